Source: an optimization exercise on an open RTL-to-GDS flow (aim: small area, a short achievable clock period and few clock cycles per item). Production flows keep margins and buffers that such runs may drop. At most, simulation tests tie the RTL to the original design; equivalence was not proved. Runs are listed by start time; runs that overlapped did not see each other's results, and the first one shown may already differ from the original design. Not every run is shown, and edits may drop behaviour that the tests do not exercise. No functional check of the RTL was part of runs 3 to 8, 19 and 20. Power is estimated from default activity; no workload was simulated.

==> flow/config.mk <==
export PLATFORM = sky130hd
export DESIGN_NAME = glade_div
export DESIGN_NICKNAME = glade_div
export VERILOG_FILES = /design/flow/design.v
export SDC_FILE = /design/flow/constraint.sdc
export NUM_CORES = 4
export LEC_CHECK = 0
export CAP_MARGIN = 20
export CORE_MARGIN = 2
export CORE_UTILIZATION = 40
export PLACE_DENSITY = 0.6
export SLEW_MARGIN = 20
==> flow/constraint.sdc <==
create_clock -name core_clock -period 5.0 [get_ports {clk}]
set_input_delay 1.0000 -clock core_clock [delete_from_list [all_inputs] [get_ports {clk}]]
set_output_delay 1.0000 -clock core_clock [all_outputs]
set_load 0.01 [all_outputs]
==> flow/design.v <==
module glade_div (
    input  wire        clk,
    input  wire        rst,
    input  wire        start,
    input  wire [1:0]  op,
    input  wire [63:0] a,
    input  wire [63:0] b,
    output wire        ready,
    output wire        done,
    output reg  [63:0] result
);
    localparam [1:0] S_IDLE = 2'd0,
                     S_RUN  = 2'd1,
                     S_FIX  = 2'd2,
                     S_DONE = 2'd3;
    reg [1:0]  state;
    reg [6:0]  count;
    reg        want_rem;      
    reg        neg_q;         
    reg        neg_r;         
    reg        div_zero;      
    reg [63:0] a_orig;        
    reg [63:0] divisor;       
    reg [63:0] quo;           
    reg [63:0] rem;           
    wire is_signed = op[0];
    wire a_neg     = is_signed & a[63];
    wire b_neg     = is_signed & b[63];
    wire [63:0] a_mag = a_neg ? (~a + 64'd1) : a;
    wire [63:0] b_mag = b_neg ? (~b + 64'd1) : b;
    wire [64:0] rem_shift = {rem, quo[63]};
    wire [64:0] diff      = rem_shift - {1'b0, divisor};
    wire        fits      = ~diff[64];
    wire [63:0] rem_next  = fits ? diff[63:0] : rem_shift[63:0];
    wire [63:0] quo_next  = {quo[62:0], fits};
    wire accept = start & ready;
    assign ready = (state == S_IDLE) | (state == S_DONE);
    assign done  = (state == S_DONE);
    always @(posedge clk) begin
        if (rst) begin
            state <= S_IDLE;
        end else begin
            case (state)
                S_IDLE, S_DONE: begin
                    if (accept) state <= S_RUN;
                    else        state <= S_IDLE;
                end
                S_RUN: begin
                    if (count == 7'd1) state <= S_FIX;
                end
                S_FIX: begin
                    state <= S_DONE;
                end
                default: state <= S_IDLE;
            endcase
        end
    end
    always @(posedge clk) begin
        if (accept) begin
            want_rem <= op[1];
            neg_q    <= a_neg ^ b_neg;
            neg_r    <= a_neg;
            div_zero <= (b == 64'd0);
            a_orig   <= a;
            divisor  <= b_mag;
            quo      <= a_mag;
            rem      <= 64'd0;
            count    <= 7'd64;
        end else if (state == S_RUN) begin
            quo      <= quo_next;
            rem      <= rem_next;
            count    <= count - 7'd1;
        end
    end
    always @(posedge clk) begin
        if (state == S_FIX) begin
            if (div_zero)
                result <= want_rem ? a_orig : 64'hFFFF_FFFF_FFFF_FFFF;
            else if (want_rem)
                result <= neg_r ? (~rem + 64'd1) : rem;
            else
                result <= neg_q ? (~quo + 64'd1) : quo;
        end
    end
endmodule
==> flow/run.sh <==
#!/bin/bash
# synth_recipe.tcl (not shown) runs the flow's synth.tcl, then flattens the netlist and writes it again
# the make line also repeats each setting of config.mk as NAME=value (left out here)
make -C /OpenROAD-flow-scripts/flow DESIGN_CONFIG=/design/flow/config.mk WORK_HOME=/design/flow/orfs CLKGATE_MAP_FILE= SYNTH_SCRIPT=/design/flow/synth_recipe.tcl finish
==> run_results.csv, run 1 <==
group,metric,value,unit
status,status,"finished clean",
clock_network,cts.htree.levels,2,
final_layout,drive_gt1_frac,0.0474,
critical_path,crit_type,"in2reg",
timing,final_max_slew_viol_count,0,
logic_synthesis,synthesis.area,22300,um^2
hold_path,worstHoldStart,"count[0]",
logic_synthesis,synth_area_per_cell,9.01,um^2
place,dp_slack,0.0451,ns
final_layout,diodes,0,
logic_synthesis,synth_cell_types,78,
final_layout,num-nets-final,2812,
drt,dr.pass1.iters,7,
final_layout,fin_area,26300,um^2
place,place_area,25000,um^2
clock_network,cts_inserted_buffers,39,
drt,drc,0,
die,rows,86,
place,io_buffer_count,198,
clock_network,clockRootBuffer,"clkbuf_16",
critical_path,critical-path-top-delay-family,"simple AND/OR/NAND/NOR gates",
drt,antenna_left,0,
global_routing,grt_overflow_total,0,
global_routing,grt_usage,0.243,
logic_synthesis,synth_cells,2474,
power_and_ir_drop,power_leakage,0.00967,uW
global_routing,grt_max_degree,96,
timing,fin_crit,4.40,ns
final_layout,final_common_cell,"edfxtp_1",
clock_network,clkTransAtPathRegs,0.06,ns
flow_run,maxCapViolations,0,
hold_path,hold_class,"reg2reg",
critical_path,worstPathRequired,5.30,ns
drt,post_drt_wl_per_cell,20.8,um
timing,setup_tns,0,ns
logic_synthesis,synth-seq-area-share,0.416,
timing,fmax,227,MHz
critical_path,crit_slowest_cell,"or4_1",
final_layout,syn2layout_area_growth,17.9,%
clock_network,clock-sinks,333,
critical_path,path_buf_inv,2,
die,die-area,57600,um^2
timing,finalWorstSetupSlack,0.603,ns
logic_synthesis,synth_edf_count,260,
logic_synthesis,yosys_warnings,1,
clock_network,clkLatencyLatePin,0.58,ns
drt,avgViaCountPerCell,5.71,
critical_path,cpPeakStageDelay,0.56,ns
die,core_area,55100,um^2
global_routing,grt_pass1_wl,108,mm
drt,first_iter_violations,1330,
logic_synthesis,synth_nets,2681,
critical_path,end_kind,"register",
timing,clock_skew,0.0282,ns
drt,wirelength,70.2,mm
logic_synthesis,yosys_most_used_dff,"edfxtp_1",
die,ioPinCount,199,
die,die_x,240,um
logic_synthesis,ys_ff_latch,333,
final_layout,final.fill_count,5323,
clock_network,hold_buffers,0,
logic_synthesis,async_reset_ff_frac,0,
timing,rsz0062_at_grt,"no",
timing,worstMarginPinSlew,1.06,ns
clock_network,cts_tree,"built",
critical_path,crit_path_start,"b[9]",
die,start_util,0.405,
timing,final_hold_viol_count,0,
global_routing,antenna_found_initial,0,
clock_network,clockBufferDepth,3,
clock_network,post_cts_resized,0,
drt,vias,19300,
critical_path,start_kind,"input pin",
die,die_y,240,um
critical_path,crit_chain,"clkdlybuf4s50_1 > or4_1 > nor3_1 > nand4_1 > nor4_1 > buf_4 > nand2_1 > nor4_2 > nand2_1 > or4_1 > o41ai_1 > xnor2_1",
timing,setup_viol,0,
critical_path,r2r_start,"quo[23]",
critical_path,crit_fanout,8,
critical_path,arrival,4.70,ns
final_layout,mostFrequentLayoutCells,"edfxtp_1 (260), nand2_1 (226), a21oi_1 (214)",
place,hpwl,52.8,mm
place,finalWeightedCongestion,0.902,
power_and_ir_drop,ir_drop,0.000352,V
clock_network,post-cts-setup-buffers,0,
timing,timing.hold.ws,0.503,ns
place,dp_cells,3312,
timing,period_share,0.879,
power_and_ir_drop,powerDensity,562,nW/um^2
timing,maxSlewHeadroom,0.291,
final_layout,instances_no_fill,3383,
global_routing,grt_pass1_vias,19200,
==> cell families after synthesis <==
| group | after synthesis | share of synthesized area |
|---|---|---|
| flops | 333 | 0.416 |
| simple gates | 727 | 0.157 |
| compound gates | 746 | 0.206 |
| xor+xnor | 296 | 0.116 |
| buf+inv | 254 | 0.0430 |
| fa+ha+maj | 74 | 0.0419 |
| mux | 44 | 0.0198 |
==> sequential cells by signal, indices dropped and copies added (netlist names) <==
| name | cells |
|---|---|
| div_zero | 1 |
| result | 64 |
| want_rem | 1 |
| state | 2 |
| quo | 64 |
| neg_q | 1 |
| count | 7 |
| neg_r | 1 |
| divisor | 64 |
| a_orig | 64 |
| rem | 64 |
==> per-stage QoR <==
step,total power [uW],util
final,14800,0.477
after global routing,15700,0.477
after CTS,14800,0.477
after detailed placement,11900,0.454
after global placement,11800,0.454
after floorplan,9530,-
==> metal layers <==
metal | wire (um) | vias to the layer above | share of wire | GRT usage
li1 | - | 9352 | - | -
met1 | 29100 | 9277 | 0.41 | 0.295
met2 | 35700 | 542 | 0.51 | 0.439
met3 | 2970 | 131 | 0.042 | 0.0266
met4 | 2470 | 0 | 0.035 | 0.0913
met5 | 0 | - | 0 | 0
==> power breakdown <==
group          internal (uW)  switching [uW]  total, uW
logic                   2510            4170       6680
clock network           1710            1200       2910
registers               4300             876       5170
==> cell type report <==
| class | count | area (um^2) | share of cell area |
|---|---|---|---|
| clock buffers | 48 | 1020 | 0.0388 |
| multi-input cells | 1887 | 12100 | 0.460 |
| well taps | 748 | 936 | 0.0356 |
| repair buffers | 233 | 2310 | 0.0877 |
| flip-flops and latches | 333 | 9270 | 0.352 |
| inverters | 111 | 422 | 0.0160 |
| clock inverters | 23 | 256 | 0.00975 |
==> worst reg2reg max path: cells and delay by family, from the launching register on <==
| family | cells | cell delay (ns) |
|---|---|---|
| compound gates | 3 | 0.62 |
| xor+xnor | 1 | 0.11 |
| flops | 1 | 0.45 |
| simple gates | 6 | 2.79 |
==> final timing paths <==
path	endpoint	slack (ns)	depth (start not counted)
min	count[0]	0.50	2
max	divisor[60]	0.60	12
max reg2reg	result[63]	0.75	10
min reg2reg	count[0]	0.50	2
==> cells in the mapped netlist (all sizes together) (7+ instances only) <==
| cell type | instances | area (um^2) |
|---|---|---|
| edfxtp | 260 | 7810 |
| nand2 | 228 | 856 |
| a21oi | 214 | 1070 |
| o21ai | 213 | 1070 |
| nor2 | 190 | 713 |
| xnor2 | 167 | 1460 |
| clkbuf | 132 | 495 |
| xor2 | 129 | 1130 |
| inv | 110 | 413 |
| dfxtp | 73 | 1460 |
| ha | 73 | 913 |
| o31ai | 55 | 413 |
| nor3 | 53 | 270 |
| a22oi | 45 | 338 |
| mux2i | 43 | 430 |
| nand3 | 38 | 190 |
| or3 | 38 | 238 |
| nand4 | 36 | 231 |
| a211oi | 35 | 263 |
| nor4 | 32 | 234 |
| a21o | 30 | 225 |
| or4 | 28 | 221 |
| o41ai | 26 | 228 |
| a31oi | 23 | 144 |
| o22ai | 23 | 144 |
| nand2b | 20 | 125 |
| or2 | 15 | 93.8 |
| o21bai | 13 | 97.6 |
| nor2b | 12 | 75.1 |
| and3 | 11 | 68.8 |
| buf | 11 | 46.3 |
| and2 | 10 | 62.6 |
| o21a | 10 | 75.1 |
| o211ai | 7 | 52.6 |
| o32a | 7 | 70.1 |
Testbench counts, summed over its fixed seeds: cycles 158,400, items 2,400.
==> run 2: changes to the inputs <==
==> flow/design.v (replaced) <==
module glade_div (
    input  wire        clk,
    input  wire        rst,
    input  wire        start,
    input  wire [1:0]  op,
    input  wire [63:0] a,
    input  wire [63:0] b,
    output wire        ready,
    output wire        done,
    output wire [63:0] result
);
    reg st_s1, st_s2, st_run, st_fix1, st_fix2, st_done;
    reg rdy;
    reg [63:0] rem;        
    reg [65:0] opd;        
    reg        cin;        
    reg [63:0] bq;         
    reg [5:0]  cnt;        
    reg        want_rem;   
    reg        sa;         
    reg        sb;         
    reg        dz;         
    function [6:0] nlz64(input [63:0] x);
        reg [15:0] v4;
        reg [31:0] c4;
        reg [7:0]  v8;
        reg [23:0] c8;
        reg [3:0]  v16;
        reg [15:0] c16;
        reg [1:0]  v32;
        reg [9:0]  c32;
        reg [3:0]  n;
        integer i;
        begin
            for (i = 0; i < 16; i = i + 1) begin
                n = x[4*i +: 4];
                v4[i] = |n;
                c4[2*i +: 2] = n[3] ? 2'd0 : n[2] ? 2'd1 : n[1] ? 2'd2 : 2'd3;
            end
            for (i = 0; i < 8; i = i + 1) begin
                v8[i] = v4[2*i+1] | v4[2*i];
                c8[3*i +: 3] = v4[2*i+1] ? {1'b0, c4[2*(2*i+1) +: 2]} : {1'b1, c4[2*(2*i) +: 2]};
            end
            for (i = 0; i < 4; i = i + 1) begin
                v16[i] = v8[2*i+1] | v8[2*i];
                c16[4*i +: 4] = v8[2*i+1] ? {1'b0, c8[3*(2*i+1) +: 3]} : {1'b1, c8[3*(2*i) +: 3]};
            end
            for (i = 0; i < 2; i = i + 1) begin
                v32[i] = v16[2*i+1] | v16[2*i];
                c32[5*i +: 5] = v16[2*i+1] ? {1'b0, c16[4*(2*i+1) +: 4]} : {1'b1, c16[4*(2*i) +: 4]};
            end
            if (v32[1])      nlz64 = {2'b00, c32[9:5]};
            else if (v32[0]) nlz64 = {2'b01, c32[4:0]};
            else             nlz64 = 7'd64;
        end
    endfunction
    wire [65:0] sum = {2'b00, rem} + opd + {65'd0, cin};
    wire        fit = ~sum[65];
    wire [63:0] bmag1 = bq ^ {64{sb}};           
    wire [6:0]  nlz_a = nlz64(opd[63:0]);        
    wire [6:0]  nlz_b = nlz64(bmag1);
    wire [5:0]  nlz_b6 = nlz_b[6] ? 6'd63 : nlz_b[5:0];
    wire [7:0]  s8 = {2'b00, nlz_b6} + {7'd0, sa} - {1'b0, nlz_a};
    wire        b_zero = ~|bq;
    wire        skip = s8[7] | b_zero;
    wire [65:0] bext = {{2{sb}}, bq};
    wire [65:0] bsh  = bext << cnt;
    wire        fix_neg = want_rem ? sa : (~dz & (sa ^ sb));
    wire [63:0] fix_x   = want_rem ? rem : (dz ? 64'hFFFF_FFFF_FFFF_FFFF : bq);
    wire        a_neg = op[0] & a[63];
    assign ready  = rdy;
    assign done   = st_done;
    assign result = rem;
    always @(posedge clk) begin
        if (rst) begin
            st_s1   <= 1'b0;
            st_s2   <= 1'b0;
            st_run  <= 1'b0;
            st_fix1 <= 1'b0;
            st_fix2 <= 1'b0;
            st_done <= 1'b0;
            rdy     <= 1'b1;
        end else begin
            st_s1   <= rdy & start;
            st_s2   <= st_s1 & ~skip;
            st_run  <= st_s2 | (st_run & (cnt != 6'd0));
            st_fix1 <= (st_s1 & skip) | (st_run & (cnt == 6'd0));
            st_fix2 <= st_fix1;
            st_done <= st_fix2;
            rdy     <= st_fix2 | (rdy & ~start);
        end
    end
    always @(posedge clk) begin
        if (rdy) begin
            rem      <= 64'd0;
            opd      <= {2'b00, a ^ {64{a_neg}}};
            cin      <= a_neg;
            bq       <= b;
            want_rem <= op[1];
            sa       <= a_neg;
            sb       <= op[0] & b[63];
        end
        if (st_s1) begin
            rem <= sum[63:0];
            dz  <= b_zero;
            cnt <= s8[5:0];
            if (skip) bq <= 64'd0;
        end
        if (st_s2) begin
            opd <= bsh ^ {66{~sb}};
            cin <= ~sb;
            bq  <= 64'd0;
        end
        if (st_run) begin
            if (fit) rem <= sum[63:0];
            bq  <= {bq[62:0], fit};
            opd <= {1'b1, opd[65:1]};
            cnt <= cnt - 6'd1;
        end
        if (st_fix1) begin
            rem <= 64'd0;
            opd <= {2'b00, fix_x ^ {64{fix_neg}}};
            cin <= fix_neg;
        end
        if (st_fix2) begin
            rem <= sum[63:0];
        end
    end
endmodule
==> run 2 against run 1 <==
Area after synthesis grew 3.2%. Die area grew 3.1%. Register-to-register slack lost 0.45 ns. Worst setup slack lost 0.31 ns. Critical path type is now reg2reg. Highest routed layer unchanged. Count of clock-buffer cells in the layout shrank 6. Final cell count grew 12%. Via count grew 23%. Clock skew shrank 0.0081 ns.
==> run_results.csv, run 2 <==
group,metric,value,unit
clock_network,clock-sinks,212,
timing,final_hold_viol_count,0,
timing,fin_crit,4.70,ns
hold_path,whs_path_depth,1,
logic_synthesis,yosysTopAreaCellShare,0.119,
logic_synthesis,ys_ff_latch,212,
timing,maxSlewHeadroom,0.301,
clock_network,clockRootBuffer,"clkbuf_16",
timing,clock_skew,0.0201,ns
clock_network,cts.htree.levels,1,
logic_synthesis,ys_top_cells_by_area,"dfxtp_1 (12%), edfxtp_1 (9.8%), mux4_2 (6.7%)",
power_and_ir_drop,power_leakage,0.0108,uW
die,die_x,244,um
logic_synthesis,synth_cells,2885,
die,die-area,59400,um^2
timing,setup_viol,0,
power_and_ir_drop,ir_drop,0.000328,V
clock_network,cts_tree,"built",
timing,period_share,0.941,
critical_path,critical-path-top-delay-family,"compound AO/OA/AOI/OAI gates",
clock_network,clkLatencyLatePin,0.60,ns
timing,fmax,213,MHz
critical_path,cpPeakStageDelay,0.57,ns
critical_path,crit_slowest_cell,"or4_1",
drt,wirelength,91.0,mm
logic_synthesis,yosys.area.top_type,"dfxtp_1",
drt,post_drt_wl_per_cell,24.0,um
final_layout,top_register,"opd",
final_layout,largest_reg_flops,66,
drt,first_iter_violations,2403,
critical_path,crit_path_start,"bq[11]",
logic_synthesis,synth_area_per_cell,7.97,um^2
critical_path,worstPathRequired,5.47,ns
clock_network,clkTransAtPathRegs,0.06,ns
place,hpwl,67.8,mm
logic_synthesis,yosys_warnings,1,
final_layout,drive_gt1_frac,0.135,
flow_run,maxCapViolations,0,
die,start_util,0.406,
die,rows,87,
drt,vias,23700,
power_and_ir_drop,powerDensity,787,nW/um^2
final_layout,final_util,0.481,
drt,drc,0,
logic_synthesis,async_reset_ff_frac,0,
final_layout,num-nets-final,3228,
critical_path,crit_type,"reg2reg",
timing,setup_tns,0,ns
global_routing,grt_pass1_wl,135,mm
global_routing,grt_max_degree,119,
drt,dr.pass1.iters,6,
critical_path,path_buf_inv,2,
place,io_buffer_count,198,
logic_synthesis,yosysMostFrequentCell,"nand2_1",
logic_synthesis,synth_edf_count,75,
critical_path,start_kind,"register",
timing,final_max_slew_viol_count,0,
drt,avgViaCountPerCell,6.24,
hold_path,worstHoldStart,"st_fix2",
final_layout,final_common_cell,"nand2_1",
global_routing,grt_overflow_total,0,
timing,worstMarginPinSlew,1.05,ns
clock_network,cts_inserted_buffers,29,
final_layout,mostFrequentLayoutCells,"nand2_1 (290), nor2_1 (223), o21ai_0 (210)",
timing,rsz0062_at_grt,"no",
die,die_y,244,um
final_layout,syn2layout_area_growth,18.2,%
critical_path,crit_chain,"or4_1 > o22ai_2 > inv_1 > or2_2 > a211oi_1 > nor3_1 > a221oi_2 > o21ai_0 > a21boi_1 > a2111oi_1 > ha_1 > ha_1 > a21o_1 > a21oi_1 > o21bai_1 > a21oi_2 > nor2b_1 > o21a_1 > o21bai_1 > nand2_1 > nand2_4 > buf_6 > o21ai_0",
global_routing,grt_pass1_vias,22100,
critical_path,end_kind,"register",
die,core_area,56600,um^2
critical_path,crit_fanout,16,
critical_path,r2r_start,"bq[11]",
critical_path,rr_worst_depth,23,
critical_path,arrival,5.18,ns
clock_network,hold_buffers,0,
drt,antenna_left,0,
logic_synthesis,synth_nets,3099,
logic_synthesis,synthesis.area,23000,um^2
logic_synthesis,synth_common_cells,"nand2_1 (291), nor2_1 (224), o21ai_0 (210), a21oi_1 (204), clkbuf_1 (184)",
global_routing,grt_usage,0.290,
hold_path,hold_class,"reg2reg",
final_layout,largestRegisters,"opd: 66 flops, bq: 64 flops, rem: 64 flops",
critical_path,crit_cells,23,
final_layout,diodes,0,
status,status,"finished clean",
logic_synthesis,synth-seq-area-share,0.217,
logic_synthesis,synth_cell_types,90,
logic_synthesis,yosys_most_used_dff,"dfxtp_1",
global_routing,antenna_found_initial,0,
die,ioPinCount,199,
clock_network,clockBufferDepth,3,
place,finalWeightedCongestion,0.938,
-- run 2: where the power goes --
group	total (uW)	internal (uW)	switching (uW)
Sequential	3970	2740	1230
Clock	2100	1210	896
Combinational	15300	6500	8820
-- run 2: cell type report --
type,instances,area (um^2)
flip-flops and latches,212,5010
inverters,70,263
multi-input cells,2315,16500
clock buffers,42,877
repair buffers,386,3510
well taps,756,946
clock inverters,11,61.3
fillers,5619,29400
-- run 2: cells by family (layout without fill, tap and decap cells) --
logic type,after synthesis,after routing,synth area share
XOR/XNOR,260,260,0.0990
AO/OA/AOI/OAI,968,968,0.270
multiplexers,251,251,0.154
buffers and inverters,358,509,0.0682
adder cells (fa/ha/maj),81,81,0.0450
flip-flops,212,212,0.217
AND/OR/NAND/NOR,755,755,0.147
-- run 2: through the flow --
step / std cells / hold slack, ns / cell area [um^2] / setup WS [ns] / total power [uW]
after global routing: 3792 / 0.530 / 27200 / 0.0188 / 22700
final: 3792 / 0.511 / 27200 / 0.296 / 21400
after detailed placement: 3737 / 0.511 / 26200 / 0.0486 / 18900
after floorplan: 2885 / 0.455 / 23000 / 0.676 / 13800
after global placement: 3737 / 0.507 / 26200 / 0.124 / 18700
after CTS: 3790 / 0.519 / 27100 / 0.0159 / 21000
-- run 2: final timing paths --
kind	to	slack, ns
max	bq[48]	0.30
min	st_done	0.51
max reg2reg	bq[48]	0.30
min reg2reg	st_done	0.51
-- run 2: routing by layer --
metal / part of all wire / GRT usage / wire (um)
met1: 0.43 / 0.410 / 39400
met2: 0.45 / 0.458 / 40900
met3: 0.082 / 0.0358 / 7430
met4: 0.035 / 0.0913 / 3220
met5: 0 / 0 / 0
-- run 2: what timing repair did --
| item | in CTS | in global routing |
|---|---|---|
| resized for setup | 0 | 12 |
| setup buffers | 0 | 0 |
| setup endpoints to repair | 0 | 64 |
-- run 2: worst reg2reg max path, stage by stage, from the launching register on --
cell and delay, ns:
dfxtp_1 0.31, or4_1 0.57, o22ai_2 0.19, inv_1 0.05, or2_2 0.33, a211oi_1 0.23, nor3_1 0.10, a221oi_2 0.19
o21ai_0 0.12, a21boi_1 0.21, a2111oi_1 0.09, ha_1 0.32, ha_1 0.28, a21o_1 0.15, a21oi_1 0.18, o21bai_1 0.10
a21oi_2 0.15, nor2b_1 0.06, o21a_1 0.16, o21bai_1 0.17, nand2_1 0.13, nand2_4 0.14, buf_6 0.23, o21ai_0 0.12
Testbench counts for the RTL of run 2, summed over its fixed seeds: cycles 50,695, items 2,400.
==> run 3: changes to the inputs <==
--- a/flow/design.v
+++ b/flow/design.v
@@ -20,6 +20,7 @@
     reg        sa;         
     reg        sb;         
     reg        dz;         
+    reg        zq;         
     function [6:0] nlz64(input [63:0] x);
         reg [15:0] v4;
         reg [31:0] c4;
@@ -63,10 +64,13 @@
     wire [7:0]  s8 = {2'b00, nlz_b6} + {7'd0, sa} - {1'b0, nlz_a};
     wire        b_zero = ~|bq;
     wire        skip = s8[7] | b_zero;
-    wire [65:0] bext = {{2{sb}}, bq};
-    wire [65:0] bsh  = bext << cnt;
     wire        fix_neg = want_rem ? sa : (~dz & (sa ^ sb));
-    wire [63:0] fix_x   = want_rem ? rem : (dz ? 64'hFFFF_FFFF_FFFF_FFFF : bq);
+    wire [63:0] qval    = (bq & {64{~zq}}) | {64{dz}};
+    wire [63:0] shin    = ~st_fix1 ? bq : (want_rem ? rem : qval);
+    wire [65:0] bext    = {{2{sb & ~st_fix1}}, shin};
+    wire [5:0]  shamt   = cnt & {6{~st_fix1}};
+    wire        inv     = st_fix1 ? fix_neg : ~sb;
+    wire [65:0] bsh     = (bext << shamt) ^ {66{inv}};
     wire        a_neg = op[0] & a[63];
     assign ready  = rdy;
     assign done   = st_done;
@@ -103,11 +107,11 @@
         if (st_s1) begin
             rem <= sum[63:0];
             dz  <= b_zero;
+            zq  <= skip;
             cnt <= s8[5:0];
-            if (skip) bq <= 64'd0;
         end
         if (st_s2) begin
-            opd <= bsh ^ {66{~sb}};
+            opd <= bsh;
             cin <= ~sb;
             bq  <= 64'd0;
         end
@@ -119,7 +123,7 @@
         end
         if (st_fix1) begin
             rem <= 64'd0;
-            opd <= {2'b00, fix_x ^ {64{fix_neg}}};
+            opd <= bsh;
             cin <= fix_neg;
         end
         if (st_fix2) begin
--- a/flow/config.mk
+++ b/flow/config.mk
@@ -5,8 +5,10 @@
 export SDC_FILE = /design/flow/constraint.sdc
 export NUM_CORES = 4
 export LEC_CHECK = 0
+export ABC_CLOCK_PERIOD_IN_PS = 2500
 export CAP_MARGIN = 20
 export CORE_MARGIN = 2
 export CORE_UTILIZATION = 40
 export PLACE_DENSITY = 0.6
+export SETUP_SLACK_MARGIN = 2.5
 export SLEW_MARGIN = 20
==> run 3 against run 2 <==
Still clean. Non-clock buffer count increased by 175. Critical path depth decreased by 5. Sequential share of layout area decreased by 0.093 points. Wire length increased by 18%. First-iteration DRC count increased by 36%. Critical endpoint is now cnt[5]. Largest cell class unchanged. Largest power group unchanged. Highest routed layer is now met5.
==> run_results.csv, run 3 <==
group,metric,value,unit
status,status,"finished clean",
die,die-area,55000,um^2
logic_synthesis,synth_cell_types,86,
critical_path,crit_fanout,5,
final_layout,final_common_cell,"nand2_1",
clock_network,cts.htree.levels,1,
critical_path,rr_worst_depth,18,
drt,wirelength,107,mm
critical_path,worstPathRequired,5.32,ns
critical_path,crit_chain,"nor4_1 > nand3_1 > nor2_1 > nor2b_2 > nor3b_4 > o31ai_1 > a211oi_1 > buf_4 > ha_2 > inv_2 > ha_4 > a21o_1 > a21oi_2 > nor2b_1 > o21a_1 > or3_1 > a21oi_1 > a21oi_1",
logic_synthesis,synth_common_cells,"nand2_1 (274), a21oi_1 (197), o21ai_0 (181), nor2_1 (175), clkbuf_1 (157)",
global_routing,grt_pass1_vias,23300,
global_routing,use_met1,0.491,
logic_synthesis,async_reset_ff_frac,0,
clock_network,cts_tree,"built",
clock_network,clock-sinks,213,
drt,first_iter_violations,3264,
critical_path,cp_common_cell,"a21oi_1",
timing,clock_skew,0.0265,ns
timing,maxSlewHeadroom,0.278,
critical_path,r2r_start,"opd[15]",
power_and_ir_drop,pwr-share-seq,0.178,
global_routing,grt_pass1_wl,152,mm
place,hpwl,68.8,mm
timing,fmax,230,MHz
power_and_ir_drop,ir_drop,0.000339,V
clock_network,cts_inserted_buffers,29,
power_and_ir_drop,p_comb_frac,0.722,
drt,dr.pass1.iters,8,
power_and_ir_drop,power_leakage,0.0123,uW
flow_run,maxCapViolations,0,
die,die_x,235,um
drt,vias,24800,
critical_path,cpPeakStageDelay,0.52,ns
timing,fin_crit,4.35,ns
critical_path,end_kind,"register",
clock_network,clkLatencyLatePin,0.60,ns
critical_path,start_kind,"register",
place,finalWeightedCongestion,1.01,
place,place_area,24100,um^2
power_and_ir_drop,p_sw,10500,uW
final_layout,fin_area,31800,um^2
timing,setup_viol,0,
critical_path,arrival,4.67,ns
logic_synthesis,yosysTopAreaCellShare,0.200,
critical_path,crit_path_start,"opd[15]",
place,io_buffer_count,198,
hold_path,hold_class,"reg2reg",
logic_synthesis,synth_cells,2622,
final_layout,final_util,0.605,
global_routing,grt.met3_usage,0.0703,
global_routing,grt_max_degree,67,
power_and_ir_drop,swShare,0.494,
clock_network,clockRootBuffer,"clkbuf_16",
power_and_ir_drop,powerDensity,670,nW/um^2
timing,final_hold_viol_count,0,
power_and_ir_drop,fin_total_pwr,21300,uW
critical_path,crit_type,"reg2reg",
timing,worstMarginPinSlew,1.07,ns
die,die_y,235,um
final_layout,syn2layout_area_growth,49.5,%
timing,final_max_slew_viol_count,0,
timing,setup_tns,0,ns
drt,post_drt_wl_per_cell,29.0,um
drt,antenna_left,0,
die,start_util,0.405,
logic_synthesis,synth-seq-area-share,0.267,
logic_synthesis,yosys.area.top_type,"edfxtp_1",
timing,rsz0062_at_grt,"yes",
clock_network,clkTransAtPathRegs,0.06,ns
final_layout,drive_gt1_frac,0.330,
logic_synthesis,yosys_most_used_dff,"edfxtp_1",
die,ioPinCount,199,
logic_synthesis,synth_edf_count,142,
die,rows,84,
logic_synthesis,synth_area_per_cell,8.11,um^2
critical_path,crit_slowest_cell,"edfxtp_1",
critical_path,r2r-end,"cnt[5]",
global_routing,grt_overflow_total,0,
global_routing,busiest_layer,"met2",
final_layout,largest_reg_flops,66,
final_layout,mostFrequentLayoutCells,"nand2_1 (238), buf_4 (212), a21oi_1 (148)",
timing,period_share,0.869,
logic_synthesis,yosys_warnings,1,
critical_path,crit_end,"cnt[5]",
clock_network,clockBufferDepth,3,
global_routing,grtUsageMet2,0.541,
drt,drc,0,
drt,avgViaCountPerCell,6.73,
die,core_area,52600,um^2
final_layout,top_register,"opd",
logic_synthesis,yosysMostFrequentCell,"nand2_1",
global_routing,grt_usage,0.357,
critical_path,reg2reg_slack,0.65,ns
power_and_ir_drop,intPower,10800,uW
final_layout,largestRegisters,"opd: 66 flops, bq: 64 flops, rem: 64 flops",
final_layout,num-nets-final,3188,
logic_synthesis,ys_ff_latch,213,
global_routing,antenna_found_initial,4,
logic_synthesis,synthesis.area,21300,um^2
logic_synthesis,ys_top_cells_by_area,"edfxtp_1 (20%), dfxtp_1 (6.7%), mux2i_1 (6.5%)",
logic_synthesis,synth_nets,2836,
power_and_ir_drop,power_frac_clock,0.100,
run 3: changes by cell type after synthesis, moves of 30 or more:
cell      before  now
dfxtp_1      137   71
mux4_2        68    8
xor2_1       136   49
o21ai_1       33    3
o22ai_1      102   69
a22o_1        60  106
edfxtp_1      75  142
nor2_1       224  175
a211oi_1     114   48
run 3: kinds of logic after synthesis:
kind of cell | after synthesis | synth area share
compound gates | 928 | 0.298
xor+xnor | 190 | 0.0782
flops | 213 | 0.267
mux | 183 | 0.0930
buf+inv | 304 | 0.0593
fa+ha+maj | 81 | 0.0487
simple gates | 723 | 0.156
run 3: worst max-delay path: cells and delay by family (launching register included):
family | cells | cell delay (ns)
buffers and inverters | 2 | 0.20
AO/OA/AOI/OAI | 7 | 1.12
adder cells (fa/ha/maj) | 2 | 0.46
AND/OR/NAND/NOR | 7 | 1.77
flip-flops | 1 | 0.52
run 3: power groups by stage:
stage          logic (uW)  registers, uW  clock network, uW
3_5_place_dp        10200           3680                  0
4_1_cts             13200           3730               2140
5_1_grt             16000           3840               2200
2_1_floorplan        7250           3160                  0
3_3_place_gp        10200           3680                  0
6_report            15400           3800               2120
run 3: routing by layer:
layer  wire length, um  share of wire
met3             12200           0.11
met1             41800           0.39
met4              6300          0.059
met2             46600           0.44
met5               110         0.0010
run 3: area by class of cell:
| class | instances | area, um^2 |
|---|---|---|
| clock buffer | 42 | 795 |
| fill | 4396 | 20700 |
| antenna | 1 | 2.50 |
| sequential | 213 | 5830 |
| inverter | 61 | 238 |
| timing repair buffer | 561 | 6090 |
| clock inverter | 11 | 126 |
| tap | 688 | 861 |
| multi-input combinational | 2108 | 17900 |
run 3: worst min path at each step:
stage                 start  slack (ns)  endpoint  cells past startpoint
floorplan           st_fix2        0.47       rdy                      2
global placement    st_fix2        0.54   st_done                      1
detailed placement  st_fix2        0.55   st_done                      1
CTS                 rem[51]        0.54   rem[51]                      1
global route        rem[51]        0.55   rem[51]                      1
finish              rem[51]        0.54   rem[51]                      1
run 3: timing repair:
action / 4_1_cts / 5_1_grt
pin swaps: 183 / 173
endpoints found under the setup margin: 269 / 270
resized for setup: 678 / 259
gates cloned: 34 / 3
setup buffers: 173 / 72
endpoints found under the hold margin: 0 / 0
hold buffers: 0 / 0
run 3: metrics by stage:
step | hold slack, ns | cells | worst slack, ns
after floorplan | 0.472 | 2622 | 0.960
after global placement | 0.537 | 3349 | 0.225
after detailed placement | 0.547 | 3349 | 0.263
after CTS | 0.535 | 3609 | 0.753
after global routing | 0.551 | 3684 | 0.480
final | 0.541 | 3685 | 0.653
==> run 4: changes to the inputs <==
--- a/flow/config.mk
+++ b/flow/config.mk
@@ -5,7 +5,7 @@
 export SDC_FILE = /design/flow/constraint.sdc
 export NUM_CORES = 4
 export LEC_CHECK = 0
-export ABC_CLOCK_PERIOD_IN_PS = 2500
+export ABC_AREA = 1
 export CAP_MARGIN = 20
 export CORE_MARGIN = 2
 export CORE_UTILIZATION = 40
==> run 4 against run 3 <==
Total power up 24%. Critical path type unchanged. Area after synthesis up 13%. Non-clock buffer count down 89.
==> run_results.csv, run 4 <==
group,metric,value,unit
global_routing,antenna_found_initial,1,
timing,worstMarginPinSlew,1.12,ns
logic_synthesis,synth-seq-area-share,0.236,
final_layout,diodes,0,
critical_path,start_kind,"register",
place,dp_cells,4737,
clock_network,cts.htree.levels,1,
timing,fmax,242,MHz
final_layout,mostFrequentLayoutCells,"nand2_1 (954), nand3_2 (354), inv_1 (264)",
logic_synthesis,ys_ff_latch,213,
timing,final_max_slew_viol_count,0,
final_layout,instances_no_fill,5037,
die,die_x,249,um
clock_network,cts_tree,"built",
logic_synthesis,synth_area_per_cell,6.10,um^2
timing,fin_crit,4.14,ns
timing,maxSlewHeadroom,0.252,
global_routing,grt_usage,0.383,
critical_path,arrival,4.58,ns
critical_path,end_kind,"register",
logic_synthesis,synthesis.area,24100,um^2
critical_path,crit_fanout,6,
critical_path,cp_common_cell,"inv_1",
clock_network,clockRootBuffer,"clkbuf_16",
final_layout,syn2layout_area_growth,54.0,%
global_routing,grt_pass1_vias,28900,
final_layout,drive_gt1_frac,0.348,
global_routing,grt_pass1_wl,182,mm
logic_synthesis,synth_edf_count,142,
logic_synthesis,synth_nets,4158,
final_layout,final_common_cell,"nand2_1",
drt,avgViaCountPerCell,6.30,
clock_network,clkTransAtPathRegs,0.07,ns
final_layout,largestRegisters,"opd: 66 flops, bq: 64 flops, rem: 64 flops",
hold_path,worstHoldStart,"st_s1",
drt,drc,0,
drt,first_iter_violations,4237,
logic_synthesis,synth_cell_types,57,
die,ioPinCount,199,
timing,period_share,0.827,
timing,setup_tns,0,ns
power_and_ir_drop,ir_drop,0.000420,V
final_layout,largest_reg_flops,66,
logic_synthesis,async_reset_ff_frac,0,
die,die_y,249,um
logic_synthesis,ys_top_cells_by_area,"nand2_1 (19%), edfxtp_1 (18%), nand3_1 (15%)",
place,io_buffer_count,198,
place,place_area,26400,um^2
timing,clock_skew,0.0252,ns
critical_path,cpPeakStageDelay,0.47,ns
logic_synthesis,synth_common_cells,"nand2_1 (1199), nand3_1 (706), inv_1 (290), nor2_1 (254), a21oi_1 (211)",
place,finalWeightedCongestion,0.997,
timing,rsz0062_at_grt,"yes",
die,core_area,59200,um^2
die,rows,89,
global_routing,grt_overflow_total,0,
critical_path,worstPathRequired,5.45,ns
place,hpwl,84.3,mm
logic_synthesis,yosysMostFrequentCell,"nand2_1",
clock_network,clock-sinks,213,
logic_synthesis,yosys_warnings,1,
logic_synthesis,synth_cells,3944,
hold_path,hold_class,"reg2reg",
die,die-area,62200,um^2
logic_synthesis,yosysTopAreaCellShare,0.187,
drt,dr.pass1.iters,6,
power_and_ir_drop,power_leakage,0.0160,uW
final_layout,final.fill_count,5203,
drt,post_drt_wl_per_cell,26.4,um
timing,final_hold_viol_count,0,
global_routing,grt_max_degree,87,
power_and_ir_drop,powerDensity,712,nW/um^2
timing,setup_viol,0,
die,start_util,0.406,
final_layout,fin_area,37100,um^2
critical_path,crit_path_start,"sb",
logic_synthesis,yosys.area.top_type,"nand2_1",
drt,vias,31700,
final_layout,num-nets-final,4455,
clock_network,cts_inserted_buffers,29,
drt,wirelength,133,mm
final_layout,top_register,"opd",
clock_network,clkLatencyLatePin,0.62,ns
flow_run,maxCapViolations,0,
critical_path,crit_type,"reg2reg",
critical_path,crit_slowest_cell,"edfxtp_1",
status,status,"finished clean",
clock_network,hold_buffers,0,
logic_synthesis,yosys_most_used_dff,"edfxtp_1",
clock_network,clockBufferDepth,3,
drt,antenna_left,0,
critical_path,r2r_start,"sb",
run 4: power by group:
| group | internal, uW | switching, uW | total (uW) |
|---|---|---|---|
| Sequential | 2810 | 1360 | 4170 |
| Clock | 1250 | 943 | 2190 |
| Combinational | 7130 | 12900 | 20000 |
run 4: logic make-up (layout without fill, tap and decap cells):
| family | Yosys count | count (layout) | synth area share |
|---|---|---|---|
| AO/OA/AOI/OAI | 625 | 625 | 0.150 |
| flip-flops | 213 | 213 | 0.236 |
| XOR/XNOR | 130 | 130 | 0.0473 |
| adder cells (fa/ha/maj) | 81 | 81 | 0.0430 |
| buffers and inverters | 540 | 850 | 0.0961 |
| multiplexers | 1 | 1 | 0.000416 |
| AND/OR/NAND/NOR | 2354 | 2364 | 0.427 |
run 4: final timing paths:
path,endpoint,slack (ns),depth (start not counted)
worst max-delay path,st_s2,0.86,28
worst min-delay path,dz,0.56,0
worst max register to register,st_s2,0.86,28
worst min register to register,dz,0.56,0
run 4: timing repair:
item                                     CTS  global route
pin swaps                                284           424
setup buffers                            126            62
resized for setup                       1045           635
gates cloned                              43            15
endpoints found under the setup margin   295           164
run 4: layer usage:
layer  up-vias  part of all wire  GRT usage
li1      14100                 -          -
met1     14800              0.38      0.506
met2      2222              0.42      0.586
met3       595              0.12     0.0697
met4         0             0.086      0.219
met5         -                 0          0
run 4: critical path, delay by kind of cell, from the launching register on:
family | cells | cell delay, ns
and+or+nand+nor | 9 | 0.95
DFF | 1 | 0.47
buffers and inverters | 9 | 0.92
xor gates and xnor gates | 1 | 0.17
adders and majority gates | 2 | 0.48
AOI/OAI and AO/OA | 7 | 0.97
run 4: cell type report:
cell class	count	area (um^2)	share of cell area
Clock inverter	18	181	0.00490
Inverter	315	1290	0.0349
Timing Repair inverter	9	97.6	0.00263
Sequential cell	213	5900	0.159
Timing Repair Buffer	472	5410	0.146
Clock buffer	36	772	0.0208
Tap cell	773	967	0.0261
Multi-Input combinational cell	3201	22400	0.605
run 4: metrics by stage:
step	hold WS (ns)	setup WS (ns)	power, uW	util
after floorplan	0.463	1.39	12100	-
after global placement	0.512	0.719	16500	0.446
after detailed placement	0.521	0.603	16400	0.446
after CTS	0.527	0.992	22300	0.563
after global routing	0.550	0.675	27500	0.626
final	0.556	0.865	26400	0.626
==> run 5: changes to the inputs <==
==> flow/design.v (replaced) <==
module glade_div (
    input  wire        clk,
    input  wire        rst,
    input  wire        start,
    input  wire [1:0]  op,
    input  wire [63:0] a,
    input  wire [63:0] b,
    output wire        ready,
    output wire        done,
    output wire [63:0] result
);
    reg st_s1, st_run, st_move, st_fix1, st_fix2, st_done;
    reg rdy;
    reg [63:0] rem;        
    reg [65:0] opd;        
    reg        cin;        
    reg [63:0] bq;         
    reg [5:0]  cnt;        
    reg [6:0]  nla;        
    reg [6:0]  nlb;        
    reg        want_rem;   
    reg        sa;         
    reg        sb;         
    function [6:0] nlz64(input [63:0] x);
        reg [15:0] v4;
        reg [31:0] c4;
        reg [7:0]  v8;
        reg [23:0] c8;
        reg [3:0]  v16;
        reg [15:0] c16;
        reg [1:0]  v32;
        reg [9:0]  c32;
        reg [3:0]  n;
        integer i;
        begin
            for (i = 0; i < 16; i = i + 1) begin
                n = x[4*i +: 4];
                v4[i] = |n;
                c4[2*i +: 2] = n[3] ? 2'd0 : n[2] ? 2'd1 : n[1] ? 2'd2 : 2'd3;
            end
            for (i = 0; i < 8; i = i + 1) begin
                v8[i] = v4[2*i+1] | v4[2*i];
                c8[3*i +: 3] = v4[2*i+1] ? {1'b0, c4[2*(2*i+1) +: 2]} : {1'b1, c4[2*(2*i) +: 2]};
            end
            for (i = 0; i < 4; i = i + 1) begin
                v16[i] = v8[2*i+1] | v8[2*i];
                c16[4*i +: 4] = v8[2*i+1] ? {1'b0, c8[3*(2*i+1) +: 3]} : {1'b1, c8[3*(2*i) +: 3]};
            end
            for (i = 0; i < 2; i = i + 1) begin
                v32[i] = v16[2*i+1] | v16[2*i];
                c32[5*i +: 5] = v16[2*i+1] ? {1'b0, c16[4*(2*i+1) +: 4]} : {1'b1, c16[4*(2*i) +: 4]};
            end
            if (v32[1])      nlz64 = {2'b00, c32[9:5]};
            else if (v32[0]) nlz64 = {2'b01, c32[4:0]};
            else             nlz64 = 7'd64;
        end
    endfunction
    wire [65:0] sum = {2'b00, rem} + opd + {65'd0, cin};
    wire        fit = ~sum[65];
    wire        a_neg = op[0] & a[63];
    wire        b_neg = op[0] & b[63];
    wire [63:0] ax    = a ^ {64{a_neg}};         
    wire [63:0] bx    = b ^ {64{b_neg}};         
    wire [5:0]  nlb6   = nlb[6] ? 6'd63 : nlb[5:0];
    wire [7:0]  s8     = {2'b00, nlb6} + {7'd0, sa} - {1'b0, nla};
    wire        b_zero = ~|bq;
    wire        skip   = s8[7] | b_zero;
    wire [63:0] skipval = want_rem ? (opd[63:0] ^ {64{sa}}) : {64{b_zero}};
    wire [63:0] shin  = st_fix1 ? (want_rem ? rem : bq) : bq;
    wire [65:0] bext  = {{2{sb & ~st_fix1}}, shin};
    wire [5:0]  shamt = s8[5:0] & {6{~st_fix1}};
    wire        inv   = st_fix1 | ~sb;
    wire [65:0] bsh   = (bext << shamt) ^ {66{inv}};
    wire        neg   = want_rem ? sa : (sa ^ sb);
    wire        last  = (cnt == 6'd0);
    assign ready  = rdy;
    assign done   = st_done;
    assign result = rem;
    always @(posedge clk) begin
        if (rst) begin
            st_s1   <= 1'b0;
            st_run  <= 1'b0;
            st_move <= 1'b0;
            st_fix1 <= 1'b0;
            st_fix2 <= 1'b0;
            st_done <= 1'b0;
            rdy     <= 1'b1;
        end else begin
            st_s1   <= rdy & start;
            st_run  <= (st_s1 & ~skip) | (st_run & ~last);
            st_move <= st_run & last & ~want_rem & ~neg;
            st_fix1 <= st_run & last & neg;
            st_fix2 <= st_fix1;
            st_done <= (st_s1 & skip) | (st_run & last & want_rem & ~neg) |
                       st_move | st_fix2;
            rdy     <= (st_s1 & skip) | (st_run & last & want_rem & ~neg) |
                       st_move | st_fix2 | (rdy & ~start);
        end
    end
    always @(posedge clk) begin
        if (rdy) begin
            rem      <= 64'd0;
            opd      <= {2'b00, ax};
            cin      <= a_neg;
            bq       <= b;
            nla      <= nlz64(ax);
            nlb      <= nlz64(bx);
            want_rem <= op[1];
            sa       <= a_neg;
            sb       <= b_neg;
        end
        if (st_s1) begin
            rem <= skip ? skipval : sum[63:0];
            cnt <= s8[5:0];
            opd <= bsh;
            cin <= ~sb;
            bq  <= 64'd0;
        end
        if (st_run) begin
            if (fit) rem <= sum[63:0];
            bq  <= {bq[62:0], fit};
            opd <= {1'b1, opd[65:1]};
            cnt <= cnt - 6'd1;
        end
        if (st_move) begin
            rem <= bq;
        end
        if (st_fix1) begin
            rem <= 64'd0;
            opd <= bsh;
            cin <= 1'b1;
        end
        if (st_fix2) begin
            rem <= sum[63:0];
        end
    end
endmodule
--- a/flow/config.mk
+++ b/flow/config.mk
@@ -5,10 +5,10 @@
 export SDC_FILE = /design/flow/constraint.sdc
 export NUM_CORES = 4
 export LEC_CHECK = 0
-export ABC_AREA = 1
+export ABC_CLOCK_PERIOD_IN_PS = 3000
 export CAP_MARGIN = 20
 export CORE_MARGIN = 2
 export CORE_UTILIZATION = 40
 export PLACE_DENSITY = 0.6
-export SETUP_SLACK_MARGIN = 2.5
+export SETUP_SLACK_MARGIN = 2.0
 export SLEW_MARGIN = 20
==> run 5 against run 4 <==
Flip-flop and latch count is 12 higher. Count of clock-buffer cells in the layout rose by 6. Highest routed layer is now met5. Fmax down 5.7%. Sequential power shrank 6.2%. Area after synthesis increased by 8.2%. Critical endpoint is now opd[48]. Final area is 4.8% lower. Clock skew decreased by 0.0040 ns. Die area is 8.0% higher. Via count shrank 2.2%. Critical path depth down 13.
==> run_results.csv, run 5 <==
group,metric,value,unit
timing,clock_skew,0.0212,ns
die,core_area,64500,um^2
critical_path,cpPeakStageDelay,0.56,ns
critical_path,crit_slowest_cell,"mux4_2",
logic_synthesis,synthesis.area,26000,um^2
final_layout,final.fill_count,6036,
logic_synthesis,ys_ff_latch,225,
hold_path,whs_endpoint,"st_run",
place,dp_cells,4290,
clock_network,clock-sinks,225,
timing,fmax,228,MHz
timing,finalWorstSetupSlack,0.614,ns
critical_path,crit_type,"reg2reg",
clock_network,clkTransAtPathRegs,0.07,ns
timing,setup_viol,0,
final_layout,mostFrequentLayoutCells,"nand2_1 (332), nor2_1 (240), a21oi_1 (238)",
timing,fin_crit,4.39,ns
logic_synthesis,yosys.area.top_type,"edfxtp_1",
die,die-area,67200,um^2
final_layout,largest_reg_flops,66,
clock_network,cts_tree,"built",
final_layout,num-nets-final,3863,
global_routing,grt_pass1_vias,28400,
status,status,"finished clean",
die,die_x,259,um
power_and_ir_drop,power_leakage,0.0134,uW
final_layout,multiInputGateArea,21300,um^2
clock_network,clockRootBuffer,"clkbuf_16",
place,dp_slack,0.362,ns
critical_path,reg2reg_slack,0.61,ns
logic_synthesis,synth_edf_count,153,
timing,period_share,0.877,
power_and_ir_drop,ir_drop,0.000458,V
logic_synthesis,yosys_warnings,1,
timing,rsz0062_at_grt,"yes",
critical_path,rr_worst_depth,15,
logic_synthesis,async_reset_ff_frac,0,
critical_path,arrival,4.75,ns
power_and_ir_drop,powerDensity,705,nW/um^2
final_layout,instances_no_fill,4531,
clock_network,hold_buffers,0,
final_layout,largestRegisters,"opd: 66 flops, bq: 64 flops, rem: 64 flops",
drt,first_iter_violations,4636,
global_routing,grt_usage,0.424,
critical_path,end_kind,"register",
drt,antenna_left,0,
timing,maxSlewHeadroom,0.203,
die,die_y,259,um
timing,setup_tns,0,ns
logic_synthesis,yosysMostFrequentCell,"nand2_1",
final_layout,top_register,"opd",
critical_path,start_kind,"register",
clock_network,cts.htree.levels,1,
die,start_util,0.404,
logic_synthesis,yosysTopAreaCellShare,0.176,
final_layout,drive_gt1_frac,0.259,
hold_path,worstHoldStart,"st_run",
logic_synthesis,synth_cells,3378,
hold_path,whs_path_depth,2,
logic_synthesis,synth_area_per_cell,7.71,um^2
drt,post_drt_wl_per_cell,32.9,um
final_layout,regArea,6050,um^2
logic_synthesis,ys_top_cells_by_area,"edfxtp_1 (18%), xnor2_1 (7.0%), mux2i_1 (6.6%)",
global_routing,grt_pass1_wl,207,mm
critical_path,critical-path-top-delay-family,"multiplexers",
hold_path,hold_class,"reg2reg",
logic_synthesis,yosys_most_used_dff,"edfxtp_1",
flow_run,maxCapViolations,0,
logic_synthesis,synth_common_cells,"nand2_1 (361), a21oi_1 (316), nor2_1 (272), o21ai_0 (251), xnor2_1 (207)",
clock_network,cts_inserted_buffers,30,
place,hpwl,107,mm
drt,wirelength,149,mm
global_routing,grt_overflow_total,0,
global_routing,antenna_found_initial,4,
critical_path,crit_chain,"ha_1 > inv_2 > ha_4 > fa_2 > buf_12 > nand2b_4 > mux2_4 > mux4_2 > nor2_4 > a21oi_4 > mux4_2 > mux2i_1 > xnor2_1 > a222oi_1 > mux2i_1",
global_routing,grt_max_degree,87,
timing,worstMarginPinSlew,1.20,ns
place,finalWeightedCongestion,1.11,
critical_path,r2r-end,"opd[48]",
place,io_buffer_count,198,
logic_synthesis,synth_nets,3591,
clock_network,clkLatencyLatePin,0.62,ns
final_layout,final_common_cell,"nand2_1",
timing,final_max_slew_viol_count,0,
drt,avgViaCountPerCell,6.84,
critical_path,r2r_start,"nla[0]",
critical_path,worstPathRequired,5.36,ns
final_layout,syn2layout_area_growth,35.5,%
drt,drc,0,
critical_path,path_buf_inv,2,
die,rows,93,
logic_synthesis,synth-seq-area-share,0.232,
critical_path,crit_fanout,6,
clock_network,clockBufferDepth,3,
logic_synthesis,synth_cell_types,96,
drt,vias,31000,
timing,final_hold_viol_count,0,
die,ioPinCount,199,
drt,dr.pass1.iters,8,
==> run 5: power by group <==
| group | switching [uW] | total (uW) | internal, uW |
|---|---|---|---|
| sequential | 1280 | 3910 | 2640 |
| combinational | 10700 | 18600 | 7880 |
| clock | 992 | 2380 | 1390 |
| total | 13000 | 24900 | 11900 |
==> run 5: metal layers <==
metal,global-route usage,share of wire,vias up
met2,0.597,0.40,2239
met3,0.157,0.15,493
met1,0.548,0.37,15000
li1,-,-,13300
met4,0.259,0.075,4
met5,0,0.00019,-
==> run 5: final cells by class <==
type | instances | share of cell area
repair buffers | 530 | 0.155
clock buffers | 42 | 0.0240
clock inverters | 14 | 0.00536
diodes | 2 | 0.000142
multi-input cells | 2774 | 0.603
flip-flops and latches | 225 | 0.172
well taps | 855 | 0.0303
inverters | 89 | 0.00990
==> run 5: worst reg2reg max path, cell delays in order, from the launching register on <==
cell      delay (ns)
edfxtp_1        0.52
ha_1            0.36
inv_2           0.04
ha_4            0.15
fa_2            0.55
buf_12          0.14
nand2b_4        0.11
mux2_4          0.32
mux4_2          0.56
nor2_4          0.16
a21oi_4         0.06
mux4_2          0.51
mux2i_1         0.20
xnor2_1         0.11
a222oi_1        0.25
mux2i_1         0.11
==> run 5: repair_timing <==
item | 4_1_cts | 5_1_grt
resized for setup | 415 | 251
pin swaps | 114 | 137
cloned | 20 | 2
endpoints found under the setup margin | 147 | 139
setup buffers | 121 | 40
==> run 5: cells by family (layout without fill, tap and decap cells) <==
logic type / Yosys count / in the layout / share of synthesized area
simple gates: 1031 / 1035 / 0.182
buf+inv: 383 / 675 / 0.0616
compound gates: 1195 / 1195 / 0.307
xor+xnor: 233 / 233 / 0.0784
flops: 225 / 225 / 0.232
mux: 231 / 231 / 0.0998
other cells: 0 / 2 / 0
fa+ha+maj: 80 / 80 / 0.0393
==> run 5: stage by stage <==
step | hold WS, ns | power (uW) | cell area [um^2] | utilization
2_1_floorplan | 0.491 | 12300 | 26500 | -
4_1_cts | 0.598 | 22900 | 33900 | 0.526
6_report | 0.614 | 24900 | 35300 | 0.547
5_1_grt | 0.638 | 25400 | 35300 | 0.547
3_5_place_dp | 0.585 | 17400 | 29500 | 0.457
3_3_place_gp | 0.580 | 17500 | 29500 | 0.457
==> run 5: worst max path at each step <==
stage               startpoint      end  slack (ns)  depth (start not counted)
finish                  nla[0]  opd[48]        0.61                         15
global route            nla[0]  opd[48]        0.57                         15
CTS                     nla[0]  opd[48]        0.70                         15
detailed placement       op[0]   nla[1]        0.36                         11
global placement         op[0]   nla[1]        0.42                         12
floorplan               nlb[6]  opd[48]        1.17                         14
==> run 6: changes to the inputs <==
--- a/flow/config.mk
+++ b/flow/config.mk
@@ -5,7 +5,6 @@
 export SDC_FILE = /design/flow/constraint.sdc
 export NUM_CORES = 4
 export LEC_CHECK = 0
-export ABC_CLOCK_PERIOD_IN_PS = 3000
 export CAP_MARGIN = 20
 export CORE_MARGIN = 2
 export CORE_UTILIZATION = 40
==> run 6 against run 5 <==
Still clean on timing, DRC and antenna. Final area unchanged. Synthesized cell count unchanged. Non-clock buffer count did not move. Flip-flop and latch count did not move. Count of clock-buffer cells in the layout is the same. Register-to-register slack is essentially flat. Final cell count unchanged. Sequential power is essentially flat. Clock skew is the same. Largest cell class unchanged. Highest routed layer unchanged.
==> run_results.csv, run 6 <==
group,metric,value,unit
global_routing,busiest_layer,"met2",
timing,finalWorstSetupSlack,0.614,ns
clock_network,clockBufferDepth,3,
logic_synthesis,synthesis.area,26000,um^2
logic_synthesis,yosysTopAreaCellShare,0.176,
die,start_util,0.404,
place,io_buffer_count,198,
critical_path,worstPathRequired,5.36,ns
power_and_ir_drop,power_leakage,0.0134,uW
global_routing,grt.met3_usage,0.157,
drt,post_drt_wl_per_cell,32.9,um
critical_path,crit_path_start,"nla[0]",
logic_synthesis,yosys.area.top_type,"edfxtp_1",
clock_network,cts_tree,"built",
timing,setup_tns,0,ns
logic_synthesis,yosys_warnings,1,
global_routing,grt_max_degree,87,
logic_synthesis,synth_cell_types,96,
drt,antenna_left,0,
place,dp_cells,4290,
logic_synthesis,yosysMostFrequentCell,"nand2_1",
logic_synthesis,synth_nets,3591,
drt,avgViaCountPerCell,6.84,
final_layout,top_register,"opd",
die,ioPinCount,199,
final_layout,num-nets-final,3863,
global_routing,antenna_found_initial,4,
critical_path,start_kind,"register",
clock_network,cts_inserted_buffers,30,
logic_synthesis,synth_edf_count,153,
logic_synthesis,ys_ff_latch,225,
final_layout,drive_gt1_frac,0.259,
flow_run,maxCapViolations,0,
clock_network,clockRootBuffer,"clkbuf_16",
critical_path,r2r_start,"nla[0]",
logic_synthesis,synth-seq-area-share,0.232,
timing,fin_crit,4.39,ns
global_routing,use_met1,0.548,
critical_path,crit_type,"reg2reg",
final_layout,final.fill_count,6036,
logic_synthesis,yosys_most_used_dff,"edfxtp_1",
global_routing,grt_pass1_vias,28400,
final_layout,mostFrequentLayoutCells,"nand2_1 (332), nor2_1 (240), a21oi_1 (238)",
clock_network,clkLatencyLatePin,0.62,ns
final_layout,syn2layout_area_growth,35.5,%
die,die_x,259,um
die,die_y,259,um
place,dp_slack,0.362,ns
critical_path,arrival,4.75,ns
logic_synthesis,synth_cells,3378,
critical_path,end_kind,"register",
place,finalWeightedCongestion,1.11,
logic_synthesis,async_reset_ff_frac,0,
global_routing,grtUsageMet2,0.597,
final_layout,final_common_cell,"nand2_1",
logic_synthesis,synth_area_per_cell,7.71,um^2
power_and_ir_drop,powerDensity,705,nW/um^2
hold_path,worstHoldStart,"st_run",
status,status,"finished clean",
drt,wirelength,149,mm
timing,setup_viol,0,
timing,period_share,0.877,
logic_synthesis,ys_top_cells_by_area,"edfxtp_1 (18%), xnor2_1 (7.0%), mux2i_1 (6.6%)",
timing,final_max_slew_viol_count,0,
drt,first_iter_violations,4636,
die,die-area,67200,um^2
drt,vias,31000,
power_and_ir_drop,ir_drop,0.000458,V
clock_network,cts.htree.levels,1,
clock_network,clock-sinks,225,
drt,drc,0,
logic_synthesis,synth_common_cells,"nand2_1 (361), a21oi_1 (316), nor2_1 (272), o21ai_0 (251), xnor2_1 (207)",
final_layout,largest_reg_flops,66,
timing,fmax,228,MHz
global_routing,grt_overflow_total,0,
die,core_area,64500,um^2
final_layout,largestRegisters,"opd: 66 flops, bq: 64 flops, rem: 64 flops",
critical_path,reg2reg_slack,0.61,ns
drt,dr.pass1.iters,8,
timing,worstMarginPinSlew,1.20,ns
final_layout,final_util,0.547,
timing,rsz0062_at_grt,"yes",
timing,maxSlewHeadroom,0.203,
hold_path,hold_class,"reg2reg",
clock_network,clkTransAtPathRegs,0.07,ns
place,hpwl,107,mm
timing,clock_skew,0.0212,ns
global_routing,grt_pass1_wl,207,mm
timing,final_hold_viol_count,0,
global_routing,grt_usage,0.424,
final_layout,instances_no_fill,4531,
die,rows,93,
critical_path,crit_fanout,6,
## run 6: final timing paths
| check | to | depth (start not counted) |
|---|---|---|
| worst max-delay path | opd[48] | 15 |
| worst min-delay path | st_run | 2 |
| worst max register to register | opd[48] | 15 |
| worst min register to register | st_run | 2 |
## run 6: cell type report
| class | count | area [um^2] | share of cell area |
|---|---|---|---|
| Clock inverter | 14 | 189 | 0.00536 |
| Tap cell | 855 | 1070 | 0.0303 |
| Inverter | 89 | 349 | 0.00990 |
| Clock buffer | 42 | 847 | 0.0240 |
| Antenna cell | 2 | 5.00 | 0.000142 |
| Multi-Input combinational cell | 2774 | 21300 | 0.603 |
| Sequential cell | 225 | 6050 | 0.172 |
| Timing Repair Buffer | 530 | 5480 | 0.155 |
## run 6: critical path: stages (launching register included)
cell and delay [ns]:
edfxtp_1 0.52, ha_1 0.36, inv_2 0.04, ha_4 0.15
fa_2 0.55, buf_12 0.14, nand2b_4 0.10, mux2_4 0.31
mux4_2 0.56, nor2_4 0.16, a21oi_4 0.06, mux4_2 0.51
mux2i_1 0.20, xnor2_1 0.11, a222oi_1 0.25, mux2i_1 0.11
## run 6: power by group
part	internal [uW]	switching, uW
sequential	2640	1280
combinational	7880	10700
clock	1390	992
total	11900	13000
## run 6: cell families (layout without fill, tap and decap cells)
kind of cell | Yosys count | in the layout | share of synthesized area
AOI/OAI and AO/OA | 1195 | 1195 | 0.307
xor gates and xnor gates | 233 | 233 | 0.0784
adders and majority gates | 80 | 80 | 0.0393
buffers and inverters | 383 | 675 | 0.0616
DFF | 225 | 225 | 0.232
muxes | 231 | 231 | 0.0998
other | 0 | 2 | 0
and+or+nand+nor | 1031 | 1035 | 0.182
## run 6: through the flow
| stage | hold WS, ns | total power, uW | instance area (um^2) |
|---|---|---|---|
| finish | 0.614 | 24900 | 35300 |
| global placement | 0.580 | 17500 | 29500 |
| global route | 0.638 | 25400 | 35300 |
| CTS | 0.598 | 22900 | 33900 |
| floorplan | 0.491 | 12300 | 26500 |
| detailed placement | 0.585 | 17400 | 29500 |
## run 6: timing repair
action	4_1_cts	5_1_grt
cloned	20	2
pin swaps	114	137
hold buffers	0	0
setup endpoints to repair	147	139
resized for setup	415	251
setup buffers	121	40
## run 6: routing by layer
layer	wire length, um	vias to the layer above
li1	-	13300
met1	55800	15000
met2	59900	2239
met3	22000	493
met4	11200	4
met5	29	-
==> run 7: changes to the inputs <==
--- a/flow/design.v
+++ b/flow/design.v
@@ -9,7 +9,7 @@
     output wire        done,
     output wire [63:0] result
 );
-    reg st_s1, st_run, st_move, st_fix1, st_fix2, st_done;
+    reg st_s1, st_s2, st_run, st_move, st_fix1, st_fix2, st_done;
     reg rdy;
     reg [63:0] rem;        
     reg [65:0] opd;        
@@ -68,17 +68,25 @@
     wire [63:0] skipval = want_rem ? (opd[63:0] ^ {64{sa}}) : {64{b_zero}};
     wire [63:0] shin  = st_fix1 ? (want_rem ? rem : bq) : bq;
     wire [65:0] bext  = {{2{sb & ~st_fix1}}, shin};
-    wire [5:0]  shamt = s8[5:0] & {6{~st_fix1}};
+    wire [5:0]  shamt = cnt & {6{~st_fix1}};
     wire        inv   = st_fix1 | ~sb;
     wire [65:0] bsh   = (bext << shamt) ^ {66{inv}};
     wire        neg   = want_rem ? sa : (sa ^ sb);
     wire        last  = (cnt == 6'd0);
+    wire        busy  = st_s1 | st_s2 | st_run | st_move | st_fix1 | st_fix2;
+    wire        fin   = (st_s1 & skip) | (st_run & last & want_rem & ~neg) |
+                        st_move | st_fix2;
+    wire        take_sum = (st_run & fit) | (st_s1 & ~skip) | st_fix2;
+    wire [63:0] rem_alt  = (~busy | st_fix1) ? 64'd0 :
+                           st_s1   ? skipval :
+                           st_move ? bq : rem;
     assign ready  = rdy;
     assign done   = st_done;
     assign result = rem;
     always @(posedge clk) begin
         if (rst) begin
             st_s1   <= 1'b0;
+            st_s2   <= 1'b0;
             st_run  <= 1'b0;
             st_move <= 1'b0;
             st_fix1 <= 1'b0;
@@ -87,19 +95,18 @@
             rdy     <= 1'b1;
         end else begin
             st_s1   <= rdy & start;
-            st_run  <= (st_s1 & ~skip) | (st_run & ~last);
+            st_s2   <= st_s1 & ~skip;
+            st_run  <= st_s2 | (st_run & ~last);
             st_move <= st_run & last & ~want_rem & ~neg;
             st_fix1 <= st_run & last & neg;
             st_fix2 <= st_fix1;
-            st_done <= (st_s1 & skip) | (st_run & last & want_rem & ~neg) |
-                       st_move | st_fix2;
-            rdy     <= (st_s1 & skip) | (st_run & last & want_rem & ~neg) |
-                       st_move | st_fix2 | (rdy & ~start);
+            st_done <= fin;
+            rdy     <= fin | (rdy & ~start);
         end
     end
     always @(posedge clk) begin
-        if (rdy) begin
-            rem      <= 64'd0;
+        rem <= take_sum ? sum[63:0] : rem_alt;
+        if (~busy) begin
             opd      <= {2'b00, ax};
             cin      <= a_neg;
             bq       <= b;
@@ -110,28 +117,21 @@
             sb       <= b_neg;
         end
         if (st_s1) begin
-            rem <= skip ? skipval : sum[63:0];
             cnt <= s8[5:0];
+        end
+        if (st_s2) begin
             opd <= bsh;
             cin <= ~sb;
             bq  <= 64'd0;
         end
         if (st_run) begin
-            if (fit) rem <= sum[63:0];
             bq  <= {bq[62:0], fit};
             opd <= {1'b1, opd[65:1]};
             cnt <= cnt - 6'd1;
         end
-        if (st_move) begin
-            rem <= bq;
-        end
         if (st_fix1) begin
-            rem <= 64'd0;
             opd <= bsh;
             cin <= 1'b1;
         end
-        if (st_fix2) begin
-            rem <= sum[63:0];
-        end
     end
 endmodule
--- a/flow/config.mk
+++ b/flow/config.mk
@@ -9,5 +9,4 @@
 export CORE_MARGIN = 2
 export CORE_UTILIZATION = 40
 export PLACE_DENSITY = 0.6
-export SETUP_SLACK_MARGIN = 2.0
 export SLEW_MARGIN = 20
==> run 7 against run 6 <==
Still clean on timing, DRC and antenna. Worst setup slack lost 0.37 ns. Utilization down 8.1 points. Total power decreased by 38%. Count of clock-buffer cells in the layout down 8. Largest power group unchanged.
==> run_results.csv, run 7 <==
group,metric,value,unit
critical_path,start_kind,"register",
logic_synthesis,synth_nets,3294,
logic_synthesis,synth_cell_types,87,
drt,route.met3.wl,12.9,mm
logic_synthesis,synth_edf_count,217,
critical_path,crit_fanout,5,
logic_synthesis,yosys_most_used_dff,"edfxtp_1",
drt,vias,26800,
global_routing,grt_pass1_wl,175,mm
power_and_ir_drop,ir_drop,0.000338,V
hold_path,hold_class,"reg2reg",
timing,fmax,210,MHz
power_and_ir_drop,fin_total_pwr,15500,uW
timing,worstMarginPinSlew,1.09,ns
final_layout,fin_area,29900,um^2
place,place_area,28800,um^2
hold_path,whs_endpoint,"st_s1",
critical_path,worstPathRequired,5.36,ns
logic_synthesis,synth_area_per_cell,8.39,um^2
drt,wl_met1,48.8,mm
final_layout,final_common_cell,"a21oi_1",
critical_path,end_kind,"register",
final_layout,mostFrequentLayoutCells,"a21oi_1 (279), nor2_1 (260), nand2_1 (257)",
die,die-area,66600,um^2
clock_network,clock-sinks,226,
logic_synthesis,yosysTopAreaCellShare,0.252,
clock_network,post_cts_resized,0,
drt,first_iter_violations,3297,
timing,final_hold_viol_count,0,
final_layout,syn2layout_area_growth,15.6,%
final_layout,drive_gt1_frac,0.108,
drt,highest_layer,"met5",
die,core_area,64100,um^2
critical_path,r2r_start,"opd[12]",
logic_synthesis,yosys.area.top_type,"edfxtp_1",
hold_path,whs_path_depth,2,
drt,post_drt_wl_per_cell,29.8,um
die,die_x,258,um
global_routing,antenna_found_initial,5,
timing,setup_tns,0,ns
clock_network,clkLatencyLatePin,0.62,ns
critical_path,r2r-end,"rem[62]",
die,ioPinCount,199,
timing,rsz0062_at_grt,"no",
logic_synthesis,synth-seq-area-share,0.259,
drt,avgViaCountPerCell,6.58,
logic_synthesis,synth_common_cells,"a21oi_1 (279), nor2_1 (267), nand2_1 (264), mux2i_1 (229), edfxtp_1 (217)",
timing,setup_viol,0,
logic_synthesis,yosysMostFrequentCell,"a21oi_1",
logic_synthesis,async_reset_ff_frac,0,
critical_path,crit_path_start,"opd[12]",
drt,dr_wl_met2,52.8,mm
place,io_buffer_count,198,
logic_synthesis,ys_ff_latch,226,
timing,clock_skew,0.0174,ns
global_routing,grt_pass1_vias,25100,
clock_network,hold_buffers,0,
final_layout,num-nets-final,3396,
status,status,"finished clean",
place,finalWeightedCongestion,1.08,
clock_network,clockBufferDepth,3,
logic_synthesis,ys_top_cells_by_area,"edfxtp_1 (25%), mux2i_1 (8.9%), xnor2_1 (7.1%)",
critical_path,reg2reg_slack,0.24,ns
timing,timing.hold.ws,0.454,ns
clock_network,cts_tree,"built",
die,start_util,0.403,
final_layout,largestRegisters,"opd: 66 flops, bq: 64 flops, rem: 64 flops",
power_and_ir_drop,power_leakage,0.0116,uW
critical_path,rr_worst_depth,11,
drt,antenna_left,0,
critical_path,crit_type,"reg2reg",
critical_path,cpPeakStageDelay,0.87,ns
timing,fin_crit,4.76,ns
flow_run,maxCapViolations,0,
clock_network,cts_inserted_buffers,31,
critical_path,crit_slowest_cell,"a2111oi_0",
place,dp_slack,0.376,ns
timing,maxSlewHeadroom,0.270,
drt,dr.pass1.iters,8,
hold_path,worstHoldStart,"rdy",
critical_path,cp_common_cell,"a2111oi_0",
place,hpwl,94.0,mm
timing,finalWorstSetupSlack,0.241,ns
power_and_ir_drop,powerDensity,520,nW/um^2
final_layout,top_register,"opd",
clock_network,clockRootBuffer,"clkbuf_16",
clock_network,cts.htree.levels,1,
die,rows,93,
clock_network,clkTransAtPathRegs,0.07,ns
logic_synthesis,yosys_warnings,1,
clock_network,post-cts-setup-buffers,0,
global_routing,grt_max_degree,68,
critical_path,crit_chain,"ha_1 > nand2_1 > a2111oi_0 > a221oi_2 > a2111oi_0 > nor2_1 > buf_4 > o31ai_1 > a41oi_1 > xnor2_1 > mux2_4",
timing,period_share,0.952,
critical_path,arrival,5.12,ns
timing,final_max_slew_viol_count,0,
drt,wirelength,121,mm
final_layout,largest_reg_flops,66,
drt,drc,0,
die,die_y,258,um
global_routing,grt_usage,0.352,
global_routing,grt_overflow_total,0,
logic_synthesis,synth_cells,3081,
logic_synthesis,synthesis.area,25800,um^2
## run 7: how the worst max path moves through the flow
stage,endpoint,slack (ns),cells past startpoint
final,rem[62],0.24,11
after global routing,rem[62],0.13,11
after CTS,rem[1],0.35,13
after detailed placement,rem[11],0.38,13
after global placement,rem[62],0.48,11
after floorplan,rem[0],0.19,13
## run 7: cell families (layout without fill, tap and decap cells)
family,count (synthesis),count (layout),synth area share
buf+inv,324,449,0.0533
flops,226,226,0.259
simple gates,916,916,0.164
other cells,0,6,0
fa+ha+maj,80,80,0.0396
compound gates,933,933,0.234
xor+xnor,241,241,0.0817
mux,361,361,0.167
## run 7: area by class of cell
| cell class | count | area, um^2 |
|---|---|---|
| Sequential cell | 226 | 6710 |
| Fill cell | 6177 | 34300 |
| Antenna cell | 6 | 15.0 |
| Tap cell | 855 | 1070 |
| Clock inverter | 22 | 244 |
| Inverter | 91 | 342 |
| Timing Repair Buffer | 302 | 2860 |
| Multi-Input combinational cell | 2531 | 17800 |
| Clock buffer | 34 | 787 |
## run 7: worst max-delay path, delay by kind of cell, from the launching register on
kind / cells / cell delay [ns]
xor+xnor: 1 / 0.17
buf+inv: 1 / 0.20
mux: 1 / 0.26
flops: 1 / 0.44
fa+ha+maj: 1 / 0.43
compound gates: 5 / 2.72
simple gates: 2 / 0.28
## run 7: routing by layer
| layer | track usage | up-vias |
|---|---|---|
| met1 | 0.469 | 13000 |
| met3 | 0.0779 | 292 |
| met5 | 0 | - |
| met2 | 0.546 | 1677 |
| met4 | 0.159 | 4 |
| li1 | - | 11800 |
## run 7: metrics by stage
stage / std cells / utilization
CTS: 4061 / 0.466
detailed placement: 4005 / 0.449
finish: 4067 / 0.466
global placement: 4005 / 0.449
global route: 4061 / 0.466
floorplan: 3081 / -
## run 7: where the power goes
group / internal (uW) / total [uW] / switching (uW)
sequential: 2800 / 3720 / 926
clock: 1380 / 2350 / 969
combinational: 3800 / 9460 / 5660
total: 7980 / 15500 / 7550
==> run 8: changes to the inputs <==
--- a/flow/config.mk
+++ b/flow/config.mk
@@ -9,4 +9,5 @@
 export CORE_MARGIN = 2
 export CORE_UTILIZATION = 40
 export PLACE_DENSITY = 0.6
+export SETUP_SLACK_MARGIN = 2.0
 export SLEW_MARGIN = 20
==> run 8 against run 7 <==
First-iteration DRC count is 13% higher. Count of clock-buffer cells in the layout up 2. Worst setup slack gained 0.57 ns. Synthesized cell count unchanged. Register-to-register slack better by 0.57 ns. Clock skew rose by 0.0044 ns. Global-route usage increased by 3.8 points. Area after synthesis unchanged. Sequential power grew 1%. Hold slack better by 0.0052 ns. Non-clock buffer count up 239. Sequential share of layout area shrank 3.8 points. Critical endpoint is now rem[9]. Largest cell class unchanged.
==> run_results.csv, run 8 <==
group,metric,value,unit
die,die-area,66600,um^2
logic_synthesis,synth-seq-area-share,0.259,
logic_synthesis,synth_cells,3081,
timing,fmax,239,MHz
timing,final_max_slew_viol_count,0,
final_layout,drive_gt1_frac,0.274,
drt,drc,0,
critical_path,arrival,4.57,ns
timing,setup_viol,0,
critical_path,worstPathRequired,5.38,ns
drt,avgViaCountPerCell,6.64,
die,core_area,64100,um^2
final_layout,mostFrequentLayoutCells,"nor2_1 (246), nand2_1 (233), a21oi_1 (224)",
logic_synthesis,synth_area_per_cell,8.39,um^2
logic_synthesis,ys_ff_latch,226,
logic_synthesis,yosys_most_used_dff,"edfxtp_1",
die,die_y,258,um
die,rows,93,
place,dp_cells,4006,
clock_network,cts_tree,"built",
place,hpwl,95.1,mm
logic_synthesis,async_reset_ff_frac,0,
global_routing,grt_pass1_wl,192,mm
logic_synthesis,synth_common_cells,"a21oi_1 (279), nor2_1 (267), nand2_1 (264), mux2i_1 (229), edfxtp_1 (217)",
logic_synthesis,yosys.area.top_type,"edfxtp_1",
final_layout,largestRegisters,"opd: 66 flops, bq: 64 flops, rem: 64 flops",
critical_path,start_kind,"register",
global_routing,grt_max_degree,93,
critical_path,end_kind,"register",
hold_path,hold_class,"reg2reg",
drt,first_iter_violations,3718,
global_routing,grt_usage,0.391,
final_layout,syn2layout_area_growth,38.9,%
final_layout,final_common_cell,"nor2_1",
die,ioPinCount,199,
final_layout,top_register,"opd",
critical_path,crit_type,"reg2reg",
timing,final_hold_viol_count,0,
clock_network,cts_inserted_buffers,30,
logic_synthesis,yosysTopAreaCellShare,0.252,
clock_network,hold_buffers,0,
place,finalWeightedCongestion,1.02,
die,start_util,0.403,
drt,post_drt_wl_per_cell,31.7,um
clock_network,clkTransAtPathRegs,0.06,ns
flow_run,maxCapViolations,0,
power_and_ir_drop,power_leakage,0.0141,uW
timing,worstMarginPinSlew,1.20,ns
logic_synthesis,synth_edf_count,217,
final_layout,largest_reg_flops,66,
clock_network,clockBufferDepth,3,
logic_synthesis,yosys_warnings,1,
logic_synthesis,synth_nets,3294,
drt,antenna_left,0,
power_and_ir_drop,powerDensity,519,nW/um^2
timing,period_share,0.838,
clock_network,clock-sinks,226,
timing,maxSlewHeadroom,0.195,
clock_network,cts.htree.levels,1,
power_and_ir_drop,ir_drop,0.000314,V
logic_synthesis,synthesis.area,25800,um^2
final_layout,num-nets-final,3638,
timing,fin_crit,4.19,ns
logic_synthesis,ys_top_cells_by_area,"edfxtp_1 (25%), mux2i_1 (8.9%), xnor2_1 (7.1%)",
clock_network,clockRootBuffer,"clkbuf_16",
final_layout,diodes,0,
timing,setup_tns,0,ns
clock_network,clkLatencyLatePin,0.63,ns
logic_synthesis,synth_cell_types,87,
place,dp_slack,0.156,ns
global_routing,grt_pass1_vias,27000,
timing,clock_skew,0.0218,ns
global_routing,antenna_found_initial,1,
place,io_buffer_count,198,
timing,rsz0062_at_grt,"yes",
critical_path,crit_fanout,7,
die,die_x,258,um
drt,vias,28600,
drt,dr.pass1.iters,6,
final_layout,final_util,0.560,
final_layout,instances_no_fill,4303,
status,status,"finished clean",
global_routing,grt_overflow_total,0,
drt,wirelength,136,mm
timing,finalWorstSetupSlack,0.810,ns
logic_synthesis,yosysMostFrequentCell,"a21oi_1",
run 8: changes by cell type in the layout (fill, tap and decap cells not counted), moves of 30 or more:
cell,change
buf_4,+107
clkdlybuf4s50_1,-30
o21ai_1,+39
a21oi_1,-55
a21oi_2,+30
buf_6,+59
mux2i_4,+32
o21ai_0,-65
mux2i_1,-52
run 8: final cells by class:
type,count,area (um^2)
timing repair buffer,541,6070
clock inverter,19,262
fill,5608,28200
inverter,91,377
clock buffer,36,783
multi-input combinational,2532,20600
sequential,226,6710
tap,855,1070
timing repair inverter,3,22.5
run 8: path summary, 6_finish.rpt:
kind	startpoint	end	slack [ns]	cells past startpoint
worst min-delay path	rdy	st_s1	0.46	2
worst max-delay path	rem[20]	rem[9]	0.81	17
worst min register to register	rdy	st_s1	0.46	2
worst max register to register	rem[20]	rem[9]	0.81	17
run 8: layer usage:
layer | wire [um] | part of all wire | GRT usage
met5 | 13 | 0.000095 | 0
met1 | 52200 | 0.38 | 0.501
met2 | 58700 | 0.43 | 0.595
met4 | 9940 | 0.073 | 0.223
met3 | 15300 | 0.11 | 0.102
run 8: what timing repair did:
| item | 4_1_cts | 5_1_grt |
|---|---|---|
| hold endpoints to repair | 0 | 0 |
| resized for setup | 533 | 223 |
| pin swaps | 124 | 117 |
| setup buffers | 141 | 68 |
| setup endpoints to repair | 270 | 238 |
| cloned | 28 | 5 |
run 8: cells by family after synthesis:
group           count (synthesis)  synth area share
buf+inv                       324            0.0533
mux                           361             0.167
fa+ha+maj                      80            0.0396
simple gates                  916             0.164
compound gates                933             0.234
flops                         226             0.259
xor+xnor                      241            0.0817
run 8: through the flow:
stage	instance area, um^2	total power, uW	hold WS [ns]
2_1_floorplan	26100	9480	0.447
3_3_place_gp	29000	12900	0.433
3_5_place_dp	29000	13000	0.445
4_1_cts	34400	17400	0.463
5_1_grt	35900	19300	0.480
6_report	35900	18600	0.460
run 8: critical path: stages, from the launching register on:
cell      delay, ns
edfxtp_1       0.46
ha_1           0.41
a21oi_1        0.25
o21ai_0        0.14
a21oi_1        0.27
a21oi_1        0.14
a311oi_2       0.24
buf_4          0.20
o32ai_4        0.11
buf_12         0.16
a22oi_2        0.23
xor2_2         0.15
a221oi_4       0.34
buf_12         0.22
buf_12         0.13
nand2_8        0.10
buf_12         0.21
buf_16         0.15
run 8: report_power, final:
group / leakage (uW) / total (uW) / internal [uW] / switching [uW]
Combinational: 0.0112 / 12500 / 5530 / 6960
Sequential: 0.00238 / 3760 / 2790 / 964
Clock: 0.000507 / 2400 / 1420 / 976
==> run 9: changes to the inputs <==
--- a/flow/design.v
+++ b/flow/design.v
@@ -12,10 +12,10 @@
     reg st_s1, st_s2, st_run, st_move, st_fix1, st_fix2, st_done;
     reg rdy;
     reg [63:0] rem;        
-    reg [65:0] opd;        
+    reg [67:0] opd;        
     reg        cin;        
     reg [63:0] bq;         
-    reg [5:0]  cnt;        
+    reg [4:0]  cnt;        
     reg [6:0]  nla;        
     reg [6:0]  nlb;        
     reg        want_rem;   
@@ -55,8 +55,17 @@
             else             nlz64 = 7'd64;
         end
     endfunction
-    wire [65:0] sum = {2'b00, rem} + opd + {65'd0, cin};
-    wire        fit = ~sum[65];
+    wire [67:0] rx   = {4'b0000, rem};
+    wire [67:0] opd2 = {opd[66:0], cin};
+    wire [67:0] sum  = rx + opd + {67'd0, cin};
+    wire [67:0] sum2 = rx + opd2 + {67'd0, cin};
+    wire [67:0] cs_s = rx ^ opd ^ opd2;
+    wire [67:0] cs_c = (rx & opd) | (rx & opd2) | (opd & opd2);
+    wire [67:0] sum3 = cs_s + {cs_c[66:0], cin} + {67'd0, cin};
+    wire        fit1 = ~sum[67];
+    wire        fit2 = ~sum2[67];
+    wire        fit3 = ~sum3[67];
+    wire [63:0] rnext = fit3 ? sum3[63:0] : fit2 ? sum2[63:0] : sum[63:0];
     wire        a_neg = op[0] & a[63];
     wire        b_neg = op[0] & b[63];
     wire [63:0] ax    = a ^ {64{a_neg}};         
@@ -67,16 +76,16 @@
     wire        skip   = s8[7] | b_zero;
     wire [63:0] skipval = want_rem ? (opd[63:0] ^ {64{sa}}) : {64{b_zero}};
     wire [63:0] shin  = st_fix1 ? (want_rem ? rem : bq) : bq;
-    wire [65:0] bext  = {{2{sb & ~st_fix1}}, shin};
-    wire [5:0]  shamt = cnt & {6{~st_fix1}};
+    wire [67:0] bext  = {{4{sb & ~st_fix1}}, shin};
+    wire [5:0]  shamt = {cnt, 1'b0} & {6{~st_fix1}};
     wire        inv   = st_fix1 | ~sb;
-    wire [65:0] bsh   = (bext << shamt) ^ {66{inv}};
+    wire [67:0] bsh   = (bext << shamt) ^ {68{inv}};
     wire        neg   = want_rem ? sa : (sa ^ sb);
-    wire        last  = (cnt == 6'd0);
+    wire        last  = (cnt == 5'd0);
     wire        busy  = st_s1 | st_s2 | st_run | st_move | st_fix1 | st_fix2;
     wire        fin   = (st_s1 & skip) | (st_run & last & want_rem & ~neg) |
                         st_move | st_fix2;
-    wire        take_sum = (st_run & fit) | (st_s1 & ~skip) | st_fix2;
+    wire        take_sum = (st_run & fit1) | (st_s1 & ~skip) | st_fix2;
     wire [63:0] rem_alt  = (~busy | st_fix1) ? 64'd0 :
                            st_s1   ? skipval :
                            st_move ? bq : rem;
@@ -105,9 +114,9 @@
         end
     end
     always @(posedge clk) begin
-        rem <= take_sum ? sum[63:0] : rem_alt;
+        rem <= take_sum ? (st_run ? rnext : sum[63:0]) : rem_alt;
         if (~busy) begin
-            opd      <= {2'b00, ax};
+            opd      <= {4'b0000, ax};
             cin      <= a_neg;
             bq       <= b;
             nla      <= nlz64(ax);
@@ -117,7 +126,7 @@
             sb       <= b_neg;
         end
         if (st_s1) begin
-            cnt <= s8[5:0];
+            cnt <= s8[5:1];
         end
         if (st_s2) begin
             opd <= bsh;
@@ -125,9 +134,9 @@
             bq  <= 64'd0;
         end
         if (st_run) begin
-            bq  <= {bq[62:0], fit};
-            opd <= {1'b1, opd[65:1]};
-            cnt <= cnt - 6'd1;
+            bq  <= {bq[61:0], fit2, fit1 & (fit3 | ~fit2)};
+            opd <= {2'b11, opd[67:2]};
+            cnt <= cnt - 5'd1;
         end
         if (st_fix1) begin
             opd <= bsh;
--- a/flow/config.mk
+++ b/flow/config.mk
@@ -9,5 +9,5 @@
 export CORE_MARGIN = 2
 export CORE_UTILIZATION = 40
 export PLACE_DENSITY = 0.6
-export SETUP_SLACK_MARGIN = 2.0
+export SETUP_SLACK_MARGIN = 1.5
 export SLEW_MARGIN = 20
==> run 9 against run 8 <==
Still clean on timing, DRC and antenna. Worst setup slack worse by 0.25 ns. Critical endpoint is now rem[0]. Largest cell class unchanged. Critical path depth is 2 lower. Non-clock buffer count is 217 higher. Register-to-register slack worse by 0.25 ns. Utilization is 2.5 points lower.
==> run_results.csv, run 9 <==
group,metric,value,unit
critical_path,crit_fanout,6,
drt,drc,0,
critical_path,start_kind,"register",
die,start_util,0.403,
timing,final_hold_viol_count,0,
power_and_ir_drop,p_comb_frac,0.825,
timing,period_share,0.888,
place,hpwl,135,mm
critical_path,end_kind,"register",
logic_synthesis,async_reset_ff_frac,0,
critical_path,worstPathRequired,5.42,ns
critical_path,crit_type,"reg2reg",
final_layout,mostFrequentLayoutCells,"buf_4 (459), a21oi_1 (428), nand2_1 (324)",
timing,final_max_slew_viol_count,0,
hold_path,whs_path_depth,2,
global_routing,grt_overflow_total,0,
final_layout,largest_reg_flops,68,
clock_network,clockBufferDepth,3,
timing,setup_tns,0,ns
place,io_buffer_count,198,
final_layout,drive_gt1_frac,0.243,
timing,setup_viol,0,
timing,clock_skew,0.0271,ns
place,place_area,39300,um^2
global_routing,busiest_layer,"met2",
drt,first_iter_violations,5369,
logic_synthesis,synth_cell_types,100,
die,core_area,85100,um^2
die,die_x,297,um
final_layout,largestRegisters,"opd: 68 flops, bq: 64 flops, rem: 64 flops",
power_and_ir_drop,power_leakage,0.0183,uW
final_layout,syn2layout_area_growth,32.6,%
logic_synthesis,synth_cells,4276,
die,die-area,88200,um^2
timing,timing.hold.ws,0.439,ns
timing,maxSlewHeadroom,0.245,
critical_path,reg2reg_slack,0.56,ns
status,status,"finished clean",
die,rows,107,
hold_path,whs_endpoint,"st_s1",
global_routing,grt_pass1_vias,35500,
power_and_ir_drop,powerDensity,802,nW/um^2
flow_run,maxCapViolations,0,
drt,dr.pass1.iters,8,
final_layout,final_common_cell,"buf_4",
clock_network,cts_tree,"built",
global_routing,grt.met3_usage,0.0754,
clock_network,cts_inserted_buffers,29,
place,dp_cells,5622,
logic_synthesis,synth_nets,4691,
logic_synthesis,ys_top_cells_by_area,"edfxtp_1 (19%), ha_1 (7.8%), xnor2_1 (7.3%)",
power_and_ir_drop,power_frac_clock,0.065,
power_and_ir_drop,p_sw,19800,uW
timing,fmax,225,MHz
power_and_ir_drop,pwr-share-seq,0.110,
timing,rsz0062_at_grt,"yes",
global_routing,grt_pass1_wl,242,mm
final_layout,fin_area,45500,um^2
power_and_ir_drop,swShare,0.541,
clock_network,clkLatencyLatePin,0.63,ns
logic_synthesis,synthesis.area,34300,um^2
die,ioPinCount,199,
logic_synthesis,synth_area_per_cell,8.03,um^2
hold_path,hold_class,"reg2reg",
logic_synthesis,yosysMostFrequentCell,"a21oi_1",
global_routing,use_met1,0.496,
timing,worstMarginPinSlew,1.13,ns
place,finalWeightedCongestion,1.09,
logic_synthesis,yosysTopAreaCellShare,0.191,
drt,wirelength,178,mm
clock_network,cts.htree.levels,1,
critical_path,rr_worst_depth,15,
hold_path,worstHoldStart,"rdy",
critical_path,r2r_start,"opd[0]",
drt,vias,39300,
power_and_ir_drop,ir_drop,0.000359,V
logic_synthesis,yosys.area.top_type,"edfxtp_1",
clock_network,clockRootBuffer,"clkbuf_16",
logic_synthesis,ys_ff_latch,227,
drt,post_drt_wl_per_cell,29.9,um
drt,antenna_left,0,
logic_synthesis,synth-seq-area-share,0.196,
clock_network,clock-sinks,227,
logic_synthesis,synth_common_cells,"a21oi_1 (484), nor2_1 (359), nand2_1 (354), xnor2_1 (286), o21ai_0 (238)",
logic_synthesis,synth_edf_count,218,
power_and_ir_drop,intPower,16800,uW
logic_synthesis,yosys_warnings,1,
global_routing,grt_max_degree,72,
final_layout,instances_no_fill,5949,
global_routing,antenna_found_initial,9,
global_routing,grtUsageMet2,0.562,
timing,fin_crit,4.44,ns
final_layout,final.fill_count,8097,
critical_path,arrival,4.86,ns
clock_network,clkTransAtPathRegs,0.07,ns
final_layout,num-nets-final,5195,
final_layout,top_register,"opd",
logic_synthesis,yosys_most_used_dff,"edfxtp_1",
critical_path,r2r-end,"rem[0]",
drt,avgViaCountPerCell,6.60,
die,die_y,297,um
global_routing,grt_usage,0.365,
## run 9: cell count changes in the layout (fill, tap and decap cells not counted), sizes merged, moves of 89 or more
cell,change
buf,+211
a21oi,+204
ha,+137
nor2,+93
mux2i,-92
nand2,+89
## run 9: layout make-up
type                    count  area (um^2)  area share
multi-input cells        3631        28600       0.628
repair buffers            758         7230       0.159
flip-flops and latches    227         6740       0.148
well taps                1144         1430      0.0314
clock buffers              30          729      0.0160
inverters                 133          512      0.0112
clock inverters            23          285     0.00626
diodes                      3         7.51    0.000165
## run 9: what timing repair did
item / in CTS / in global routing
cloned: 2 / 26
setup buffers: 110 / 133
resized for setup: 94 / 516
pin swaps: 30 / 169
setup endpoints to repair: 236 / 249
hold endpoints to repair: 0 / 0
hold buffers: 0 / 0
## run 9: power groups by stage
stage | Combinational, uW | Sequential, uW | Clock (uW)
final | 30100 | 4030 | 2370
after global routing | 31800 | 4050 | 2410
after CTS | 26100 | 3970 | 2370
after detailed placement | 24600 | 4250 | 0
after global placement | 24700 | 4230 | 0
after floorplan | 16200 | 3860 | 0
## run 9: worst max path at each step
stage	startpoint	endpoint	slack, ns	cells past startpoint
finish	opd[0]	rem[0]	0.56	15
global route	opd[35]	rem[44]	0.50	18
CTS	opd[22]	rem[0]	0.71	15
detailed placement	rem[32]	rem[1]	0.005	13
global placement	rem[32]	rem[55]	-0.03	16
floorplan	opd[56]	rem[41]	1.11	16
## run 9: per-stage QoR
stage	util	setup slack, ns	power (uW)
floorplan	-	1.11	20000
global placement	0.461	-0.0288	29000
detailed placement	0.461	0.00467	28800
CTS	0.489	0.711	32400
global route	0.535	0.504	38200
finish	0.535	0.561	36500
## run 9: critical path: stages (launching register included)
cell      delay [ns]
edfxtp_1        0.44
fa_2            0.63
ha_4            0.22
a211oi_4        0.26
o211ai_1        0.22
nand4_1         0.21
nand3_4         0.13
o311ai_4        0.46
nand4_1         0.20
buf_6           0.19
nand3_4         0.06
mux2_4          0.32
nand2b_4        0.26
buf_12          0.24
a211o_1         0.29
o31ai_2         0.08
## run 9: routing by layer
metal	part of all wire	wire [um]
met5	0.00025	44
met4	0.065	11500
met3	0.12	21100
met2	0.42	75500
met1	0.39	69700
## run 9: cell families (layout without fill, tap and decap cells)
group,after synthesis,after routing,synth area share
xor+xnor,375,375,0.0959
compound gates,1518,1518,0.287
buf+inv,418,944,0.0496
flops,227,227,0.196
mux,247,247,0.0896
simple gates,1209,1209,0.164
other cells,0,3,0
fa+ha+maj,282,282,0.118
Testbench counts for the RTL of run 9, summed over its fixed seeds: cycles 27,688, items 2,400.
==> run 10: changes to the inputs <==
--- a/flow/config.mk
+++ b/flow/config.mk
@@ -9,5 +9,4 @@
 export CORE_MARGIN = 2
 export CORE_UTILIZATION = 40
 export PLACE_DENSITY = 0.6
-export SETUP_SLACK_MARGIN = 1.5
 export SLEW_MARGIN = 20
==> run 10 against run 9 <==
Clock skew shrank 0.014 ns. Largest cell class unchanged. Sequential share of layout area grew 2.0 points. Still clean. Total power shrank 13%. Final cell count shrank 4.5%. Largest power group unchanged. Flip-flop and latch count is the same. Hold slack gained 0.0034 ns.
==> run_results.csv, run 10 <==
group,metric,value,unit
status,status,"finished clean",
power_and_ir_drop,powerDensity,794,nW/um^2
drt,avgViaCountPerCell,6.55,
place,finalWeightedCongestion,1.04,
logic_synthesis,yosys_warnings,1,
timing,final_max_slew_viol_count,0,
logic_synthesis,yosys_most_used_dff,"edfxtp_1",
global_routing,grt_usage,0.361,
hold_path,hold_class,"reg2reg",
timing,worstMarginPinSlew,0.966,ns
final_layout,final.fill_count,8511,
logic_synthesis,yosysTopAreaCellShare,0.191,
die,start_util,0.403,
logic_synthesis,ys_ff_latch,227,
global_routing,grt_pass1_vias,34500,
global_routing,grt_pass1_wl,239,mm
timing,fin_crit,4.94,ns
final_layout,largest_reg_flops,68,
timing,period_share,0.988,
logic_synthesis,synth_area_per_cell,8.03,um^2
place,dp_slack,0.142,ns
global_routing,grt_max_degree,89,
clock_network,cts.htree.levels,1,
final_layout,regArea,6740,um^2
drt,wirelength,167,mm
power_and_ir_drop,power_leakage,0.0161,uW
timing,maxSlewHeadroom,0.356,
critical_path,crit_fanout,29,
logic_synthesis,synth_edf_count,218,
clock_network,cts_inserted_buffers,29,
critical_path,worstPathRequired,5.35,ns
global_routing,grt_overflow_total,0,
clock_network,clkTransAtPathRegs,0.06,ns
die,ioPinCount,199,
logic_synthesis,synthesis.area,34300,um^2
final_layout,mostFrequentLayoutCells,"a21oi_1 (484), nor2_1 (354), nand2_1 (348)",
die,die_y,297,um
timing,setup_tns,0,ns
die,die_x,297,um
final_layout,num-nets-final,4930,
timing,finalWorstSetupSlack,0.0594,ns
timing,setup_viol,0,
die,core_area,85100,um^2
logic_synthesis,synth_cell_types,100,
logic_synthesis,synth_common_cells,"a21oi_1 (484), nor2_1 (359), nand2_1 (354), xnor2_1 (286), o21ai_0 (238)",
drt,first_iter_violations,5074,
timing,clock_skew,0.0136,ns
place,hpwl,136,mm
final_layout,drive_gt1_frac,0.116,
power_and_ir_drop,ir_drop,0.000325,V
final_layout,multiInputGateArea,26000,um^2
drt,post_drt_wl_per_cell,29.3,um
clock_network,clockBufferDepth,3,
timing,fmax,202,MHz
critical_path,arrival,5.29,ns
clock_network,clockRootBuffer,"clkbuf_16",
drt,antenna_left,0,
critical_path,crit_type,"reg2reg",
die,die-area,88200,um^2
drt,dr.pass1.iters,5,
clock_network,cts_tree,"built",
logic_synthesis,async_reset_ff_frac,0,
clock_network,clkLatencyLatePin,0.61,ns
critical_path,end_kind,"register",
place,io_buffer_count,198,
logic_synthesis,ys_top_cells_by_area,"edfxtp_1 (19%), ha_1 (7.8%), xnor2_1 (7.3%)",
clock_network,clock-sinks,227,
logic_synthesis,synth_cells,4276,
logic_synthesis,synth-seq-area-share,0.196,
logic_synthesis,yosys.area.top_type,"edfxtp_1",
timing,rsz0062_at_grt,"no",
final_layout,syn2layout_area_growth,16.7,%
die,rows,107,
logic_synthesis,yosysMostFrequentCell,"a21oi_1",
drt,vias,37200,
critical_path,start_kind,"register",
final_layout,final_common_cell,"a21oi_1",
final_layout,largestRegisters,"opd: 68 flops, bq: 64 flops, rem: 64 flops",
final_layout,top_register,"opd",
logic_synthesis,synth_nets,4691,
drt,drc,0,
timing,final_hold_viol_count,0,
flow_run,maxCapViolations,0,
global_routing,antenna_found_initial,6,
==> run 10: where the power goes <==
group	internal, uW	switching, uW
Sequential	2910	1300
Combinational	9920	15600
Clock	1170	943
Total	14000	17800
==> run 10: logic make-up (layout without fill, tap and decap cells) <==
group	count (synthesis)	count (layout)	synth area share
compound gates	1518	1518	0.287
xor+xnor	375	375	0.0959
fa+ha+maj	282	282	0.118
buf+inv	418	678	0.0496
flops	227	227	0.196
mux	247	247	0.0896
other cells	0	2	0
simple gates	1209	1209	0.164
==> run 10: metrics by stage <==
step	total power [uW]	instance area, um^2	hold slack [ns]	cells	utilization
global placement	28900	39000	0.423	5619	0.459
CTS	30900	40000	0.444	5671	0.469
detailed placement	28700	39100	0.426	5619	0.459
finish	31800	40100	0.443	5682	0.471
global route	33600	40100	0.490	5680	0.471
floorplan	19600	34300	0.467	4276	-
==> run 10: layout make-up <==
class	count	area share
multi-input cells	3631	0.650
flip-flops and latches	227	0.168
repair buffers	493	0.111
well taps	1144	0.0357
clock buffers	37	0.0189
inverters	133	0.0125
clock inverters	15	0.00362
diodes	2	0.000125
==> run 10: path summary, 6_finish.rpt <==
| path | startpoint | end | slack, ns | depth (start not counted) |
|---|---|---|---|---|
| setup / recovery | opd[15] | rem[6] | 0.06 | 14 |
| hold / removal | rdy | st_s1 | 0.44 | 2 |
| setup reg to reg | opd[15] | rem[6] | 0.06 | 14 |
| hold reg to reg | rdy | st_s1 | 0.44 | 2 |
==> run 10: layer usage <==
layer / track usage / part of all wire
met3: 0.0606 / 0.10
met5: 0 / 0.00019
met4: 0.141 / 0.046
met2: 0.543 / 0.43
met1: 0.514 / 0.42
==> run 10: worst max-delay path, cell delays in order, from the launching register on <==
cell	delay [ns]
edfxtp_1	0.60
ha_1	0.52
nand2_1	0.16
nor4_2	0.43
o211ai_1	0.35
a311oi_1	0.35
buf_4	0.20
o21ai_1	0.18
buf_4	0.22
and4b_1	0.22
nor3_4	0.23
buf_12	0.15
nand3_2	0.19
or3_4	0.57
buf_12	0.24
==> run 10: what timing repair did <==
| action | CTS | global route |
|---|---|---|
| gates resized for setup | 0 | 9 |
| setup buffers | 0 | 9 |
| hold endpoints to repair | 0 | 0 |
| hold buffers | 0 | 0 |
| setup endpoints to repair | 0 | 45 |
==> run 11: changes to the inputs <==
--- a/flow/design.v
+++ b/flow/design.v
@@ -9,18 +9,17 @@
     output wire        done,
     output wire [63:0] result
 );
-    reg st_s1, st_s2, st_run, st_move, st_fix1, st_fix2, st_done;
+    reg st_s1, st_run, st_move, st_neg, st_done;
     reg rdy;
     reg [63:0] rem;        
     reg [67:0] opd;        
     reg        cin;        
     reg [63:0] bq;         
     reg [4:0]  cnt;        
-    reg [6:0]  nla;        
-    reg [6:0]  nlb;        
     reg        want_rem;   
     reg        sa;         
     reg        sb;         
+    reg        qsel;       
     function [6:0] nlz64(input [63:0] x);
         reg [15:0] v4;
         reg [31:0] c4;
@@ -70,77 +69,75 @@
     wire        b_neg = op[0] & b[63];
     wire [63:0] ax    = a ^ {64{a_neg}};         
     wire [63:0] bx    = b ^ {64{b_neg}};         
+    wire [6:0]  nla    = nlz64(ax);
+    wire [6:0]  nlb    = nlz64(bx);
     wire [5:0]  nlb6   = nlb[6] ? 6'd63 : nlb[5:0];
-    wire [7:0]  s8     = {2'b00, nlb6} + {7'd0, sa} - {1'b0, nla};
-    wire        b_zero = ~|bq;
+    wire [7:0]  s8     = {2'b00, nlb6} + {7'd0, a_neg} - {1'b0, nla};
+    wire        b_zero = ~|b;
     wire        skip   = s8[7] | b_zero;
-    wire [63:0] skipval = want_rem ? (opd[63:0] ^ {64{sa}}) : {64{b_zero}};
-    wire [63:0] shin  = st_fix1 ? (want_rem ? rem : bq) : bq;
-    wire [67:0] bext  = {{4{sb & ~st_fix1}}, shin};
-    wire [5:0]  shamt = {cnt, 1'b0} & {6{~st_fix1}};
-    wire        inv   = st_fix1 | ~sb;
-    wire [67:0] bsh   = (bext << shamt) ^ {68{inv}};
+    wire [63:0] accval = skip ? (op[1] ? a : {64{b_zero}}) : 64'd0;
+    wire [67:0] bext  = {{4{sb}}, bq};
+    wire [67:0] bsh   = (bext << {cnt, 1'b0}) ^ {68{~sb}};
     wire        neg   = want_rem ? sa : (sa ^ sb);
     wire        last  = (cnt == 5'd0);
-    wire        busy  = st_s1 | st_s2 | st_run | st_move | st_fix1 | st_fix2;
-    wire        fin   = (st_s1 & skip) | (st_run & last & want_rem & ~neg) |
-                        st_move | st_fix2;
-    wire        take_sum = (st_run & fit1) | (st_s1 & ~skip) | st_fix2;
-    wire [63:0] rem_alt  = (~busy | st_fix1) ? 64'd0 :
-                           st_s1   ? skipval :
-                           st_move ? bq : rem;
+    wire        busy  = st_s1 | st_run | st_move | st_neg;
+    wire        acc   = rdy & start;
+    wire        fin   = (acc & skip) | (st_run & last & ~neg) | st_neg;
     assign ready  = rdy;
     assign done   = st_done;
-    assign result = rem;
+    assign result = qsel ? bq : rem;
     always @(posedge clk) begin
         if (rst) begin
             st_s1   <= 1'b0;
-            st_s2   <= 1'b0;
             st_run  <= 1'b0;
             st_move <= 1'b0;
-            st_fix1 <= 1'b0;
-            st_fix2 <= 1'b0;
+            st_neg  <= 1'b0;
             st_done <= 1'b0;
             rdy     <= 1'b1;
         end else begin
-            st_s1   <= rdy & start;
-            st_s2   <= st_s1 & ~skip;
-            st_run  <= st_s2 | (st_run & ~last);
-            st_move <= st_run & last & ~want_rem & ~neg;
-            st_fix1 <= st_run & last & neg;
-            st_fix2 <= st_fix1;
+            st_s1   <= acc & ~skip;
+            st_run  <= st_s1 | (st_run & ~last);
+            st_move <= st_run & last & neg & ~want_rem;
+            st_neg  <= (st_run & last & neg & want_rem) | st_move;
             st_done <= fin;
             rdy     <= fin | (rdy & ~start);
         end
     end
     always @(posedge clk) begin
-        rem <= take_sum ? (st_run ? rnext : sum[63:0]) : rem_alt;
+        if (st_run & fit1)
+            rem <= rnext;
+        else if (st_s1)
+            rem <= sum[63:0];
+        else if (st_neg)
+            rem <= ~sum[63:0];
+        else if (st_move)
+            rem <= bq;
+        else if (~busy)
+            rem <= accval;
         if (~busy) begin
             opd      <= {4'b0000, ax};
             cin      <= a_neg;
             bq       <= b;
-            nla      <= nlz64(ax);
-            nlb      <= nlz64(bx);
+            cnt      <= s8[5:1];
             want_rem <= op[1];
             sa       <= a_neg;
             sb       <= b_neg;
+            qsel     <= ~skip & ~op[1] & ~(a_neg ^ b_neg);
         end
         if (st_s1) begin
-            cnt <= s8[5:1];
-        end
-        if (st_s2) begin
             opd <= bsh;
             cin <= ~sb;
             bq  <= 64'd0;
         end
         if (st_run) begin
             bq  <= {bq[61:0], fit2, fit1 & (fit3 | ~fit2)};
-            opd <= {2'b11, opd[67:2]};
             cnt <= cnt - 5'd1;
-        end
-        if (st_fix1) begin
-            opd <= bsh;
-            cin <= 1'b1;
+            if (last) begin
+                opd <= {68{1'b1}};
+                cin <= 1'b0;
+            end else begin
+                opd <= {2'b11, opd[67:2]};
+            end
         end
     end
 endmodule
==> run 11 against run 10 <==
Critical path type is now in2reg. The layout now fails its checks (setup timing). Flip-flop and latch count is 15 lower. Utilization grew 3.2 points. Global-route usage up 1.7 points. Synthesized cell count up 2.0%. Die area shrank 1.7%. Sequential power down 7.4%. Critical endpoint is now rem[44].
==> run_results.csv, run 11 <==
group,metric,value,unit
hold_path,hold_class,"reg2reg",
status,status,"failed layout checks",
clock_network,clockBufferDepth,3,
timing,setup_viol,45,
timing,worstMarginPinSlew,1.31,ns
clock_network,cts.htree.levels,1,
clock_network,clkTransAtPathRegs,0.07,ns
critical_path,worstPathRequired,5.46,ns
place,finalWeightedCongestion,1.06,
logic_synthesis,yosys.area.top_type,"edfxtp_1",
final_layout,final_common_cell,"buf_4",
die,rows,106,
power_and_ir_drop,power_leakage,0.0172,uW
place,hpwl,137,mm
final_layout,syn2layout_area_growth,24.4,%
final_layout,top_register,"opd",
timing,fmax,192,MHz
timing,clock_skew,0.0166,ns
global_routing,grt_overflow_total,0,
logic_synthesis,synth_nets,4776,
clock_network,cts_tree,"built",
clock_network,cts_inserted_buffers,26,
logic_synthesis,async_reset_ff_frac,0,
global_routing,grt_pass1_wl,241,mm
flow_run,maxCapViolations,0,
timing,maxSlewHeadroom,0.121,
global_routing,use_met1,0.539,
final_layout,mostFrequentLayoutCells,"buf_4 (523), nand2_1 (511), a21oi_1 (443)",
logic_synthesis,ys_ff_latch,212,
timing,timing.hold.ws,0.469,ns
logic_synthesis,synth_edf_count,205,
global_routing,antenna_found_initial,8,
drt,dr.pass1.iters,6,
final_layout,largest_reg_flops,68,
timing,final_max_slew_viol_count,0,
global_routing,grtUsageMet2,0.550,
die,die_x,294,um
drt,post_drt_wl_per_cell,28.5,um
timing,fin_crit,5.21,ns
die,start_util,0.404,
critical_path,crit_end,"rem[44]",
drt,first_iter_violations,5111,
logic_synthesis,yosys_warnings,1,
timing,finalWorstSetupSlack,-0.215,ns
logic_synthesis,yosys_most_used_dff,"edfxtp_1",
global_routing,grt_pass1_vias,35900,
place,dp_slack,-1.46,ns
logic_synthesis,synth_cell_types,106,
logic_synthesis,synth_common_cells,"nand2_1 (516), a21oi_1 (464), o21ai_0 (363), nor2_1 (340), xnor2_1 (216)",
clock_network,clock-sinks,212,
power_and_ir_drop,ir_drop,0.000394,V
die,ioPinCount,199,
drt,drc,0,
logic_synthesis,synthesis.area,33700,um^2
die,die-area,86700,um^2
place,io_buffer_count,198,
critical_path,crit_fanout,7,
logic_synthesis,synth-seq-area-share,0.187,
global_routing,grt_usage,0.378,
clock_network,clockRootBuffer,"clkbuf_16",
logic_synthesis,yosysTopAreaCellShare,0.182,
drt,antenna_left,0,
critical_path,rr_worst_depth,17,
critical_path,crit_type,"in2reg",
die,die_y,294,um
final_layout,drive_gt1_frac,0.189,
critical_path,start_kind,"input pin",
timing,rsz0062_at_grt,"yes",
timing,period_share,1.04,
critical_path,arrival,5.68,ns
global_routing,grt.met3_usage,0.0869,
critical_path,end_kind,"register",
logic_synthesis,yosysMostFrequentCell,"nand2_1",
critical_path,reg2reg_slack,0.04,ns
critical_path,r2r_start,"opd[4]",
global_routing,busiest_layer,"met2",
power_and_ir_drop,powerDensity,761,nW/um^2
die,core_area,83600,um^2
timing,final_hold_viol_count,0,
clock_network,clkLatencyLatePin,0.60,ns
logic_synthesis,synth_area_per_cell,7.74,um^2
clock_network,hold_buffers,0,
drt,wirelength,169,mm
critical_path,r2r-end,"rem[41]",
critical_path,crit_path_start,"a[16]",
drt,avgViaCountPerCell,6.40,
logic_synthesis,synth_cells,4362,
drt,vias,38100,
global_routing,grt_max_degree,153,
final_layout,largestRegisters,"opd: 68 flops, bq: 64 flops, rem: 64 flops",
logic_synthesis,ys_top_cells_by_area,"edfxtp_1 (18%), ha_1 (7.9%), a21oi_1 (6.9%)",
final_layout,num-nets-final,5265,
status,violations,"setup timing",
run 11: per-layer routing:
metal,vias to the layer above,share of wire
met5,-,0.000077
met4,2,0.043
met1,18400,0.43
li1,17300,-
met2,2126,0.41
met3,310,0.12
run 11: layout make-up:
class	count	area, um^2
tap	1080	1350
timing repair buffer	753	6420
fill	8351	41600
sequential	212	6300
multi-input combinational	3751	26600
antenna	2	5.00
clock buffer	36	759
inverter	107	412
clock inverter	12	150
run 11: repair_timing:
| item | 4_1_cts | 5_1_grt |
|---|---|---|
| resized for setup | 141 | 104 |
| endpoints found under the setup margin | 67 | 64 |
| endpoints found under the hold margin | 0 | 0 |
| setup buffers | 14 | 12 |
| pin swaps | 55 | 68 |
run 11: worst min-delay path by stage:
stage,from,endpoint,slack (ns),cells after the start
3_5_place_dp,rdy,st_s1,0.47,2
2_1_floorplan,want_rem,st_move,0.44,1
5_1_grt,rdy,st_s1,0.50,2
4_1_cts,rdy,st_s1,0.47,2
3_3_place_gp,rdy,st_s1,0.46,2
6_report,rdy,st_s1,0.47,2
run 11: kinds of logic (layout without fill, tap and decap cells):
| kind of cell | count (synthesis) | after routing | share of synthesized area |
|---|---|---|---|
| buffers and inverters | 399 | 908 | 0.0476 |
| xor gates and xnor gates | 302 | 302 | 0.0786 |
| other | 0 | 2 | 0 |
| DFF | 212 | 212 | 0.187 |
| AOI/OAI and AO/OA | 1556 | 1556 | 0.292 |
| adders and majority gates | 281 | 281 | 0.119 |
| muxes | 251 | 251 | 0.0895 |
| and+or+nand+nor | 1361 | 1361 | 0.186 |
run 11: critical path: stages:
cell and delay (ns):
clkdlybuf4s50_1 0.64, nor3_1 0.10, o21ai_0 0.48, o211ai_1 0.23, a221o_1 0.38, nand2_1 0.09, o211ai_1 0.12, ha_4 0.34
ha_4 0.19, and4b_1 0.19, o211a_1 0.23, o21ai_2 0.15, a21oi_2 0.09, o31ai_4 0.35, and2_4 0.26, buf_12 0.14
buf_8 0.13, o21ai_2 0.05, and4_1 0.23, a211oi_2 0.14, a31o_2 0.12
run 11: where the power goes:
group / total [uW] / leakage, uW / switching, uW / internal, uW
clock network: 2110 / 0.000430 / 895 / 1210
logic: 25900 / 0.0145 / 16000 / 9990
registers: 3890 / 0.00229 / 1300 / 2590
run 11: per-stage QoR:
step	instances	total power, uW	utilization	TNS [ns]	area (um^2)
after floorplan	4362	19300	-	-5.94	34000
after global placement	5880	28800	0.482	-85.07	40300
after detailed placement	5880	28600	0.482	-87.46	40300
after CTS	5941	30900	0.498	-0.707	41600
after global routing	5951	33700	0.502	-15.72	42000
final	5953	31900	0.502	-4.00	42000
Testbench counts for the RTL of run 11, summed over its fixed seeds: cycles 24,582, items 2,400.
==> run 12: changes to the inputs <==
==> flow/config.mk (replaced) <==
export PLATFORM = sky130hd
export DESIGN_NAME = glade_div
export DESIGN_NICKNAME = glade_div
export VERILOG_FILES = /design/flow/design.v
export SDC_FILE = /design/flow/constraint.sdc
export NUM_CORES = 4
export LEC_CHECK = 0
export CAP_MARGIN = 5
export CORE_MARGIN = 2
export CORE_UTILIZATION = 65
export PLACE_DENSITY = 0.8
export SLEW_MARGIN = 5
==> run 12 against run 11 <==
The layout still fails its checks (setup timing). Register-to-register slack worse by 0.23 ns. Largest power group unchanged. Final cell count is 8.0% lower. Critical endpoint is now rem[40]. Fmax is 4.5% lower. Sequential share of layout area is 0.36 points higher. Non-clock buffer count is 74 lower. Worst setup slack worse by 0.24 ns.
==> run_results.csv, run 12 <==
group,metric,value,unit
logic_synthesis,yosys_warnings,1,
final_layout,largest_reg_flops,68,
drt,first_iter_violations,7990,
final_layout,syn2layout_area_growth,21.4,%
clock_network,clkLatencyLatePin,0.59,ns
critical_path,worstPathRequired,5.43,ns
power_and_ir_drop,powerDensity,759,nW/um^2
place,io_buffer_count,198,
final_layout,fin_area,41000,um^2
die,ioPinCount,199,
logic_synthesis,synth_common_cells,"nand2_1 (516), a21oi_1 (464), o21ai_0 (363), nor2_1 (340), xnor2_1 (216)",
critical_path,end_kind,"register",
logic_synthesis,synth_compound_area_frac,0.292,
clock_network,clkTransAtPathRegs,0.08,ns
global_routing,antenna_found_initial,3,
timing,clock_skew,0.0317,ns
critical_path,cpPeakStageDelay,0.36,ns
critical_path,critical-path-top-delay-family,"compound AO/OA/AOI/OAI gates",
place,dp_slack,-1.53,ns
logic_synthesis,synth_mux_area_frac,0.0895,
critical_path,crit_type,"in2reg",
timing,rsz0062_at_grt,"yes",
critical_path,start_kind,"input pin",
timing,setup_viol,64,
critical_path,arrival,5.89,ns
logic_synthesis,synthesis.area,33700,um^2
clock_network,clockRootBuffer,"clkbuf_16",
critical_path,crit_slowest_cell,"dlygate4sd2_1",
drt,dr.pass1.iters,10,
drt,avgViaCountPerCell,7.43,
clock_network,cts_tree,"built",
timing,final_max_slew_viol_count,0,
logic_synthesis,synth-seq-area-share,0.187,
clock_network,clock-sinks,212,
timing,final_hold_viol_count,0,
clock_network,clockBufferDepth,3,
die,die_x,232,um
final_layout,final.fill_count,3534,
drt,post_drt_wl_per_cell,28.2,um
global_routing,grt_max_degree,101,
logic_synthesis,async_reset_ff_frac,0,
logic_synthesis,synth-simple-area-share,0.186,
logic_synthesis,synth_area_per_cell,7.74,um^2
final_layout,final_util,0.799,
logic_synthesis,synth_cells,4362,
timing,finalWorstSetupSlack,-0.459,ns
die,start_util,0.658,
timing,fmax,183,MHz
final_layout,drive_gt1_frac,0.176,
logic_synthesis,yosys_most_used_dff,"edfxtp_1",
place,place_area,39100,um^2
drt,wirelength,155,mm
logic_synthesis,synth_comb_area_leader,"compound AO/OA/AOI/OAI gates",
logic_synthesis,synth_xor_area_frac,0.0786,
hold_path,hold_class,"reg2reg",
final_layout,num-nets-final,5190,
logic_synthesis,yosysTopAreaCellShare,0.182,
global_routing,grt_overflow_total,0,
final_layout,regArea,6300,um^2
global_routing,grt_pass1_vias,36800,
final_layout,final_common_cell,"nand2_1",
place,finalWeightedCongestion,1.17,
flow_run,maxCapViolations,0,
logic_synthesis,ys_top_cells_by_area,"edfxtp_1 (18%), ha_1 (7.9%), a21oi_1 (6.9%)",
power_and_ir_drop,power_leakage,0.0169,uW
power_and_ir_drop,fin_total_pwr,31100,uW
final_layout,instances_no_fill,5476,
global_routing,grt_usage,0.544,
final_layout,multiInputGateArea,26600,um^2
global_routing,grt_pass1_wl,221,mm
logic_synthesis,ys_ff_latch,212,
final_layout,mostFrequentLayoutCells,"nand2_1 (510), buf_4 (441), a21oi_1 (437)",
timing,worstMarginPinSlew,1.25,ns
die,die_y,232,um
clock_network,cts.htree.levels,1,
die,core_area,51300,um^2
status,violations,"setup timing",
drt,vias,40700,
die,die-area,53800,um^2
logic_synthesis,synth_nets,4776,
timing,maxSlewHeadroom,0.164,
logic_synthesis,synth_edf_count,205,
status,status,"failed layout checks",
timing,fin_crit,5.46,ns
place,dp_cells,5398,
power_and_ir_drop,ir_drop,0.000383,V
final_layout,largestRegisters,"opd: 68 flops, bq: 64 flops, rem: 64 flops",
critical_path,path_buf_inv,5,
die,rows,83,
logic_synthesis,yosys.area.top_type,"edfxtp_1",
timing,period_share,1.09,
logic_synthesis,synth_adder_area_share,0.119,
place,hpwl,117,mm
drt,drc,0,
critical_path,cp_common_cell,"a21oi_1",
logic_synthesis,yosysMostFrequentCell,"nand2_1",
final_layout,top_register,"opd",
logic_synthesis,synth_cell_types,106,
clock_network,cts_inserted_buffers,24,
drt,antenna_left,0,
critical_path,crit_fanout,6,
[run 12: cell counts after synthesis]
Identical to the previous run, type by type.
[run 12: cell type report]
type	instances	share of cell area
repair buffers	679	0.145
clock buffers	27	0.0159
diodes	2	0.000122
inverters	107	0.0101
clock inverters	17	0.00479
repair inverters	1	0.000153
flip-flops and latches	212	0.154
multi-input cells	3751	0.650
well taps	680	0.0208
[run 12: per-layer routing]
layer	part of all wire	global-route usage	up-vias
li1	-	-	17200
met1	0.34	0.686	18700
met2	0.39	0.762	3862
met3	0.18	0.230	1024
met4	0.083	0.336	10
met5	0.0014	0.0156	-
[run 12: report_power, final]
part	switching (uW)	total (uW)	internal (uW)
combinational	15600	25200	9570
sequential	1340	3920	2590
clock	908	2020	1110
[run 12: metrics by stage]
| stage | TNS [ns] | hold WS (ns) |
|---|---|---|
| final | -18.65 | 0.501 |
| after global routing | -26.48 | 0.529 |
| after CTS | -8.01 | 0.501 |
| after detailed placement | -92.41 | 0.462 |
| after global placement | -82.98 | 0.453 |
| after floorplan | -5.94 | 0.443 |
[run 12: path summary, 6_finish.rpt]
kind	from	end	slack, ns	depth (start not counted)
min	rdy	st_s1	0.50	2
max	a[18]	rem[40]	-0.46	27
min reg2reg	rdy	st_s1	0.50	2
max reg2reg	opd[6]	rem[58]	-0.19	14
[run 12: repair_timing]
action                     CTS  global route
setup buffers               22            12
pin swaps                   56            77
gates resized for setup    112           141
hold buffers                 0             0
setup endpoints to repair   69            67
cloned                       2             0
[run 12: logic make-up (layout without fill, tap and decap cells)]
family          count (synthesis)  in the layout
other cells                     0              2
mux                           251            251
simple gates                 1361           1361
buf+inv                       399            831
compound gates               1556           1556
flops                         212            212
xor+xnor                      302            302
fa+ha+maj                     281            281
[run 12: worst reg2reg max path: stages (launching register included)]
cell       delay [ns]
edfxtp_1         0.58
ha_1             0.44
nand4_1          0.16
or4_1            0.69
o21bai_1         0.36
a31oi_2          0.27
o2111ai_2        0.24
a21boi_2         0.37
o41ai_2          0.15
buf_4            0.18
xor2_4           0.46
buf_4            0.36
nor2b_1          0.11
a311oi_1         0.44
a211oi_1         0.11
==> run 13: changes to the inputs <==
--- a/flow/design.v
+++ b/flow/design.v
@@ -20,6 +20,8 @@
     reg        sa;         
     reg        sb;         
     reg        qsel;       
+    reg        sk;         
+    reg        dz;         
     function [6:0] nlz64(input [63:0] x);
         reg [15:0] v4;
         reg [31:0] c4;
@@ -75,7 +77,7 @@
     wire [7:0]  s8     = {2'b00, nlb6} + {7'd0, a_neg} - {1'b0, nla};
     wire        b_zero = ~|b;
     wire        skip   = s8[7] | b_zero;
-    wire [63:0] accval = skip ? (op[1] ? a : {64{b_zero}}) : 64'd0;
+    wire [63:0] skipres = want_rem ? (opd[63:0] ^ {64{sa}}) : {64{dz}};
     wire [67:0] bext  = {{4{sb}}, bq};
     wire [67:0] bsh   = (bext << {cnt, 1'b0}) ^ {68{~sb}};
     wire        neg   = want_rem ? sa : (sa ^ sb);
@@ -85,7 +87,7 @@
     wire        fin   = (acc & skip) | (st_run & last & ~neg) | st_neg;
     assign ready  = rdy;
     assign done   = st_done;
-    assign result = qsel ? bq : rem;
+    assign result = sk ? skipres : qsel ? bq : rem;
     always @(posedge clk) begin
         if (rst) begin
             st_s1   <= 1'b0;
@@ -113,7 +115,7 @@
         else if (st_move)
             rem <= bq;
         else if (~busy)
-            rem <= accval;
+            rem <= 64'd0;
         if (~busy) begin
             opd      <= {4'b0000, ax};
             cin      <= a_neg;
@@ -122,7 +124,9 @@
             want_rem <= op[1];
             sa       <= a_neg;
             sb       <= b_neg;
-            qsel     <= ~skip & ~op[1] & ~(a_neg ^ b_neg);
+            qsel     <= ~op[1] & ~(a_neg ^ b_neg);
+            sk       <= skip;
+            dz       <= b_zero;
         end
         if (st_s1) begin
             opd <= bsh;
==> flow/config.mk (replaced) <==
export PLATFORM = sky130hd
export DESIGN_NAME = glade_div
export DESIGN_NICKNAME = glade_div
export VERILOG_FILES = /design/flow/design.v
export SDC_FILE = /design/flow/constraint.sdc
export NUM_CORES = 4
export LEC_CHECK = 0
export CAP_MARGIN = 20
export CORE_MARGIN = 2
export CORE_UTILIZATION = 40
export PLACE_DENSITY = 0.6
export SLEW_MARGIN = 20
==> run 13 against run 12 <==
Now clean on timing, DRC and antenna. Clock skew shrank 0.0098 ns. Flip-flop and latch count increased by 2. Register-to-register slack better by 0.30 ns. Utilization decreased by 31 points. Global-route usage decreased by 21 points. First-iteration DRC count shrank 45%. Area after synthesis grew 1.9%. Largest cell class unchanged. Highest routed layer is now met4.
==> run_results.csv, run 13 <==
group,metric,value,unit
status,status,"finished clean",
clock_network,clock-sinks,214,
clock_network,cts_inserted_buffers,26,
logic_synthesis,synth_cell_types,105,
final_layout,regArea,6360,um^2
logic_synthesis,synthesis.area,34400,um^2
critical_path,arrival,5.39,ns
place,place_area,40500,um^2
timing,fmax,204,MHz
clock_network,cts.htree.levels,1,
critical_path,crit_fanout,3,
critical_path,rr_worst_depth,16,
place,io_buffer_count,198,
hold_path,worstHoldStart,"rdy",
drt,wirelength,154,mm
timing,maxSlewHeadroom,0.296,
final_layout,final_util,0.488,
logic_synthesis,yosys_most_used_dff,"edfxtp_1",
power_and_ir_drop,power_frac_clock,0.078,
logic_synthesis,synth_area_per_cell,7.78,um^2
global_routing,grt_max_degree,129,
clock_network,clockRootBuffer,"clkbuf_16",
clock_network,clockBufferDepth,3,
place,hpwl,125,mm
drt,drc,0,
drt,post_drt_wl_per_cell,25.7,um
final_layout,multiInputGateArea,26600,um^2
timing,final_hold_viol_count,0,
final_layout,drive_gt1_frac,0.141,
hold_path,hold_class,"reg2reg",
global_routing,grt_pass1_wl,227,mm
timing,fin_crit,4.91,ns
die,start_util,0.404,
timing,setup_viol,0,
power_and_ir_drop,ir_drop,0.000285,V
power_and_ir_drop,p_comb_frac,0.782,
drt,dr.pass1.iters,7,
critical_path,r2r_start,"opd[1]",
timing,worstMarginPinSlew,1.06,ns
logic_synthesis,synth-seq-area-share,0.185,
global_routing,grt_overflow_total,0,
logic_synthesis,async_reset_ff_frac,0,
hold_path,whs_path_depth,1,
final_layout,top_register,"opd",
drt,avgViaCountPerCell,6.27,
critical_path,end_kind,"register",
die,ioPinCount,199,
die,die_y,297,um
final_layout,final_common_cell,"a21oi_1",
logic_synthesis,ys_ff_latch,214,
critical_path,crit_path_start,"a[7]",
timing,rsz0062_at_grt,"yes",
die,core_area,85100,um^2
final_layout,largest_reg_flops,68,
final_layout,final.fill_count,8544,
power_and_ir_drop,power_leakage,0.0171,uW
final_layout,diodes,0,
timing,clock_skew,0.0219,ns
die,rows,107,
clock_network,clkLatencyLatePin,0.59,ns
clock_network,clkTransAtPathRegs,0.06,ns
critical_path,start_kind,"input pin",
die,die-area,88300,um^2
final_layout,fin_area,41600,um^2
clock_network,cts_tree,"built",
die,die_x,297,um
logic_synthesis,yosysTopAreaCellShare,0.181,
power_and_ir_drop,powerDensity,603,nW/um^2
clock_network,hold_buffers,0,
logic_synthesis,synth_nets,4834,
timing,period_share,0.981,
final_layout,mostFrequentLayoutCells,"a21oi_1 (534), buf_4 (465), nand2_1 (417)",
critical_path,worstPathRequired,5.48,ns
global_routing,antenna_found_initial,0,
critical_path,crit_type,"in2reg",
final_layout,num-nets-final,5239,
logic_synthesis,ys_top_cells_by_area,"edfxtp_1 (18%), a21oi_1 (7.8%), ha_1 (7.7%)",
final_layout,syn2layout_area_growth,20.8,%
logic_synthesis,synth_cells,4420,
timing,timing.hold.ws,0.587,ns
timing,final_max_slew_viol_count,0,
global_routing,grt_pass1_vias,35500,
logic_synthesis,synth_common_cells,"a21oi_1 (537), nand2_1 (420), nor2_1 (372), o21ai_0 (327), xnor2_1 (285)",
flow_run,maxCapViolations,0,
logic_synthesis,yosysMostFrequentCell,"a21oi_1",
logic_synthesis,yosys.area.top_type,"edfxtp_1",
final_layout,largestRegisters,"opd: 68 flops, bq: 64 flops, rem: 64 flops",
power_and_ir_drop,swShare,0.549,
drt,antenna_left,0,
power_and_ir_drop,intPower,11300,uW
logic_synthesis,yosys_warnings,1,
drt,vias,37600,
place,finalWeightedCongestion,1.05,
drt,first_iter_violations,4396,
global_routing,grt_usage,0.335,
power_and_ir_drop,p_sw,13800,uW
logic_synthesis,synth_edf_count,207,
power_and_ir_drop,pwr-share-seq,0.140,
==> run 13: cell types whose count changed after synthesis, sizes merged, moves of 21 or more <==
cell	delta
a21oi	+73
buf	+27
a22o	+64
o21ai	-41
nor2	+30
mux2i	+45
mux2	-73
a221oi	+41
inv	+21
xnor2	+70
nand2	-97
==> run 13: metal layers <==
metal,wire length [um],track usage,vias up
met2,66000,0.509,2024
met1,64600,0.463,17800
met5,0,0,-
met3,15900,0.0618,318
li1,-,-,17400
met4,7570,0.147,0
==> run 13: repair_timing <==
action / in CTS / in global routing
setup endpoints to repair: 6 / 124
gates resized for setup: 14 / 52
setup buffers: 0 / 3
pin swaps: 0 / 22
==> run 13: metrics by stage <==
step	setup slack (ns)	power (uW)	cells	TNS, ns
after detailed placement	-0.858	22400	5938	-5.51
after CTS	0.00278	24500	5986	0
after global routing	-0.164	26700	5989	-0.231
final	0.0945	25100	5989	0
after floorplan	0.0525	15900	4420	0
after global placement	-0.799	22400	5938	-4.95
==> run 13: power by group through the flow <==
stage	registers, uW	logic, uW	clock network, uW
finish	3520	19600	1950
global route	3510	21200	2010
detailed placement	3480	18900	0
global placement	3480	18900	0
floorplan	2970	12900	0
CTS	3440	19100	1960
==> run 13: cells by family (layout without fill, tap and decap cells) <==
group	count (synthesis)	in the layout	share of synthesized area
mux	222	222	0.0759
buf+inv	431	856	0.0506
fa+ha+maj	281	281	0.117
xor+xnor	375	375	0.0963
compound gates	1642	1642	0.307
simple gates	1255	1255	0.168
flops	214	214	0.185
==> run 13: layout make-up <==
cell class,count,share of cell area
multi-input combinational,3775,0.640
sequential,214,0.153
timing repair buffer,682,0.141
tap,1144,0.0344
clock buffer,29,0.0162
inverter,126,0.0116
clock inverter,19,0.00400
==> run 13: critical path: stages <==
cell	delay (ns)
clkdlybuf4s50_1	0.46
or3_4	0.40
o31ai_4	0.26
a22oi_2	0.14
o211ai_1	0.18
o21ai_1	0.11
o21ai_1	0.15
a21oi_1	0.09
a221oi_2	0.25
buf_4	0.16
o32ai_1	0.08
mux2i_1	0.13
buf_4	0.16
ha_4	0.13
inv_1	0.04
ha_1	0.28
a21oi_2	0.05
o21ai_1	0.16
a21o_1	0.13
a21o_1	0.12
a21oi_1	0.07
nor2b_1	0.14
o21ai_2	0.11
a221o_1	0.36
a211o_1	0.22
==> run 13: worst paths after layout <==
check / endpoint / slack [ns]
hold / removal: rdy / 0.59
setup reg to reg: rem[11] / 0.11
hold reg to reg: rdy / 0.59
setup / recovery: rdy / 0.09
Testbench counts for the RTL of run 13, summed over its fixed seeds: cycles 24,582, items 2,400.
==> run 14: changes to the inputs <==
--- a/flow/config.mk
+++ b/flow/config.mk
@@ -5,8 +5,8 @@
 export SDC_FILE = /design/flow/constraint.sdc
 export NUM_CORES = 4
 export LEC_CHECK = 0
-export CAP_MARGIN = 20
+export CAP_MARGIN = 0
 export CORE_MARGIN = 2
 export CORE_UTILIZATION = 40
 export PLACE_DENSITY = 0.6
-export SLEW_MARGIN = 20
+export SLEW_MARGIN = 0
==> run 14 against run 13 <==
Still clean. Wire length is the same. Count of clock-buffer cells in the layout is the same. Synthesized cell count is the same. Sequential power is essentially flat. Total power is the same. Clock skew is the same. Flip-flop and latch count is the same. Final area is the same. Register-to-register slack is essentially flat. Area after synthesis is the same. Clock power is essentially flat. Die area is the same. Highest routed layer unchanged.
==> run_results.csv, run 14 <==
group,metric,value,unit
final_layout,num-nets-final,5239,
critical_path,arrival,5.39,ns
logic_synthesis,ys_top_cells_by_area,"edfxtp_1 (18%), a21oi_1 (7.8%), ha_1 (7.7%)",
critical_path,cpPeakStageDelay,0.46,ns
critical_path,end_kind,"register",
place,io_buffer_count,198,
drt,first_iter_violations,4396,
logic_synthesis,yosysMostFrequentCell,"a21oi_1",
logic_synthesis,yosysTopAreaCellShare,0.181,
critical_path,worstPathRequired,5.48,ns
final_layout,largestRegisters,"opd: 68 flops, bq: 64 flops, rem: 64 flops",
flow_run,maxCapViolations,0,
final_layout,syn2layout_area_growth,20.8,%
timing,fin_crit,4.91,ns
drt,dr.pass1.iters,7,
critical_path,critical-path-top-delay-family,"compound AO/OA/AOI/OAI gates",
timing,setup_viol,0,
critical_path,start_kind,"input pin",
final_layout,top_register,"opd",
final_layout,final_common_cell,"a21oi_1",
logic_synthesis,synth_common_cells,"a21oi_1 (537), nand2_1 (420), nor2_1 (372), o21ai_0 (327), xnor2_1 (285)",
global_routing,antenna_found_initial,0,
logic_synthesis,yosys_most_used_dff,"edfxtp_1",
logic_synthesis,synth-seq-area-share,0.185,
logic_synthesis,yosys.area.top_type,"edfxtp_1",
global_routing,grt_overflow_total,0,
clock_network,clkTransAtPathRegs,0.06,ns
die,ioPinCount,199,
timing,setup_tns,0,ns
power_and_ir_drop,power_leakage,0.0171,uW
timing,final_max_slew_viol_count,0,
logic_synthesis,synth_nets,4834,
timing,period_share,0.981,
final_layout,diodes,0,
global_routing,grt_pass1_wl,227,mm
clock_network,cts_tree,"built",
critical_path,crit_slowest_cell,"clkdlybuf4s50_1",
drt,vias,37600,
critical_path,cp_common_cell,"o21ai_1",
final_layout,final.fill_count,8544,
logic_synthesis,async_reset_ff_frac,0,
final_layout,drive_gt1_frac,0.141,
clock_network,hold_buffers,0,
drt,wirelength,154,mm
global_routing,grt_usage,0.335,
drt,drc,0,
power_and_ir_drop,ir_drop,0.000285,V
timing,final_hold_viol_count,0,
logic_synthesis,synth_cell_types,105,
timing,fmax,204,MHz
logic_synthesis,ys_ff_latch,214,
die,die-area,88300,um^2
clock_network,cts_inserted_buffers,26,
global_routing,grt_pass1_vias,35500,
die,core_area,85100,um^2
power_and_ir_drop,powerDensity,603,nW/um^2
die,start_util,0.404,
drt,antenna_left,0,
die,die_y,297,um
logic_synthesis,synthesis.area,34400,um^2
clock_network,clockRootBuffer,"clkbuf_16",
global_routing,grt_max_degree,129,
clock_network,cts.htree.levels,1,
timing,worstMarginPinSlew,1.06,ns
timing,rsz0062_at_grt,"yes",
critical_path,path_buf_inv,4,
logic_synthesis,synth_edf_count,207,
final_layout,largest_reg_flops,68,
logic_synthesis,yosys_warnings,1,
critical_path,crit_type,"in2reg",
status,status,"finished clean",
die,rows,107,
timing,maxSlewHeadroom,0.296,
hold_path,hold_class,"reg2reg",
place,hpwl,125,mm
critical_path,crit_fanout,3,
drt,post_drt_wl_per_cell,25.7,um
timing,timing.hold.ws,0.587,ns
logic_synthesis,synth_cells,4420,
place,finalWeightedCongestion,1.05,
clock_network,clockBufferDepth,3,
drt,avgViaCountPerCell,6.27,
timing,clock_skew,0.0219,ns
clock_network,clkLatencyLatePin,0.59,ns
logic_synthesis,synth_area_per_cell,7.78,um^2
final_layout,final_util,0.488,
die,die_x,297,um
final_layout,mostFrequentLayoutCells,"a21oi_1 (534), buf_4 (465), nand2_1 (417)",
clock_network,clock-sinks,214,
==> run 14: cell counts after synthesis <==
Identical to the previous run, type by type.
==> run 14: path summary, 6_finish.rpt <==
kind / start / to / slack (ns) / cells past startpoint
hold reg to reg: rdy / rdy / 0.59 / 1
hold / removal: rdy / rdy / 0.59 / 1
setup / recovery: a[7] / rdy / 0.09 / 25
setup reg to reg: opd[1] / rem[11] / 0.11 / 16
==> run 14: cell type report <==
type	count	area [um^2]	area share
Clock buffer	29	672	0.0162
Clock inverter	19	166	0.00400
Inverter	126	480	0.0116
Multi-Input combinational cell	3775	26600	0.640
Sequential cell	214	6360	0.153
Tap cell	1144	1430	0.0344
Timing Repair Buffer	682	5840	0.141
==> run 14: cell families after synthesis <==
family / after synthesis / synth area share
and+or+nand+nor: 1255 / 0.168
buffers and inverters: 431 / 0.0506
DFF: 214 / 0.185
xor gates and xnor gates: 375 / 0.0963
AOI/OAI and AO/OA: 1642 / 0.307
adders and majority gates: 281 / 0.117
muxes: 222 / 0.0759
==> run 14: stage by stage <==
step / instance area, um^2 / cells / worst slack (ns) / total power, uW
after floorplan: 34400 / 4420 / 0.0525 / 15900
after CTS: 41300 / 5986 / 0.00278 / 24500
final: 41600 / 5989 / 0.0945 / 25100
after detailed placement: 40500 / 5938 / -0.858 / 22400
after global placement: 40500 / 5938 / -0.799 / 22400
after global routing: 41600 / 5989 / -0.164 / 26700
==> run 14: timing repair <==
| item | in CTS | in global routing |
|---|---|---|
| gates resized for setup | 14 | 52 |
| pin swaps | 0 | 22 |
| setup buffers | 0 | 3 |
| setup endpoints to repair | 6 | 124 |
| gates cloned | 0 | 0 |
==> run 14: power breakdown <==
group	internal, uW	switching (uW)
clock network	1040	906
logic	7800	11800
registers	2460	1050
==> run 14: worst register-to-register path: stages, from the launching register on <==
cell and delay, ns:
edfxtp_1 0.52, buf_4 0.20, ha_1 0.36, o21ai_1 0.11
a221oi_2 0.51, nand2_1 0.11, o211ai_1 0.18, nand4_1 0.43
a211o_1 0.53, a2111oi_2 0.44, nor3_2 0.12, buf_12 0.18
buf_12 0.19, buf_12 0.24, mux2i_1 0.11, o21ai_0 0.21
o21ai_0 0.16
==> run 14: routing by layer <==
layer | vias to the layer above | share of wire | track usage
met5 | - | 0 | 0
met4 | 0 | 0.049 | 0.147
met3 | 318 | 0.10 | 0.0618
met2 | 2024 | 0.43 | 0.509
met1 | 17800 | 0.42 | 0.463
li1 | 17400 | - | -
==> run 15: changes to the inputs <==
--- a/flow/design.v
+++ b/flow/design.v
@@ -56,13 +56,37 @@
             else             nlz64 = 7'd64;
         end
     endfunction
+    function [67:0] add68(input [67:0] x, input [67:0] y, input ci);
+        reg [67:0] g, p;
+        integer i, l;
+        begin
+            p = x ^ y;
+            g = x & y;
+            g[0] = g[0] | (p[0] & ci);
+            add68[0] = p[0] ^ ci;
+            for (l = 0; l < 7; l = l + 1)
+                for (i = 67; i >= 0; i = i - 1)
+                    if ((i % (2 << l)) == (2 << l) - 1) begin
+                        g[i] = g[i] | (p[i] & g[i - (1 << l)]);
+                        p[i] = p[i] & p[i - (1 << l)];
+                    end
+            for (l = 5; l >= 0; l = l - 1)
+                for (i = 67; i >= 0; i = i - 1)
+                    if (i >= (3 << l) - 1 && (i % (2 << l)) == (1 << l) - 1) begin
+                        g[i] = g[i] | (p[i] & g[i - (1 << l)]);
+                        p[i] = p[i] & p[i - (1 << l)];
+                    end
+            for (i = 1; i < 68; i = i + 1)
+                add68[i] = x[i] ^ y[i] ^ g[i - 1];
+        end
+    endfunction
     wire [67:0] rx   = {4'b0000, rem};
     wire [67:0] opd2 = {opd[66:0], cin};
-    wire [67:0] sum  = rx + opd + {67'd0, cin};
-    wire [67:0] sum2 = rx + opd2 + {67'd0, cin};
+    wire [67:0] sum  = add68(rx, opd, cin);
+    wire [67:0] sum2 = add68(rx, opd2, cin);
     wire [67:0] cs_s = rx ^ opd ^ opd2;
     wire [67:0] cs_c = (rx & opd) | (rx & opd2) | (opd & opd2);
-    wire [67:0] sum3 = cs_s + {cs_c[66:0], cin} + {67'd0, cin};
+    wire [67:0] sum3 = add68(cs_s, {cs_c[66:0], cin}, cin);
     wire        fit1 = ~sum[67];
     wire        fit2 = ~sum2[67];
     wire        fit3 = ~sum3[67];
@@ -78,8 +102,14 @@
     wire        b_zero = ~|b;
     wire        skip   = s8[7] | b_zero;
     wire [63:0] skipres = want_rem ? (opd[63:0] ^ {64{sa}}) : {64{dz}};
-    wire [67:0] bext  = {{4{sb}}, bq};
-    wire [67:0] bsh   = (bext << {cnt, 1'b0}) ^ {68{~sb}};
+    reg  [67:0] bsl;
+    integer k;
+    always @* begin
+        bsl = {{4{sb}}, bq};
+        for (k = 4; k >= 0; k = k - 1)
+            if (cnt[k]) bsl = bsl << (2 << k);
+    end
+    wire [67:0] bsh   = bsl ^ {68{~sb}};
     wire        neg   = want_rem ? sa : (sa ^ sb);
     wire        last  = (cnt == 5'd0);
     wire        busy  = st_s1 | st_run | st_move | st_neg;
--- a/flow/config.mk
+++ b/flow/config.mk
@@ -5,8 +5,8 @@
 export SDC_FILE = /design/flow/constraint.sdc
 export NUM_CORES = 4
 export LEC_CHECK = 0
-export CAP_MARGIN = 0
+export CAP_MARGIN = 20
 export CORE_MARGIN = 2
 export CORE_UTILIZATION = 40
 export PLACE_DENSITY = 0.6
-export SLEW_MARGIN = 0
+export SLEW_MARGIN = 20
==> run 15 against run 14 <==
Still clean on timing, DRC and antenna. Clock power up 7%. Final area down 9.0%. Combinational power down 23%. Via count down 20%. Final cell count down 15%. Critical path type unchanged. Critical endpoint unchanged.
==> run_results.csv, run 15 <==
group,metric,value,unit
clock_network,cts_tree,"built",
logic_synthesis,ys_top_cells_by_area,"edfxtp_1 (20%), fa_1 (11%), ha_1 (8.4%)",
hold_path,whs_path_depth,2,
global_routing,antenna_found_initial,4,
logic_synthesis,synth_nets,4121,
drt,first_iter_violations,2775,
logic_synthesis,synth_area_per_cell,8.47,um^2
critical_path,worstPathRequired,5.46,ns
die,rows,101,
critical_path,reg2reg_slack,0.15,ns
drt,drc,0,
logic_synthesis,yosys_most_used_dff,"edfxtp_1",
final_layout,top_register,"opd",
die,core_area,75900,um^2
final_layout,mostFrequentLayoutCells,"buf_4 (434), a21oi_1 (403), nand2_1 (321)",
logic_synthesis,yosys.area.top_type,"edfxtp_1",
drt,avgViaCountPerCell,5.92,
timing,finalWorstSetupSlack,0.107,ns
logic_synthesis,synth_edf_count,207,
place,dp_slack,-0.946,ns
clock_network,clockRootBuffer,"clkbuf_16",
drt,antenna_left,0,
timing,final_hold_viol_count,0,
timing,setup_viol,0,
timing,fin_crit,4.89,ns
timing,period_share,0.979,
power_and_ir_drop,powerDensity,546,nW/um^2
critical_path,r2r_start,"opd[0]",
critical_path,crit_fanout,4,
global_routing,grt_overflow_total,0,
global_routing,grt_usage,0.293,
critical_path,rr_worst_depth,22,
place,io_buffer_count,198,
logic_synthesis,synth_cell_types,78,
clock_network,clkTransAtPathRegs,0.06,ns
global_routing,grt_pass1_vias,28600,
drt,dr.pass1.iters,5,
final_layout,num-nets-final,4549,
logic_synthesis,synthesis.area,30700,um^2
final_layout,drive_gt1_frac,0.148,
logic_synthesis,yosysMostFrequentCell,"a21oi_1",
final_layout,largestRegisters,"opd: 68 flops, bq: 64 flops, rem: 64 flops",
logic_synthesis,yosysTopAreaCellShare,0.203,
logic_synthesis,async_reset_ff_frac,0,
final_layout,final.fill_count,7271,
global_routing,grt_max_degree,237,
place,place_area,36500,um^2
status,status,"finished clean",
timing,final_max_slew_viol_count,0,
timing,timing.hold.ws,0.538,ns
final_layout,fin_area,37800,um^2
final_layout,largest_reg_flops,68,
power_and_ir_drop,ir_drop,0.000302,V
die,die_y,281,um
timing,fmax,204,MHz
final_layout,syn2layout_area_growth,23.3,%
final_layout,final_common_cell,"buf_4",
die,die_x,281,um
flow_run,maxCapViolations,0,
clock_network,clockBufferDepth,3,
drt,post_drt_wl_per_cell,23.0,um
timing,maxSlewHeadroom,0.191,
logic_synthesis,ys_ff_latch,214,
hold_path,worstHoldStart,"rdy",
logic_synthesis,synth-seq-area-share,0.207,
die,start_util,0.404,
timing,clock_skew,0.0260,ns
place,hpwl,90.0,mm
critical_path,start_kind,"input pin",
logic_synthesis,yosys_warnings,1,
critical_path,crit_type,"in2reg",
critical_path,r2r-end,"rem[55]",
critical_path,end_kind,"register",
die,ioPinCount,199,
die,die-area,78900,um^2
clock_network,cts.htree.levels,1,
global_routing,grt_pass1_wl,177,mm
power_and_ir_drop,power_leakage,0.0162,uW
place,finalWeightedCongestion,0.997,
clock_network,clkLatencyLatePin,0.59,ns
hold_path,whs_endpoint,"st_s1",
timing,worstMarginPinSlew,1.21,ns
clock_network,hold_buffers,0,
drt,vias,30200,
timing,rsz0062_at_grt,"yes",
drt,wirelength,117,mm
logic_synthesis,synth_common_cells,"a21oi_1 (409), nand2_1 (325), nor2_1 (260), mux2i_1 (208)",
clock_network,clock-sinks,214,
critical_path,arrival,5.35,ns
hold_path,hold_class,"reg2reg",
logic_synthesis,synth_cells,3620,
clock_network,cts_inserted_buffers,27,
run 15: worst max path at each step:
stage | from | to | slack, ns | cells after the start
after detailed placement | op[0] | rdy | -0.95 | 23
after global placement | op[0] | rdy | -0.82 | 21
after CTS | opd[0] | rem[55] | 0.008 | 22
after global routing | a[47] | rdy | -0.11 | 22
after floorplan | a[63] | rdy | 0.02 | 23
final | a[47] | rdy | 0.11 | 22
run 15: critical path, stage by stage:
cell and delay (ns):
clkdlybuf4s50_1 0.41, or3_1 0.42, o31ai_4 0.23, buf_6 0.15
nand2_1 0.06, a41oi_2 0.21, o311ai_2 0.11, buf_4 0.16
a211oi_2 0.20, nor2_1 0.07, o211ai_1 0.25, ha_1 0.29
ha_1 0.27, nor3b_2 0.14, o21ai_1 0.10, a21boi_1 0.26
o21ai_2 0.10, a21boi_2 0.17, o21a_1 0.16, o21bai_2 0.09
a31o_2 0.26, a211o_1 0.21
run 15: cell families after synthesis:
kind of cell / Yosys count / share of synthesized area
compound gates: 1220 / 0.262
xor+xnor: 298 / 0.0851
fa+ha+maj: 368 / 0.190
buf+inv: 439 / 0.0552
flops: 214 / 0.207
mux: 227 / 0.0764
simple gates: 854 / 0.124
run 15: area by class of cell:
cell class	count	area (um^2)	share of cell area
clock inverter	21	218	0.00576
tap	1030	1290	0.0341
multi-input combinational	2967	23000	0.608
inverter	189	712	0.0188
sequential	214	6360	0.168
clock buffer	29	683	0.0181
antenna	1	2.50	0.0000662
timing repair buffer	649	5570	0.147
run 15: routing by layer:
metal / vias to the layer above / wire length [um] / GRT usage / part of all wire
li1: 14200 / - / - / -
met1: 14500 / 53100 / 0.425 / 0.45
met2: 1306 / 50200 / 0.441 / 0.43
met3: 198 / 9900 / 0.0450 / 0.084
met4: 6 / 4000 / 0.102 / 0.034
met5: - / 41 / 0 / 0.00035
run 15: per-stage QoR:
step / utilization / power, uW / cells / setup TNS [ns]
4_1_cts: 0.494 / 20400 / 5094 / 0
5_1_grt: 0.498 / 22500 / 5100 / -0.215
3_3_place_gp: 0.481 / 17900 / 5041 / -15.29
2_1_floorplan: - / 13200 / 3620 / 0
6_report: 0.498 / 20700 / 5100 / 0
3_5_place_dp: 0.481 / 18100 / 5041 / -15.76
run 15: repair_timing:
item	4_1_cts	5_1_grt
pin swaps	7	19
setup endpoints to repair	68	34
endpoints found under the hold margin	0	0
setup buffers	3	4
gates resized for setup	21	57
run 15: where the power goes:
part,leakage (uW),internal (uW),total (uW),switching [uW]
logic,0.0134,6780,15100,8270
registers,0.00233,2580,3520,944
clock network,0.000445,1200,2090,894
Testbench counts for the RTL of run 15, summed over its fixed seeds: cycles 24,582, items 2,400.
==> run 16: changes to the inputs <==
--- a/flow/config.mk
+++ b/flow/config.mk
@@ -8,5 +8,7 @@
 export CAP_MARGIN = 20
 export CORE_MARGIN = 2
 export CORE_UTILIZATION = 40
+export GPL_TIMING_DRIVEN = 0
 export PLACE_DENSITY = 0.6
+export SETUP_SLACK_MARGIN = 0.2
 export SLEW_MARGIN = 20
==> run 16 against run 15 <==
Combinational power hardly changed. Largest cell class unchanged. Clock skew is 0.0049 ns higher. Final area is 3.0% lower. Worst setup slack better by 0.17 ns. Wire length is 15% higher. Global-route usage is 4.1 points higher. Hold slack worse by 0.062 ns. Sequential power is 5% higher. Final cell count is 2.1% lower.
==> run_results.csv, run 16 <==
group,metric,value,unit
status,status,"finished clean",
final_layout,final_common_cell,"a21oi_1",
logic_synthesis,synth_cell_types,78,
timing,fin_crit,4.72,ns
power_and_ir_drop,powerDensity,568,nW/um^2
die,core_area,75900,um^2
final_layout,largestRegisters,"opd: 68 flops, bq: 64 flops, rem: 64 flops",
logic_synthesis,synth-seq-area-share,0.207,
critical_path,crit_fanout,4,
power_and_ir_drop,ir_drop,0.000310,V
hold_path,hold_class,"reg2reg",
critical_path,worstPathRequired,5.32,ns
logic_synthesis,synthesis.area,30700,um^2
global_routing,grt_usage,0.334,
final_layout,diodes,0,
logic_synthesis,async_reset_ff_frac,0,
place,io_buffer_count,187,
critical_path,path_buf_inv,1,
timing,fmax,212,MHz
die,ioPinCount,199,
final_layout,mostFrequentLayoutCells,"a21oi_1 (402), nand2_1 (319), nor2_1 (255)",
critical_path,crit_type,"reg2reg",
drt,first_iter_violations,3540,
logic_synthesis,ys_ff_latch,214,
critical_path,cpPeakStageDelay,0.67,ns
die,die-area,78900,um^2
global_routing,grt_max_degree,36,
drt,post_drt_wl_per_cell,27.1,um
critical_path,end_kind,"register",
hold_path,worstHoldStart,"rdy",
die,die_y,281,um
logic_synthesis,yosys_warnings,1,
global_routing,grt_overflow_total,0,
critical_path,crit_path_start,"opd[14]",
die,start_util,0.404,
critical_path,crit_slowest_cell,"a2111oi_4",
logic_synthesis,yosys_most_used_dff,"edfxtp_1",
logic_synthesis,yosysMostFrequentCell,"a21oi_1",
clock_network,clock-sinks,214,
final_layout,instances_no_fill,4991,
place,hpwl,106,mm
die,rows,101,
place,dp_cells,4846,
place,finalWeightedCongestion,1.05,
place,place_area,34100,um^2
clock_network,clockRootBuffer,"clkbuf_16",
clock_network,clkTransAtPathRegs,0.07,ns
timing,finalWorstSetupSlack,0.276,ns
timing,clock_skew,0.0309,ns
critical_path,r2r_start,"opd[14]",
timing,rsz0062_at_grt,"yes",
logic_synthesis,synth_cells,3620,
final_layout,multiInputGateArea,23400,um^2
drt,vias,30900,
critical_path,critical-path-top-delay-family,"compound AO/OA/AOI/OAI gates",
global_routing,grt_pass1_wl,195,mm
final_layout,regArea,6360,um^2
clock_network,cts_tree,"built",
drt,antenna_left,0,
timing,worstMarginPinSlew,1.29,ns
final_layout,largest_reg_flops,68,
flow_run,maxCapViolations,0,
global_routing,antenna_found_initial,0,
global_routing,grt_pass1_vias,29700,
clock_network,cts.htree.levels,1,
final_layout,syn2layout_area_growth,19.6,%
clock_network,clkLatencyLatePin,0.59,ns
logic_synthesis,synth_common_cells,"a21oi_1 (409), nand2_1 (325), nor2_1 (260), mux2i_1 (208)",
logic_synthesis,synth_edf_count,207,
place,dp_slack,-2.46,ns
timing,maxSlewHeadroom,0.141,
final_layout,drive_gt1_frac,0.0929,
power_and_ir_drop,power_leakage,0.0153,uW
clock_network,clockBufferDepth,3,
drt,drc,0,
final_layout,fin_area,36700,um^2
critical_path,reg2reg_slack,0.28,ns
timing,period_share,0.945,
final_layout,num-nets-final,4444,
drt,dr.pass1.iters,7,
drt,wirelength,135,mm
clock_network,hold_buffers,0,
critical_path,arrival,5.05,ns
critical_path,start_kind,"register",
die,die_x,281,um
clock_network,cts_inserted_buffers,25,
timing,final_max_slew_viol_count,0,
logic_synthesis,yosys.area.top_type,"edfxtp_1",
timing,final_hold_viol_count,0,
final_layout,final.fill_count,7408,
logic_synthesis,synth_area_per_cell,8.47,um^2
timing,setup_viol,0,
logic_synthesis,synth_nets,4121,
final_layout,top_register,"opd",
logic_synthesis,yosysTopAreaCellShare,0.203,
drt,avgViaCountPerCell,6.20,
logic_synthesis,ys_top_cells_by_area,"edfxtp_1 (20%), fa_1 (11%), ha_1 (8.4%)",
critical_path,crit_chain,"ha_1 > and4_1 > nand3_1 > a311o_2 > a2111oi_4 > o2111ai_4 > a21boi_2 > a21o_1 > inv_1 > o21ai_1 > a31o_2 > fa_1 > a21oi_1 > o221ai_1",
## run 16: cell counts after synthesis
Identical to the previous run, type by type.
## run 16: area by class of cell
| cell class | count | area share |
|---|---|---|
| tap | 1030 | 0.0351 |
| clock inverter | 17 | 0.00645 |
| buffer | 250 | 0.0329 |
| timing repair buffer | 295 | 0.0767 |
| inverter | 189 | 0.0196 |
| multi-input combinational | 2968 | 0.638 |
| clock buffer | 28 | 0.0174 |
| sequential | 214 | 0.173 |
## run 16: metrics by stage
step	total power, uW	utilization	TNS (ns)	hold WS [ns]
2_1_floorplan	13200	-	0	0.483
3_3_place_gp	17500	0.446	-579.94	0.458
3_5_place_dp	17600	0.449	-241.19	0.465
4_1_cts	20200	0.474	0	0.473
5_1_grt	22400	0.483	0	0.516
6_report	20800	0.483	0	0.476
## run 16: metal layers
metal  vias to the layer above  GRT usage  share of wire
met1                     14900      0.436           0.40
met2                      1695      0.506           0.43
met5                         -          0              0
met3                       351     0.0812           0.11
met4                         0      0.186          0.064
li1                      14000          -              -
## run 16: tightest hold or removal path, stage by stage, from the launching register on
cell and delay (ns):
dfxtp_1 0.33, nand2_1 0.07, nor3_1 0.04
## run 16: power by group
group	switching (uW)	internal, uW	leakage [uW]
Clock	887	1180	0.000415
Sequential	1130	2580	0.00233
Combinational	8700	6360	0.0126
Total	10700	10100	0.0153
## run 16: cells by family (layout without fill, tap and decap cells)
group,count (synthesis),count (layout),synth area share
muxes,227,227,0.0764
DFF,214,214,0.207
AOI/OAI and AO/OA,1220,1220,0.262
buffers and inverters,439,779,0.0552
xor gates and xnor gates,298,298,0.0851
and+or+nand+nor,854,855,0.124
adders and majority gates,368,368,0.190
## run 16: final timing paths
kind / to / cells after the start
hold reg to reg: st_s1 / 2
setup / recovery: rem[62] / 14
setup reg to reg: rem[62] / 14
hold / removal: st_s1 / 2
## run 16: timing repair
action                                  in CTS  in global routing
pin swaps                                   43                 45
setup buffers                               49                 49
resized for setup                          219                 99
gates cloned                                 1                  0
endpoints found under the setup margin     152                105
==> run 17: changes to the inputs <==
--- a/flow/config.mk
+++ b/flow/config.mk
@@ -10,5 +10,5 @@
 export CORE_UTILIZATION = 40
 export GPL_TIMING_DRIVEN = 0
 export PLACE_DENSITY = 0.6
-export SETUP_SLACK_MARGIN = 0.2
+export SETUP_SLACK_MARGIN = 0.8
 export SLEW_MARGIN = 20
==> run 17 against run 16 <==
Still clean. Register-to-register slack better by 0.17 ns. Worst setup slack improved by 0.16 ns. Hold slack better by 0.045 ns. Critical path depth up 4. Via count grew 3.8%. Non-clock buffer count is 153 higher. Critical endpoint is now rdy. Largest cell class unchanged. Highest routed layer is now met5.
==> run_results.csv, run 17 <==
group,metric,value,unit
status,status,"finished clean",
die,ioPinCount,199,
critical_path,worstPathRequired,5.48,ns
critical_path,crit_slowest_cell,"or4_4",
die,die-area,78900,um^2
place,hpwl,108,mm
flow_run,maxCapViolations,0,
power_and_ir_drop,power_leakage,0.0167,uW
timing,setup_tns,0,ns
logic_synthesis,yosys_warnings,1,
clock_network,hold_buffers,0,
clock_network,cts_tree,"built",
final_layout,drive_gt1_frac,0.197,
critical_path,end_kind,"register",
logic_synthesis,async_reset_ff_frac,0,
critical_path,crit_fanout,6,
power_and_ir_drop,p_comb_frac,0.764,
power_and_ir_drop,ir_drop,0.000317,V
die,rows,101,
clock_network,cts.htree.levels,1,
logic_synthesis,ys_top_cells_by_area,"edfxtp_1 (20%), fa_1 (11%), ha_1 (8.4%)",
final_layout,num-nets-final,4602,
logic_synthesis,synth_cells,3620,
final_layout,final.fill_count,7116,
critical_path,crit_type,"in2reg",
timing,final_hold_viol_count,0,
drt,vias,32100,
global_routing,grt_pass1_vias,30300,
final_layout,multiInputGateArea,24900,um^2
final_layout,syn2layout_area_growth,30.6,%
power_and_ir_drop,intPower,12000,uW
logic_synthesis,synth_nets,4121,
die,die_x,281,um
clock_network,cts_inserted_buffers,27,
power_and_ir_drop,powerDensity,606,nW/um^2
timing,setup_viol,0,
final_layout,final_util,0.527,
timing,rsz0062_at_grt,"yes",
clock_network,clockRootBuffer,"clkbuf_16",
drt,first_iter_violations,3242,
timing,fin_crit,4.57,ns
drt,post_drt_wl_per_cell,28.2,um
drt,dr.pass1.iters,6,
power_and_ir_drop,pwr-share-seq,0.151,
logic_synthesis,synth_common_cells,"a21oi_1 (409), nand2_1 (325), nor2_1 (260), mux2i_1 (208)",
logic_synthesis,synthesis.area,30700,um^2
final_layout,largest_reg_flops,68,
global_routing,antenna_found_initial,2,
power_and_ir_drop,swShare,0.507,
critical_path,cpPeakStageDelay,0.58,ns
global_routing,grt_overflow_total,0,
timing,maxSlewHeadroom,0.174,
timing,timing.hold.ws,0.521,ns
logic_synthesis,yosys.area.top_type,"edfxtp_1",
clock_network,clock-sinks,214,
timing,fmax,219,MHz
critical_path,arrival,5.05,ns
global_routing,grt_max_degree,25,
final_layout,largestRegisters,"opd: 68 flops, bq: 64 flops, rem: 64 flops",
final_layout,instances_no_fill,5153,
drt,antenna_left,0,
drt,wirelength,145,mm
place,place_area,34200,um^2
critical_path,crit_chain,"dlygate4sd2_1 > or4_4 > o22a_4 > nor3_4 > nand2_1 > o211ai_1 > ha_2 > inv_2 > ha_1 > nor3b_2 > o21ai_1 > a21boi_1 > o21ai_1 > a21boi_1 > o21a_1 > o21bai_4 > a31o_4 > a211o_1",
place,io_buffer_count,187,
die,die_y,281,um
timing,period_share,0.914,
final_layout,final_common_cell,"a21oi_1",
logic_synthesis,yosysMostFrequentCell,"a21oi_1",
place,dp_cells,4846,
logic_synthesis,synth_area_per_cell,8.47,um^2
critical_path,critical-path-top-delay-family,"compound AO/OA/AOI/OAI gates",
timing,final_max_slew_viol_count,0,
logic_synthesis,synth_edf_count,207,
logic_synthesis,yosys_most_used_dff,"edfxtp_1",
power_and_ir_drop,p_sw,12300,uW
logic_synthesis,ys_ff_latch,214,
power_and_ir_drop,power_frac_clock,0.085,
hold_path,hold_class,"reg2reg",
clock_network,clockBufferDepth,3,
die,core_area,75900,um^2
final_layout,regArea,6360,um^2
final_layout,fin_area,40100,um^2
logic_synthesis,yosysTopAreaCellShare,0.203,
critical_path,start_kind,"input pin",
drt,avgViaCountPerCell,6.23,
final_layout,top_register,"opd",
final_layout,mostFrequentLayoutCells,"a21oi_1 (340), nand2_1 (311), nor2_1 (246)",
timing,clock_skew,0.0173,ns
global_routing,grt_pass1_wl,205,mm
logic_synthesis,synth-seq-area-share,0.207,
place,finalWeightedCongestion,1.01,
critical_path,path_buf_inv,2,
die,start_util,0.404,
logic_synthesis,synth_cell_types,78,
clock_network,clkLatencyLatePin,0.60,ns
clock_network,clkTransAtPathRegs,0.06,ns
drt,drc,0,
global_routing,grt_usage,0.353,
timing,worstMarginPinSlew,1.24,ns
-- run 17: area by class of cell --
type,instances,area share
tap,1030,0.0322
clock buffer,34,0.0185
timing repair buffer,448,0.107
multi-input combinational,2971,0.622
inverter,189,0.0183
clock inverter,15,0.00378
buffer,250,0.0396
antenna,2,0.000125
sequential,214,0.159
-- run 17: worst paths after layout --
check                             from       to  slack (ns)  cells past startpoint
worst min-delay path               rdy    st_s1        0.52                      2
worst max register to register  rem[0]  rem[45]        0.45                     21
worst max-delay path             b[19]      rdy        0.43                     18
worst min register to register     rdy    st_s1        0.52                      2
-- run 17: tightest hold or removal path: stages (launching register included) --
cell	delay (ns)
dfxtp_1	0.35
nand2_1	0.09
nor3_2	0.04
-- run 17: metrics by stage --
stage / setup WS [ns] / power [uW]
after floorplan: 0.381 / 13300
after global placement: -2.14 / 17800
after detailed placement: -2.15 / 17900
after CTS: 0.363 / 21800
after global routing: 0.269 / 25900
final: 0.432 / 24300
-- run 17: cells by family (layout without fill, tap and decap cells) --
| kind of cell | count (synthesis) | count (layout) | synth area share |
|---|---|---|---|
| AOI/OAI and AO/OA | 1220 | 1220 | 0.262 |
| xor gates and xnor gates | 298 | 298 | 0.0851 |
| adders and majority gates | 368 | 368 | 0.190 |
| buffers and inverters | 439 | 936 | 0.0552 |
| DFF | 214 | 214 | 0.207 |
| muxes | 227 | 227 | 0.0764 |
| other | 0 | 2 | 0 |
| and+or+nand+nor | 854 | 858 | 0.124 |
-- run 17: power by group through the flow --
stage               Sequential (uW)  Clock (uW)  Combinational (uW)
floorplan                      3200           0               10100
global placement               3790           0               14000
detailed placement             3780           0               14100
CTS                            3620        2070               16100
global route                   3660        2130               20100
finish                         3650        2070               18500
-- run 17: layer usage --
metal  GRT usage  up-vias  wire length [um]
li1            -    14300                 -
met1       0.473    15600             58800
met2       0.533     1807             62700
met3      0.0774      403             14600
met4       0.184        4              8920
met5           0        -                19
-- run 17: timing repair --
item | CTS | global route
resized for setup | 509 | 356
endpoints found under the setup margin | 254 | 206
pin swaps | 160 | 165
setup buffers | 168 | 68
cloned | 7 | 12
==> run 18: changes to the inputs <==
--- a/flow/config.mk
+++ b/flow/config.mk
@@ -10,5 +10,5 @@
 export CORE_UTILIZATION = 40
 export GPL_TIMING_DRIVEN = 0
 export PLACE_DENSITY = 0.6
-export SETUP_SLACK_MARGIN = 0.8
+export SETUP_SLACK_MARGIN = 0.5
 export SLEW_MARGIN = 20
==> run 18 against run 17 <==
Combinational power decreased by 12%. Flip-flop and latch count is the same. Sequential power barely moved. Wire length is 3.4% lower. Sequential share of layout area increased by 0.84 points. Final area shrank 5.0%. Clock skew grew 0.0036 ns. Non-clock buffer count fell by 72. Hold slack worse by 0.031 ns. Worst setup slack got worse by 0.063 ns.
==> run_results.csv, run 18 <==
group,metric,value,unit
status,status,"finished clean",
clock_network,clkLatencyLatePin,0.60,ns
timing,fmax,216,MHz
critical_path,r2r-end,"rem[61]",
clock_network,hold_buffers,0,
timing,fin_crit,4.63,ns
critical_path,rr_worst_depth,21,
final_layout,mostFrequentLayoutCells,"a21oi_1 (387), nand2_1 (316), nor2_1 (255)",
critical_path,r2r_start,"opd[0]",
logic_synthesis,synth_comb_area_leader,"compound AO/OA/AOI/OAI gates",
logic_synthesis,synth_mux_area_frac,0.0764,
drt,route.met3.wl,14.0,mm
clock_network,clkTransAtPathRegs,0.07,ns
final_layout,instances_no_fill,5082,
drt,wl_met1,57.5,mm
final_layout,final_util,0.501,
logic_synthesis,synth-simple-area-share,0.124,
critical_path,start_kind,"register",
timing,finalWorstSetupSlack,0.370,ns
logic_synthesis,synth_cells,3620,
drt,avgViaCountPerCell,6.22,
die,core_area,75900,um^2
logic_synthesis,yosys_warnings,1,
timing,timing.hold.ws,0.490,ns
critical_path,worstPathRequired,5.33,ns
final_layout,syn2layout_area_growth,24.0,%
global_routing,grt_overflow_total,0,
power_and_ir_drop,ir_drop,0.000281,V
logic_synthesis,yosys.area.top_type,"edfxtp_1",
drt,highest_layer,"met4",
drt,wirelength,140,mm
drt,drc,0,
final_layout,num-nets-final,4530,
logic_synthesis,synthesis.area,30700,um^2
logic_synthesis,synth_cell_types,78,
drt,dr_wl_met2,60.4,mm
final_layout,drive_gt1_frac,0.148,
critical_path,end_kind,"register",
logic_synthesis,ys_top_cells_by_area,"edfxtp_1 (20%), fa_1 (11%), ha_1 (8.4%)",
hold_path,worstHoldStart,"rdy",
logic_synthesis,synth_edf_count,207,
global_routing,grt_usage,0.346,
logic_synthesis,synth_area_per_cell,8.47,um^2
logic_synthesis,synth-seq-area-share,0.207,
hold_path,whs_path_depth,2,
power_and_ir_drop,power_leakage,0.0159,uW
die,die_y,281,um
final_layout,largestRegisters,"opd: 68 flops, bq: 64 flops, rem: 64 flops",
final_layout,top_register,"opd",
clock_network,clockRootBuffer,"clkbuf_16",
die,die-area,78900,um^2
die,die_x,281,um
drt,dr.pass1.iters,6,
clock_network,cts_tree,"built",
clock_network,cts.htree.levels,1,
drt,antenna_left,0,
clock_network,clock-sinks,214,
logic_synthesis,yosys_most_used_dff,"edfxtp_1",
place,finalWeightedCongestion,1.05,
global_routing,grt_max_degree,23,
global_routing,grt_pass1_vias,29800,
final_layout,final_common_cell,"a21oi_1",
logic_synthesis,synth_compound_area_frac,0.262,
timing,setup_viol,0,
timing,maxSlewHeadroom,0.189,
timing,clock_skew,0.0209,ns
timing,final_hold_viol_count,0,
logic_synthesis,synth_common_cells,"a21oi_1 (409), nand2_1 (325), nor2_1 (260), mux2i_1 (208)",
drt,first_iter_violations,3382,
timing,final_max_slew_viol_count,0,
logic_synthesis,ys_ff_latch,214,
place,hpwl,107,mm
final_layout,fin_area,38000,um^2
logic_synthesis,synth_xor_area_frac,0.0851,
place,place_area,34200,um^2
logic_synthesis,async_reset_ff_frac,0,
flow_run,maxCapViolations,0,
logic_synthesis,yosysMostFrequentCell,"a21oi_1",
final_layout,largest_reg_flops,68,
die,rows,101,
die,start_util,0.404,
power_and_ir_drop,powerDensity,579,nW/um^2
place,io_buffer_count,187,
critical_path,crit_fanout,5,
logic_synthesis,synth_nets,4121,
critical_path,crit_type,"reg2reg",
hold_path,hold_class,"reg2reg",
final_layout,final.fill_count,7330,
die,ioPinCount,199,
hold_path,whs_endpoint,"st_s1",
timing,rsz0062_at_grt,"yes",
clock_network,cts_inserted_buffers,27,
timing,worstMarginPinSlew,1.22,ns
place,dp_slack,-1.93,ns
logic_synthesis,yosysTopAreaCellShare,0.203,
drt,post_drt_wl_per_cell,27.6,um
global_routing,antenna_found_initial,1,
critical_path,reg2reg_slack,0.37,ns
drt,vias,31600,
global_routing,grt_pass1_wl,201,mm
logic_synthesis,synth_adder_area_share,0.190,
clock_network,clockBufferDepth,3,
timing,period_share,0.926,
critical_path,arrival,4.96,ns
place,dp_cells,4846,
run 18: final cells by class:
cell class                 instances  area, um^2  area share
timing repair buffer             376        3380      0.0888
sequential                       214        6360       0.167
antenna                            5        12.5    0.000329
inverter                         189         734      0.0193
buffer                           250        1290      0.0339
tap                             1030        1290      0.0339
clock buffer                      30         687      0.0181
clock inverter                    17         175     0.00461
multi-input combinational       2971       24100       0.634
run 18: layer usage:
layer  vias up  GRT usage
met4         0      0.165
li1      14100          -
met1     15300      0.468
met3       373     0.0675
met5         -          0
met2      1768      0.531
run 18: worst max-delay path by stage:
stage	depth (start not counted)	endpoint	from
6_report	21	rem[61]	opd[0]
5_1_grt	20	rem[55]	opd[0]
4_1_cts	20	rem[55]	opd[0]
3_5_place_dp	21	st_done	op[0]
3_3_place_gp	14	rem[18]	cin
2_1_floorplan	23	rdy	a[63]
run 18: report_power, final:
group | leakage (uW) | switching (uW) | internal [uW]
Sequential | 0.00233 | 1090 | 2580
Clock | 0.000419 | 889 | 1140
Combinational | 0.0132 | 9310 | 7000
Total | 0.0159 | 11300 | 10700
run 18: repair_timing:
| action | in CTS | in global routing |
|---|---|---|
| gates cloned | 4 | 0 |
| endpoints found under the setup margin | 185 | 114 |
| gates resized for setup | 388 | 190 |
| pin swaps | 105 | 112 |
| setup buffers | 116 | 63 |
| endpoints found under the hold margin | 0 | 0 |
run 18: stage by stage:
stage / TNS, ns / power [uW]
2_1_floorplan: 0 / 13300
3_3_place_gp: -262.02 / 17600
3_5_place_dp: -211.76 / 17700
4_1_cts: 0 / 20900
5_1_grt: 0 / 23500
6_report: 0 / 22000
run 18: critical path, stage by stage (launching register included):
cell and delay, ns:
edfxtp_1 0.42, inv_2 0.08, fa_2 0.38, fa_2 0.41, nor2b_4 0.14, o2111ai_2 0.14, a211o_4 0.43, a21boi_4 0.19
a21boi_4 0.11, o31ai_4 0.28, buf_12 0.17, buf_6 0.10, a21oi_4 0.07, o21ai_2 0.20, buf_4 0.13, inv_2 0.03
fa_2 0.37, xor2_4 0.17, a221oi_2 0.26, a21oi_1 0.07, nand2_1 0.11, o221ai_2 0.08
run 18: kinds of logic after synthesis:
logic type | after synthesis
buffers and inverters | 439
muxes | 227
DFF | 214
and+or+nand+nor | 854
AOI/OAI and AO/OA | 1220
adders and majority gates | 368
xor gates and xnor gates | 298
==> run 19: changes to the inputs <==
--- a/flow/design.v
+++ b/flow/design.v
@@ -146,11 +146,16 @@
             rem <= bq;
         else if (~busy)
             rem <= 64'd0;
+        opd <= ~busy              ? {4'b0000, ax} :
+               st_s1              ? bsh :
+               (st_run & ~last)   ? {2'b11, opd[67:2]} : {68{1'b1}};
+        cin <= ~busy              ? a_neg :
+               st_s1              ? ~sb :
+               (st_run & ~last)   ? cin : 1'b0;
+        bq  <= ~busy ? b :
+               st_s1 ? 64'd0 : {bq[61:0], fit2, fit1 & (fit3 | ~fit2)};
+        cnt <= ~busy ? s8[5:1] : st_run ? cnt - 5'd1 : cnt;
         if (~busy) begin
-            opd      <= {4'b0000, ax};
-            cin      <= a_neg;
-            bq       <= b;
-            cnt      <= s8[5:1];
             want_rem <= op[1];
             sa       <= a_neg;
             sb       <= b_neg;
@@ -158,20 +163,5 @@
             sk       <= skip;
             dz       <= b_zero;
         end
-        if (st_s1) begin
-            opd <= bsh;
-            cin <= ~sb;
-            bq  <= 64'd0;
-        end
-        if (st_run) begin
-            bq  <= {bq[61:0], fit2, fit1 & (fit3 | ~fit2)};
-            cnt <= cnt - 5'd1;
-            if (last) begin
-                opd <= {68{1'b1}};
-                cin <= 1'b0;
-            end else begin
-                opd <= {2'b11, opd[67:2]};
-            end
-        end
     end
 endmodule
--- a/flow/config.mk
+++ b/flow/config.mk
@@ -10,5 +10,5 @@
 export CORE_UTILIZATION = 40
 export GPL_TIMING_DRIVEN = 0
 export PLACE_DENSITY = 0.6
-export SETUP_SLACK_MARGIN = 0.5
+export SETUP_SLACK_MARGIN = 0.1
 export SLEW_MARGIN = 20
==> run 19 against run 18 <==
Sequential share of layout area decreased by 2.2 points. Clock power increased by 9.9%. Final area decreased by 8.0%. Fmax decreased by 4.0%. Count of clock-buffer cells in the layout increased by 8. Clock skew decreased by 0.0011 ns. Combinational power increased by 9%. Hold slack improved by 0.0075 ns. Register-to-register slack got worse by 0.20 ns. Largest cell class unchanged.
==> run_results.csv, run 19 <==
group,metric,value,unit
timing,maxSlewHeadroom,0.208,
power_and_ir_drop,ir_drop,0.000319,V
logic_synthesis,yosysTopAreaCellShare,0.109,
final_layout,drive_gt1_frac,0.0926,
timing,worstMarginPinSlew,1.19,ns
global_routing,antenna_found_initial,13,
power_and_ir_drop,fin_total_pwr,23900,uW
critical_path,end_kind,"register",
logic_synthesis,synth_cells,3736,
power_and_ir_drop,power_frac_clock,0.093,
die,core_area,73100,um^2
place,hpwl,114,mm
global_routing,grt_usage,0.364,
clock_network,clockBufferDepth,3,
global_routing,grt_pass1_wl,206,mm
drt,avgViaCountPerCell,6.22,
final_layout,syn2layout_area_growth,18.1,%
clock_network,clkTransAtPathRegs,0.07,ns
logic_synthesis,yosys_warnings,1,
timing,fin_crit,4.83,ns
power_and_ir_drop,intPower,10900,uW
clock_network,clock-sinks,214,
drt,dr.pass1.iters,17,
hold_path,hold_class,"reg2reg",
timing,clock_skew,0.0198,ns
power_and_ir_drop,power_leakage,0.0148,uW
clock_network,cts_tree,"built",
drt,drc,0,
critical_path,reg2reg_slack,0.17,ns
logic_synthesis,async_reset_ff_frac,0,
power_and_ir_drop,pwr-share-seq,0.162,
drt,first_iter_violations,3149,
timing,fmax,207,MHz
logic_synthesis,synth_common_cells,"nand2_1 (472), a21oi_1 (405), o21ai_0 (265), ha_1 (208), nor2_1 (208)",
logic_synthesis,synth-seq-area-share,0.170,
clock_network,cts.htree.levels,1,
timing,period_share,0.965,
clock_network,clkLatencyLatePin,0.61,ns
final_layout,final.fill_count,7401,
die,die_y,276,um
logic_synthesis,synthesis.area,29600,um^2
logic_synthesis,yosys_most_used_dff,"dfxtp_1",
clock_network,hold_buffers,0,
logic_synthesis,ys_top_cells_by_area,"fa_1 (11%), dfxtp_1 (9.3%), ha_1 (8.8%)",
global_routing,grt_overflow_total,0,
power_and_ir_drop,swShare,0.543,
drt,antenna_left,0,
critical_path,rr_worst_depth,19,
critical_path,worstPathRequired,5.51,ns
final_layout,num-nets-final,4507,
logic_synthesis,synth_area_per_cell,7.93,um^2
critical_path,arrival,5.33,ns
place,io_buffer_count,189,
power_and_ir_drop,p_comb_frac,0.744,
hold_path,whs_path_depth,2,
logic_synthesis,synth_cell_types,81,
status,status,"finished clean",
drt,wirelength,144,mm
timing,final_hold_viol_count,0,
clock_network,clockRootBuffer,"clkbuf_16",
final_layout,top_register,"opd",
drt,post_drt_wl_per_cell,28.8,um
critical_path,r2r_start,"opd[15]",
logic_synthesis,synth_nets,4238,
critical_path,r2r-end,"bq[0]",
final_layout,mostFrequentLayoutCells,"nand2_1 (465), a21oi_1 (396), o21ai_0 (250)",
final_layout,regArea,5060,um^2
logic_synthesis,yosysMostFrequentCell,"nand2_1",
hold_path,whs_endpoint,"st_done",
place,finalWeightedCongestion,1.02,
final_layout,multiInputGateArea,23500,um^2
hold_path,worstHoldStart,"rdy",
timing,setup_tns,0,ns
final_layout,largest_reg_flops,68,
logic_synthesis,synth_edf_count,76,
power_and_ir_drop,p_sw,13000,uW
logic_synthesis,ys_ff_latch,214,
flow_run,maxCapViolations,0,
logic_synthesis,yosys.area.top_type,"fa_1",
critical_path,crit_type,"reg2reg",
final_layout,largestRegisters,"opd: 68 flops, bq: 64 flops, rem: 64 flops",
clock_network,cts_inserted_buffers,29,
power_and_ir_drop,powerDensity,683,nW/um^2
timing,setup_viol,0,
critical_path,start_kind,"register",
die,ioPinCount,199,
timing,timing.hold.ws,0.497,ns
final_layout,final_common_cell,"nand2_1",
die,rows,99,
timing,final_max_slew_viol_count,0,
global_routing,grt_max_degree,38,
die,start_util,0.405,
place,dp_slack,-4.21,ns
critical_path,crit_fanout,10,
timing,finalWorstSetupSlack,0.175,ns
drt,vias,31100,
die,die-area,76200,um^2
global_routing,grt_pass1_vias,30400,
die,die_x,276,um
-- run 19: power groups by stage --
stage	combinational [uW]	clock, uW	sequential [uW]
2_1_floorplan	11800	0	3050
3_3_place_gp	16700	0	3820
3_5_place_dp	16800	0	3810
4_1_cts	17300	2220	3790
5_1_grt	19300	2270	3900
6_report	17800	2230	3880
-- run 19: logic make-up after synthesis --
| kind of cell | Yosys count | share of synthesized area |
|---|---|---|
| compound gates | 1182 | 0.255 |
| simple gates | 1021 | 0.155 |
| buf+inv | 434 | 0.0579 |
| fa+ha+maj | 369 | 0.197 |
| xor+xnor | 298 | 0.0881 |
| mux | 218 | 0.0760 |
| flops | 214 | 0.170 |
-- run 19: area by class of cell --
type                            instances  share of cell area
Clock buffer                           38              0.0247
Tap cell                              959              0.0343
Inverter                              189              0.0204
Antenna cell                            6            0.000429
Multi-Input combinational cell       3088               0.673
Buffer                                244              0.0323
Sequential cell                       214               0.145
Clock inverter                         15             0.00347
Timing Repair Buffer                  239              0.0669
-- run 19: metrics by stage --
step | instances | util | cell area (um^2)
final | 4992 | 0.479 | 35000
after global routing | 4988 | 0.478 | 35000
after CTS | 4963 | 0.473 | 34500
after detailed placement | 4886 | 0.448 | 32800
after global placement | 4884 | 0.448 | 32700
after floorplan | 3736 | - | 29600
-- run 19: what timing repair did --
action                                  4_1_cts  5_1_grt
resized for setup                           211      104
endpoints found under the setup margin       95       69
setup buffers                                25       23
pin swaps                                    37       35
-- run 19: worst max-delay path by stage --
stage	from	cells past startpoint	end
after detailed placement	op[0]	21	st_s1
final	opd[15]	19	bq[0]
after CTS	rem[1]	19	rem[63]
after global placement	op[0]	21	st_s1
after floorplan	b[63]	22	st_done
after global routing	a[59]	20	rdy
-- run 19: critical path, cell delays in order (launching register included) --
cell and delay [ns]:
dfxtp_1 0.74, fa_1 0.55, ha_1 0.34, nand4_1 0.16, nor2_1 0.14, and4_1 0.29, a2111oi_4 0.09, buf_6 0.15
o21bai_4 0.23, a31oi_4 0.14, buf_12 0.16, buf_6 0.12, buf_4 0.13, o31a_1 0.27, a211oi_4 0.22, buf_12 0.17
buf_4 0.13, buf_6 0.18, nand2_1 0.18, a32o_1 0.29
-- run 19: routing by layer --
layer / vias up / global-route usage / routed length [um]
met5: - / 0 / 71
met4: 4 / 0.227 / 10600
met3: 444 / 0.0709 / 14200
met2: 1694 / 0.589 / 64200
met1: 14900 / 0.447 / 54600
li1: 14000 / - / -
==> run 20: changes to the inputs <==
--- a/flow/config.mk
+++ b/flow/config.mk
@@ -10,5 +10,5 @@
 export CORE_UTILIZATION = 40
 export GPL_TIMING_DRIVEN = 0
 export PLACE_DENSITY = 0.6
-export SETUP_SLACK_MARGIN = 0.1
+export SETUP_SLACK_MARGIN = 0.2
 export SLEW_MARGIN = 20
==> run 20 against run 19 <==
Still clean. Flip-flop and latch count unchanged. Hold slack improved by 0.017 ns. Combinational power increased by 3%. Worst setup slack improved by 0.038 ns. Highest routed layer unchanged.
==> run_results.csv, run 20 <==
group,metric,value,unit
logic_synthesis,yosysMostFrequentCell,"nand2_1",
hold_path,worstHoldStart,"rdy",
critical_path,crit_type,"reg2reg",
final_layout,fin_area,35400,um^2
timing,fmax,209,MHz
critical_path,path_buf_inv,6,
timing,setup_viol,0,
clock_network,clock-sinks,214,
place,finalWeightedCongestion,1.01,
drt,vias,31100,
final_layout,final_common_cell,"nand2_1",
timing,final_max_slew_viol_count,0,
logic_synthesis,ys_top_cells_by_area,"fa_1 (11%), dfxtp_1 (9.3%), ha_1 (8.8%)",
timing,maxSlewHeadroom,0.188,
timing,worstMarginPinSlew,1.22,ns
logic_synthesis,synth_nets,4238,
die,start_util,0.405,
drt,drc,0,
timing,rsz0062_at_grt,"yes",
clock_network,clkTransAtPathRegs,0.07,ns
power_and_ir_drop,ir_drop,0.000313,V
critical_path,end_kind,"register",
timing,setup_tns,0,ns
critical_path,crit_slowest_cell,"or4_4",
timing,period_share,0.958,
power_and_ir_drop,power_leakage,0.0150,uW
logic_synthesis,synth_common_cells,"nand2_1 (472), a21oi_1 (405), o21ai_0 (265), ha_1 (208), nor2_1 (208)",
critical_path,critical-path-top-delay-family,"compound AO/OA/AOI/OAI gates",
logic_synthesis,yosys_warnings,1,
critical_path,r2r_start,"rem[1]",
final_layout,largestRegisters,"opd: 68 flops, bq: 64 flops, rem: 64 flops",
final_layout,syn2layout_area_growth,19.5,%
final_layout,num-nets-final,4527,
timing,fin_crit,4.79,ns
die,die_x,276,um
final_layout,final_util,0.484,
die,ioPinCount,199,
critical_path,worstPathRequired,5.32,ns
clock_network,cts_inserted_buffers,29,
critical_path,rr_worst_depth,21,
critical_path,reg2reg_slack,0.21,ns
logic_synthesis,ys_ff_latch,214,
logic_synthesis,synth_cells,3736,
die,die-area,76200,um^2
critical_path,r2r-end,"rem[59]",
global_routing,grt_usage,0.372,
drt,wirelength,147,mm
clock_network,clkLatencyLatePin,0.61,ns
drt,antenna_left,0,
final_layout,instances_no_fill,5008,
die,core_area,73100,um^2
final_layout,largest_reg_flops,68,
global_routing,grt_pass1_vias,30400,
critical_path,crit_fanout,3,
place,dp_cells,4885,
final_layout,mostFrequentLayoutCells,"nand2_1 (464), a21oi_1 (394), o21ai_0 (248)",
critical_path,cpPeakStageDelay,0.54,ns
critical_path,start_kind,"register",
hold_path,whs_endpoint,"st_done",
drt,avgViaCountPerCell,6.22,
drt,dr.pass1.iters,17,
clock_network,clockRootBuffer,"clkbuf_16",
logic_synthesis,yosysTopAreaCellShare,0.109,
timing,final_hold_viol_count,0,
drt,post_drt_wl_per_cell,29.3,um
drt,first_iter_violations,2857,
clock_network,clockBufferDepth,3,
place,hpwl,115,mm
die,die_y,276,um
logic_synthesis,synth-seq-area-share,0.170,
global_routing,antenna_found_initial,6,
critical_path,crit_path_start,"rem[1]",
global_routing,grt_overflow_total,0,
global_routing,grt_max_degree,38,
hold_path,whs_path_depth,2,
flow_run,maxCapViolations,0,
place,place_area,32800,um^2
clock_network,cts.htree.levels,1,
global_routing,grt_pass1_wl,209,mm
status,status,"finished clean",
power_and_ir_drop,powerDensity,690,nW/um^2
final_layout,final.fill_count,7347,
final_layout,drive_gt1_frac,0.104,
logic_synthesis,yosys.area.top_type,"fa_1",
clock_network,hold_buffers,0,
final_layout,top_register,"opd",
logic_synthesis,synth_area_per_cell,7.93,um^2
hold_path,hold_class,"reg2reg",
logic_synthesis,synth_edf_count,76,
logic_synthesis,synth_cell_types,81,
logic_synthesis,yosys_most_used_dff,"dfxtp_1",
critical_path,arrival,5.11,ns
logic_synthesis,synthesis.area,29600,um^2
clock_network,cts_tree,"built",
critical_path,crit_chain,"inv_2 > fa_1 > inv_1 > fa_2 > a21oi_4 > nor2_2 > or4_4 > a2111oi_4 > buf_6 > o21bai_4 > a31oi_4 > buf_12 > o31ai_4 > a21boi_2 > buf_4 > inv_2 > a31o_4 > fa_2 > xor2_1 > mux2i_1 > o21ai_1",
die,rows,99,
timing,clock_skew,0.0302,ns
place,io_buffer_count,189,
logic_synthesis,async_reset_ff_frac,0,
## run 20: changes by cell type in the layout (fill, tap and decap cells not counted), moves of 4 or more
cell	change
dfxtp_2	+12
dlymetal6s2s_1	+4
buf_4	+18
buf_6	-6
clkbuf_2	+5
dfxtp_1	-12
diode_2	-4
dlygate4sd2_1	-6
buf_2	-4
buf_12	+8
## run 20: worst max-delay path by stage
stage	to	slack (ns)	cells past startpoint
final	rem[59]	0.21	21
after global routing	rem[59]	0.09	21
after CTS	rem[59]	0.1	21
after detailed placement	st_s1	-4.04	21
after global placement	st_s1	-3.99	21
after floorplan	st_done	0.20	22
## run 20: worst register-to-register path: cells and delay by family, from the launching register on
kind,cells,cell delay (ns)
XOR/XNOR,1,0.14
AO/OA/AOI/OAI,8,1.45
buffers and inverters,6,0.61
adder cells (fa/ha/maj),3,1.16
multiplexers,1,0.14
flip-flops,1,0.41
AND/OR/NAND/NOR,2,0.60
## run 20: routing by layer
layer	wire length (um)	GRT usage	part of all wire
met1	56300	0.451	0.38
met2	65900	0.601	0.45
met3	14300	0.0887	0.098
met4	10000	0.217	0.069
met5	14	0	0.000095
## run 20: where the power goes
group / switching, uW / total (uW) / internal (uW)
clock: 964 / 2220 / 1250
combinational: 10700 / 18300 / 7660
sequential: 1520 / 3880 / 2360
total: 13100 / 24400 / 11300
## run 20: kinds of logic after synthesis
logic type / count (synthesis) / synth area share
AO/OA/AOI/OAI: 1182 / 0.255
XOR/XNOR: 298 / 0.0881
multiplexers: 218 / 0.0760
AND/OR/NAND/NOR: 1021 / 0.155
flip-flops: 214 / 0.170
adder cells (fa/ha/maj): 369 / 0.197
buffers and inverters: 434 / 0.0579
## run 20: layout make-up
class	count	area, um^2	area share
Buffer	245	1180	0.0333
Inverter	189	717	0.0203
Timing Repair Buffer	258	2590	0.0733
Tap cell	959	1200	0.0339
Clock inverter	13	98.8	0.00279
Multi-Input combinational cell	3088	23600	0.668
Sequential cell	214	5080	0.144
Antenna cell	2	5.00	0.000141
Clock buffer	40	891	0.0252
## run 20: through the flow
| step | hold slack [ns] | worst slack (ns) | power [uW] |
|---|---|---|---|
| 4_1_cts | 0.514 | 0.0959 | 23700 |
| 3_3_place_gp | 0.498 | -3.99 | 20500 |
| 5_1_grt | 0.563 | 0.0862 | 26100 |
| 6_report | 0.514 | 0.212 | 24400 |
| 2_1_floorplan | 0.466 | 0.203 | 14800 |
| 3_5_place_dp | 0.502 | -4.04 | 20500 |
## run 20: timing repair
item                       4_1_cts  5_1_grt
cloned                           2        0
hold endpoints to repair         0        0
pin swaps                       42       40
setup endpoints to repair      124       85
gates resized for setup        220      132
setup buffers                   35       31
==> run 21: changes to the inputs <==
--- a/flow/design.v
+++ b/flow/design.v
@@ -12,7 +12,7 @@
     reg st_s1, st_run, st_move, st_neg, st_done;
     reg rdy;
     reg [63:0] rem;        
-    reg [67:0] opd;        
+    reg [64:0] opd;        
     reg        cin;        
     reg [63:0] bq;         
     reg [4:0]  cnt;        
@@ -81,11 +81,12 @@
         end
     endfunction
     wire [67:0] rx   = {4'b0000, rem};
-    wire [67:0] opd2 = {opd[66:0], cin};
-    wire [67:0] sum  = add68(rx, opd, cin);
+    wire [67:0] opdx = {3'b111, opd};
+    wire [67:0] opd2 = {opdx[66:0], cin};
+    wire [67:0] sum  = add68(rx, opdx, cin);
     wire [67:0] sum2 = add68(rx, opd2, cin);
-    wire [67:0] cs_s = rx ^ opd ^ opd2;
-    wire [67:0] cs_c = (rx & opd) | (rx & opd2) | (opd & opd2);
+    wire [67:0] cs_s = rx ^ opdx ^ opd2;
+    wire [67:0] cs_c = (rx & opdx) | (rx & opd2) | (opdx & opd2);
     wire [67:0] sum3 = add68(cs_s, {cs_c[66:0], cin}, cin);
     wire        fit1 = ~sum[67];
     wire        fit2 = ~sum2[67];
@@ -146,9 +147,9 @@
             rem <= bq;
         else if (~busy)
             rem <= 64'd0;
-        opd <= ~busy              ? {4'b0000, ax} :
-               st_s1              ? bsh :
-               (st_run & ~last)   ? {2'b11, opd[67:2]} : {68{1'b1}};
+        opd <= ~busy              ? {1'b0, ax} :
+               st_s1              ? bsh[64:0] :
+               (st_run & ~last)   ? {2'b11, opd[64:2]} : {65{1'b1}};
         cin <= ~busy              ? a_neg :
                st_s1              ? ~sb :
                (st_run & ~last)   ? cin : 1'b0;
==> run 21 against run 20 <==
Sequential share of layout area grew 0.24 points. Wire length fell by 7.2%. Area after synthesis shrank 0.94%. Still clean on timing, DRC and antenna.
==> run_results.csv, run 21 <==
group,metric,value,unit
logic_synthesis,yosysTopAreaCellShare,0.110,
final_layout,largestRegisters,"opd: 65 flops, bq: 64 flops, rem: 64 flops",
logic_synthesis,ys_top_cells_by_area,"fa_1 (11%), dfxtp_1 (9.2%), ha_1 (8.7%)",
place,place_area,32600,um^2
drt,first_iter_violations,3329,
drt,antenna_left,0,
final_layout,instances_no_fill,4905,
global_routing,grt_overflow_total,0,
logic_synthesis,yosys_most_used_dff,"dfxtp_1",
timing,clock_skew,0.0276,ns
die,ioPinCount,199,
final_layout,final_util,0.475,
power_and_ir_drop,ir_drop,0.000326,V
final_layout,fin_area,34600,um^2
flow_run,maxCapViolations,0,
timing,worstMarginPinSlew,1.24,ns
logic_synthesis,synth-seq-area-share,0.170,
timing,fmax,209,MHz
hold_path,whs_path_depth,2,
critical_path,arrival,3.78,ns
timing,fin_crit,4.78,ns
timing,final_hold_viol_count,0,
drt,post_drt_wl_per_cell,27.7,um
logic_synthesis,async_reset_ff_frac,0,
logic_synthesis,yosys_warnings,1,
logic_synthesis,yosysMostFrequentCell,"nand2_1",
final_layout,mostFrequentLayoutCells,"nand2_1 (388), a21oi_1 (310), o21ai_0 (275)",
clock_network,clkLatencyLatePin,0.63,ns
logic_synthesis,synth_area_per_cell,8.00,um^2
place,finalWeightedCongestion,1.01,
timing,maxSlewHeadroom,0.173,
clock_network,clockBufferDepth,3,
clock_network,clkTransAtPathRegs,0.06,ns
die,core_area,72800,um^2
drt,avgViaCountPerCell,6.33,
timing,setup_viol,0,
global_routing,grt_pass1_vias,29700,
power_and_ir_drop,powerDensity,550,nW/um^2
critical_path,crit_fanout,10,
global_routing,grt_pass1_wl,197,mm
timing,final_max_slew_viol_count,0,
timing,period_share,0.955,
critical_path,end_kind,"primary output",
final_layout,largest_reg_flops,65,
logic_synthesis,ys_ff_latch,211,
die,start_util,0.403,
hold_path,hold_class,"reg2reg",
critical_path,rr_worst_depth,15,
die,die_y,275,um
timing,rsz0062_at_grt,"yes",
logic_synthesis,synth_edf_count,76,
logic_synthesis,synth_common_cells,"nand2_1 (392), a21oi_1 (316), o21ai_0 (297), clkbuf_1 (207), ha_1 (205)",
final_layout,num-nets-final,4420,
clock_network,cts_tree,"built",
critical_path,r2r_start,"rem[8]",
die,die-area,75500,um^2
clock_network,clock-sinks,211,
final_layout,final_common_cell,"nand2_1",
die,rows,99,
die,die_x,275,um
critical_path,crit_type,"reg2out",
drt,drc,0,
clock_network,cts_inserted_buffers,29,
logic_synthesis,synthesis.area,29300,um^2
critical_path,reg2reg_slack,0.25,ns
drt,wirelength,136,mm
final_layout,syn2layout_area_growth,17.8,%
logic_synthesis,synth_cells,3665,
power_and_ir_drop,power_leakage,0.0143,uW
hold_path,whs_endpoint,"st_s1",
critical_path,start_kind,"register",
final_layout,drive_gt1_frac,0.0837,
critical_path,r2r-end,"rem[47]",
hold_path,worstHoldStart,"rdy",
clock_network,cts.htree.levels,1,
global_routing,antenna_found_initial,2,
drt,vias,31100,
timing,setup_tns,0,ns
critical_path,worstPathRequired,4.00,ns
place,io_buffer_count,191,
logic_synthesis,synth_cell_types,78,
logic_synthesis,synth_nets,4164,
logic_synthesis,yosys.area.top_type,"fa_1",
status,status,"finished clean",
drt,dr.pass1.iters,8,
global_routing,grt_usage,0.352,
final_layout,top_register,"opd",
place,dp_cells,4819,
clock_network,clockRootBuffer,"clkbuf_16",
place,hpwl,108,mm
global_routing,grt_max_degree,37,
-- run 21: cell types whose count changed in the layout (fill, tap and decap cells not counted), moves of 24 or more --
| cell | delta |
|---|---|
| a21oi_1 | -84 |
| nor2_1 | -53 |
| o211ai_1 | +84 |
| dfxtp_1 | -24 |
| buf_4 | -32 |
| clkbuf_1 | +27 |
| o21ai_0 | +27 |
| nand2_1 | -76 |
| a211oi_1 | +37 |
-- run 21: repair_timing --
item	4_1_cts	5_1_grt
setup buffers	19	11
pin swaps	12	33
gates resized for setup	132	147
setup endpoints to repair	138	117
hold buffers	0	0
-- run 21: final cells by class --
class                      count  area, um^2
sequential                   211        5040
clock inverter                19         219
inverter                     184         698
buffer                       257        1100
multi-input combinational   3013       23300
tap                          959        1200
fill                        7395       38300
antenna                        2        5.00
timing repair buffer         225        2250
clock buffer                  35         778
-- run 21: layer usage --
metal | global-route usage | vias up | wire [um]
li1 | - | 13900 | -
met1 | 0.454 | 15000 | 54400
met2 | 0.541 | 1712 | 58600
met3 | 0.0920 | 436 | 15000
met4 | 0.179 | 0 | 8120
met5 | 0 | - | 0
-- run 21: worst max-delay path by stage --
stage                  from         end  slack [ns]
floorplan             op[0]     st_done        0.17
global placement      op[0]     st_done       -2.07
detailed placement    op[0]     st_done       -2.13
CTS                 rem[11]     rem[47]        0.16
global route        rem[11]     rem[47]        0.08
finish                   sa  result[61]        0.22
-- run 21: power breakdown --
group	total, uW	leakage [uW]	switching, uW	internal (uW)
Combinational	13200	0.0118	7760	5470
Clock	2280	0.000494	997	1280
Sequential	3510	0.00201	1300	2210
-- run 21: logic make-up after synthesis --
group | Yosys count | synth area share
AO/OA/AOI/OAI | 1257 | 0.276
AND/OR/NAND/NOR | 900 | 0.142
buffers and inverters | 441 | 0.0584
adder cells (fa/ha/maj) | 366 | 0.197
XOR/XNOR | 291 | 0.0869
flip-flops | 211 | 0.170
multiplexers | 199 | 0.0691
-- run 21: worst max-delay path, stage by stage, from the launching register on --
cell,delay [ns]
edfxtp_1,0.33
clkbuf_1,0.54
clkbuf_2,0.59
clkbuf_2,0.43
xnor2_1,0.11
a21oi_1,0.16
nand2_1,0.07
o21ai_0,0.27
clkdlybuf4s50_1,0.66
-- run 21: per-stage QoR --
stage / hold WS, ns / total power (uW) / setup slack, ns
floorplan: 0.466 / 11600 / 0.166
global placement: 0.468 / 15900 / -2.07
detailed placement: 0.466 / 16000 / -2.13
CTS: 0.477 / 18500 / 0.159
global route: 0.515 / 20200 / 0.0808
finish: 0.478 / 19000 / 0.224
Testbench counts for the RTL of run 21, summed over its fixed seeds: cycles 24,582, items 2,400.
==> run 22: changes to the inputs <==
--- a/flow/config.mk
+++ b/flow/config.mk
@@ -10,5 +10,5 @@
 export CORE_UTILIZATION = 40
 export GPL_TIMING_DRIVEN = 0
 export PLACE_DENSITY = 0.6
-export SETUP_SLACK_MARGIN = 0.2
+export SETUP_SLACK_MARGIN = 0.1
 export SLEW_MARGIN = 20
==> run 22 against run 21 <==
Still clean on timing, DRC and antenna. Register-to-register slack got worse by 0.07 ns. Non-clock buffer count shrank 4. Total power is 1.5% lower. Synthesized cell count unchanged. Critical endpoint is now result[31].
==> run_results.csv, run 22 <==
group,metric,value,unit
status,status,"finished clean",
clock_network,cts_inserted_buffers,27,
timing,fmax,205,MHz
logic_synthesis,yosys_most_used_dff,"dfxtp_1",
critical_path,end_kind,"primary output",
global_routing,grt_pass1_vias,29300,
critical_path,worstPathRequired,4.00,ns
critical_path,crit_fanout,10,
clock_network,clkTransAtPathRegs,0.06,ns
final_layout,largest_reg_flops,65,
drt,first_iter_violations,3447,
timing,final_max_slew_viol_count,0,
critical_path,crit_path_start,"want_rem",
logic_synthesis,synth_edf_count,76,
timing,setup_viol,0,
power_and_ir_drop,fin_total_pwr,18700,uW
logic_synthesis,synth_nets,4164,
logic_synthesis,async_reset_ff_frac,0,
place,hpwl,108,mm
timing,clock_skew,0.0137,ns
final_layout,top_register,"opd",
die,die_y,275,um
global_routing,antenna_found_initial,4,
logic_synthesis,synth_common_cells,"nand2_1 (392), a21oi_1 (316), o21ai_0 (297), clkbuf_1 (207), ha_1 (205)",
die,core_area,72800,um^2
clock_network,cts_tree,"built",
logic_synthesis,yosys_warnings,1,
critical_path,crit_chain,"clkbuf_1 > clkbuf_1 > clkbuf_1 > a21oi_1 > nand2_1 > o21ai_0 > clkdlybuf4s50_1",
hold_path,worstHoldStart,"rdy",
timing,maxSlewHeadroom,0.107,
final_layout,num-nets-final,4414,
critical_path,arrival,3.87,ns
place,dp_slack,-2.18,ns
timing,final_hold_viol_count,0,
critical_path,path_buf_inv,4,
clock_network,cts.htree.levels,1,
logic_synthesis,yosysTopAreaCellShare,0.110,
timing,period_share,0.973,
clock_network,clock-sinks,211,
drt,wirelength,136,mm
logic_synthesis,ys_top_cells_by_area,"fa_1 (11%), dfxtp_1 (9.2%), ha_1 (8.7%)",
critical_path,crit_slowest_cell,"clkbuf_1",
final_layout,drive_gt1_frac,0.0737,
timing,finalWorstSetupSlack,0.133,ns
logic_synthesis,synthesis.area,29300,um^2
final_layout,final_common_cell,"nand2_1",
drt,avgViaCountPerCell,6.31,
timing,fin_crit,4.87,ns
timing,rsz0062_at_grt,"no",
flow_run,maxCapViolations,0,
clock_network,clockBufferDepth,3,
logic_synthesis,yosys.area.top_type,"fa_1",
final_layout,largestRegisters,"opd: 65 flops, bq: 64 flops, rem: 64 flops",
critical_path,r2r_start,"cin",
global_routing,grt_pass1_wl,197,mm
place,finalWeightedCongestion,1.00,
die,ioPinCount,199,
hold_path,hold_class,"reg2reg",
critical_path,start_kind,"register",
place,io_buffer_count,191,
final_layout,syn2layout_area_growth,16.7,%
critical_path,crit_type,"reg2out",
die,rows,99,
drt,drc,0,
power_and_ir_drop,powerDensity,547,nW/um^2
critical_path,cpPeakStageDelay,0.90,ns
logic_synthesis,synth_cells,3665,
logic_synthesis,ys_ff_latch,211,
clock_network,hold_buffers,0,
power_and_ir_drop,power_leakage,0.0141,uW
critical_path,cp_common_cell,"clkbuf_1",
clock_network,clkLatencyLatePin,0.61,ns
drt,post_drt_wl_per_cell,27.7,um
clock_network,clockRootBuffer,"clkbuf_16",
drt,antenna_left,0,
global_routing,grt_overflow_total,0,
drt,vias,30900,
logic_synthesis,yosysMostFrequentCell,"nand2_1",
die,start_util,0.403,
logic_synthesis,synth_area_per_cell,8.00,um^2
critical_path,critical-path-top-delay-family,"buffers and inverters",
logic_synthesis,synth-seq-area-share,0.170,
die,die_x,275,um
timing,worstMarginPinSlew,1.34,ns
drt,dr.pass1.iters,6,
die,die-area,75500,um^2
global_routing,grt_max_degree,38,
final_layout,mostFrequentLayoutCells,"nand2_1 (389), a21oi_1 (309), o21ai_0 (280)",
global_routing,grt_usage,0.352,
power_and_ir_drop,ir_drop,0.000307,V
logic_synthesis,synth_cell_types,78,
run 22: report_power, final:
part | internal [uW] | switching, uW
Sequential | 2200 | 1310
Clock | 1190 | 945
Combinational | 5410 | 7680
Total | 8800 | 9940
run 22: stage by stage:
| step | instance area [um^2] | hold slack [ns] | std cells | setup TNS [ns] | util |
|---|---|---|---|---|---|
| final | 34200 | 0.484 | 4899 | 0 | 0.470 |
| after detailed placement | 32500 | 0.472 | 4819 | -46.09 | 0.447 |
| after floorplan | 29300 | 0.466 | 3665 | 0 | - |
| after global placement | 32500 | 0.476 | 4815 | -106.31 | 0.446 |
| after global routing | 34200 | 0.530 | 4896 | 0 | 0.470 |
| after CTS | 33800 | 0.482 | 4884 | 0 | 0.465 |
run 22: routing by layer:
layer,GRT usage,up-vias,share of wire,routed length (um)
met3,0.0793,394,0.11,15200
li1,-,13900,-,-
met2,0.536,1775,0.43,58200
met4,0.174,0,0.056,7680
met5,0,-,0,0
met1,0.468,14900,0.40,54800
run 22: repair_timing:
action	CTS	global route
resized for setup	103	101
setup buffers	15	12
setup endpoints to repair	94	55
pin swaps	9	21
run 22: area by class of cell:
class | instances | area (um^2)
Fill cell | 7326 | 38600
Multi-Input combinational cell | 3013 | 23100
Sequential cell | 211 | 5030
Timing Repair Buffer | 222 | 2200
Tap cell | 959 | 1200
Buffer | 256 | 1070
Clock buffer | 38 | 841
Inverter | 184 | 699
Clock inverter | 12 | 104
Antenna cell | 4 | 10.0
run 22: path summary, 6_finish.rpt:
check,endpoint,cells after the start,slack (ns)
worst max-delay path,result[31],7,0.13
worst min register to register,st_s1,2,0.48
worst max register to register,rem[63],18,0.18
worst min-delay path,st_s1,2,0.48
run 22: tightest hold or removal path: stages, from the launching register on:
cell     delay (ns)
dfxtp_1        0.33
nand2_1        0.07
nor3_1         0.04
run 22: logic make-up after synthesis:
kind of cell	count (synthesis)	share of synthesized area
AO/OA/AOI/OAI	1257	0.276
AND/OR/NAND/NOR	900	0.142
buffers and inverters	441	0.0584
adder cells (fa/ha/maj)	366	0.197
XOR/XNOR	291	0.0869
flip-flops	211	0.170
multiplexers	199	0.0691
==> run 23: changes to the inputs <==
--- a/flow/config.mk
+++ b/flow/config.mk
@@ -7,8 +7,8 @@
 export LEC_CHECK = 0
 export CAP_MARGIN = 20
 export CORE_MARGIN = 2
-export CORE_UTILIZATION = 40
+export CORE_UTILIZATION = 50
 export GPL_TIMING_DRIVEN = 0
-export PLACE_DENSITY = 0.6
+export PLACE_DENSITY = 0.7
 export SETUP_SLACK_MARGIN = 0.1
 export SLEW_MARGIN = 20
==> run 23 against run 22 <==
Clock power is 3% lower. Utilization increased by 12 points. Total power is 0.28% lower. Hold slack got worse by 0.013 ns. Critical path type is now reg2reg. Die area is 20% lower. Critical endpoint is now rem[49]. Area after synthesis stayed put.
==> run_results.csv, run 23 <==
group,metric,value,unit
timing,worstMarginPinSlew,1.26,ns
final_layout,largestRegisters,"opd: 65 flops, bq: 64 flops, rem: 64 flops",
critical_path,reg2reg_slack,0.13,ns
clock_network,clockBufferDepth,3,
power_and_ir_drop,power_leakage,0.0140,uW
timing,final_hold_viol_count,0,
clock_network,cts_inserted_buffers,25,
die,die_x,246,um
die,die_y,246,um
critical_path,crit_type,"reg2reg",
drt,first_iter_violations,4040,
final_layout,final_common_cell,"nand2_1",
logic_synthesis,synth_common_cells,"nand2_1 (392), a21oi_1 (316), o21ai_0 (297), clkbuf_1 (207), ha_1 (205)",
final_layout,mostFrequentLayoutCells,"nand2_1 (389), a21oi_1 (310), o21ai_0 (280)",
critical_path,cp_common_cell,"o211ai_1",
logic_synthesis,yosys_most_used_dff,"dfxtp_1",
hold_path,hold_class,"reg2reg",
status,status,"finished clean",
final_layout,drive_gt1_frac,0.0720,
timing,final_max_slew_viol_count,0,
die,core_area,57800,um^2
critical_path,arrival,5.19,ns
critical_path,r2r_start,"rem[0]",
final_layout,top_register,"opd",
timing,rsz0062_at_grt,"yes",
clock_network,hold_buffers,0,
place,io_buffer_count,191,
power_and_ir_drop,powerDensity,552,nW/um^2
timing,setup_viol,0,
clock_network,cts.htree.levels,1,
logic_synthesis,async_reset_ff_frac,0,
critical_path,crit_path_start,"rem[0]",
clock_network,clkLatencyLatePin,0.58,ns
final_layout,largest_reg_flops,65,
critical_path,crit_fanout,10,
global_routing,grt_usage,0.416,
timing,clock_skew,0.0230,ns
final_layout,final_util,0.586,
logic_synthesis,synth_edf_count,76,
global_routing,grt_pass1_vias,29700,
logic_synthesis,synthesis.area,29300,um^2
drt,post_drt_wl_per_cell,27.5,um
logic_synthesis,synth_cell_types,78,
logic_synthesis,ys_ff_latch,211,
place,finalWeightedCongestion,1.06,
logic_synthesis,synth_area_per_cell,8.00,um^2
hold_path,worstHoldStart,"rdy",
global_routing,grt_overflow_total,0,
critical_path,end_kind,"register",
timing,maxSlewHeadroom,0.148,
clock_network,cts_tree,"built",
clock_network,clockRootBuffer,"clkbuf_16",
die,die-area,60600,um^2
global_routing,grt_max_degree,35,
timing,fin_crit,4.87,ns
critical_path,crit_chain,"inv_1 > ha_2 > or2_2 > fa_2 > a21o_1 > a41o_1 > o211ai_1 > buf_4 > a21oi_2 > o2111ai_1 > a2111o_1 > nand2_1 > clkbuf_1 > o211ai_1 > a31o_1",
timing,fmax,205,MHz
die,rows,88,
timing,period_share,0.975,
critical_path,worstPathRequired,5.32,ns
logic_synthesis,synth_cells,3665,
power_and_ir_drop,ir_drop,0.000253,V
logic_synthesis,synth_nets,4164,
drt,antenna_left,0,
global_routing,antenna_found_initial,3,
critical_path,crit_slowest_cell,"clkbuf_1",
drt,drc,0,
die,start_util,0.507,
critical_path,cpPeakStageDelay,0.83,ns
flow_run,maxCapViolations,0,
logic_synthesis,yosys.area.top_type,"fa_1",
clock_network,clock-sinks,211,
drt,wirelength,129,mm
final_layout,num-nets-final,4411,
final_layout,syn2layout_area_growth,15.5,%
drt,avgViaCountPerCell,6.65,
logic_synthesis,yosysMostFrequentCell,"nand2_1",
timing,timing.hold.ws,0.472,ns
place,hpwl,102,mm
drt,vias,31200,
critical_path,start_kind,"register",
logic_synthesis,yosysTopAreaCellShare,0.110,
logic_synthesis,yosys_warnings,1,
clock_network,clkTransAtPathRegs,0.07,ns
global_routing,grt_pass1_wl,189,mm
logic_synthesis,ys_top_cells_by_area,"fa_1 (11%), dfxtp_1 (9.2%), ha_1 (8.7%)",
die,ioPinCount,199,
drt,dr.pass1.iters,8,
logic_synthesis,synth-seq-area-share,0.170,
[run 23: layer usage]
metal | wire, um | global-route usage | vias up | share of wire
met2 | 54600 | 0.621 | 1993 | 0.42
li1 | - | - | 13900 | -
met5 | 12 | 0 | - | 0.000093
met3 | 17600 | 0.123 | 468 | 0.14
met1 | 48600 | 0.534 | 14900 | 0.38
met4 | 8390 | 0.237 | 2 | 0.065
[run 23: critical path, delay by kind of cell (launching register included)]
| family | cells | cell delay [ns] |
|---|---|---|
| AOI/OAI and AO/OA | 8 | 2.31 |
| adders and majority gates | 2 | 0.39 |
| buffers and inverters | 3 | 1.12 |
| DFF | 1 | 0.42 |
| and+or+nand+nor | 2 | 0.34 |
[run 23: power breakdown]
part	total, uW	switching [uW]	internal [uW]
Clock	2070	888	1180
Combinational	13100	7720	5420
Sequential	3480	1280	2200
[run 23: logic make-up after synthesis]
kind of cell | count (synthesis) | share of synthesized area
AND/OR/NAND/NOR | 900 | 0.142
XOR/XNOR | 291 | 0.0869
AO/OA/AOI/OAI | 1257 | 0.276
flip-flops | 211 | 0.170
adder cells (fa/ha/maj) | 366 | 0.197
buffers and inverters | 441 | 0.0584
multiplexers | 199 | 0.0691
[run 23: per-stage QoR]
step	area, um^2	total power (uW)	setup WS, ns	TNS, ns	cells
floorplan	29300	11600	0.0951	0	3665
global placement	32200	15800	-2.21	-89.83	4621
detailed placement	32300	15900	-2.27	-36.09	4624
CTS	33500	18100	0.0795	0	4684
global route	33900	19900	0.00991	0	4696
finish	33900	18700	0.125	0	4699
[run 23: path summary, 6_finish.rpt]
check             cells past startpoint       to
setup / recovery                     15  rem[49]
hold / removal                        2    st_s1
setup reg to reg                     15  rem[49]
hold reg to reg                       2    st_s1
[run 23: layout make-up]
class,instances,area [um^2]
antenna,3,7.51
buffer,257,1080
clock buffer,36,803
clock inverter,10,103
fill,5488,23900
inverter,184,696
multi-input combinational,3013,23000
sequential,211,5030
tap,765,957
timing repair buffer,220,2160
[run 23: timing repair]
action,in CTS,in global routing
resized for setup,91,109
setup endpoints to repair,120,95
setup buffers,14,12
pin swaps,8,12
==> run 24: changes to the inputs <==
--- a/flow/design.v
+++ b/flow/design.v
@@ -80,6 +80,27 @@
                 add68[i] = x[i] ^ y[i] ^ g[i - 1];
         end
     endfunction
+    function [67:0] add68f(input [67:0] x, input [67:0] y, input ci);
+        reg [67:0] g, p, gn, pn;
+        integer i, l;
+        begin
+            p = x ^ y;
+            g = x & y;
+            g[0] = g[0] | (p[0] & ci);
+            add68f[0] = p[0] ^ ci;
+            for (l = 0; l < 7; l = l + 1) begin
+                gn = g; pn = p;
+                for (i = 0; i < 68; i = i + 1)
+                    if ((i % (2 << l)) >= (1 << l)) begin
+                        gn[i] = g[i] | (p[i] & g[i - (i % (1 << l)) - 1]);
+                        pn[i] = p[i] & p[i - (i % (1 << l)) - 1];
+                    end
+                g = gn; p = pn;
+            end
+            for (i = 1; i < 68; i = i + 1)
+                add68f[i] = x[i] ^ y[i] ^ g[i - 1];
+        end
+    endfunction
     wire [67:0] rx   = {4'b0000, rem};
     wire [67:0] opdx = {3'b111, opd};
     wire [67:0] opd2 = {opdx[66:0], cin};
@@ -87,7 +108,7 @@
     wire [67:0] sum2 = add68(rx, opd2, cin);
     wire [67:0] cs_s = rx ^ opdx ^ opd2;
     wire [67:0] cs_c = (rx & opdx) | (rx & opd2) | (opdx & opd2);
-    wire [67:0] sum3 = add68(cs_s, {cs_c[66:0], cin}, cin);
+    wire [67:0] sum3 = add68f(cs_s, {cs_c[66:0], cin}, cin);
     wire        fit1 = ~sum[67];
     wire        fit2 = ~sum2[67];
     wire        fit3 = ~sum3[67];
--- a/flow/config.mk
+++ b/flow/config.mk
@@ -7,8 +7,8 @@
 export LEC_CHECK = 0
 export CAP_MARGIN = 20
 export CORE_MARGIN = 2
-export CORE_UTILIZATION = 50
+export CORE_UTILIZATION = 40
 export GPL_TIMING_DRIVEN = 0
-export PLACE_DENSITY = 0.7
-export SETUP_SLACK_MARGIN = 0.1
+export PLACE_DENSITY = 0.6
+export SETUP_SLACK_MARGIN = 0.2
 export SLEW_MARGIN = 20
==> run 24 against run 23 <==
Still clean on timing, DRC and antenna. Via count decreased by 0.94%. Combinational power shrank 4%. Register-to-register slack improved by 0.17 ns. Wire length rose by 8.6%. Critical path depth rose by 7. Worst setup slack worse by 0.068 ns. Final area rose by 2.8%. Flip-flop and latch count stayed put. Total power down 2.7%. Critical path type is now in2reg. Largest cell class unchanged.
==> run_results.csv, run 24 <==
group,metric,value,unit
status,status,"finished clean",
drt,wirelength,140,mm
final_layout,mostFrequentLayoutCells,"nand2_1 (433), a21oi_1 (401), o21ai_0 (295)",
logic_synthesis,synth_cell_types,91,
clock_network,clkLatencyLatePin,0.61,ns
place,hpwl,109,mm
power_and_ir_drop,ir_drop,0.000345,V
critical_path,crit_fanout,8,
drt,drc,0,
timing,final_max_slew_viol_count,0,
timing,fmax,202,MHz
hold_path,hold_class,"reg2reg",
logic_synthesis,synth-simple-area-share,0.160,
global_routing,grt_max_degree,41,
timing,clock_skew,0.0309,ns
logic_synthesis,yosysTopAreaCellShare,0.0937,
place,io_buffer_count,189,
critical_path,start_kind,"input pin",
critical_path,crit_slowest_cell,"a311o_1",
clock_network,clockRootBuffer,"clkbuf_16",
final_layout,top_register,"opd",
drt,first_iter_violations,2826,
power_and_ir_drop,powerDensity,523,nW/um^2
global_routing,antenna_found_initial,5,
logic_synthesis,synth_adder_area_share,0.183,
clock_network,cts_inserted_buffers,28,
global_routing,grt_overflow_total,0,
final_layout,largest_reg_flops,65,
die,ioPinCount,199,
die,die-area,74300,um^2
flow_run,maxCapViolations,0,
critical_path,cp_common_cell,"buf_12",
logic_synthesis,yosys_warnings,1,
die,start_util,0.403,
drt,avgViaCountPerCell,6.23,
critical_path,cpPeakStageDelay,0.48,ns
critical_path,arrival,5.44,ns
timing,maxSlewHeadroom,0.226,
clock_network,clkTransAtPathRegs,0.07,ns
final_layout,syn2layout_area_growth,20.7,%
die,rows,98,
logic_synthesis,synthesis.area,28800,um^2
logic_synthesis,synth_edf_count,76,
logic_synthesis,synth-seq-area-share,0.173,
logic_synthesis,synth_area_per_cell,7.81,um^2
final_layout,largestRegisters,"opd: 65 flops, bq: 64 flops, rem: 64 flops",
logic_synthesis,ys_ff_latch,211,
timing,rsz0062_at_grt,"yes",
logic_synthesis,synth_compound_area_frac,0.260,
logic_synthesis,async_reset_ff_frac,0,
place,dp_cells,4835,
power_and_ir_drop,power_leakage,0.0148,uW
logic_synthesis,ys_top_cells_by_area,"dfxtp_1 (9.4%), fa_1 (9.4%), ha_1 (8.9%)",
logic_synthesis,yosys.area.top_type,"dfxtp_1",
timing,worstMarginPinSlew,1.16,ns
final_layout,final_util,0.487,
die,die_y,273,um
drt,post_drt_wl_per_cell,28.3,um
final_layout,num-nets-final,4465,
final_layout,final_common_cell,"nand2_1",
logic_synthesis,synth_xor_area_frac,0.0957,
logic_synthesis,synth_mux_area_frac,0.0737,
clock_network,cts.htree.levels,1,
timing,period_share,0.988,
timing,final_hold_viol_count,0,
drt,dr.pass1.iters,6,
critical_path,crit_type,"in2reg",
global_routing,grt_usage,0.363,
logic_synthesis,synth_common_cells,"nand2_1 (442), a21oi_1 (412), o21ai_0 (309), ha_1 (205), xnor2_1 (204)",
global_routing,grt_pass1_wl,199,mm
clock_network,clockBufferDepth,3,
die,die_x,273,um
drt,vias,31000,
timing,fin_crit,4.94,ns
critical_path,crit_chain,"buf_12 > nand2_8 > clkinvlp_4 > buf_12 > buf_12 > or3_4 > or3_4 > o21ai_4 > nand3_4 > a21o_2 > a21oi_1 > o21ai_0 > nand2_1 > ha_1 > ha_1 > a21o_1 > nand2_2 > a21boi_2 > o21a_1 > o21bai_4 > a311o_1 > a211o_1",
clock_network,hold_buffers,0,
timing,setup_viol,0,
logic_synthesis,synth_comb_area_leader,"compound AO/OA/AOI/OAI gates",
drt,antenna_left,0,
logic_synthesis,yosys_most_used_dff,"dfxtp_1",
logic_synthesis,synth_cells,3694,
logic_synthesis,yosysMostFrequentCell,"nand2_1",
timing,timing.hold.ws,0.534,ns
clock_network,clock-sinks,211,
place,finalWeightedCongestion,1.02,
critical_path,worstPathRequired,5.50,ns
critical_path,end_kind,"register",
global_routing,grt_pass1_vias,29400,
logic_synthesis,synth_nets,4167,
die,core_area,71500,um^2
clock_network,cts_tree,"built",
final_layout,instances_no_fill,4967,
final_layout,drive_gt1_frac,0.0984,
run 24: changes by cell type after synthesis, moves of 17 or more:
| cell | delta |
|---|---|
| fa_1 | -26 |
| a21o_1 | -24 |
| a21oi_1 | +96 |
| buf_2 | +25 |
| xor2_1 | +17 |
| o22a_1 | -19 |
| o211ai_1 | -58 |
| nor2_1 | +30 |
| a31o_1 | -18 |
| nand2_1 | +50 |
| clkbuf_1 | -30 |
| inv_1 | -30 |
| a211oi_1 | -34 |
| nand3_1 | +17 |
run 24: area by class of cell:
type	count	area [um^2]
diodes	3	7.51
clock inverters	13	161
clock buffers	39	868
multi-input cells	3084	23200
repair buffers	268	2630
plain buffers	244	1140
well taps	950	1190
inverters	155	591
fillers	7109	36700
flip-flops and latches	211	4980
run 24: layer usage:
metal	vias to the layer above	GRT usage	part of all wire
li1	14000	-	-
met1	14900	0.450	0.38
met2	1606	0.590	0.45
met3	403	0.0757	0.097
met4	6	0.201	0.067
met5	-	0	0.00030
run 24: what timing repair did:
action,in CTS,in global routing
resized for setup,188,166
pin swaps,43,53
setup buffers,44,31
gates cloned,0,2
endpoints found under the setup margin,133,26
run 24: stage by stage:
stage / worst slack (ns) / power, uW / setup TNS, ns / instance area (um^2)
CTS: 0.159 / 17800 / 0 / 34000
finish: 0.0577 / 18200 / 0 / 34800
global route: 0.0508 / 19300 / 0 / 34800
detailed placement: -3.29 / 15400 / -30.18 / 32000
global placement: -3.38 / 15300 / -156.80 / 31900
floorplan: 0.249 / 11300 / 0 / 28900
run 24: logic make-up after synthesis:
family | Yosys count
buffers and inverters | 399
muxes | 206
AOI/OAI and AO/OA | 1221
DFF | 211
and+or+nand+nor | 1002
adders and majority gates | 340
xor gates and xnor gates | 315
run 24: worst paths after layout:
| kind | slack (ns) | from | depth (start not counted) | to |
|---|---|---|---|---|
| max | 0.06 | op[0] | 22 | rdy |
| min | 0.53 | st_move | 2 | st_neg |
| max reg2reg | 0.30 | cin | 19 | rem[50] |
| min reg2reg | 0.53 | st_move | 2 | st_neg |
run 24: critical path: cells and delay by family:
kind            cells  cell delay, ns
simple gates        6            1.18
fa+ha+maj           2            0.61
buf+inv             4            0.55
compound gates     10            2.07
run 24: power by group:
group	leakage (uW)	internal (uW)	switching, uW	total [uW]
registers	0.00202	2150	1150	3310
logic	0.0123	5060	7520	12600
clock network	0.000511	1370	927	2300
Testbench counts for the RTL of run 24, summed over its fixed seeds: cycles 24,582, items 2,400.
==> run 25: changes to the inputs <==
--- a/flow/config.mk
+++ b/flow/config.mk
@@ -10,5 +10,5 @@
 export CORE_UTILIZATION = 40
 export GPL_TIMING_DRIVEN = 0
 export PLACE_DENSITY = 0.6
-export SETUP_SLACK_MARGIN = 0.2
+export SETUP_SLACK_MARGIN = 0.35
 export SLEW_MARGIN = 20
==> run 25 against run 24 <==
Fmax up 2.9%. Total power down 1.3%. Final cell count up 0.89%. Register-to-register slack better by 0.10 ns. Critical path type unchanged. Clock power down 14%. Worst setup slack better by 0.14 ns. Die area unchanged. Highest routed layer unchanged. Global-route usage down 0.25 points. First-iteration DRC count up 9.6%. Hold slack worse by 0.0031 ns.
==> run_results.csv, run 25 <==
group,metric,value,unit
power_and_ir_drop,ir_drop,0.000291,V
power_and_ir_drop,intPower,8400,uW
power_and_ir_drop,fin_total_pwr,18000,uW
drt,drc,0,
timing,final_hold_viol_count,0,
critical_path,worstPathRequired,5.52,ns
final_layout,multiInputGateArea,23500,um^2
timing,setup_viol,0,
timing,setup_tns,0,ns
final_layout,syn2layout_area_growth,21.9,%
final_layout,num-nets-final,4509,
timing,timing.hold.ws,0.531,ns
critical_path,crit_type,"in2reg",
logic_synthesis,synth_cell_types,91,
timing,fmax,208,MHz
logic_synthesis,synthesis.area,28800,um^2
logic_synthesis,yosys.area.top_type,"dfxtp_1",
critical_path,start_kind,"input pin",
global_routing,grt_overflow_total,0,
clock_network,clock-sinks,211,
timing,maxSlewHeadroom,0.205,
final_layout,final_common_cell,"nand2_1",
die,die_y,273,um
clock_network,cts_tree,"built",
power_and_ir_drop,power_frac_clock,0.110,
die,core_area,71500,um^2
die,ioPinCount,199,
clock_network,clockRootBuffer,"clkbuf_16",
logic_synthesis,ys_ff_latch,211,
global_routing,antenna_found_initial,8,
clock_network,clkTransAtPathRegs,0.07,ns
place,place_area,32000,um^2
final_layout,top_register,"opd",
final_layout,drive_gt1_frac,0.123,
drt,first_iter_violations,3098,
drt,dr.pass1.iters,5,
logic_synthesis,yosys_warnings,1,
flow_run,maxCapViolations,0,
power_and_ir_drop,p_comb_frac,0.705,
drt,avgViaCountPerCell,6.22,
final_layout,regArea,5000,um^2
logic_synthesis,yosys_most_used_dff,"dfxtp_1",
die,start_util,0.403,
status,status,"finished clean",
logic_synthesis,ys_top_cells_by_area,"dfxtp_1 (9.4%), fa_1 (9.4%), ha_1 (8.9%)",
logic_synthesis,synth-seq-area-share,0.173,
timing,worstMarginPinSlew,1.19,ns
timing,rsz0062_at_grt,"yes",
clock_network,clockBufferDepth,3,
timing,clock_skew,0.0145,ns
die,rows,98,
hold_path,hold_class,"reg2reg",
logic_synthesis,synth_area_per_cell,7.81,um^2
place,finalWeightedCongestion,1.02,
timing,fin_crit,4.81,ns
clock_network,hold_buffers,0,
critical_path,crit_fanout,8,
global_routing,grt_max_degree,42,
logic_synthesis,yosysTopAreaCellShare,0.0937,
die,die_x,273,um
final_layout,largestRegisters,"opd: 65 flops, bq: 64 flops, rem: 64 flops",
drt,post_drt_wl_per_cell,27.7,um
global_routing,grt_pass1_vias,29700,
power_and_ir_drop,powerDensity,511,nW/um^2
power_and_ir_drop,p_sw,9560,uW
global_routing,grt_pass1_wl,198,mm
place,io_buffer_count,189,
critical_path,end_kind,"register",
critical_path,arrival,5.32,ns
place,hpwl,107,mm
final_layout,fin_area,35200,um^2
power_and_ir_drop,swShare,0.532,
clock_network,cts.htree.levels,1,
logic_synthesis,synth_edf_count,76,
logic_synthesis,yosysMostFrequentCell,"nand2_1",
power_and_ir_drop,pwr-share-seq,0.185,
global_routing,grt_usage,0.361,
logic_synthesis,synth_nets,4167,
final_layout,final.fill_count,7115,
logic_synthesis,synth_common_cells,"nand2_1 (442), a21oi_1 (412), o21ai_0 (309), ha_1 (205), xnor2_1 (204)",
clock_network,cts_inserted_buffers,27,
logic_synthesis,async_reset_ff_frac,0,
final_layout,mostFrequentLayoutCells,"nand2_1 (432), a21oi_1 (396), o21ai_0 (291)",
timing,final_max_slew_viol_count,0,
clock_network,clkLatencyLatePin,0.58,ns
drt,wirelength,139,mm
die,die-area,74300,um^2
timing,period_share,0.961,
drt,antenna_left,0,
drt,vias,31100,
final_layout,largest_reg_flops,65,
power_and_ir_drop,power_leakage,0.0149,uW
logic_synthesis,synth_cells,3694,
## run 25: power by group through the flow
stage / sequential (uW) / clock (uW) / combinational (uW)
after detailed placement: 3260 / 0 / 12000
final: 3320 / 1970 / 12700
after global routing: 3320 / 2030 / 13700
after CTS: 3230 / 1980 / 12300
after global placement: 3270 / 0 / 12000
after floorplan: 2670 / 0 / 8590
## run 25: worst paths after layout
check	slack [ns]	cells past startpoint	start	endpoint
setup / recovery	0.19	25	op[0]	st_done
hold / removal	0.53	2	st_move	st_neg
setup reg to reg	0.40	17	cin	rem[50]
hold reg to reg	0.53	2	st_move	st_neg
## run 25: worst max-delay path, stage by stage
cell	delay (ns)
buf_12	0.13
nand2_8	0.14
buf_12	0.13
nand2b_4	0.06
or4_4	0.43
o21ai_4	0.14
buf_6	0.15
nand4_1	0.09
buf_6	0.17
nor2_4	0.12
o311ai_1	0.17
a31oi_2	0.27
a21oi_2	0.11
ha_2	0.19
inv_2	0.06
ha_4	0.19
a31o_4	0.23
a21o_1	0.19
a21o_1	0.17
nand2_2	0.09
a21boi_4	0.07
o21a_1	0.20
o21bai_4	0.24
a311o_1	0.37
nor2b_4	0.19
## run 25: repair_timing
action | 4_1_cts | 5_1_grt
setup buffers | 83 | 37
resized for setup | 286 | 217
pin swaps | 68 | 111
endpoints found under the setup margin | 146 | 71
gates cloned | 2 | 0
## run 25: cell type report
cell class                      instances  area share
Buffer                                244      0.0327
Clock buffer                           36      0.0219
Inverter                              155      0.0173
Clock inverter                         13     0.00246
Tap cell                              950      0.0338
Sequential cell                       211       0.142
Timing Repair Buffer                  313      0.0814
Antenna cell                            5    0.000356
Multi-Input combinational cell       3084       0.668
## run 25: metal layers
metal / global-route usage / wire length (um) / up-vias
met5: 0 / 61 / -
met4: 0.224 / 10300 / 8
met3: 0.0887 / 14600 / 452
met2: 0.576 / 61300 / 1760
met1: 0.437 / 52400 / 14900
li1: - / - / 14100
## run 25: cell families (layout without fill, tap and decap cells)
kind of cell,count (synthesis),in the layout,share of synthesized area
buffers and inverters,399,761,0.0545
XOR/XNOR,315,315,0.0957
multiplexers,206,206,0.0737
other,0,5,0
AO/OA/AOI/OAI,1221,1221,0.260
adder cells (fa/ha/maj),340,340,0.183
flip-flops,211,211,0.173
AND/OR/NAND/NOR,1002,1002,0.160
## run 25: stage by stage
stage               setup WS (ns)  cells  utilization
finish                      0.195   5011        0.492
detailed placement          -2.67   4835        0.448
global route                0.142   5007        0.492
floorplan                   0.358   3694            -
global placement            -2.72   4833        0.447
CTS                         0.303   4969        0.481
==> run 26: changes to the inputs <==
--- a/flow/design.v
+++ b/flow/design.v
@@ -80,27 +80,6 @@
                 add68[i] = x[i] ^ y[i] ^ g[i - 1];
         end
     endfunction
-    function [67:0] add68f(input [67:0] x, input [67:0] y, input ci);
-        reg [67:0] g, p, gn, pn;
-        integer i, l;
-        begin
-            p = x ^ y;
-            g = x & y;
-            g[0] = g[0] | (p[0] & ci);
-            add68f[0] = p[0] ^ ci;
-            for (l = 0; l < 7; l = l + 1) begin
-                gn = g; pn = p;
-                for (i = 0; i < 68; i = i + 1)
-                    if ((i % (2 << l)) >= (1 << l)) begin
-                        gn[i] = g[i] | (p[i] & g[i - (i % (1 << l)) - 1]);
-                        pn[i] = p[i] & p[i - (i % (1 << l)) - 1];
-                    end
-                g = gn; p = pn;
-            end
-            for (i = 1; i < 68; i = i + 1)
-                add68f[i] = x[i] ^ y[i] ^ g[i - 1];
-        end
-    endfunction
     wire [67:0] rx   = {4'b0000, rem};
     wire [67:0] opdx = {3'b111, opd};
     wire [67:0] opd2 = {opdx[66:0], cin};
@@ -108,7 +87,7 @@
     wire [67:0] sum2 = add68(rx, opd2, cin);
     wire [67:0] cs_s = rx ^ opdx ^ opd2;
     wire [67:0] cs_c = (rx & opdx) | (rx & opd2) | (opdx & opd2);
-    wire [67:0] sum3 = add68f(cs_s, {cs_c[66:0], cin}, cin);
+    wire [67:0] sum3 = add68(cs_s, {cs_c[66:0], cin}, cin);
     wire        fit1 = ~sum[67];
     wire        fit2 = ~sum2[67];
     wire        fit3 = ~sum3[67];
--- a/flow/config.mk
+++ b/flow/config.mk
@@ -10,5 +10,6 @@
 export CORE_UTILIZATION = 40
 export GPL_TIMING_DRIVEN = 0
 export PLACE_DENSITY = 0.6
-export SETUP_SLACK_MARGIN = 0.35
+export SETUP_SLACK_MARGIN = 0.2
 export SLEW_MARGIN = 20
+export TNS_END_PERCENT = 30
==> run 26 against run 25 <==
Still clean on timing, DRC and antenna. Global-route usage down 0.91 points. Wire length decreased by 1.9%. Utilization decreased by 1.8 points. Clock power grew 15%. Area after synthesis is 1.7% higher. Via count decreased by 0.62%. Count of clock-buffer cells in the layout fell by 1. Worst setup slack worse by 0.057 ns. Non-clock buffer count shrank 79. Register-to-register slack got worse by 0.16 ns. Sequential power is 6.0% higher. Critical path depth shrank 18. Largest power group unchanged.
==> run_results.csv, run 26 <==
group,metric,value,unit
timing,finalWorstSetupSlack,0.137,ns
timing,period_share,0.973,
timing,setup_viol,0,
final_layout,num-nets-final,4416,
logic_synthesis,synth_common_cells,"nand2_1 (392), a21oi_1 (316), o21ai_0 (297), clkbuf_1 (207), ha_1 (205)",
critical_path,reg2reg_slack,0.24,ns
logic_synthesis,synth_nets,4164,
timing,fin_crit,4.86,ns
hold_path,worstHoldStart,"rdy",
critical_path,crit_slowest_cell,"clkbuf_1",
logic_synthesis,yosys.area.top_type,"fa_1",
timing,rsz0062_at_grt,"yes",
clock_network,cts_tree,"built",
final_layout,final.fill_count,7405,
critical_path,crit_fanout,10,
timing,clock_skew,0.0215,ns
power_and_ir_drop,power_leakage,0.0143,uW
logic_synthesis,yosysMostFrequentCell,"nand2_1",
place,io_buffer_count,191,
logic_synthesis,synth_edf_count,76,
critical_path,r2r_start,"rem[8]",
critical_path,cpPeakStageDelay,0.84,ns
final_layout,drive_gt1_frac,0.0820,
drt,antenna_left,0,
critical_path,crit_path_start,"want_rem",
logic_synthesis,yosys_most_used_dff,"dfxtp_1",
logic_synthesis,synthesis.area,29300,um^2
power_and_ir_drop,ir_drop,0.000316,V
logic_synthesis,synth_area_per_cell,8.00,um^2
global_routing,grt_usage,0.352,
critical_path,rr_worst_depth,15,
place,finalWeightedCongestion,1.01,
power_and_ir_drop,fin_total_pwr,19000,uW
global_routing,grt_overflow_total,0,
drt,avgViaCountPerCell,6.31,
critical_path,critical-path-top-delay-family,"buffers and inverters",
final_layout,largest_reg_flops,65,
critical_path,crit_cells,7,
critical_path,path_buf_inv,4,
die,die-area,75500,um^2
timing,setup_tns,0,ns
clock_network,clockRootBuffer,"clkbuf_16",
critical_path,crit_type,"reg2out",
logic_synthesis,synth_cell_types,78,
hold_path,hold_class,"reg2reg",
place,hpwl,108,mm
critical_path,end_kind,"primary output",
critical_path,worstPathRequired,4.00,ns
timing,final_max_slew_viol_count,0,
final_layout,mostFrequentLayoutCells,"nand2_1 (388), a21oi_1 (310), o21ai_0 (276)",
logic_synthesis,ys_ff_latch,211,
die,die_x,275,um
power_and_ir_drop,powerDensity,551,nW/um^2
critical_path,arrival,3.86,ns
logic_synthesis,synth-seq-area-share,0.170,
clock_network,clkTransAtPathRegs,0.07,ns
clock_network,clkLatencyLatePin,0.63,ns
die,start_util,0.403,
critical_path,cp_common_cell,"clkbuf_1",
clock_network,clock-sinks,211,
logic_synthesis,yosys_warnings,1,
timing,final_hold_viol_count,0,
place,dp_slack,-2.13,ns
timing,worstMarginPinSlew,1.24,ns
logic_synthesis,yosysTopAreaCellShare,0.110,
global_routing,grt_pass1_vias,29700,
die,ioPinCount,199,
timing,timing.hold.ws,0.478,ns
flow_run,maxCapViolations,0,
drt,first_iter_violations,3376,
drt,dr.pass1.iters,8,
final_layout,final_common_cell,"nand2_1",
critical_path,crit_end,"result[32]",
drt,vias,31000,
clock_network,clockBufferDepth,3,
clock_network,cts_inserted_buffers,29,
timing,maxSlewHeadroom,0.172,
clock_network,cts.htree.levels,1,
critical_path,start_kind,"register",
drt,drc,0,
drt,wirelength,136,mm
final_layout,top_register,"opd",
die,rows,99,
final_layout,largestRegisters,"opd: 65 flops, bq: 64 flops, rem: 64 flops",
global_routing,grt_pass1_wl,197,mm
global_routing,antenna_found_initial,2,
final_layout,syn2layout_area_growth,17.6,%
logic_synthesis,ys_top_cells_by_area,"fa_1 (11%), dfxtp_1 (9.2%), ha_1 (8.7%)",
die,core_area,72800,um^2
logic_synthesis,async_reset_ff_frac,0,
global_routing,grt_max_degree,37,
critical_path,r2r-end,"rem[47]",
critical_path,crit_chain,"clkbuf_1 > clkbuf_1 > clkbuf_1 > a21oi_1 > nand2_1 > o21ai_0 > clkdlybuf4s50_1",
status,status,"finished clean",
drt,post_drt_wl_per_cell,27.8,um
timing,fmax,206,MHz
die,die_y,275,um
logic_synthesis,synth_cells,3665,
-- run 26: changes by cell type after synthesis, moves of 24 or more --
cell | before | now
a21oi_1 | 412 | 316
nor2_1 | 185 | 155
clkbuf_1 | 177 | 207
buf_2 | 29 | 4
inv_1 | 152 | 182
a211oi_1 | 36 | 70
o211ai_1 | 33 | 91
fa_1 | 135 | 161
nand2_1 | 442 | 392
a21o_1 | 70 | 94
-- run 26: report_power, final --
group / switching (uW) / total, uW / internal [uW]
combinational: 7750 / 13200 / 5450
sequential: 1310 / 3520 / 2210
clock: 989 / 2270 / 1280
-- run 26: logic make-up after synthesis --
family,after synthesis,synth area share
AO/OA/AOI/OAI,1257,0.276
XOR/XNOR,291,0.0869
adder cells (fa/ha/maj),366,0.197
buffers and inverters,441,0.0584
flip-flops,211,0.170
multiplexers,199,0.0691
AND/OR/NAND/NOR,900,0.142
-- run 26: timing repair --
item,CTS,global route
hold buffers,0,0
pin swaps,12,26
gates resized for setup,125,145
endpoints found under the setup margin,138,128
setup buffers,16,10
-- run 26: final cells by class --
class                      count  area, um^2  share of cell area
multi-input combinational   3013       23200               0.673
sequential                   211        5040               0.146
timing repair buffer         221        2220              0.0644
tap                          959        1200              0.0348
buffer                       257        1100              0.0319
clock buffer                  35         778              0.0226
inverter                     184         698              0.0202
clock inverter                19         219             0.00635
antenna                        3        7.51            0.000218
-- run 26: worst min-delay path by stage --
stage | end | cells after the start
3_5_place_dp | st_s1 | 2
6_report | st_s1 | 2
3_3_place_gp | st_s1 | 2
5_1_grt | st_s1 | 2
4_1_cts | st_s1 | 2
2_1_floorplan | bq[63] | 2
-- run 26: through the flow --
stage,std cells,area (um^2),utilization
after floorplan,3665,29300,-
after global placement,4815,32500,0.446
after detailed placement,4819,32600,0.447
after CTS,4889,34000,0.466
after global routing,4899,34500,0.473
final,4902,34500,0.474
-- run 26: worst min-delay path, stage by stage, from the launching register on --
cell and delay [ns]:
dfxtp_1 0.33, nand2_1 0.07, nor3_1 0.04
-- run 26: per-layer routing --
metal	wire, um	track usage	part of all wire	up-vias
li1	-	-	-	13900
met1	54300	0.455	0.40	14900
met2	58700	0.541	0.43	1720
met3	15200	0.0920	0.11	395
met4	7900	0.179	0.058	0
met5	0	0	0	-
Testbench counts for the RTL of run 26, summed over its fixed seeds: cycles 24,582, items 2,400.
==> run 27: changes to the inputs <==
--- a/flow/config.mk
+++ b/flow/config.mk
@@ -7,9 +7,8 @@
 export LEC_CHECK = 0
 export CAP_MARGIN = 20
 export CORE_MARGIN = 2
-export CORE_UTILIZATION = 40
+export CORE_UTILIZATION = 35
 export GPL_TIMING_DRIVEN = 0
-export PLACE_DENSITY = 0.6
+export PLACE_DENSITY = 0.5
 export SETUP_SLACK_MARGIN = 0.2
 export SLEW_MARGIN = 20
-export TNS_END_PERCENT = 30
==> run 27 against run 26 <==
Via count decreased by 0.45%. Worst setup slack improved by 0.16 ns. Sequential power about the same. Wire length increased by 5.4%. Still clean on timing, DRC and antenna. Total power increased by 1.5%. Clock power increased by 2%. Area after synthesis unchanged. Utilization decreased by 5.5 points.
==> run_results.csv, run 27 <==
group,metric,value,unit
final_layout,fin_area,34900,um^2
critical_path,crit_cells,6,
drt,antenna_left,0,
power_and_ir_drop,power_leakage,0.0143,uW
die,die_y,294,um
final_layout,final_common_cell,"nand2_1",
global_routing,grt_overflow_total,0,
logic_synthesis,yosysTopAreaCellShare,0.110,
final_layout,largest_reg_flops,65,
final_layout,syn2layout_area_growth,18.9,%
timing,rsz0062_at_grt,"yes",
drt,post_drt_wl_per_cell,28.5,um
drt,dr.pass1.iters,5,
logic_synthesis,synthesis.area,29300,um^2
timing,fin_crit,4.71,ns
die,core_area,83300,um^2
power_and_ir_drop,ir_drop,0.000304,V
global_routing,grt_max_degree,38,
place,io_buffer_count,191,
drt,drc,0,
critical_path,path_buf_inv,4,
die,rows,106,
clock_network,clock-sinks,211,
logic_synthesis,synth_cells,3665,
critical_path,critical-path-top-delay-family,"buffers and inverters",
place,hpwl,115,mm
critical_path,reg2reg_slack,0.32,ns
logic_synthesis,yosys_most_used_dff,"dfxtp_1",
logic_synthesis,synth_edf_count,76,
global_routing,grt_usage,0.324,
timing,final_max_slew_viol_count,0,
clock_network,clockRootBuffer,"clkbuf_16",
logic_synthesis,ys_ff_latch,211,
die,die-area,86100,um^2
clock_network,cts.htree.levels,1,
final_layout,final.fill_count,8625,
critical_path,crit_end,"result[60]",
global_routing,grt_pass1_vias,29300,
clock_network,clockBufferDepth,3,
logic_synthesis,synth_common_cells,"nand2_1 (392), a21oi_1 (316), o21ai_0 (297), clkbuf_1 (207), ha_1 (205)",
status,status,"finished clean",
flow_run,maxCapViolations,0,
critical_path,rr_worst_depth,13,
critical_path,crit_path_start,"sk",
die,ioPinCount,199,
drt,avgViaCountPerCell,6.12,
logic_synthesis,yosys.area.top_type,"fa_1",
die,die_x,294,um
timing,worstMarginPinSlew,1.12,ns
final_layout,mostFrequentLayoutCells,"nand2_1 (388), a21oi_1 (307), o21ai_0 (276)",
drt,wirelength,144,mm
clock_network,cts_inserted_buffers,28,
timing,timing.hold.ws,0.498,ns
clock_network,clkTransAtPathRegs,0.06,ns
logic_synthesis,ys_top_cells_by_area,"fa_1 (11%), dfxtp_1 (9.2%), ha_1 (8.7%)",
critical_path,worstPathRequired,4.00,ns
critical_path,crit_chain,"clkbuf_2 > clkbuf_1 > buf_1 > nand2_1 > o21ai_0 > clkdlybuf4s50_1",
critical_path,crit_fanout,10,
logic_synthesis,synth-seq-area-share,0.170,
final_layout,top_register,"opd",
timing,fmax,213,MHz
clock_network,cts_tree,"built",
critical_path,crit_type,"reg2out",
global_routing,antenna_found_initial,1,
critical_path,crit_slowest_cell,"clkdlybuf4s50_1",
logic_synthesis,yosysMostFrequentCell,"nand2_1",
logic_synthesis,synth_nets,4164,
timing,setup_viol,0,
logic_synthesis,async_reset_ff_frac,0,
critical_path,end_kind,"primary output",
drt,first_iter_violations,3008,
final_layout,drive_gt1_frac,0.0885,
timing,final_hold_viol_count,0,
critical_path,r2r_start,"opd[49]",
die,start_util,0.352,
critical_path,r2r-end,"rem[36]",
critical_path,arrival,3.71,ns
hold_path,whs_path_depth,2,
place,place_area,32700,um^2
final_layout,final_util,0.419,
logic_synthesis,synth_cell_types,78,
logic_synthesis,yosys_warnings,1,
logic_synthesis,synth_area_per_cell,8.00,um^2
timing,period_share,0.941,
global_routing,grt_pass1_wl,206,mm
critical_path,start_kind,"register",
final_layout,num-nets-final,4434,
timing,maxSlewHeadroom,0.256,
final_layout,diodes,0,
power_and_ir_drop,powerDensity,553,nW/um^2
critical_path,cpPeakStageDelay,0.65,ns
timing,clock_skew,0.0400,ns
drt,vias,30800,
hold_path,hold_class,"reg2reg",
place,finalWeightedCongestion,0.984,
clock_network,clkLatencyLatePin,0.63,ns
final_layout,largestRegisters,"opd: 65 flops, bq: 64 flops, rem: 64 flops",
[run 27: changes by cell type in the layout (fill, tap and decap cells not counted), moves of 3 or more]
cell,change
clkbuf_2,-3
a21oi_1,-3
diode_2,-3
buf_4,+19
a21boi_1,-3
dlymetal6s2s_1,-8
clkdlybuf4s50_1,+9
ha_1,-4
ha_4,+4
[run 27: worst min-delay path by stage]
stage          startpoint  endpoint  slack [ns]
2_1_floorplan      bq[61]    bq[63]        0.47
3_3_place_gp          rdy     st_s1        0.47
3_5_place_dp          rdy     st_s1        0.48
4_1_cts               rdy     st_s1        0.49
5_1_grt               rdy     st_s1        0.54
6_report              rdy     st_s1        0.50
[run 27: through the flow]
stage                     TNS [ns]  instances  total power [uW]  setup slack (ns)
after floorplan                  0       3665             11600             0.166
after global placement     -119.38       4936             16200             -2.28
after detailed placement    -54.74       4940             16200             -2.28
after CTS                        0       5012             18800             0.157
after global routing             0       5037             20600             0.157
final                            0       5037             19300             0.295
[run 27: cell families (layout without fill, tap and decap cells)]
logic type | Yosys count | in the layout | share of synthesized area
adders and majority gates | 366 | 366 | 0.197
xor gates and xnor gates | 291 | 291 | 0.0869
AOI/OAI and AO/OA | 1257 | 1257 | 0.276
buffers and inverters | 441 | 733 | 0.0584
DFF | 211 | 211 | 0.170
muxes | 199 | 199 | 0.0691
and+or+nand+nor | 900 | 900 | 0.142
[run 27: routing by layer]
layer  up-vias  track usage  wire (um)
li1      13900            -          -
met1     15000        0.442      61000
met2      1590        0.505      62300
met3       323       0.0611      13400
met4         0        0.126       6820
met5         -            0          0
[run 27: worst min-delay path: stages, from the launching register on]
cell	delay, ns
dfxtp_1	0.33
nand2_1	0.08
nor3_1	0.05
[run 27: power by group]
group,switching (uW),internal [uW],total [uW]
clock,1000,1310,2310
sequential,1340,2210,3540
combinational,7910,5520,13400
total,10200,9040,19300
[run 27: cell type report]
| type | count | area (um^2) | area share |
|---|---|---|---|
| Sequential cell | 211 | 5050 | 0.145 |
| Clock inverter | 17 | 220 | 0.00631 |
| Timing Repair Buffer | 240 | 2340 | 0.0672 |
| Buffer | 257 | 1100 | 0.0316 |
| Multi-Input combinational cell | 3013 | 23300 | 0.668 |
| Clock buffer | 35 | 800 | 0.0229 |
| Tap cell | 1080 | 1350 | 0.0387 |
| Inverter | 184 | 698 | 0.0200 |
[run 27: what timing repair did]
action,in CTS,in global routing
cloned,0,0
pin swaps,15,27
setup buffers,20,25
gates resized for setup,150,119
endpoints found under the setup margin,134,67
hold buffers,0,0
==> run 28: changes to the inputs <==
--- a/flow/config.mk
+++ b/flow/config.mk
@@ -7,8 +7,8 @@
 export LEC_CHECK = 0
 export CAP_MARGIN = 20
 export CORE_MARGIN = 2
-export CORE_UTILIZATION = 35
+export CORE_UTILIZATION = 30
 export GPL_TIMING_DRIVEN = 0
-export PLACE_DENSITY = 0.5
+export PLACE_DENSITY = 0.45
 export SETUP_SLACK_MARGIN = 0.2
 export SLEW_MARGIN = 20
==> run 28 against run 27 <==
Largest power group unchanged. Final cell count rose by 3.7%. Fmax down 0.39%. Clock power increased by 3%. Critical path type is now in2reg. Critical endpoint is now st_done. Hold slack worse by 0.0082 ns. Area after synthesis did not move.
==> run_results.csv, run 28 <==
group,metric,value,unit
logic_synthesis,synth_common_cells,"nand2_1 (392), a21oi_1 (316), o21ai_0 (297), clkbuf_1 (207), ha_1 (205)",
final_layout,syn2layout_area_growth,19.7,%
drt,wirelength,148,mm
critical_path,arrival,5.26,ns
critical_path,worstPathRequired,5.53,ns
logic_synthesis,synth_comb_area_leader,"compound AO/OA/AOI/OAI gates",
final_layout,final_common_cell,"nand2_1",
power_and_ir_drop,powerDensity,556,nW/um^2
hold_path,hold_class,"reg2reg",
timing,final_max_slew_viol_count,0,
power_and_ir_drop,power_leakage,0.0143,uW
die,die-area,100000,um^2
clock_network,clkTransAtPathRegs,0.06,ns
logic_synthesis,synth_mux_area_frac,0.0691,
global_routing,grt_pass1_vias,29500,
power_and_ir_drop,fin_total_pwr,19500,uW
clock_network,cts.htree.levels,1,
drt,avgViaCountPerCell,5.82,
power_and_ir_drop,ir_drop,0.000225,V
drt,antenna_left,0,
clock_network,hold_buffers,0,
critical_path,crit_slowest_cell,"o21ai_0",
drt,drc,0,
final_layout,instances_no_fill,5225,
status,status,"finished clean",
power_and_ir_drop,p_sw,10400,uW
drt,first_iter_violations,2930,
die,ioPinCount,199,
logic_synthesis,yosys_warnings,1,
logic_synthesis,synth_edf_count,76,
final_layout,mostFrequentLayoutCells,"nand2_1 (388), a21oi_1 (306), o21ai_0 (274)",
final_layout,final.fill_count,10200,
power_and_ir_drop,power_frac_clock,0.121,
drt,post_drt_wl_per_cell,28.4,um
global_routing,grt_max_degree,27,
global_routing,grt_usage,0.289,
logic_synthesis,synth_adder_area_share,0.197,
critical_path,crit_fanout,10,
timing,worstMarginPinSlew,1.12,ns
place,hpwl,119,mm
drt,dr.pass1.iters,7,
critical_path,crit_type,"in2reg",
power_and_ir_drop,p_comb_frac,0.696,
global_routing,antenna_found_initial,2,
critical_path,end_kind,"register",
power_and_ir_drop,intPower,9160,uW
logic_synthesis,synthesis.area,29300,um^2
global_routing,grt_pass1_wl,211,mm
global_routing,grt_overflow_total,0,
logic_synthesis,async_reset_ff_frac,0,
logic_synthesis,synth-seq-area-share,0.170,
final_layout,regArea,5060,um^2
timing,clock_skew,0.0344,ns
critical_path,cpPeakStageDelay,0.46,ns
logic_synthesis,ys_ff_latch,211,
power_and_ir_drop,swShare,0.531,
logic_synthesis,synth_xor_area_frac,0.0869,
die,start_util,0.303,
final_layout,drive_gt1_frac,0.0881,
logic_synthesis,synth_area_per_cell,8.00,um^2
final_layout,multiInputGateArea,23300,um^2
die,die_y,317,um
logic_synthesis,synth-simple-area-share,0.142,
timing,maxSlewHeadroom,0.250,
die,core_area,96900,um^2
logic_synthesis,yosysMostFrequentCell,"nand2_1",
final_layout,num-nets-final,4424,
logic_synthesis,synth_compound_area_frac,0.276,
critical_path,crit_chain,"clkbuf_4 > nand2_4 > inv_8 > or3_4 > or3_1 > o21ai_2 > and2_4 > nand3b_1 > buf_4 > o21ai_0 > a21oi_1 > o21bai_1 > ha_1 > ha_1 > inv_1 > a21oi_2 > o21ai_2 > a21boi_2 > o21a_1 > o21bai_4 > nand3_1 > a21oi_1",
timing,fin_crit,4.72,ns
critical_path,start_kind,"input pin",
final_layout,diodes,0,
clock_network,clock-sinks,211,
timing,setup_viol,0,
timing,period_share,0.945,
clock_network,clockRootBuffer,"clkbuf_16",
clock_network,clockBufferDepth,3,
final_layout,largestRegisters,"opd: 65 flops, bq: 64 flops, rem: 64 flops",
drt,vias,30400,
die,rows,114,
place,finalWeightedCongestion,0.968,
logic_synthesis,yosys_most_used_dff,"dfxtp_1",
logic_synthesis,synth_nets,4164,
logic_synthesis,yosysTopAreaCellShare,0.110,
place,io_buffer_count,191,
logic_synthesis,yosys.area.top_type,"fa_1",
final_layout,top_register,"opd",
logic_synthesis,ys_top_cells_by_area,"fa_1 (11%), dfxtp_1 (9.2%), ha_1 (8.7%)",
timing,fmax,212,MHz
final_layout,largest_reg_flops,65,
clock_network,clkLatencyLatePin,0.63,ns
logic_synthesis,synth_cells,3665,
timing,final_hold_viol_count,0,
clock_network,cts_inserted_buffers,30,
timing,rsz0062_at_grt,"yes",
power_and_ir_drop,pwr-share-seq,0.183,
flow_run,maxCapViolations,0,
logic_synthesis,synth_cell_types,78,
clock_network,cts_tree,"built",
die,die_x,317,um
place,dp_cells,5137,
[run 28: changes by cell type in the layout (fill, tap and decap cells not counted), sizes merged]
cell / before / now
dlymetal6s2s: 18 / 15
clkinv: 6 / 7
clkbuf: 240 / 249
bufinv: 3 / 1
clkdlybuf4s50: 171 / 174
inv: 192 / 186
buf: 102 / 92
[run 28: path summary, 6_finish.rpt]
check	endpoint	cells past startpoint	from	slack, ns
min reg2reg	st_s1	2	rdy	0.49
max	st_done	22	op[0]	0.28
max reg2reg	rem[21]	13	rem[40]	0.30
min	st_s1	2	rdy	0.49
[run 28: critical path, delay by kind of cell]
family / cells / cell delay (ns)
fa+ha+maj: 2 / 0.55
buf+inv: 4 / 0.55
simple gates: 6 / 1.29
compound gates: 10 / 1.88
[run 28: final cells by class]
type	count	area share
Clock inverter	10	0.00324
Sequential cell	211	0.144
Buffer	257	0.0316
Inverter	184	0.0199
Multi-Input combinational cell	3013	0.664
Timing Repair Buffer	228	0.0644
Tap cell	1276	0.0455
Clock buffer	46	0.0273
[run 28: cell families (layout without fill, tap and decap cells)]
| group | after synthesis | count (layout) |
|---|---|---|
| mux | 199 | 199 |
| simple gates | 900 | 900 |
| buf+inv | 441 | 725 |
| xor+xnor | 291 | 291 |
| compound gates | 1257 | 1257 |
| fa+ha+maj | 366 | 366 |
| flops | 211 | 211 |
[run 28: power by group through the flow]
| stage | clock [uW] | sequential [uW] | combinational [uW] |
|---|---|---|---|
| global route | 2440 | 3560 | 14900 |
| floorplan | 0 | 2730 | 8860 |
| finish | 2370 | 3570 | 13600 |
| detailed placement | 0 | 3510 | 12900 |
| CTS | 2370 | 3480 | 13200 |
| global placement | 0 | 3520 | 12900 |
[run 28: metrics by stage]
| stage | setup slack (ns) | cell area [um^2] | hold slack (ns) | utilization | TNS [ns] |
|---|---|---|---|---|---|
| final | 0.276 | 35100 | 0.490 | 0.363 | 0 |
| after global routing | 0.106 | 35100 | 0.514 | 0.363 | 0 |
| after CTS | 0.145 | 34600 | 0.481 | 0.357 | 0 |
| after detailed placement | -2.58 | 33000 | 0.465 | 0.340 | -64.61 |
| after global placement | -2.68 | 32900 | 0.474 | 0.339 | -138.63 |
| after floorplan | 0.166 | 29300 | 0.466 | - | 0 |
[run 28: what timing repair did]
action / CTS / global route
gates resized for setup: 151 / 139
setup buffers: 18 / 14
endpoints found under the setup margin: 124 / 70
pin swaps: 13 / 35
gates cloned: 0 / 0
[run 28: metal layers]
| layer | routed length [um] | vias up | part of all wire | global-route usage |
|---|---|---|---|---|
| li1 | - | 13900 | - | - |
| met1 | 64600 | 14900 | 0.44 | 0.392 |
| met2 | 66000 | 1290 | 0.45 | 0.464 |
| met3 | 10900 | 309 | 0.073 | 0.0408 |
| met4 | 6760 | 0 | 0.046 | 0.113 |
| met5 | 0 | - | 0 | 0 |
==> run 29: changes to the inputs <==
--- a/flow/config.mk
+++ b/flow/config.mk
@@ -7,8 +7,8 @@
 export LEC_CHECK = 0
 export CAP_MARGIN = 20
 export CORE_MARGIN = 2
-export CORE_UTILIZATION = 30
+export CORE_UTILIZATION = 35
 export GPL_TIMING_DRIVEN = 0
-export PLACE_DENSITY = 0.45
-export SETUP_SLACK_MARGIN = 0.2
+export PLACE_DENSITY = 0.5
+export SETUP_SLACK_MARGIN = 0.3
 export SLEW_MARGIN = 20
==> run 29 against run 28 <==
Still clean. Sequential share of layout area rose by 0.076 points. Via count rose by 0.66%. Final area fell by 0.62%. Register-to-register slack barely moved. Flip-flop and latch count did not move. Hold slack got worse by 0.0027 ns. Critical endpoint is now rem[41]. Highest routed layer is now met5.
==> run_results.csv, run 29 <==
group,metric,value,unit
status,status,"finished clean",
die,die_x,294,um
logic_synthesis,synth_nets,4164,
global_routing,grt_usage,0.324,
logic_synthesis,ys_ff_latch,211,
flow_run,maxCapViolations,0,
power_and_ir_drop,ir_drop,0.000302,V
logic_synthesis,synth_cell_types,78,
clock_network,clock-sinks,211,
logic_synthesis,synth_mux_area_frac,0.0691,
drt,avgViaCountPerCell,6.07,
logic_synthesis,synth_comb_area_leader,"compound AO/OA/AOI/OAI gates",
drt,dr_wl_met2,63.5,mm
die,core_area,83300,um^2
final_layout,fin_area,34900,um^2
timing,worstMarginPinSlew,1.07,ns
logic_synthesis,synth-simple-area-share,0.142,
timing,final_hold_viol_count,0,
clock_network,clkLatencyLatePin,0.62,ns
logic_synthesis,synthesis.area,29300,um^2
critical_path,cpPeakStageDelay,0.78,ns
critical_path,rr_worst_depth,14,
logic_synthesis,yosysTopAreaCellShare,0.110,
final_layout,largest_reg_flops,65,
logic_synthesis,yosys_most_used_dff,"dfxtp_1",
logic_synthesis,yosys_warnings,1,
clock_network,clkTransAtPathRegs,0.07,ns
timing,rsz0062_at_grt,"yes",
power_and_ir_drop,fin_total_pwr,19200,uW
critical_path,end_kind,"register",
critical_path,start_kind,"register",
logic_synthesis,synth_edf_count,76,
logic_synthesis,synth_compound_area_frac,0.276,
drt,dr.pass1.iters,6,
drt,route.met3.wl,12.2,mm
logic_synthesis,yosysMostFrequentCell,"nand2_1",
critical_path,worstPathRequired,5.37,ns
logic_synthesis,async_reset_ff_frac,0,
drt,antenna_left,0,
final_layout,mostFrequentLayoutCells,"nand2_1 (387), a21oi_1 (306), o21ai_0 (272)",
clock_network,clockRootBuffer,"clkbuf_16",
logic_synthesis,yosys.area.top_type,"fa_1",
final_layout,largestRegisters,"opd: 65 flops, bq: 64 flops, rem: 64 flops",
final_layout,num-nets-final,4440,
logic_synthesis,synth-seq-area-share,0.170,
critical_path,cp_common_cell,"buf_4",
drt,highest_layer,"met5",
hold_path,whs_path_depth,2,
critical_path,arrival,5.06,ns
power_and_ir_drop,power_leakage,0.0144,uW
timing,clock_skew,0.0288,ns
critical_path,path_buf_inv,3,
critical_path,crit_fanout,10,
timing,maxSlewHeadroom,0.287,
logic_synthesis,synth_xor_area_frac,0.0869,
final_layout,top_register,"opd",
clock_network,cts.htree.levels,1,
clock_network,cts_inserted_buffers,29,
clock_network,clockBufferDepth,3,
hold_path,worstHoldStart,"rdy",
die,die-area,86100,um^2
place,place_area,32700,um^2
timing,final_max_slew_viol_count,0,
place,finalWeightedCongestion,0.982,
critical_path,r2r-end,"rem[41]",
critical_path,reg2reg_slack,0.30,ns
place,io_buffer_count,191,
final_layout,syn2layout_area_growth,18.9,%
drt,wl_met1,60.9,mm
critical_path,r2r_start,"opd[38]",
critical_path,crit_type,"reg2reg",
critical_path,crit_chain,"fa_1 > ha_1 > and4_1 > nand2_1 > nor3_2 > o211ai_1 > buf_4 > a31oi_1 > nor2_2 > buf_4 > a31oi_4 > clkbuf_2 > a211oi_1 > o22a_1",
place,dp_cells,4939,
die,ioPinCount,199,
hold_path,whs_endpoint,"st_s1",
logic_synthesis,ys_top_cells_by_area,"fa_1 (11%), dfxtp_1 (9.2%), ha_1 (8.7%)",
final_layout,drive_gt1_frac,0.0921,
logic_synthesis,synth_area_per_cell,8.00,um^2
die,rows,106,
clock_network,cts_tree,"built",
final_layout,final_common_cell,"nand2_1",
final_layout,instances_no_fill,5045,
hold_path,hold_class,"reg2reg",
drt,wirelength,143,mm
global_routing,grt_pass1_vias,29900,
critical_path,crit_slowest_cell,"dfxtp_1",
global_routing,antenna_found_initial,3,
drt,vias,30600,
timing,setup_viol,0,
logic_synthesis,synth_common_cells,"nand2_1 (392), a21oi_1 (316), o21ai_0 (297), clkbuf_1 (207), ha_1 (205)",
die,start_util,0.352,
logic_synthesis,synth_cells,3665,
drt,post_drt_wl_per_cell,28.4,um
drt,drc,0,
clock_network,hold_buffers,0,
place,hpwl,114,mm
timing,period_share,0.939,
global_routing,grt_max_degree,38,
logic_synthesis,synth_adder_area_share,0.197,
critical_path,critical-path-top-delay-family,"compound AO/OA/AOI/OAI gates",
global_routing,grt_pass1_wl,206,mm
power_and_ir_drop,powerDensity,551,nW/um^2
timing,setup_tns,0,ns
timing,fin_crit,4.70,ns
die,die_y,294,um
final_layout,final_util,0.419,
global_routing,grt_overflow_total,0,
drt,first_iter_violations,2770,
timing,fmax,213,MHz
-- run 29: per-stage QoR --
stage | hold slack (ns) | worst slack, ns
finish | 0.487 | 0.305
global route | 0.517 | 0.212
CTS | 0.480 | 0.236
detailed placement | 0.470 | -2.38
global placement | 0.467 | -2.34
floorplan | 0.466 | 0.248
-- run 29: cells by family after synthesis --
kind of cell | count (synthesis)
compound gates | 1257
xor+xnor | 291
fa+ha+maj | 366
buf+inv | 441
flops | 211
mux | 199
simple gates | 900
-- run 29: worst max-delay path by stage --
stage / from / endpoint / cells after the start / slack (ns)
floorplan: b[63] / st_done / 21 / 0.25
global placement: op[0] / st_done / 23 / -2.34
detailed placement: op[0] / st_done / 23 / -2.38
CTS: a[63] / st_done / 22 / 0.24
global route: b[46] / st_done / 20 / 0.21
finish: opd[38] / rem[41] / 14 / 0.30
-- run 29: cell type report --
cell class              instances  area [um^2]
fillers                      8632        48400
repair buffers                245         2390
well taps                    1080         1350
clock buffers                  35          779
multi-input cells            3013        23300
flip-flops and latches        211         5050
clock inverters                19          134
diodes                          1         2.50
inverters                     184          698
plain buffers                 257         1140
-- run 29: what timing repair did --
action	CTS	global route
setup buffers	21	30
setup endpoints to repair	163	63
gates resized for setup	187	116
pin swaps	22	37
-- run 29: worst register-to-register path: stages (launching register included) --
cell and delay, ns:
dfxtp_1 0.78, fa_1 0.57, ha_1 0.36, and4_1 0.23, nand2_1 0.10, nor3_2 0.36, o211ai_1 0.15, buf_4 0.19
a31oi_1 0.23, nor2_2 0.13, buf_4 0.18, a31oi_4 0.35, clkbuf_2 0.46, a211oi_1 0.12, o22a_1 0.26
-- run 29: layer usage --
layer  GRT usage  vias to the layer above
met4       0.132                        2
met3      0.0552                      334
li1            -                    13900
met1       0.435                    15000
met2       0.514                     1414
met5           0                        -
-- run 29: power by group --
part           switching [uW]  internal (uW)
clock                     963           1160
sequential               1330           2210
combinational            7930           5620
total                   10200           8990

what the ideal ports hide:
The results above use ideal ports. As a check the final layouts listed here were re-extracted and re-timed, cells and wires unchanged.
Step 1, drivers: a clkbuf_16 drives clk and a buf_2 each remaining input, both assumed.
Step 2 times the ports against the registers' clock, not the clock port: input delays grow and output delays shrink by t, the midpoint of the rising clock arrivals with the driver on.
a / b / c = ideal / step 1 / step 2; a / b = the first two.
run | t, ns | setup slack, ns | hold WS [ns] | worst slew at a driven data input, ns
run 1 | 0.625 | 0.603 / 0.634 / 0.009 | 0.503 / 0.503 / 0.503 | 0.05
run 2 | 0.646 | 0.296 / 0.296 / 0.296 | 0.511 / 0.511 / 0.511 | 0.05
run 3 | 0.643 | 0.653 / 0.653 / 0.653 | 0.541 / 0.541 / 0.541 | 0.05
run 4 | 0.669 | 0.865 / 0.865 / 0.865 | 0.556 / 0.556 / 0.556 | 0.05
run 5 | 0.671 | 0.614 / 0.614 / 0.614 | 0.614 / 0.614 / 0.614 | 0.07
run 6 | 0.671 | 0.614 / 0.614 / 0.614 | 0.614 / 0.614 / 0.614 | 0.07
run 7 | 0.673 | 0.241 / 0.241 / 0.241 | 0.454 / 0.454 / 0.454 | 0.06
run 8 | 0.692 | 0.810 / 0.810 / 0.810 | 0.460 / 0.460 / 0.460 | 0.07
run 9 | 0.680 | 0.561 / 0.561 / 0.561 | 0.439 / 0.439 / 0.439 | 0.09
run 10 | 0.671 | 0.059 / 0.059 / 0.059 | 0.443 / 0.443 / 0.443 | 0.07
run 11 | 0.663 | -0.215 / -0.167 / -0.830 | 0.469 / 0.469 / 0.469 | 0.10
run 12 | 0.629 | -0.459 / -0.470 / -1.100 | 0.501 / 0.501 / 0.501 | 0.08
run 13 | 0.654 | 0.094 / 0.109 / -0.506 | 0.587 / 0.587 / 0.587 | 0.06
run 14 | 0.654 | 0.094 / 0.109 / -0.506 | 0.587 / 0.587 / 0.587 | 0.06
run 15 | 0.646 | 0.107 / 0.152 / -0.490 | 0.538 / 0.538 / 0.538 | 0.08
run 16 | 0.639 | 0.276 / 0.226 / -0.333 | 0.476 / 0.476 / 0.476 | 0.06
run 17 | 0.661 | 0.432 / 0.446 / -0.193 | 0.521 / 0.521 / 0.521 | 0.07
run 18 | 0.659 | 0.370 / 0.370 / -0.121 | 0.490 / 0.490 / 0.490 | 0.06
run 19 | 0.666 | 0.175 / 0.175 / -0.486 | 0.497 / 0.497 / 0.497 | 0.10
run 20 | 0.654 | 0.212 / 0.212 / -0.421 | 0.514 / 0.514 / 0.514 | 0.09
run 21 | 0.686 | 0.224 / 0.158 / -0.301 | 0.478 / 0.478 / 0.478 | 0.08
run 22 | 0.668 | 0.133 / 0.070 / -0.348 | 0.484 / 0.484 / 0.484 | 0.09
run 23 | 0.637 | 0.125 / 0.125 / -0.434 | 0.472 / 0.472 / 0.472 | 0.06
run 24 | 0.657 | 0.058 / 0.075 / -0.582 | 0.534 / 0.534 / 0.534 | 0.07
run 25 | 0.642 | 0.195 / 0.215 / -0.427 | 0.531 / 0.531 / 0.531 | 0.08
run 26 | 0.680 | 0.137 / 0.072 / -0.263 | 0.478 / 0.478 / 0.478 | 0.08
run 27 | 0.673 | 0.295 / 0.229 / -0.245 | 0.498 / 0.498 / 0.498 | 0.06
run 28 | 0.681 | 0.276 / 0.223 / -0.363 | 0.490 / 0.490 / 0.490 | 0.06
run 29 | 0.669 | 0.305 / 0.277 / -0.217 | 0.487 / 0.487 / 0.487 | 0.06
With both steps, setup timing fails in 17 of these runs, where it was met with ideal ports. The setup slack of run 19, which loses most, moves by 0.000 ns with the drivers and by -0.661 ns with both steps.
